Source: an optimization exercise on an open RTL-to-GDS flow (aim: small area and a short achievable clock period). Production flows keep margins and buffers that such runs may drop. Function was checked by simulation only, so behaviour that the tests miss may differ from the original. Order is by start time. A run may have started before the one above it ended, and the first run may already hold edits. The series may have gaps, and a smaller design here may also do less where the tests do not look.

<file path="flow/run.sh">
#!/bin/bash
# synth_recipe.tcl (not shown) runs the flow's synth.tcl, then flattens the netlist and writes it again
# the make line also repeats each setting of config.mk as NAME=value (left out here)
make -C /OpenROAD-flow-scripts/flow DESIGN_CONFIG=/design/flow/config.mk WORK_HOME=/design/flow/orfs CLKGATE_MAP_FILE= SYNTH_SCRIPT=/design/flow/synth_recipe.tcl finish
</file>
<file path="flow/config.mk">
export PLATFORM = sky130hd
export DESIGN_NAME = mx8_group_sum
export DESIGN_NICKNAME = mx8_group_sum
export VERILOG_FILES = /design/flow/design.v
export SDC_FILE = /design/flow/constraint.sdc
export NUM_CORES = 4
export LEC_CHECK = 0
export CAP_MARGIN = 20
export CORE_MARGIN = 2
export CORE_UTILIZATION = 30
export PLACE_DENSITY = 0.5
export SLEW_MARGIN = 20
</file>
<file path="flow/constraint.sdc">
create_clock -name core_clock -period 70.0 [get_ports {clk}]
set_input_delay 14.0000 -clock core_clock [delete_from_list [all_inputs] [get_ports {clk}]]
set_output_delay 14.0000 -clock core_clock [all_outputs]
set_load 0.01 [all_outputs]
</file>
<file path="flow/design.v">
module mx8_elem_decode (
    input  wire [7:0]        bits,
    input  wire              fmt,      
    output reg               sign,
    output reg  [3:0]        man,
    output reg signed [6:0]  exp,
    output reg               is_nan,
    output reg               is_inf
);
    reg [4:0] e;
    always @(*) begin
        sign   = bits[7];
        is_nan = 1'b0;
        is_inf = 1'b0;
        if (!fmt) begin
            e   = {1'b0, bits[6:3]};
            man = {(e != 5'd0), bits[2:0]};
            exp = ((e == 5'd0) ? 7'sd1 : $signed({2'b00, e})) - 7'sd10;
            is_nan = (bits[6:0] == 7'h7F);
        end else begin
            e   = bits[6:2];
            man = {(e != 5'd0), bits[1:0], 1'b0};
            exp = ((e == 5'd0) ? 7'sd1 : $signed({2'b00, e})) - 7'sd18;
            is_inf = (e == 5'd31) && (bits[1:0] == 2'b00);
            is_nan = (e == 5'd31) && (bits[1:0] != 2'b00);
        end
    end
endmodule
module mx8_group_sum (
    input  wire         clk,
    input  wire         rst,
    input  wire         in_valid,
    input  wire         a_fmt,       
    input  wire         a_mx,        
    input  wire [7:0]   a_scale,     
    input  wire [127:0] a,           
    input  wire         b_fmt,
    input  wire         b_mx,
    input  wire [7:0]   b_scale,
    input  wire [127:0] b,
    output reg          out_valid,
    output reg  [31:0]  gh,
    output reg  [31:0]  gl
);
    localparam N = 16;
    reg         r_valid;
    reg         r_a_fmt, r_a_mx, r_b_fmt, r_b_mx;
    reg [7:0]   r_a_scale, r_b_scale;
    reg [127:0] r_a, r_b;
    always @(posedge clk) begin
        if (rst)
            r_valid <= 1'b0;
        else
            r_valid <= in_valid;
        r_a_fmt   <= a_fmt;
        r_a_mx    <= a_mx;
        r_a_scale <= a_scale;
        r_a       <= a;
        r_b_fmt   <= b_fmt;
        r_b_mx    <= b_mx;
        r_b_scale <= b_scale;
        r_b       <= b;
    end
    wire a_scale_nan = r_a_mx && (r_a_scale == 8'hFF);
    wire b_scale_nan = r_b_mx && (r_b_scale == 8'hFF);
    wire             a_sign [0:N-1];
    wire [3:0]       a_man  [0:N-1];
    wire signed [6:0] a_exp [0:N-1];
    wire             a_nan  [0:N-1];
    wire             a_inf  [0:N-1];
    wire             b_sign [0:N-1];
    wire [3:0]       b_man  [0:N-1];
    wire signed [6:0] b_exp [0:N-1];
    wire             b_nan  [0:N-1];
    wire             b_inf  [0:N-1];
    reg              p_sign [0:N-1];
    reg [7:0]        p_man  [0:N-1];     
    reg signed [7:0] p_exp  [0:N-1];
    reg signed [7:0] p_top  [0:N-1];     
    reg              p_nz   [0:N-1];     
    reg              p_nan  [0:N-1];
    reg              p_inf  [0:N-1];
    genvar gi;
    generate
        for (gi = 0; gi < N; gi = gi + 1) begin : g_dec
            mx8_elem_decode u_da (
                .bits(r_a[8*gi +: 8]), .fmt(r_a_fmt),
                .sign(a_sign[gi]), .man(a_man[gi]), .exp(a_exp[gi]),
                .is_nan(a_nan[gi]), .is_inf(a_inf[gi]));
            mx8_elem_decode u_db (
                .bits(r_b[8*gi +: 8]), .fmt(r_b_fmt),
                .sign(b_sign[gi]), .man(b_man[gi]), .exp(b_exp[gi]),
                .is_nan(b_nan[gi]), .is_inf(b_inf[gi]));
        end
    endgenerate
    integer i, j;
    reg a_zero, b_zero, a_isnan, b_isnan;
    always @(*) begin
        for (i = 0; i < N; i = i + 1) begin
            a_isnan = a_nan[i] || a_scale_nan;
            b_isnan = b_nan[i] || b_scale_nan;
            a_zero  = !a_inf[i] && (a_man[i] == 4'd0);
            b_zero  = !b_inf[i] && (b_man[i] == 4'd0);
            p_sign[i] = a_sign[i] ^ b_sign[i];
            p_man[i]  = a_man[i] * b_man[i];
            p_exp[i]  = a_exp[i] + b_exp[i];
            p_nan[i]  = a_isnan || b_isnan ||
                        (a_inf[i] && b_zero) || (b_inf[i] && a_zero);
            p_inf[i]  = !p_nan[i] && (a_inf[i] || b_inf[i]);
            p_nz[i]   = !p_nan[i] && !p_inf[i] && (p_man[i] != 8'd0);
            p_top[i] = p_exp[i];
            for (j = 1; j < 8; j = j + 1)
                if (p_man[i][j])
                    p_top[i] = p_exp[i] + j;
        end
    end
    reg              any_nz, any_nan, any_pinf, any_ninf;
    reg signed [7:0] e_max;
    always @(*) begin
        any_nz   = 1'b0;
        any_nan  = 1'b0;
        any_pinf = 1'b0;
        any_ninf = 1'b0;
        e_max    = -8'sd128;
        for (i = 0; i < N; i = i + 1) begin
            any_nan  = any_nan  || p_nan[i];
            any_pinf = any_pinf || (p_inf[i] && !p_sign[i]);
            any_ninf = any_ninf || (p_inf[i] &&  p_sign[i]);
            if (p_nz[i]) begin
                any_nz = 1'b1;
                if (p_top[i] > e_max)
                    e_max = p_top[i];
            end
        end
    end
    reg [8:0]         shamt;
    reg [51:0]        shifted;        
    reg [25:0]        addend;
    reg               sticky;
    reg signed [24:0] total;
    always @(*) begin
        sticky = 1'b0;
        total  = 25'sd0;
        for (i = 0; i < N; i = i + 1) begin
            shamt = e_max - p_exp[i];
            if (shamt > 9'd26)
                shamt = 9'd26;
            shifted = {p_man[i], 18'd0, 26'd0} >> shamt;
            addend  = shifted[51:26];
            if (p_nz[i]) begin
                sticky = sticky || (shifted[25:0] != 26'd0);
                if (p_sign[i])
                    total = total - $signed({1'b0, addend[23:0]});
                else
                    total = total + $signed({1'b0, addend[23:0]});
            end
        end
    end
    reg signed [10:0] scale_off;
    reg signed [11:0] e_tot;          
    reg signed [11:0] e_res;          
    reg signed [11:0] sub_sh;         
    reg               t_sign;
    reg [23:0]        t_mag;
    reg [4:0]         t_top;
    reg [23:0]        norm;
    reg [25:0]        n_sub;
    reg [25:0]        rem, half;
    reg               up;
    reg [31:0]        res_h, res_l;
    always @(*) begin
        scale_off = 11'sd0;
        if (r_a_mx)
            scale_off = scale_off + $signed({3'b000, r_a_scale}) - 11'sd127;
        if (r_b_mx)
            scale_off = scale_off + $signed({3'b000, r_b_scale}) - 11'sd127;
        e_tot = e_max + scale_off;
        t_sign = total[24];
        t_mag  = t_sign ? -total[23:0] : total[23:0];
        t_top  = 5'd0;
        for (i = 1; i < 24; i = i + 1)
            if (t_mag[i])
                t_top = i;
        e_res = e_tot - 12'sd18 + $signed({7'd0, t_top});
        norm   = 24'd0;
        n_sub  = 26'd0;
        rem    = 26'd0;
        half   = 26'd0;
        up     = 1'b0;
        sub_sh = 12'sd0;
        res_l  = 32'h0000_0000;
        if (any_nan || (any_pinf && any_ninf)) begin
            res_h = 32'h7FC0_0000;
        end else if (any_pinf) begin
            res_h = 32'h7F80_0000;
        end else if (any_ninf) begin
            res_h = 32'hFF80_0000;
        end else if (!any_nz || total == 25'sd0) begin
            res_h = 32'h0000_0000;
        end else if (e_res > 12'sd127) begin
            res_h = {t_sign, 8'hFF, 23'd0};
        end else if (e_res >= -12'sd126) begin
            norm  = t_mag << (5'd23 - t_top);
            res_h = {t_sign, e_res[7:0] + 8'd127, norm[22:0]};
        end else begin
            sub_sh = -(e_tot + 12'sd131);
            if (sub_sh <= 12'sd0) begin
                n_sub = {2'b00, t_mag} << (-sub_sh);
            end else begin
                if (sub_sh > 12'sd25)
                    sub_sh = 12'sd25;
                n_sub = {2'b00, t_mag} >> sub_sh;
                rem   = {2'b00, t_mag} & ((26'd1 << sub_sh) - 26'd1);
                half  = 26'd1 << (sub_sh - 1);
                up    = (rem > half) || ((rem == half) && (sticky || n_sub[0]));
            end
            res_h = {t_sign, 7'd0, n_sub[23:0]} + {31'd0, up};
            if (rem != 26'd0)
                res_l = {t_sign ^ up, 31'd0};
        end
    end
    always @(posedge clk) begin
        if (rst)
            out_valid <= 1'b0;
        else
            out_valid <= r_valid;
        gh <= res_h;
        gl <= res_l;
    end
endmodule
</file>
==> impl_metrics.yaml, run 1 <==
status:
  status: "complete, no violations"
global_routing:
  grt_first_pass_wirelength_mm: 640
  overflow: 0
  antenna_found_initial: 25
  grt_max_degree: 58
  grt_pass1_vias: 100000
  track_usage_pct: 24.7
hold_path:
  min_delay_path_depth: 1
  min-delay-start: "r_valid"
  hold_path_end: "out_valid"
  hold_path_class: "flip-flop to flip-flop"
timing:
  setup_viol: 0
  finClkSkew_ns: 0.0551
  hold_violations: 0
  max_slew_margin_pct: 21.1
  setup_tns_ns: 0
  worstMarginPinSlew_ns: 1.18
  max_freq_mhz: 15.2
  fin_crit_ns: 65.92
  setup_slack_ns: 4.08
  finalMaxSlewViolations: 0
  post-route-period-util_pct: 94.2
worst_setup_path:
  r2r-end: "gh[16]"
  rrSetupSlack_ns: 4.08
  r2r_start: "r_b[6]"
  cp.arrival_ns: 66.59
  path_common_cell: "ha_1"
  max_stage_delay_ns: 0.65
  r2r_cells: 308
  crit_required_ns: 70.67
  path_max_fanout: 34
  critPathLaunchType: "flip-flop"
  cp-end-kind: "flip-flop"
  worstSetupPathType: "flip-flop to flip-flop"
  slowest_stage: "or4_1"
logic_synthesis:
  yosysWarningCount: 16
  synth.avg_cell_area_um2: 6.89
  ys.flop_type: "dfxtp_1"
  synth-seq-cells: 311
  synth_edf_count: 0
  seq_area_frac_synth_pct: 6.32
  ys_types: 133
  netlist_area_um2: 98500
  synthArstFlopShare_pct: 0
  postSynthCellCount: 14300
routing:
  drt-total-wl_mm: 429
  vias: 108000
  avgRoutedWirePerCell_um: 22.8
  first_pass_iters: 8
  first_iter_violations: 10000
  vias_per_cell: 5.74
  ant_nets: 0
  route.detailed.drc: 0
placed_design:
  numPortBuffers: 312
  preCtsSetupSlack_ns: -1.46
  hpwl_mm: 353
  gp_congestion: 1.01
job:
  max-cap-violations: 0
die:
  die_y_um: 577
  initial_utilization_pct: 30.1
  core_area_um2: 327000
  ios: 344
  fp.dieW_um: 577
  die_area_um2: 333000
  rows: 210
cells_and_area:
  synthToLayoutAreaGrowth_pct: 11.8
  drive_above_1_share_pct: 7.13
  nets: 16000
clocking:
  cts.sinks: 311
  cts_tree: "built"
  ctsHoldBuffers: 0
  htreeDepth: 2
  worstSkewPairLatency_ns: 0.76
  cts_root_buf: "clkbuf_16"
  clk_pin_slew_ns: 0.07
  clockBufferDepth: 3
  cts_buffers: 43
==> registers in the layout, summed over array words and instances, names as in the netlist <==
signal / cells
r_a_fmt: 1
out_valid: 1
r_a: 128
r_b_scale: 8
r_a_mx: 1
r_b: 128
r_b_fmt: 1
gl: 1
gh: 32
r_b_mx: 1
r_valid: 1
r_a_scale: 8
==> cell usage after synthesis (145+ instances only) <==
library cell,count,area share (%)
a21o_1,335,2.6
a21oi_1,1092,5.6
a31oi_1,221,1.4
and2_1,147,0.93
and3_1,145,0.92
clkbuf_1,470,1.8
dfxtp_1,311,6.3
ha_1,1217,15
inv_1,846,3.2
mux2_2,177,2.0
mux2i_1,372,3.8
nand2_1,1426,5.4
nand2b_1,228,1.4
nand3_1,434,2.2
nor2_1,1530,5.8
nor2b_1,175,1.1
nor3_1,349,1.8
o211ai_1,217,1.7
o21a_1,188,1.4
o21ai_0,897,4.6
xnor2_1,662,5.9
xor2_1,464,4.1
==> cell usage in the layout (no fill, tap or decap), types with 65 or more instances in the layout <==
cell,n
ha_1,1215
nor3_1,339
clkdlybuf4s50_1,312
dfxtp_1,309
buf_4,341
nand3_1,428
o21a_1,187
or3_1,87
xnor2_1,643
mux2_2,177
mux2i_1,361
nand2b_1,227
nor2_1,1522
o21ai_0,876
a31oi_1,218
o211ai_1,217
and2_1,145
nor4_1,116
or4_1,65
a21oi_1,1070
or2_2,119
a21o_1,335
o21bai_1,99
fa_1,114
a211oi_1,127
nand4_1,111
o22ai_1,138
inv_1,843
nor2b_1,174
xor2_1,449
nand2_1,1422
and3_1,144
o31ai_1,110
a22oi_1,77
==> cells by family (layout without fill, tap and decap cells) <==
family / after synthesis / count (layout) / synth area share (%)
muxes: 567 / 567 / 6.19
xor gates and xnor gates: 1135 / 1135 / 10.2
DFF: 311 / 311 / 6.32
other: 1 / 44 / 0.00381
AOI/OAI and AO/OA: 4358 / 4358 / 29.1
buffers and inverters: 1459 / 1592 / 5.80
and+or+nand+nor: 5122 / 5122 / 24.6
adders and majority gates: 1339 / 1339 / 17.9
==> metal layers <==
metal,share of wire (%),GRT usage [%]
met2,43,38.7
met4,4.8,10.7
met1,45,33.9
met5,0.012,0
met3,6.6,2.82
==> critical path, delay by kind of cell, from the launching register on <==
| family | cells | cell delay, ns |
|---|---|---|
| compound gates | 122 | 24.45 |
| xor+xnor | 23 | 4.12 |
| fa+ha+maj | 38 | 12.52 |
| buf+inv | 30 | 4.50 |
| flops | 1 | 0.36 |
| mux | 14 | 4.63 |
| simple gates | 81 | 15.06 |
==> final cells by class <==
cell class | count | area (µm²)
diodes | 13 | 32.5
clock buffers | 53 | 1180
clock inverters | 26 | 267
fillers | 35600 | 217000
inverters | 854 | 3220
multi-input cells | 12600 | 88000
flip-flops and latches | 311 | 6230
well taps | 4346 | 5440
repair buffers | 658 | 5740
repair inverters | 1 | 5.00
==> metrics by stage <==
stage	std cells	hold WS [ns]	utilization (%)	area (µm²)
3_3_place_gp	18700	0.447	32.9	107000
4_1_cts	18800	0.454	33.3	109000
6_report	18800	0.453	33.7	110000
3_5_place_dp	18700	0.424	32.9	107000
2_1_floorplan	14300	0.414	-	98600
5_1_grt	18800	0.476	33.7	110000
==> how the worst max path moves through the flow <==
stage / from / to / depth (start not counted)
after floorplan: r_a_fmt / gh[18] / 326
after global placement: r_b[6] / gh[16] / 306
after detailed placement: r_b[6] / gh[16] / 310
after CTS: r_b[6] / gh[16] / 309
after global routing: r_b[6] / gh[15] / 311
final: r_b[6] / gh[16] / 308
==> timing repair <==
item	CTS	global route
setup buffers	2	36
gates cloned	0	1
resized for setup	11	161
pin swaps	1	16
endpoints found under the setup margin	32	33
Power of run 1 is left out: the tool's default activity adds up to more than one toggle a clock period on the data nets, which glitch-free logic cannot reach.
==> inputs of run 2 (changes only) <==
==> flow/design.v (replaced) <==
module mx8_group_sum (
    input  wire         clk,
    input  wire         rst,
    input  wire         in_valid,
    input  wire         a_fmt,
    input  wire         a_mx,
    input  wire [7:0]   a_scale,
    input  wire [127:0] a,
    input  wire         b_fmt,
    input  wire         b_mx,
    input  wire [7:0]   b_scale,
    input  wire [127:0] b,
    output reg          out_valid,
    output reg  [31:0]  gh,
    output reg  [31:0]  gl
);
    localparam N = 16;
    reg         v0;
    reg         r_a_fmt, r_b_fmt, r_a_mx, r_b_mx;
    reg [7:0]   r_a_scale, r_b_scale;
    reg [127:0] r_a, r_b;
    always @(posedge clk) begin
        v0        <= in_valid & ~rst;
        r_a_fmt   <= a_fmt;
        r_b_fmt   <= b_fmt;
        r_a_mx    <= a_mx;
        r_b_mx    <= b_mx;
        r_a_scale <= a_scale;
        r_b_scale <= b_scale;
        r_a       <= a;
        r_b       <= b;
    end
    function [10:0] dec;             
        input [7:0] x;
        input       f;
        reg   [4:0] ex;
        reg   [3:0] mn;
        reg         nan, inf;
        begin
            if (!f) begin
                mn  = {(x[6:3] != 4'd0), x[2:0]};
                ex  = {x[6], ~x[6], x[5:4], x[3] | (x[6:3] == 4'd0)};
                nan = (x[6:0] == 7'h7F);
                inf = 1'b0;
            end else begin
                mn  = {(x[6:2] != 5'd0), x[1:0], 1'b0};
                ex  = {x[6:3], x[2] | (x[6:2] == 5'd0)};
                nan = (x[6:2] == 5'h1F) && (x[1:0] != 2'd0);
                inf = (x[6:2] == 5'h1F) && (x[1:0] == 2'd0);
            end
            dec = {nan, inf, ex, mn};
        end
    endfunction
    wire a_snan = r_a_mx & (&r_a_scale);
    wire b_snan = r_b_mx & (&r_b_scale);
    reg [7:0]  p_man  [0:N-1];
    reg [5:0]  p_exp  [0:N-1];      
    reg [6:0]  p_key  [0:N-1];      
    reg        p_sgn  [0:N-1];
    reg        e_nan, e_pinf, e_ninf;
    integer i, j;
    reg [10:0] da, db;
    reg [2:0]  msb;
    reg        az, bz;
    always @(*) begin
        e_nan  = a_snan | b_snan;
        e_pinf = 1'b0;
        e_ninf = 1'b0;
        for (i = 0; i < N; i = i + 1) begin
            da = dec(r_a[8*i +: 8], r_a_fmt);
            db = dec(r_b[8*i +: 8], r_b_fmt);
            az = (r_a[8*i +: 7] == 7'd0);
            bz = (r_b[8*i +: 7] == 7'd0);
            p_sgn[i] = r_a[8*i+7] ^ r_b[8*i+7];
            p_man[i] = da[3:0] * db[3:0];
            p_exp[i] = {1'b0, da[8:4]} + {1'b0, db[8:4]};
            msb = 3'd0;
            for (j = 1; j < 8; j = j + 1)
                if (p_man[i][j])
                    msb = j;
            p_key[i] = (az | bz) ? 7'd0 : ({1'b0, p_exp[i]} + {4'd0, msb});
            e_nan  = e_nan | da[10] | db[10] | (da[9] & bz) | (db[9] & az);
            e_pinf = e_pinf | ((da[9] | db[9]) & ~p_sgn[i]);
            e_ninf = e_ninf | ((da[9] | db[9]) &  p_sgn[i]);
        end
    end
    reg [6:0]  emax;
    reg [N-1:0] alive, col;
    always @(*) begin
        alive = {N{1'b1}};
        for (j = 6; j >= 0; j = j - 1) begin
            for (i = 0; i < N; i = i + 1)
                col[i] = p_key[i][j];
            emax[j] = |(alive & col);
            if (emax[j])
                alive = alive & col;
        end
    end
    reg [6:0]  sh;
    reg [25:0] wide;
    reg [18:0] addend [0:N-1];
    reg [7:0]  lost;
    reg        sticky;
    reg [4:0]  nneg;
    always @(*) begin
        sticky = 1'b0;
        nneg   = 5'd0;
        for (i = 0; i < N; i = i + 1) begin
            sh   = emax - {1'b0, p_exp[i]};
            wide = {p_man[i], 18'd0} >> sh[4:0];
            addend[i] = ((sh[6:5] != 2'd0) ? 19'd0 : wide[18:0]) ^ {19{p_sgn[i]}};
            lost = 8'd0;
            for (j = 0; j < 8; j = j + 1)
                if (sh > 7'd18 + j)
                    lost[j] = p_man[i][j];
            sticky = sticky | (|lost);
            nneg = nneg + {4'd0, p_sgn[i]};
        end
    end
    function [49:0] csa;             
        input [24:0] x, y, z;
        begin
            csa = {((x & y) | (x & z) | (y & z)) << 1, x ^ y ^ z};
        end
    endfunction
    reg [24:0] rw [0:16];
    reg [24:0] l1 [0:11];
    reg [24:0] l2 [0:7];
    reg [24:0] l3 [0:5];
    reg [24:0] l4 [0:3];
    reg [24:0] l5 [0:2];
    reg [24:0] l6 [0:1];
    reg [5:0]  nneg_n;
    reg [24:0] total;
    always @(*) begin
        for (i = 0; i < N; i = i + 1)
            rw[i] = {6'd0, addend[i]};
        nneg_n = -{1'b0, nneg};
        rw[16] = {nneg_n, 14'd0, nneg};
        for (i = 0; i < 5; i = i + 1)
            {l1[2*i+1], l1[2*i]} = csa(rw[3*i], rw[3*i+1], rw[3*i+2]);
        l1[10] = rw[15];
        l1[11] = rw[16];
        for (i = 0; i < 4; i = i + 1)
            {l2[2*i+1], l2[2*i]} = csa(l1[3*i], l1[3*i+1], l1[3*i+2]);
        {l3[1], l3[0]} = csa(l2[0], l2[1], l2[2]);
        {l3[3], l3[2]} = csa(l2[3], l2[4], l2[5]);
        l3[4] = l2[6];
        l3[5] = l2[7];
        {l4[1], l4[0]} = csa(l3[0], l3[1], l3[2]);
        {l4[3], l4[2]} = csa(l3[3], l3[4], l3[5]);
        {l5[1], l5[0]} = csa(l4[0], l4[1], l4[2]);
        l5[2] = l4[3];
        {l6[1], l6[0]} = csa(l5[0], l5[1], l5[2]);
        total = l6[0] + l6[1];
    end
    reg [10:0] kb;
    always @(*) begin
        kb = {4'd0, emax} - 11'd54 + 11'd127;
        if (r_a_mx) kb = kb + {3'd0, r_a_scale} - 11'd127;
        if (r_b_mx) kb = kb + {3'd0, r_b_scale} - 11'd127;
    end
    reg         v1;
    reg [24:0]  r_t;
    reg [10:0]  r_kb;
    reg         r_sticky;
    reg [1:0]   r_cls;       
    always @(posedge clk) begin
        v1       <= v0 & ~rst;
        r_t      <= total;
        r_kb     <= kb;
        r_sticky <= sticky;
        r_cls    <= (e_nan | (e_pinf & e_ninf)) ? 2'd1 :
                    e_pinf ? 2'd2 : e_ninf ? 2'd3 : 2'd0;
    end
    reg               t_sign;
    reg [22:0]        t_mag;
    reg [4:0]         t_top;
    reg signed [11:0] ef;          
    reg signed [11:0] sub_sh;
    reg [23:0]        norm;
    reg [25:0]        n_sub, rem, half;
    reg               up;
    reg [31:0]        res_h, res_l;
    always @(*) begin
        t_sign = r_t[24];
        t_mag  = t_sign ? -r_t[22:0] : r_t[22:0];
        t_top  = 5'd0;
        for (i = 1; i < 23; i = i + 1)
            if (t_mag[i])
                t_top = i;
        ef = $signed({r_kb[10], r_kb}) + $signed({7'd0, t_top});
        norm   = 24'd0;
        n_sub  = 26'd0;
        rem    = 26'd0;
        half   = 26'd0;
        up     = 1'b0;
        sub_sh = 12'sd0;
        res_l  = 32'h0000_0000;
        if (r_cls == 2'd1) begin
            res_h = 32'h7FC0_0000;
        end else if (r_cls == 2'd2) begin
            res_h = 32'h7F80_0000;
        end else if (r_cls == 2'd3) begin
            res_h = 32'hFF80_0000;
        end else if (r_t == 25'd0) begin
            res_h = 32'h0000_0000;
        end else if (ef > 12'sd254) begin
            res_h = {t_sign, 8'hFF, 23'd0};
        end else if (ef >= 12'sd1) begin
            norm  = {1'b0, t_mag} << (5'd23 - t_top);
            res_h = {t_sign, ef[7:0], norm[22:0]};
        end else begin
            sub_sh = -($signed({r_kb[10], r_kb}) + 12'sd22);
            if (sub_sh <= 12'sd0) begin
                n_sub = {3'b000, t_mag} << (-sub_sh);
            end else begin
                if (sub_sh > 12'sd25)
                    sub_sh = 12'sd25;
                n_sub = {3'b000, t_mag} >> sub_sh;
                rem   = {3'b000, t_mag} & ((26'd1 << sub_sh) - 26'd1);
                half  = 26'd1 << (sub_sh - 1);
                up    = (rem > half) || ((rem == half) && (r_sticky || n_sub[0]));
            end
            res_h = {t_sign, 7'd0, n_sub[23:0]} + {31'd0, up};
            if (rem != 26'd0)
                res_l = {t_sign ^ up, 31'd0};
        end
    end
    always @(posedge clk) begin
        out_valid <= v1 & ~rst;
        gh        <= res_h;
        gl        <= res_l;
    end
endmodule
==> impl_metrics.yaml, run 2 <==
timing:
  finClkSkew_ns: 0.0201
  setup_slack_ns: 44.63
  setup_viol: 0
  grt_setup_unrepaired: "no"
  hold_slack_ns: 0.445
  hold_violations: 0
  finalMaxSlewViolations: 0
  max_freq_mhz: 39.4
  post-route-period-util_pct: 36.2
  fin_crit_ns: 25.37
  setup_tns_ns: 0
  max_slew_margin_pct: 13.9
  worstMarginPinSlew_ns: 1.28
worst_setup_path:
  worstSetupPathType: "flip-flop to flip-flop"
  timing.critical_path.max_delay_family: "compound AO/OA/AOI/OAI gates"
  crit_cells: 87
  path_max_fanout: 54
  r2r_cells: 87
  max_stage_delay_ns: 0.93
  r2r-end: "r_t[24]"
  cp-end-kind: "flip-flop"
  r2r_start: "r_b_fmt"
  critPathBufInv: 12
  slowest_stage: "or4_1"
  crit_end: "r_t[24]"
  path_common_cell: "fa_1"
  critPathLaunchType: "flip-flop"
  crit_required_ns: 70.58
  critical_path.startpoint: "r_b_fmt"
  cp.arrival_ns: 25.95
  rrSetupSlack_ns: 44.63
job:
  max-cap-violations: 0
hold_path:
  hold_path_class: "flip-flop to flip-flop"
logic_synthesis:
  seq_area_frac_synth_pct: 11.3
  synth_area_leaders: "fa_1, dfxtp_1, ha_1"
  yosysWarningCount: 13
  synthArstFlopShare_pct: 0
  synthMostInstantiatedCell: "nor2_1"
  synth-seq-cells: 351
  ys_types: 122
  synth_edf_count: 0
  yosysTopAreaCellShare_pct: 12.7
  postSynthCellCount: 8245
  netlist_area_um2: 62300
  synth_common_cells: "nor2_1, nand2_1, inv_1, a21oi_1, ha_1"
  synth.avg_cell_area_um2: 7.56
  synth_area_leader_cell: "fa_1"
  ys.flop_type: "dfxtp_1"
placed_design:
  gp_congestion: 1.04
  numPortBuffers: 312
  place_area_um2: 68900
  hpwl_mm: 254
  preCtsSetupSlack_ns: 44.96
clocking:
  cts_root_buf: "clkbuf_16"
  cts_tree: "built"
  cts.sinks: 351
  ctsHoldBuffers: 0
  clockBufferDepth: 3
  cts_resized: 0
  htreeDepth: 2
  cts_buffers: 42
  clk_pin_slew_ns: 0.06
  postCtsSetupBuffers: 0
  worstSkewPairLatency_ns: 0.66
global_routing:
  antenna_found_initial: 6
  overflow: 0
  grt_first_pass_wirelength_mm: 415
  grt_pass1_vias: 58600
  track_usage_pct: 26.8
  grt_max_degree: 68
cells_and_area:
  largest_registers: "r_a (128), r_b (128), gh (32)"
  fin_area_um2: 70400
  drive_above_1_share_pct: 6.27
  synthToLayoutAreaGrowth_pct: 13.0
  nets: 9676
  most-common-layout-cells: "nor2_1, nand2_1, inv_1"
  final_common_cell: "nor2_1"
die:
  fp.dieW_um: 460
  initial_utilization_pct: 30.1
  die_y_um: 460
  die_area_um2: 211000
  rows: 167
  ios: 344
  core_area_um2: 207000
routing:
  drt-total-wl_mm: 295
  ant_nets: 0
  vias_per_cell: 5.60
  vias: 62600
  avgRoutedWirePerCell_um: 26.3
  route.detailed.drc: 0
  first_pass_iters: 7
  first_iter_violations: 6662
status:
  status: "complete, no violations"
[run 2: cell count changes after synthesis, moves of 280 or more]
cell,change
ha_1,-669
nand2_1,-582
nor2_1,-568
a21oi_1,-500
o21ai_0,-479
fa_1,+280
[run 2: cells by family after synthesis]
family | after synthesis | synth area share (%)
and+or+nand+nor | 2879 | 21.4
AOI/OAI and AO/OA | 1912 | 19.7
buffers and inverters | 1002 | 6.35
adders and majority gates | 955 | 23.9
xor gates and xnor gates | 713 | 10.0
muxes | 431 | 7.41
DFF | 351 | 11.3
other | 2 | 0.0121
[run 2: worst min-delay path by stage]
stage / from / end / slack, ns / depth (start not counted)
after detailed placement: v0 / v1 / 0.43 / 1
after CTS: v1 / out_valid / 0.46 / 1
final: v1 / out_valid / 0.44 / 1
after floorplan: v1 / out_valid / 0.41 / 1
after global placement: v1 / out_valid / 0.42 / 1
after global routing: v0 / v1 / 0.47 / 1
[run 2: metal layers]
metal | track usage, % | wire (µm) | up-vias
li1 | - | - | 29200
met1 | 36.7 | 131000 | 30100
met2 | 40.5 | 124000 | 2886
met3 | 3.58 | 20200 | 468
met4 | 14.6 | 19800 | 4
met5 | 0 | 34 | -
[run 2: final cells by class]
type / count / area [µm²]
Timing Repair Buffer: 469 / 4300
Multi-Input combinational cell: 6922 / 51700
Antenna cell: 3 / 7.51
Inverter: 669 / 2520
Clock inverter: 15 / 195
Clock buffer: 59 / 1220
Sequential cell: 351 / 7030
Fill cell: 22000 / 136000
Tap cell: 2704 / 3380
[run 2: metrics by stage]
step / std cells / utilization, %
after floorplan: 8275 / -
final: 11200 / 34.1
after global routing: 11200 / 34.1
after detailed placement: 11100 / 33.4
after CTS: 11200 / 34.0
after global placement: 11100 / 33.3
Power of run 2 is left out for the same reason.
==> inputs of run 3 (changes only) <==
==> flow/design.v (replaced) <==
module mx8_group_sum (
    input  wire         clk,
    input  wire         rst,
    input  wire         in_valid,
    input  wire         a_fmt,
    input  wire         a_mx,
    input  wire [7:0]   a_scale,
    input  wire [127:0] a,
    input  wire         b_fmt,
    input  wire         b_mx,
    input  wire [7:0]   b_scale,
    input  wire [127:0] b,
    output reg          out_valid,
    output reg  [31:0]  gh,
    output reg  [31:0]  gl
);
    localparam N = 16;
    reg         v0;
    reg         r_a_fmt, r_b_fmt, r_a_mx, r_b_mx;
    reg [7:0]   r_a_scale, r_b_scale;
    reg [127:0] r_a, r_b;
    always @(posedge clk) begin
        v0        <= in_valid & ~rst;
        r_a_fmt   <= a_fmt;
        r_b_fmt   <= b_fmt;
        r_a_mx    <= a_mx;
        r_b_mx    <= b_mx;
        r_a_scale <= a_scale;
        r_b_scale <= b_scale;
        r_a       <= a;
        r_b       <= b;
    end
    function [11:0] dec;
        input [7:0] x;
        input       fmt;
        reg   [5:0] u;
        reg   [2:0] f;
        reg         nan, inf;
        begin
            if (!fmt) begin
                nan = (x[6:0] == 7'h7F);
                inf = 1'b0;
                if (x[6:3] != 4'd0) begin
                    u = {1'b0, x[6], ~x[6], x[5:3]};
                    f = x[2:0];
                end else if (x[2]) begin
                    u = 6'd8;  f = {x[1:0], 1'b0};
                end else if (x[1]) begin
                    u = 6'd7;  f = {x[0], 2'b00};
                end else begin
                    u = 6'd6;  f = 3'd0;
                end
            end else begin
                nan = (x[6:2] == 5'h1F) && (x[1:0] != 2'd0);
                inf = (x[6:2] == 5'h1F) && (x[1:0] == 2'd0);
                if (x[6:2] != 5'd0) begin
                    u = {1'b0, x[6:2]};
                    f = {x[1:0], 1'b0};
                end else if (x[1]) begin
                    u = 6'd0;  f = {x[0], 2'b00};
                end else begin
                    u = 6'h3F; f = 3'd0;
                end
            end
            dec = {nan, inf, (x[6:0] == 7'd0), u, f};
        end
    endfunction
    wire a_snan = r_a_mx & (&r_a_scale);
    wire b_snan = r_b_mx & (&r_b_scale);
    reg  [7:0] pm    [0:N-1];    
    reg  [6:0] sk    [0:N-1];    
    reg        pz    [0:N-1];    
    reg        psg   [0:N-1];    
    reg  [N-1:0] cbit;
    reg        e_nan, e_pinf, e_ninf;
    integer i, j;
    reg [11:0] da, db;
    reg [6:0]  s;
    always @(*) begin
        e_nan  = a_snan | b_snan;
        e_pinf = 1'b0;
        e_ninf = 1'b0;
        for (i = 0; i < N; i = i + 1) begin
            da = dec(r_a[8*i +: 8], r_a_fmt);
            db = dec(r_b[8*i +: 8], r_b_fmt);
            psg[i] = r_a[8*i+7] ^ r_b[8*i+7];
            pz[i]  = da[9] | db[9];
            pm[i]  = {1'b1, da[2:0]} * {1'b1, db[2:0]};
            cbit[i] = pm[i][7];
            s = {da[8], da[8:3]} + {db[8], db[8:3]};
            sk[i] = pz[i] ? 7'd0 : {~s[6], s[5:0]};
            e_nan  = e_nan | da[11] | db[11] | (da[10] & db[9]) | (db[10] & da[9]);
            e_pinf = e_pinf | ((da[10] | db[10]) & ~psg[i]);
            e_ninf = e_ninf | ((da[10] | db[10]) &  psg[i]);
        end
    end
    reg [6:0] ms [0:30];
    reg       mc [0:30];
    reg       gt, eq;
    always @(*) begin
        for (i = 0; i < N; i = i + 1) begin
            ms[i] = sk[i];
            mc[i] = cbit[i] & ~pz[i];
        end
        for (i = 0; i < N - 1; i = i + 1) begin
            gt = ms[2*i] > ms[2*i+1];
            eq = ms[2*i] == ms[2*i+1];
            ms[N+i] = gt ? ms[2*i] : ms[2*i+1];
            mc[N+i] = gt ? mc[2*i] : (eq ? (mc[2*i] | mc[2*i+1]) : mc[2*i+1]);
        end
    end
    wire [6:0] smax = ms[2*N-2];
    wire       inc  = mc[2*N-2];
    reg [6:0]  dd;
    reg [8:0]  pm2;
    reg [19:0] wide;
    reg [8:0]  lost;
    reg        kill;
    reg [18:0] addend [0:N-1];
    reg        sticky;
    reg [4:0]  nneg;
    always @(*) begin
        sticky = 1'b0;
        nneg   = 5'd0;
        for (i = 0; i < N; i = i + 1) begin
            dd   = smax - sk[i];
            pm2  = inc ? {1'b0, pm[i]} : {pm[i], 1'b0};
            kill = pz[i] | (dd[6:5] != 2'd0) | (dd[4:0] >= 5'd20);
            wide = {pm2, 11'd0} >> dd[4:0];
            addend[i] = (kill ? 19'd0 : wide[18:0]) ^ {19{psg[i]}};
            for (j = 0; j < 9; j = j + 1)
                lost[j] = pm2[j] & ({2'b00, dd} > 9'd11 + j);
            sticky = sticky | (~pz[i] & (|lost));
            nneg = nneg + {4'd0, psg[i]};
        end
    end
    wire [5:0]  nneg_n = -{1'b0, nneg};
    wire [24:0] cs_a, cs_b;
    wire cs_1, cs_2;
    assign {cs_2, cs_1} = addend[0][0] + addend[1][0] + addend[2][0];
    wire cs_3, cs_4;
    assign {cs_4, cs_3} = addend[3][0] + addend[4][0] + addend[5][0];
    wire cs_5, cs_6;
    assign {cs_6, cs_5} = addend[0][1] + addend[1][1] + addend[2][1];
    wire cs_7, cs_8;
    assign {cs_8, cs_7} = addend[3][1] + addend[4][1] + addend[5][1];
    wire cs_9, cs_10;
    assign {cs_10, cs_9} = addend[6][1] + addend[7][1] + addend[8][1];
    wire cs_11, cs_12;
    assign {cs_12, cs_11} = addend[0][2] + addend[1][2] + addend[2][2];
    wire cs_13, cs_14;
    assign {cs_14, cs_13} = addend[3][2] + addend[4][2] + addend[5][2];
    wire cs_15, cs_16;
    assign {cs_16, cs_15} = addend[6][2] + addend[7][2] + addend[8][2];
    wire cs_17, cs_18;
    assign {cs_18, cs_17} = addend[9][2] + addend[10][2];
    wire cs_19, cs_20;
    assign {cs_20, cs_19} = addend[0][3] + addend[1][3] + addend[2][3];
    wire cs_21, cs_22;
    assign {cs_22, cs_21} = addend[3][3] + addend[4][3] + addend[5][3];
    wire cs_23, cs_24;
    assign {cs_24, cs_23} = addend[6][3] + addend[7][3] + addend[8][3];
    wire cs_25, cs_26;
    assign {cs_26, cs_25} = addend[9][3] + addend[10][3] + addend[11][3];
    wire cs_27, cs_28;
    assign {cs_28, cs_27} = addend[0][4] + addend[1][4] + addend[2][4];
    wire cs_29, cs_30;
    assign {cs_30, cs_29} = addend[3][4] + addend[4][4] + addend[5][4];
    wire cs_31, cs_32;
    assign {cs_32, cs_31} = addend[6][4] + addend[7][4] + addend[8][4];
    wire cs_33, cs_34;
    assign {cs_34, cs_33} = addend[9][4] + addend[10][4] + addend[11][4];
    wire cs_35, cs_36;
    assign {cs_36, cs_35} = addend[0][5] + addend[1][5] + addend[2][5];
    wire cs_37, cs_38;
    assign {cs_38, cs_37} = addend[3][5] + addend[4][5] + addend[5][5];
    wire cs_39, cs_40;
    assign {cs_40, cs_39} = addend[6][5] + addend[7][5] + addend[8][5];
    wire cs_41, cs_42;
    assign {cs_42, cs_41} = addend[9][5] + addend[10][5];
    wire cs_43, cs_44;
    assign {cs_44, cs_43} = addend[0][6] + addend[1][6] + addend[2][6];
    wire cs_45, cs_46;
    assign {cs_46, cs_45} = addend[3][6] + addend[4][6] + addend[5][6];
    wire cs_47, cs_48;
    assign {cs_48, cs_47} = addend[6][6] + addend[7][6] + addend[8][6];
    wire cs_49, cs_50;
    assign {cs_50, cs_49} = addend[9][6] + addend[10][6];
    wire cs_51, cs_52;
    assign {cs_52, cs_51} = addend[0][7] + addend[1][7] + addend[2][7];
    wire cs_53, cs_54;
    assign {cs_54, cs_53} = addend[3][7] + addend[4][7] + addend[5][7];
    wire cs_55, cs_56;
    assign {cs_56, cs_55} = addend[6][7] + addend[7][7] + addend[8][7];
    wire cs_57, cs_58;
    assign {cs_58, cs_57} = addend[9][7] + addend[10][7];
    wire cs_59, cs_60;
    assign {cs_60, cs_59} = addend[0][8] + addend[1][8] + addend[2][8];
    wire cs_61, cs_62;
    assign {cs_62, cs_61} = addend[3][8] + addend[4][8] + addend[5][8];
    wire cs_63, cs_64;
    assign {cs_64, cs_63} = addend[6][8] + addend[7][8] + addend[8][8];
    wire cs_65, cs_66;
    assign {cs_66, cs_65} = addend[9][8] + addend[10][8];
    wire cs_67, cs_68;
    assign {cs_68, cs_67} = addend[0][9] + addend[1][9] + addend[2][9];
    wire cs_69, cs_70;
    assign {cs_70, cs_69} = addend[3][9] + addend[4][9] + addend[5][9];
    wire cs_71, cs_72;
    assign {cs_72, cs_71} = addend[6][9] + addend[7][9] + addend[8][9];
    wire cs_73, cs_74;
    assign {cs_74, cs_73} = addend[9][9] + addend[10][9];
    wire cs_75, cs_76;
    assign {cs_76, cs_75} = addend[0][10] + addend[1][10] + addend[2][10];
    wire cs_77, cs_78;
    assign {cs_78, cs_77} = addend[3][10] + addend[4][10] + addend[5][10];
    wire cs_79, cs_80;
    assign {cs_80, cs_79} = addend[6][10] + addend[7][10] + addend[8][10];
    wire cs_81, cs_82;
    assign {cs_82, cs_81} = addend[9][10] + addend[10][10];
    wire cs_83, cs_84;
    assign {cs_84, cs_83} = addend[0][11] + addend[1][11] + addend[2][11];
    wire cs_85, cs_86;
    assign {cs_86, cs_85} = addend[3][11] + addend[4][11] + addend[5][11];
    wire cs_87, cs_88;
    assign {cs_88, cs_87} = addend[6][11] + addend[7][11] + addend[8][11];
    wire cs_89, cs_90;
    assign {cs_90, cs_89} = addend[9][11] + addend[10][11];
    wire cs_91, cs_92;
    assign {cs_92, cs_91} = addend[0][12] + addend[1][12] + addend[2][12];
    wire cs_93, cs_94;
    assign {cs_94, cs_93} = addend[3][12] + addend[4][12] + addend[5][12];
    wire cs_95, cs_96;
    assign {cs_96, cs_95} = addend[6][12] + addend[7][12] + addend[8][12];
    wire cs_97, cs_98;
    assign {cs_98, cs_97} = addend[9][12] + addend[10][12];
    wire cs_99, cs_100;
    assign {cs_100, cs_99} = addend[0][13] + addend[1][13] + addend[2][13];
    wire cs_101, cs_102;
    assign {cs_102, cs_101} = addend[3][13] + addend[4][13] + addend[5][13];
    wire cs_103, cs_104;
    assign {cs_104, cs_103} = addend[6][13] + addend[7][13] + addend[8][13];
    wire cs_105, cs_106;
    assign {cs_106, cs_105} = addend[9][13] + addend[10][13];
    wire cs_107, cs_108;
    assign {cs_108, cs_107} = addend[0][14] + addend[1][14] + addend[2][14];
    wire cs_109, cs_110;
    assign {cs_110, cs_109} = addend[3][14] + addend[4][14] + addend[5][14];
    wire cs_111, cs_112;
    assign {cs_112, cs_111} = addend[6][14] + addend[7][14] + addend[8][14];
    wire cs_113, cs_114;
    assign {cs_114, cs_113} = addend[9][14] + addend[10][14];
    wire cs_115, cs_116;
    assign {cs_116, cs_115} = addend[0][15] + addend[1][15] + addend[2][15];
    wire cs_117, cs_118;
    assign {cs_118, cs_117} = addend[3][15] + addend[4][15] + addend[5][15];
    wire cs_119, cs_120;
    assign {cs_120, cs_119} = addend[6][15] + addend[7][15] + addend[8][15];
    wire cs_121, cs_122;
    assign {cs_122, cs_121} = addend[9][15] + addend[10][15];
    wire cs_123, cs_124;
    assign {cs_124, cs_123} = addend[0][16] + addend[1][16] + addend[2][16];
    wire cs_125, cs_126;
    assign {cs_126, cs_125} = addend[3][16] + addend[4][16] + addend[5][16];
    wire cs_127, cs_128;
    assign {cs_128, cs_127} = addend[6][16] + addend[7][16] + addend[8][16];
    wire cs_129, cs_130;
    assign {cs_130, cs_129} = addend[9][16] + addend[10][16];
    wire cs_131, cs_132;
    assign {cs_132, cs_131} = addend[0][17] + addend[1][17] + addend[2][17];
    wire cs_133, cs_134;
    assign {cs_134, cs_133} = addend[3][17] + addend[4][17] + addend[5][17];
    wire cs_135, cs_136;
    assign {cs_136, cs_135} = addend[6][17] + addend[7][17] + addend[8][17];
    wire cs_137, cs_138;
    assign {cs_138, cs_137} = addend[9][17] + addend[10][17];
    wire cs_139, cs_140;
    assign {cs_140, cs_139} = addend[0][18] + addend[1][18] + addend[2][18];
    wire cs_141, cs_142;
    assign {cs_142, cs_141} = addend[3][18] + addend[4][18] + addend[5][18];
    wire cs_143, cs_144;
    assign {cs_144, cs_143} = addend[6][18] + addend[7][18] + addend[8][18];
    wire cs_145, cs_146;
    assign {cs_146, cs_145} = addend[9][18] + addend[10][18];
    wire cs_147, cs_148;
    assign {cs_148, cs_147} = cs_1 + cs_3 + addend[6][0];
    wire cs_149, cs_150;
    assign {cs_150, cs_149} = addend[7][0] + addend[8][0] + addend[9][0];
    wire cs_151, cs_152;
    assign {cs_152, cs_151} = cs_2 + cs_4 + cs_5;
    wire cs_153, cs_154;
    assign {cs_154, cs_153} = cs_7 + cs_9 + addend[9][1];
    wire cs_155, cs_156;
    assign {cs_156, cs_155} = addend[10][1] + addend[11][1] + addend[12][1];
    wire cs_157, cs_158;
    assign {cs_158, cs_157} = cs_6 + cs_8 + cs_10;
    wire cs_159, cs_160;
    assign {cs_160, cs_159} = cs_11 + cs_13 + cs_15;
    wire cs_161, cs_162;
    assign {cs_162, cs_161} = cs_17 + addend[11][2] + addend[12][2];
    wire cs_163, cs_164;
    assign {cs_164, cs_163} = addend[13][2] + addend[14][2];
    wire cs_165, cs_166;
    assign {cs_166, cs_165} = cs_12 + cs_14 + cs_16;
    wire cs_167, cs_168;
    assign {cs_168, cs_167} = cs_18 + cs_19 + cs_21;
    wire cs_169, cs_170;
    assign {cs_170, cs_169} = cs_23 + cs_25 + addend[12][3];
    wire cs_171, cs_172;
    assign {cs_172, cs_171} = addend[13][3] + addend[14][3] + addend[15][3];
    wire cs_173, cs_174;
    assign {cs_174, cs_173} = cs_20 + cs_22 + cs_24;
    wire cs_175, cs_176;
    assign {cs_176, cs_175} = cs_26 + cs_27 + cs_29;
    wire cs_177, cs_178;
    assign {cs_178, cs_177} = cs_31 + cs_33 + addend[12][4];
    wire cs_179, cs_180;
    assign {cs_180, cs_179} = addend[13][4] + addend[14][4] + addend[15][4];
    wire cs_181, cs_182;
    assign {cs_182, cs_181} = cs_28 + cs_30 + cs_32;
    wire cs_183, cs_184;
    assign {cs_184, cs_183} = cs_34 + cs_35 + cs_37;
    wire cs_185, cs_186;
    assign {cs_186, cs_185} = cs_39 + cs_41 + addend[11][5];
    wire cs_187, cs_188;
    assign {cs_188, cs_187} = addend[12][5] + addend[13][5] + addend[14][5];
    wire cs_189, cs_190;
    assign {cs_190, cs_189} = cs_36 + cs_38 + cs_40;
    wire cs_191, cs_192;
    assign {cs_192, cs_191} = cs_42 + cs_43 + cs_45;
    wire cs_193, cs_194;
    assign {cs_194, cs_193} = cs_47 + cs_49 + addend[11][6];
    wire cs_195, cs_196;
    assign {cs_196, cs_195} = addend[12][6] + addend[13][6] + addend[14][6];
    wire cs_197, cs_198;
    assign {cs_198, cs_197} = cs_44 + cs_46 + cs_48;
    wire cs_199, cs_200;
    assign {cs_200, cs_199} = cs_50 + cs_51 + cs_53;
    wire cs_201, cs_202;
    assign {cs_202, cs_201} = cs_55 + cs_57 + addend[11][7];
    wire cs_203, cs_204;
    assign {cs_204, cs_203} = addend[12][7] + addend[13][7] + addend[14][7];
    wire cs_205, cs_206;
    assign {cs_206, cs_205} = cs_52 + cs_54 + cs_56;
    wire cs_207, cs_208;
    assign {cs_208, cs_207} = cs_58 + cs_59 + cs_61;
    wire cs_209, cs_210;
    assign {cs_210, cs_209} = cs_63 + cs_65 + addend[11][8];
    wire cs_211, cs_212;
    assign {cs_212, cs_211} = addend[12][8] + addend[13][8] + addend[14][8];
    wire cs_213, cs_214;
    assign {cs_214, cs_213} = cs_60 + cs_62 + cs_64;
    wire cs_215, cs_216;
    assign {cs_216, cs_215} = cs_66 + cs_67 + cs_69;
    wire cs_217, cs_218;
    assign {cs_218, cs_217} = cs_71 + cs_73 + addend[11][9];
    wire cs_219, cs_220;
    assign {cs_220, cs_219} = addend[12][9] + addend[13][9] + addend[14][9];
    wire cs_221, cs_222;
    assign {cs_222, cs_221} = cs_68 + cs_70 + cs_72;
    wire cs_223, cs_224;
    assign {cs_224, cs_223} = cs_74 + cs_75 + cs_77;
    wire cs_225, cs_226;
    assign {cs_226, cs_225} = cs_79 + cs_81 + addend[11][10];
    wire cs_227, cs_228;
    assign {cs_228, cs_227} = addend[12][10] + addend[13][10] + addend[14][10];
    wire cs_229, cs_230;
    assign {cs_230, cs_229} = cs_76 + cs_78 + cs_80;
    wire cs_231, cs_232;
    assign {cs_232, cs_231} = cs_82 + cs_83 + cs_85;
    wire cs_233, cs_234;
    assign {cs_234, cs_233} = cs_87 + cs_89 + addend[11][11];
    wire cs_235, cs_236;
    assign {cs_236, cs_235} = addend[12][11] + addend[13][11] + addend[14][11];
    wire cs_237, cs_238;
    assign {cs_238, cs_237} = cs_84 + cs_86 + cs_88;
    wire cs_239, cs_240;
    assign {cs_240, cs_239} = cs_90 + cs_91 + cs_93;
    wire cs_241, cs_242;
    assign {cs_242, cs_241} = cs_95 + cs_97 + addend[11][12];
    wire cs_243, cs_244;
    assign {cs_244, cs_243} = addend[12][12] + addend[13][12] + addend[14][12];
    wire cs_245, cs_246;
    assign {cs_246, cs_245} = cs_92 + cs_94 + cs_96;
    wire cs_247, cs_248;
    assign {cs_248, cs_247} = cs_98 + cs_99 + cs_101;
    wire cs_249, cs_250;
    assign {cs_250, cs_249} = cs_103 + cs_105 + addend[11][13];
    wire cs_251, cs_252;
    assign {cs_252, cs_251} = addend[12][13] + addend[13][13] + addend[14][13];
    wire cs_253, cs_254;
    assign {cs_254, cs_253} = cs_100 + cs_102 + cs_104;
    wire cs_255, cs_256;
    assign {cs_256, cs_255} = cs_106 + cs_107 + cs_109;
    wire cs_257, cs_258;
    assign {cs_258, cs_257} = cs_111 + cs_113 + addend[11][14];
    wire cs_259, cs_260;
    assign {cs_260, cs_259} = addend[12][14] + addend[13][14] + addend[14][14];
    wire cs_261, cs_262;
    assign {cs_262, cs_261} = cs_108 + cs_110 + cs_112;
    wire cs_263, cs_264;
    assign {cs_264, cs_263} = cs_114 + cs_115 + cs_117;
    wire cs_265, cs_266;
    assign {cs_266, cs_265} = cs_119 + cs_121 + addend[11][15];
    wire cs_267, cs_268;
    assign {cs_268, cs_267} = addend[12][15] + addend[13][15] + addend[14][15];
    wire cs_269, cs_270;
    assign {cs_270, cs_269} = cs_116 + cs_118 + cs_120;
    wire cs_271, cs_272;
    assign {cs_272, cs_271} = cs_122 + cs_123 + cs_125;
    wire cs_273, cs_274;
    assign {cs_274, cs_273} = cs_127 + cs_129 + addend[11][16];
    wire cs_275, cs_276;
    assign {cs_276, cs_275} = addend[12][16] + addend[13][16] + addend[14][16];
    wire cs_277, cs_278;
    assign {cs_278, cs_277} = cs_124 + cs_126 + cs_128;
    wire cs_279, cs_280;
    assign {cs_280, cs_279} = cs_130 + cs_131 + cs_133;
    wire cs_281, cs_282;
    assign {cs_282, cs_281} = cs_135 + cs_137 + addend[11][17];
    wire cs_283, cs_284;
    assign {cs_284, cs_283} = addend[12][17] + addend[13][17] + addend[14][17];
    wire cs_285, cs_286;
    assign {cs_286, cs_285} = cs_132 + cs_134 + cs_136;
    wire cs_287, cs_288;
    assign {cs_288, cs_287} = cs_138 + cs_139 + cs_141;
    wire cs_289, cs_290;
    assign {cs_290, cs_289} = cs_143 + cs_145 + addend[11][18];
    wire cs_291, cs_292;
    assign {cs_292, cs_291} = addend[12][18] + addend[13][18] + addend[14][18];
    wire cs_293, cs_294;
    assign {cs_294, cs_293} = cs_147 + cs_149 + addend[10][0];
    wire cs_295, cs_296;
    assign {cs_296, cs_295} = addend[11][0] + addend[12][0];
    wire cs_297, cs_298;
    assign {cs_298, cs_297} = cs_148 + cs_150 + cs_151;
    wire cs_299, cs_300;
    assign {cs_300, cs_299} = cs_153 + cs_155 + addend[13][1];
    wire cs_301, cs_302;
    assign {cs_302, cs_301} = addend[14][1] + addend[15][1];
    wire cs_303, cs_304;
    assign {cs_304, cs_303} = cs_152 + cs_154 + cs_156;
    wire cs_305, cs_306;
    assign {cs_306, cs_305} = cs_157 + cs_159 + cs_161;
    wire cs_307, cs_308;
    assign {cs_308, cs_307} = cs_163 + addend[15][2] + nneg[2];
    wire cs_309, cs_310;
    assign {cs_310, cs_309} = cs_158 + cs_160 + cs_162;
    wire cs_311, cs_312;
    assign {cs_312, cs_311} = cs_164 + cs_165 + cs_167;
    wire cs_313, cs_314;
    assign {cs_314, cs_313} = cs_169 + cs_171 + nneg[3];
    wire cs_315, cs_316;
    assign {cs_316, cs_315} = cs_166 + cs_168 + cs_170;
    wire cs_317, cs_318;
    assign {cs_318, cs_317} = cs_172 + cs_173 + cs_175;
    wire cs_319, cs_320;
    assign {cs_320, cs_319} = cs_177 + cs_179 + nneg[4];
    wire cs_321, cs_322;
    assign {cs_322, cs_321} = cs_174 + cs_176 + cs_178;
    wire cs_323, cs_324;
    assign {cs_324, cs_323} = cs_180 + cs_181 + cs_183;
    wire cs_325, cs_326;
    assign {cs_326, cs_325} = cs_185 + cs_187 + addend[15][5];
    wire cs_327, cs_328;
    assign {cs_328, cs_327} = cs_182 + cs_184 + cs_186;
    wire cs_329, cs_330;
    assign {cs_330, cs_329} = cs_188 + cs_189 + cs_191;
    wire cs_331, cs_332;
    assign {cs_332, cs_331} = cs_193 + cs_195 + addend[15][6];
    wire cs_333, cs_334;
    assign {cs_334, cs_333} = cs_190 + cs_192 + cs_194;
    wire cs_335, cs_336;
    assign {cs_336, cs_335} = cs_196 + cs_197 + cs_199;
    wire cs_337, cs_338;
    assign {cs_338, cs_337} = cs_201 + cs_203 + addend[15][7];
    wire cs_339, cs_340;
    assign {cs_340, cs_339} = cs_198 + cs_200 + cs_202;
    wire cs_341, cs_342;
    assign {cs_342, cs_341} = cs_204 + cs_205 + cs_207;
    wire cs_343, cs_344;
    assign {cs_344, cs_343} = cs_209 + cs_211 + addend[15][8];
    wire cs_345, cs_346;
    assign {cs_346, cs_345} = cs_206 + cs_208 + cs_210;
    wire cs_347, cs_348;
    assign {cs_348, cs_347} = cs_212 + cs_213 + cs_215;
    wire cs_349, cs_350;
    assign {cs_350, cs_349} = cs_217 + cs_219 + addend[15][9];
    wire cs_351, cs_352;
    assign {cs_352, cs_351} = cs_214 + cs_216 + cs_218;
    wire cs_353, cs_354;
    assign {cs_354, cs_353} = cs_220 + cs_221 + cs_223;
    wire cs_355, cs_356;
    assign {cs_356, cs_355} = cs_225 + cs_227 + addend[15][10];
    wire cs_357, cs_358;
    assign {cs_358, cs_357} = cs_222 + cs_224 + cs_226;
    wire cs_359, cs_360;
    assign {cs_360, cs_359} = cs_228 + cs_229 + cs_231;
    wire cs_361, cs_362;
    assign {cs_362, cs_361} = cs_233 + cs_235 + addend[15][11];
    wire cs_363, cs_364;
    assign {cs_364, cs_363} = cs_230 + cs_232 + cs_234;
    wire cs_365, cs_366;
    assign {cs_366, cs_365} = cs_236 + cs_237 + cs_239;
    wire cs_367, cs_368;
    assign {cs_368, cs_367} = cs_241 + cs_243 + addend[15][12];
    wire cs_369, cs_370;
    assign {cs_370, cs_369} = cs_238 + cs_240 + cs_242;
    wire cs_371, cs_372;
    assign {cs_372, cs_371} = cs_244 + cs_245 + cs_247;
    wire cs_373, cs_374;
    assign {cs_374, cs_373} = cs_249 + cs_251 + addend[15][13];
    wire cs_375, cs_376;
    assign {cs_376, cs_375} = cs_246 + cs_248 + cs_250;
    wire cs_377, cs_378;
    assign {cs_378, cs_377} = cs_252 + cs_253 + cs_255;
    wire cs_379, cs_380;
    assign {cs_380, cs_379} = cs_257 + cs_259 + addend[15][14];
    wire cs_381, cs_382;
    assign {cs_382, cs_381} = cs_254 + cs_256 + cs_258;
    wire cs_383, cs_384;
    assign {cs_384, cs_383} = cs_260 + cs_261 + cs_263;
    wire cs_385, cs_386;
    assign {cs_386, cs_385} = cs_265 + cs_267 + addend[15][15];
    wire cs_387, cs_388;
    assign {cs_388, cs_387} = cs_262 + cs_264 + cs_266;
    wire cs_389, cs_390;
    assign {cs_390, cs_389} = cs_268 + cs_269 + cs_271;
    wire cs_391, cs_392;
    assign {cs_392, cs_391} = cs_273 + cs_275 + addend[15][16];
    wire cs_393, cs_394;
    assign {cs_394, cs_393} = cs_270 + cs_272 + cs_274;
    wire cs_395, cs_396;
    assign {cs_396, cs_395} = cs_276 + cs_277 + cs_279;
    wire cs_397, cs_398;
    assign {cs_398, cs_397} = cs_281 + cs_283 + addend[15][17];
    wire cs_399, cs_400;
    assign {cs_400, cs_399} = cs_278 + cs_280 + cs_282;
    wire cs_401, cs_402;
    assign {cs_402, cs_401} = cs_284 + cs_285 + cs_287;
    wire cs_403, cs_404;
    assign {cs_404, cs_403} = cs_289 + cs_291 + addend[15][18];
    wire cs_405, cs_406;
    assign {cs_406, cs_405} = cs_286 + cs_288 + cs_290;
    wire cs_407, cs_408;
    assign {cs_408, cs_407} = cs_292 + cs_140 + cs_142;
    wire cs_409, cs_410;
    assign {cs_410, cs_409} = cs_144 + cs_146 + nneg_n[0];
    wire cs_411, cs_412;
    assign {cs_412, cs_411} = cs_293 + cs_295 + addend[13][0];
    wire cs_413, cs_414;
    assign {cs_414, cs_413} = cs_294 + cs_296 + cs_297;
    wire cs_415, cs_416;
    assign {cs_416, cs_415} = cs_299 + cs_301;
    wire cs_417, cs_418;
    assign {cs_418, cs_417} = cs_298 + cs_300 + cs_302;
    wire cs_419, cs_420;
    assign {cs_420, cs_419} = cs_303 + cs_305 + cs_307;
    wire cs_421, cs_422;
    assign {cs_422, cs_421} = cs_304 + cs_306 + cs_308;
    wire cs_423, cs_424;
    assign {cs_424, cs_423} = cs_309 + cs_311 + cs_313;
    wire cs_425, cs_426;
    assign {cs_426, cs_425} = cs_310 + cs_312 + cs_314;
    wire cs_427, cs_428;
    assign {cs_428, cs_427} = cs_315 + cs_317 + cs_319;
    wire cs_429, cs_430;
    assign {cs_430, cs_429} = cs_316 + cs_318 + cs_320;
    wire cs_431, cs_432;
    assign {cs_432, cs_431} = cs_321 + cs_323 + cs_325;
    wire cs_433, cs_434;
    assign {cs_434, cs_433} = cs_322 + cs_324 + cs_326;
    wire cs_435, cs_436;
    assign {cs_436, cs_435} = cs_327 + cs_329 + cs_331;
    wire cs_437, cs_438;
    assign {cs_438, cs_437} = cs_328 + cs_330 + cs_332;
    wire cs_439, cs_440;
    assign {cs_440, cs_439} = cs_333 + cs_335 + cs_337;
    wire cs_441, cs_442;
    assign {cs_442, cs_441} = cs_334 + cs_336 + cs_338;
    wire cs_443, cs_444;
    assign {cs_444, cs_443} = cs_339 + cs_341 + cs_343;
    wire cs_445, cs_446;
    assign {cs_446, cs_445} = cs_340 + cs_342 + cs_344;
    wire cs_447, cs_448;
    assign {cs_448, cs_447} = cs_345 + cs_347 + cs_349;
    wire cs_449, cs_450;
    assign {cs_450, cs_449} = cs_346 + cs_348 + cs_350;
    wire cs_451, cs_452;
    assign {cs_452, cs_451} = cs_351 + cs_353 + cs_355;
    wire cs_453, cs_454;
    assign {cs_454, cs_453} = cs_352 + cs_354 + cs_356;
    wire cs_455, cs_456;
    assign {cs_456, cs_455} = cs_357 + cs_359 + cs_361;
    wire cs_457, cs_458;
    assign {cs_458, cs_457} = cs_358 + cs_360 + cs_362;
    wire cs_459, cs_460;
    assign {cs_460, cs_459} = cs_363 + cs_365 + cs_367;
    wire cs_461, cs_462;
    assign {cs_462, cs_461} = cs_364 + cs_366 + cs_368;
    wire cs_463, cs_464;
    assign {cs_464, cs_463} = cs_369 + cs_371 + cs_373;
    wire cs_465, cs_466;
    assign {cs_466, cs_465} = cs_370 + cs_372 + cs_374;
    wire cs_467, cs_468;
    assign {cs_468, cs_467} = cs_375 + cs_377 + cs_379;
    wire cs_469, cs_470;
    assign {cs_470, cs_469} = cs_376 + cs_378 + cs_380;
    wire cs_471, cs_472;
    assign {cs_472, cs_471} = cs_381 + cs_383 + cs_385;
    wire cs_473, cs_474;
    assign {cs_474, cs_473} = cs_382 + cs_384 + cs_386;
    wire cs_475, cs_476;
    assign {cs_476, cs_475} = cs_387 + cs_389 + cs_391;
    wire cs_477, cs_478;
    assign {cs_478, cs_477} = cs_388 + cs_390 + cs_392;
    wire cs_479, cs_480;
    assign {cs_480, cs_479} = cs_393 + cs_395 + cs_397;
    wire cs_481, cs_482;
    assign {cs_482, cs_481} = cs_394 + cs_396 + cs_398;
    wire cs_483, cs_484;
    assign {cs_484, cs_483} = cs_399 + cs_401 + cs_403;
    wire cs_485, cs_486;
    assign {cs_486, cs_485} = cs_400 + cs_402 + cs_404;
    wire cs_487, cs_488;
    assign {cs_488, cs_487} = cs_405 + cs_407 + cs_409;
    wire cs_489, cs_490;
    assign {cs_490, cs_489} = cs_406 + cs_408 + cs_410;
    wire cs_491, cs_492;
    assign {cs_492, cs_491} = cs_411 + addend[14][0];
    wire cs_493, cs_494;
    assign {cs_494, cs_493} = cs_412 + cs_413 + cs_415;
    wire cs_495, cs_496;
    assign {cs_496, cs_495} = cs_414 + cs_416 + cs_417;
    wire cs_497, cs_498;
    assign {cs_498, cs_497} = cs_418 + cs_420 + cs_421;
    wire cs_499, cs_500;
    assign {cs_500, cs_499} = cs_422 + cs_424 + cs_425;
    wire cs_501, cs_502;
    assign {cs_502, cs_501} = cs_426 + cs_428 + cs_429;
    wire cs_503, cs_504;
    assign {cs_504, cs_503} = cs_430 + cs_432 + cs_433;
    wire cs_505, cs_506;
    assign {cs_506, cs_505} = cs_434 + cs_436 + cs_437;
    wire cs_507, cs_508;
    assign {cs_508, cs_507} = cs_438 + cs_440 + cs_441;
    wire cs_509, cs_510;
    assign {cs_510, cs_509} = cs_442 + cs_444 + cs_445;
    wire cs_511, cs_512;
    assign {cs_512, cs_511} = cs_446 + cs_448 + cs_449;
    wire cs_513, cs_514;
    assign {cs_514, cs_513} = cs_450 + cs_452 + cs_453;
    wire cs_515, cs_516;
    assign {cs_516, cs_515} = cs_454 + cs_456 + cs_457;
    wire cs_517, cs_518;
    assign {cs_518, cs_517} = cs_458 + cs_460 + cs_461;
    wire cs_519, cs_520;
    assign {cs_520, cs_519} = cs_462 + cs_464 + cs_465;
    wire cs_521, cs_522;
    assign {cs_522, cs_521} = cs_466 + cs_468 + cs_469;
    wire cs_523, cs_524;
    assign {cs_524, cs_523} = cs_470 + cs_472 + cs_473;
    wire cs_525, cs_526;
    assign {cs_526, cs_525} = cs_474 + cs_476 + cs_477;
    wire cs_527, cs_528;
    assign {cs_528, cs_527} = cs_478 + cs_480 + cs_481;
    wire cs_529, cs_530;
    assign {cs_530, cs_529} = cs_482 + cs_484 + cs_485;
    wire cs_531, cs_532;
    assign {cs_532, cs_531} = cs_486 + cs_488 + cs_489;
    wire cs_533, cs_534;
    assign {cs_534, cs_533} = cs_491 + addend[15][0];
    wire cs_535, cs_536;
    assign {cs_536, cs_535} = cs_492 + cs_493 + nneg[1];
    wire cs_537, cs_538;
    assign {cs_538, cs_537} = cs_494 + cs_495 + cs_419;
    wire cs_539, cs_540;
    assign {cs_540, cs_539} = cs_496 + cs_497 + cs_423;
    wire cs_541, cs_542;
    assign {cs_542, cs_541} = cs_498 + cs_499 + cs_427;
    wire cs_543, cs_544;
    assign {cs_544, cs_543} = cs_500 + cs_501 + cs_431;
    wire cs_545, cs_546;
    assign {cs_546, cs_545} = cs_502 + cs_503 + cs_435;
    wire cs_547, cs_548;
    assign {cs_548, cs_547} = cs_504 + cs_505 + cs_439;
    wire cs_549, cs_550;
    assign {cs_550, cs_549} = cs_506 + cs_507 + cs_443;
    wire cs_551, cs_552;
    assign {cs_552, cs_551} = cs_508 + cs_509 + cs_447;
    wire cs_553, cs_554;
    assign {cs_554, cs_553} = cs_510 + cs_511 + cs_451;
    wire cs_555, cs_556;
    assign {cs_556, cs_555} = cs_512 + cs_513 + cs_455;
    wire cs_557, cs_558;
    assign {cs_558, cs_557} = cs_514 + cs_515 + cs_459;
    wire cs_559, cs_560;
    assign {cs_560, cs_559} = cs_516 + cs_517 + cs_463;
    wire cs_561, cs_562;
    assign {cs_562, cs_561} = cs_518 + cs_519 + cs_467;
    wire cs_563, cs_564;
    assign {cs_564, cs_563} = cs_520 + cs_521 + cs_471;
    wire cs_565, cs_566;
    assign {cs_566, cs_565} = cs_522 + cs_523 + cs_475;
    wire cs_567, cs_568;
    assign {cs_568, cs_567} = cs_524 + cs_525 + cs_479;
    wire cs_569, cs_570;
    assign {cs_570, cs_569} = cs_526 + cs_527 + cs_483;
    wire cs_571, cs_572;
    assign {cs_572, cs_571} = cs_528 + cs_529 + cs_487;
    wire cs_573, cs_574;
    assign {cs_574, cs_573} = cs_530 + cs_531 + nneg_n[1];
    wire cs_575, cs_576;
    assign {cs_576, cs_575} = cs_532 + cs_490 + nneg_n[2];
    assign cs_a = {nneg_n[5], nneg_n[4], cs_576, cs_574, cs_572, cs_570, cs_568, cs_566, cs_564, cs_562, cs_560, cs_558, cs_556, cs_554, cs_552, cs_550, cs_548, cs_546, cs_544, cs_542, cs_540, cs_538, cs_536, cs_534, cs_533};
    assign cs_b = {1'b0, 1'b0, nneg_n[3], cs_575, cs_573, cs_571, cs_569, cs_567, cs_565, cs_563, cs_561, cs_559, cs_557, cs_555, cs_553, cs_551, cs_549, cs_547, cs_545, cs_543, cs_541, cs_539, cs_537, cs_535, nneg[0]};
    reg [10:0] kb;
    always @(*) begin
        kb = {4'd0, smax} + {10'd0, inc} + 11'd15;
        if (r_a_mx) kb = kb + {3'd0, r_a_scale} - 11'd127;
        if (r_b_mx) kb = kb + {3'd0, r_b_scale} - 11'd127;
    end
    reg         v1;
    reg [24:0]  r_ca, r_cb;
    reg [10:0]  r_kb;
    reg         r_sticky;
    reg [1:0]   r_cls;       
    always @(posedge clk) begin
        v1       <= v0 & ~rst;
        r_ca     <= cs_a;
        r_cb     <= cs_b;
        r_kb     <= kb;
        r_sticky <= sticky;
        r_cls    <= (e_nan | (e_pinf & e_ninf)) ? 2'd1 :
                    e_pinf ? 2'd2 : e_ninf ? 2'd3 : 2'd0;
    end
    reg [24:0]        r_t;
    reg               t_sign;
    reg [22:0]        t_mag;
    reg [4:0]         t_top;
    reg signed [11:0] ef;          
    reg signed [11:0] sub_sh;
    reg [23:0]        norm;
    reg [25:0]        n_sub, rem, half;
    reg               up;
    reg [31:0]        res_h, res_l;
    always @(*) begin
        r_t    = r_ca + r_cb;
        t_sign = r_t[24];
        t_mag  = t_sign ? -r_t[22:0] : r_t[22:0];
        t_top  = 5'd0;
        for (i = 1; i < 23; i = i + 1)
            if (t_mag[i])
                t_top = i;
        ef = $signed({r_kb[10], r_kb}) + $signed({7'd0, t_top});
        norm   = 24'd0;
        n_sub  = 26'd0;
        rem    = 26'd0;
        half   = 26'd0;
        up     = 1'b0;
        sub_sh = 12'sd0;
        res_l  = 32'h0000_0000;
        if (r_cls == 2'd1) begin
            res_h = 32'h7FC0_0000;
        end else if (r_cls == 2'd2) begin
            res_h = 32'h7F80_0000;
        end else if (r_cls == 2'd3) begin
            res_h = 32'hFF80_0000;
        end else if (r_t == 25'd0) begin
            res_h = 32'h0000_0000;
        end else if (ef > 12'sd254) begin
            res_h = {t_sign, 8'hFF, 23'd0};
        end else if (ef >= 12'sd1) begin
            norm  = {1'b0, t_mag} << (5'd23 - t_top);
            res_h = {t_sign, ef[7:0], norm[22:0]};
        end else begin
            sub_sh = -($signed({r_kb[10], r_kb}) + 12'sd22);
            if (sub_sh <= 12'sd0) begin
                n_sub = {3'b000, t_mag} << (-sub_sh);
            end else begin
                if (sub_sh > 12'sd25)
                    sub_sh = 12'sd25;
                n_sub = {3'b000, t_mag} >> sub_sh;
                rem   = {3'b000, t_mag} & ((26'd1 << sub_sh) - 26'd1);
                half  = 26'd1 << (sub_sh - 1);
                up    = (rem > half) || ((rem == half) && (r_sticky || n_sub[0]));
            end
            res_h = {t_sign, 7'd0, n_sub[23:0]} + {31'd0, up};
            if (rem != 26'd0)
                res_l = {t_sign ^ up, 31'd0};
        end
    end
    always @(posedge clk) begin
        out_valid <= v1 & ~rst;
        gh        <= res_h;
        gl        <= res_l;
    end
endmodule
--- a/flow/config.mk
+++ b/flow/config.mk
@@ -7,6 +7,6 @@
 export LEC_CHECK = 0
 export CAP_MARGIN = 20
 export CORE_MARGIN = 2
-export CORE_UTILIZATION = 30
-export PLACE_DENSITY = 0.5
+export CORE_UTILIZATION = 55
+export PLACE_DENSITY = 0.65
 export SLEW_MARGIN = 20
==> impl_metrics.yaml, run 3 <==
status:
  status: "complete, no violations"
logic_synthesis:
  synthMostInstantiatedCell: "nor2_1"
  postSynthCellCount: 8833
  yosysWarningCount: 8
  synthArstFlopShare_pct: 0
  synth_edf_count: 0
  ys.flop_type: "dfxtp_1"
  yosysTopAreaCellShare_pct: 11.6
  seq_area_frac_synth_pct: 11.1
  synth-seq-cells: 374
  ys_types: 119
  synth_area_leader_cell: "fa_1"
  synth_common_cells: "nor2_1, nand2_1, inv_1, a21oi_1, ha_1"
  netlist_area_um2: 67600
  synth.avg_cell_area_um2: 7.66
  synth_area_leaders: "fa_1, dfxtp_1, ha_1"
clocking:
  htreeDepth: 2
  cts.sinks: 374
  worstSkewPairLatency_ns: 0.63
  postCtsSetupBuffers: 0
  cts_tree: "built"
  clockBufferDepth: 3
  cts_root_buf: "clkbuf_16"
  clk_pin_slew_ns: 0.06
  cts_resized: 0
  ctsHoldBuffers: 0
  cts_buffers: 41
timing:
  setup_viol: 0
  setup_tns_ns: 0
  max_slew_margin_pct: 10.8
  finalMaxSlewViolations: 0
  hold_violations: 0
  worstMarginPinSlew_ns: 1.33
  post-route-period-util_pct: 28.1
  grt_setup_unrepaired: "no"
  hold_slack_ns: 0.457
  fin_crit_ns: 19.67
  finClkSkew_ns: 0.0328
  max_freq_mhz: 50.8
cells_and_area:
  most-common-layout-cells: "nor2_1, nand2_1, inv_1"
  nets: 10200
  fin_util_pct: 60.7
  synthToLayoutAreaGrowth_pct: 9.30
  final_common_cell: "nor2_1"
  drive_above_1_share_pct: 6.41
  largest_registers: "r_a (128), r_b (128), gh (32)"
  fin_cells: 10600
worst_setup_path:
  r2r_start: "r_a_fmt"
  max_stage_delay_ns: 0.82
  critPathBufInv: 7
  critPathLaunchType: "flip-flop"
  slowest_stage: "nor3b_1"
  cp-end-kind: "flip-flop"
  worstSetupPathType: "flip-flop to flip-flop"
  critical_path.startpoint: "r_a_fmt"
  crit_required_ns: 70.53
  path_max_fanout: 80
  cp.arrival_ns: 20.20
  path_common_cell: "o21ai_0"
  timing.critical_path.max_delay_family: "adder cells"
job:
  max-cap-violations: 0
hold_path:
  min-delay-start: "v0"
  hold_path_class: "flip-flop to flip-flop"
die:
  fp.dieW_um: 355
  ios: 344
  initial_utilization_pct: 55.5
  die_area_um2: 126000
  die_y_um: 355
  core_area_um2: 122000
  rows: 128
routing:
  first_pass_iters: 8
  vias: 68600
  route.detailed.drc: 0
  vias_per_cell: 6.47
  first_iter_violations: 8210
  drt-total-wl_mm: 272
  ant_nets: 0
  avgRoutedWirePerCell_um: 25.6
global_routing:
  grt_first_pass_wirelength_mm: 404
  track_usage_pct: 42.1
  overflow: 0
  grt_pass1_vias: 65900
  grt_max_degree: 81
  antenna_found_initial: 16
placed_design:
  numPortBuffers: 312
  dp_cells: 10500
  gp_congestion: 1.11
  hpwl_mm: 228
[run 3: logic make-up (layout without fill, tap and decap cells)]
group | Yosys count | count (layout) | synth area share, %
AOI/OAI and AO/OA | 2207 | 2207 | 21.6
and+or+nand+nor | 2926 | 2926 | 20.2
DFF | 374 | 374 | 11.1
other | 1 | 35 | 0.00554
muxes | 524 | 524 | 8.87
buffers and inverters | 1092 | 1202 | 6.34
adders and majority gates | 994 | 994 | 22.6
xor gates and xnor gates | 715 | 715 | 9.30
[run 3: cell type report]
| type | instances | area [µm²] |
|---|---|---|
| Inverter | 678 | 2550 |
| Tap cell | 1625 | 2030 |
| Timing Repair Buffer | 449 | 4160 |
| Multi-Input combinational cell | 7397 | 56300 |
| Sequential cell | 374 | 7490 |
| Clock inverter | 20 | 216 |
| Fill cell | 11100 | 47900 |
| Clock buffer | 55 | 1150 |
| Antenna cell | 4 | 10.0 |
[run 3: metrics by stage]
step           setup slack (ns)  cell area, µm²
2_1_floorplan             51.35           67800
3_3_place_gp              51.29           72500
3_5_place_dp              50.99           72500
4_1_cts                   50.97           73900
5_1_grt                   49.38           73900
6_report                  50.33           73900
[run 3: final timing paths]
check	endpoint	slack, ns	cells after the start
setup / recovery	r_cb[5]	50.33	65
hold / removal	v1	0.46	1
setup reg to reg	r_cb[5]	50.33	65
hold reg to reg	v1	0.46	1
[run 3: routing by layer]
layer / vias to the layer above / track usage [%] / part of all wire (%)
met5: - / 0 / 0.019
met4: 8 / 29.3 / 8.5
met3: 854 / 7.44 / 8.8
met2: 3647 / 69.0 / 45
met1: 32600 / 50.0 / 38
li1: 31500 / - / -
Power of run 3 is left out for the same reason.
==> inputs of run 4 (changes only) <==
==> flow/design.v (replaced) <==
module mx8_group_sum (
    input  wire         clk,
    input  wire         rst,
    input  wire         in_valid,
    input  wire         a_fmt,
    input  wire         a_mx,
    input  wire [7:0]   a_scale,
    input  wire [127:0] a,
    input  wire         b_fmt,
    input  wire         b_mx,
    input  wire [7:0]   b_scale,
    input  wire [127:0] b,
    output reg          out_valid,
    output reg  [31:0]  gh,
    output reg  [31:0]  gl
);
    localparam N = 16;
    reg         v0;
    reg         r_a_fmt, r_b_fmt;
    reg [7:0]   r_a_sc, r_b_sc;      
    reg [N-1:0] r_sg;                
    reg [111:0] r_a, r_b;            
    integer i, j;
    always @(posedge clk) begin
        v0      <= in_valid & ~rst;
        r_a_fmt <= a_fmt;
        r_b_fmt <= b_fmt;
        r_a_sc  <= a_mx ? a_scale : 8'd127;
        r_b_sc  <= b_mx ? b_scale : 8'd127;
        for (i = 0; i < N; i = i + 1) begin
            r_sg[i]        <= a[8*i+7] ^ b[8*i+7];
            r_a[7*i +: 7]  <= a[8*i +: 7];
            r_b[7*i +: 7]  <= b[8*i +: 7];
        end
    end
    function [11:0] dec;
        input [6:0] x;
        input       fmt;
        reg   [5:0] u;
        reg   [2:0] f;
        reg         nan, inf;
        begin
            if (!fmt) begin
                nan = (x[6:0] == 7'h7F);
                inf = 1'b0;
                if (x[6:3] != 4'd0) begin
                    u = {1'b0, x[6], ~x[6], x[5:3]};
                    f = x[2:0];
                end else if (x[2]) begin
                    u = 6'd8;  f = {x[1:0], 1'b0};
                end else if (x[1]) begin
                    u = 6'd7;  f = {x[0], 2'b00};
                end else begin
                    u = 6'd6;  f = 3'd0;
                end
            end else begin
                nan = (x[6:2] == 5'h1F) && (x[1:0] != 2'd0);
                inf = (x[6:2] == 5'h1F) && (x[1:0] == 2'd0);
                if (x[6:2] != 5'd0) begin
                    u = {1'b0, x[6:2]};
                    f = {x[1:0], 1'b0};
                end else if (x[1]) begin
                    u = 6'd0;  f = {x[0], 2'b00};
                end else begin
                    u = 6'h3F; f = 3'd0;
                end
            end
            dec = {nan, inf, (x[6:0] == 7'd0), u, f};
        end
    endfunction
    wire a_snan = &r_a_sc;
    wire b_snan = &r_b_sc;
    reg  [7:0] pm    [0:N-1];    
    reg  [6:0] sk    [0:N-1];    
    reg        pz    [0:N-1];    
    reg        psg   [0:N-1];    
    reg  [N-1:0] cbit;
    reg        e_nan, e_pinf, e_ninf;
    reg [11:0] da, db;
    reg [6:0]  s;
    always @(*) begin
        e_nan  = a_snan | b_snan;
        e_pinf = 1'b0;
        e_ninf = 1'b0;
        for (i = 0; i < N; i = i + 1) begin
            da = dec(r_a[7*i +: 7], r_a_fmt);
            db = dec(r_b[7*i +: 7], r_b_fmt);
            psg[i] = r_sg[i];
            pz[i]  = da[9] | db[9];
            pm[i]  = 8'd64 + {2'b00, da[2:0], 3'b000} + {2'b00, db[2:0], 3'b000}
                   + {2'b00, {3'b000, da[2:0]} * {3'b000, db[2:0]}};
            cbit[i] = pm[i][7];
            s = {da[8], da[8:3]} + {db[8], db[8:3]};
            sk[i] = pz[i] ? 7'd0 : {~s[6], s[5:0]};
            e_nan  = e_nan | da[11] | db[11] | (da[10] & db[9]) | (db[10] & da[9]);
            e_pinf = e_pinf | ((da[10] | db[10]) & ~psg[i]);
            e_ninf = e_ninf | ((da[10] | db[10]) &  psg[i]);
        end
    end
    reg [8:0]  oh [0:N-1];
    reg [8:0]  orh, ohh;
    reg [3:0]  hmax;
    reg [N-1:0] alive;
    reg [7:0]  vl, vc;
    reg [7:0]  lowm;             
    always @(*) begin
        orh = 9'd0;
        for (i = 0; i < N; i = i + 1) begin
            for (j = 0; j < 8; j = j + 1)
                oh[i][j] = ~pz[i] & sk[i][6] & (sk[i][5:3] == j);
            oh[i][8] = ~pz[i] & ~sk[i][6];
            orh = orh | oh[i];
        end
        ohh = 9'd0;
        hmax = 4'd7;
        if (orh[7:0] == 8'd0)
            ohh[8] = 1'b1;
        for (j = 0; j < 8; j = j + 1)
            if (orh[j]) begin
                ohh = 9'd0;
                ohh[j] = 1'b1;
                hmax = 4'd8 + j;
            end
        for (i = 0; i < N; i = i + 1)
            alive[i] = |(oh[i] & ohh);
        vl = 8'd0;
        vc = 8'd0;
        for (i = 0; i < N; i = i + 1)
            for (j = 0; j < 8; j = j + 1) begin
                vl[j] = vl[j] | (alive[i] & (sk[i][2:0] == j));
                vc[j] = vc[j] | (alive[i] & (sk[i][2:0] == j) & cbit[i]);
            end
        for (j = 0; j < 8; j = j + 1)
            lowm[j] = vc[j] | ((vl >> (j + 1)) != 8'd0);
    end
    reg [3:0]  dh;
    reg [14:0] fine;
    reg [26:0] xk;
    reg        drop;
    reg [26:0] addend [0:N-1];
    reg        sticky;
    reg [4:0]  nneg;
    always @(*) begin
        sticky = 1'b0;
        nneg   = 5'd0;
        for (i = 0; i < N; i = i + 1) begin
            fine = {7'd0, pm[i]} << sk[i][2:0];
            dh   = hmax - sk[i][6:3];
            case (dh)
                4'd0:    begin xk = {fine, 12'd0};        drop = 1'b0;               end
                4'd1:    begin xk = {8'd0, fine, 4'd0};   drop = 1'b0;               end
                4'd2:    begin xk = {16'd0, fine[14:4]};  drop = |fine[3:0];         end
                4'd3:    begin xk = {24'd0, fine[14:12]}; drop = |fine[11:0];        end
                default: begin xk = 27'd0;                drop = 1'b1;               end
            endcase
            if (pz[i]) begin
                xk   = 27'd0;
                drop = 1'b0;
            end
            sticky = sticky | drop | (|(xk[7:0] & lowm));
            addend[i] = {xk[26:8], xk[7:0] & ~lowm} ^ {27{psg[i]}};
            nneg = nneg + {4'd0, psg[i]};
        end
    end
    wire [4:0]  nneg_n = -nneg;
    wire [31:0] cs_a, cs_b;
    wire cs_1, cs_2;
    assign {cs_2, cs_1} = addend[0][0] + addend[1][0] + addend[2][0];
    wire cs_3, cs_4;
    assign {cs_4, cs_3} = addend[3][0] + addend[4][0] + addend[5][0];
    wire cs_5, cs_6;
    assign {cs_6, cs_5} = addend[0][1] + addend[1][1] + addend[2][1];
    wire cs_7, cs_8;
    assign {cs_8, cs_7} = addend[3][1] + addend[4][1] + addend[5][1];
    wire cs_9, cs_10;
    assign {cs_10, cs_9} = addend[6][1] + addend[7][1] + addend[8][1];
    wire cs_11, cs_12;
    assign {cs_12, cs_11} = addend[0][2] + addend[1][2] + addend[2][2];
    wire cs_13, cs_14;
    assign {cs_14, cs_13} = addend[3][2] + addend[4][2] + addend[5][2];
    wire cs_15, cs_16;
    assign {cs_16, cs_15} = addend[6][2] + addend[7][2] + addend[8][2];
    wire cs_17, cs_18;
    assign {cs_18, cs_17} = addend[9][2] + addend[10][2];
    wire cs_19, cs_20;
    assign {cs_20, cs_19} = addend[0][3] + addend[1][3] + addend[2][3];
    wire cs_21, cs_22;
    assign {cs_22, cs_21} = addend[3][3] + addend[4][3] + addend[5][3];
    wire cs_23, cs_24;
    assign {cs_24, cs_23} = addend[6][3] + addend[7][3] + addend[8][3];
    wire cs_25, cs_26;
    assign {cs_26, cs_25} = addend[9][3] + addend[10][3] + addend[11][3];
    wire cs_27, cs_28;
    assign {cs_28, cs_27} = addend[0][4] + addend[1][4] + addend[2][4];
    wire cs_29, cs_30;
    assign {cs_30, cs_29} = addend[3][4] + addend[4][4] + addend[5][4];
    wire cs_31, cs_32;
    assign {cs_32, cs_31} = addend[6][4] + addend[7][4] + addend[8][4];
    wire cs_33, cs_34;
    assign {cs_34, cs_33} = addend[9][4] + addend[10][4] + addend[11][4];
    wire cs_35, cs_36;
    assign {cs_36, cs_35} = addend[0][5] + addend[1][5] + addend[2][5];
    wire cs_37, cs_38;
    assign {cs_38, cs_37} = addend[3][5] + addend[4][5] + addend[5][5];
    wire cs_39, cs_40;
    assign {cs_40, cs_39} = addend[6][5] + addend[7][5] + addend[8][5];
    wire cs_41, cs_42;
    assign {cs_42, cs_41} = addend[9][5] + addend[10][5];
    wire cs_43, cs_44;
    assign {cs_44, cs_43} = addend[0][6] + addend[1][6] + addend[2][6];
    wire cs_45, cs_46;
    assign {cs_46, cs_45} = addend[3][6] + addend[4][6] + addend[5][6];
    wire cs_47, cs_48;
    assign {cs_48, cs_47} = addend[6][6] + addend[7][6] + addend[8][6];
    wire cs_49, cs_50;
    assign {cs_50, cs_49} = addend[9][6] + addend[10][6];
    wire cs_51, cs_52;
    assign {cs_52, cs_51} = addend[0][7] + addend[1][7] + addend[2][7];
    wire cs_53, cs_54;
    assign {cs_54, cs_53} = addend[3][7] + addend[4][7] + addend[5][7];
    wire cs_55, cs_56;
    assign {cs_56, cs_55} = addend[6][7] + addend[7][7] + addend[8][7];
    wire cs_57, cs_58;
    assign {cs_58, cs_57} = addend[9][7] + addend[10][7];
    wire cs_59, cs_60;
    assign {cs_60, cs_59} = addend[0][8] + addend[1][8] + addend[2][8];
    wire cs_61, cs_62;
    assign {cs_62, cs_61} = addend[3][8] + addend[4][8] + addend[5][8];
    wire cs_63, cs_64;
    assign {cs_64, cs_63} = addend[6][8] + addend[7][8] + addend[8][8];
    wire cs_65, cs_66;
    assign {cs_66, cs_65} = addend[9][8] + addend[10][8];
    wire cs_67, cs_68;
    assign {cs_68, cs_67} = addend[0][9] + addend[1][9] + addend[2][9];
    wire cs_69, cs_70;
    assign {cs_70, cs_69} = addend[3][9] + addend[4][9] + addend[5][9];
    wire cs_71, cs_72;
    assign {cs_72, cs_71} = addend[6][9] + addend[7][9] + addend[8][9];
    wire cs_73, cs_74;
    assign {cs_74, cs_73} = addend[9][9] + addend[10][9];
    wire cs_75, cs_76;
    assign {cs_76, cs_75} = addend[0][10] + addend[1][10] + addend[2][10];
    wire cs_77, cs_78;
    assign {cs_78, cs_77} = addend[3][10] + addend[4][10] + addend[5][10];
    wire cs_79, cs_80;
    assign {cs_80, cs_79} = addend[6][10] + addend[7][10] + addend[8][10];
    wire cs_81, cs_82;
    assign {cs_82, cs_81} = addend[9][10] + addend[10][10];
    wire cs_83, cs_84;
    assign {cs_84, cs_83} = addend[0][11] + addend[1][11] + addend[2][11];
    wire cs_85, cs_86;
    assign {cs_86, cs_85} = addend[3][11] + addend[4][11] + addend[5][11];
    wire cs_87, cs_88;
    assign {cs_88, cs_87} = addend[6][11] + addend[7][11] + addend[8][11];
    wire cs_89, cs_90;
    assign {cs_90, cs_89} = addend[9][11] + addend[10][11];
    wire cs_91, cs_92;
    assign {cs_92, cs_91} = addend[0][12] + addend[1][12] + addend[2][12];
    wire cs_93, cs_94;
    assign {cs_94, cs_93} = addend[3][12] + addend[4][12] + addend[5][12];
    wire cs_95, cs_96;
    assign {cs_96, cs_95} = addend[6][12] + addend[7][12] + addend[8][12];
    wire cs_97, cs_98;
    assign {cs_98, cs_97} = addend[9][12] + addend[10][12];
    wire cs_99, cs_100;
    assign {cs_100, cs_99} = addend[0][13] + addend[1][13] + addend[2][13];
    wire cs_101, cs_102;
    assign {cs_102, cs_101} = addend[3][13] + addend[4][13] + addend[5][13];
    wire cs_103, cs_104;
    assign {cs_104, cs_103} = addend[6][13] + addend[7][13] + addend[8][13];
    wire cs_105, cs_106;
    assign {cs_106, cs_105} = addend[9][13] + addend[10][13];
    wire cs_107, cs_108;
    assign {cs_108, cs_107} = addend[0][14] + addend[1][14] + addend[2][14];
    wire cs_109, cs_110;
    assign {cs_110, cs_109} = addend[3][14] + addend[4][14] + addend[5][14];
    wire cs_111, cs_112;
    assign {cs_112, cs_111} = addend[6][14] + addend[7][14] + addend[8][14];
    wire cs_113, cs_114;
    assign {cs_114, cs_113} = addend[9][14] + addend[10][14];
    wire cs_115, cs_116;
    assign {cs_116, cs_115} = addend[0][15] + addend[1][15] + addend[2][15];
    wire cs_117, cs_118;
    assign {cs_118, cs_117} = addend[3][15] + addend[4][15] + addend[5][15];
    wire cs_119, cs_120;
    assign {cs_120, cs_119} = addend[6][15] + addend[7][15] + addend[8][15];
    wire cs_121, cs_122;
    assign {cs_122, cs_121} = addend[9][15] + addend[10][15];
    wire cs_123, cs_124;
    assign {cs_124, cs_123} = addend[0][16] + addend[1][16] + addend[2][16];
    wire cs_125, cs_126;
    assign {cs_126, cs_125} = addend[3][16] + addend[4][16] + addend[5][16];
    wire cs_127, cs_128;
    assign {cs_128, cs_127} = addend[6][16] + addend[7][16] + addend[8][16];
    wire cs_129, cs_130;
    assign {cs_130, cs_129} = addend[9][16] + addend[10][16];
    wire cs_131, cs_132;
    assign {cs_132, cs_131} = addend[0][17] + addend[1][17] + addend[2][17];
    wire cs_133, cs_134;
    assign {cs_134, cs_133} = addend[3][17] + addend[4][17] + addend[5][17];
    wire cs_135, cs_136;
    assign {cs_136, cs_135} = addend[6][17] + addend[7][17] + addend[8][17];
    wire cs_137, cs_138;
    assign {cs_138, cs_137} = addend[9][17] + addend[10][17];
    wire cs_139, cs_140;
    assign {cs_140, cs_139} = addend[0][18] + addend[1][18] + addend[2][18];
    wire cs_141, cs_142;
    assign {cs_142, cs_141} = addend[3][18] + addend[4][18] + addend[5][18];
    wire cs_143, cs_144;
    assign {cs_144, cs_143} = addend[6][18] + addend[7][18] + addend[8][18];
    wire cs_145, cs_146;
    assign {cs_146, cs_145} = addend[9][18] + addend[10][18];
    wire cs_147, cs_148;
    assign {cs_148, cs_147} = addend[0][19] + addend[1][19] + addend[2][19];
    wire cs_149, cs_150;
    assign {cs_150, cs_149} = addend[3][19] + addend[4][19] + addend[5][19];
    wire cs_151, cs_152;
    assign {cs_152, cs_151} = addend[6][19] + addend[7][19] + addend[8][19];
    wire cs_153, cs_154;
    assign {cs_154, cs_153} = addend[9][19] + addend[10][19];
    wire cs_155, cs_156;
    assign {cs_156, cs_155} = addend[0][20] + addend[1][20] + addend[2][20];
    wire cs_157, cs_158;
    assign {cs_158, cs_157} = addend[3][20] + addend[4][20] + addend[5][20];
    wire cs_159, cs_160;
    assign {cs_160, cs_159} = addend[6][20] + addend[7][20] + addend[8][20];
    wire cs_161, cs_162;
    assign {cs_162, cs_161} = addend[9][20] + addend[10][20];
    wire cs_163, cs_164;
    assign {cs_164, cs_163} = addend[0][21] + addend[1][21] + addend[2][21];
    wire cs_165, cs_166;
    assign {cs_166, cs_165} = addend[3][21] + addend[4][21] + addend[5][21];
    wire cs_167, cs_168;
    assign {cs_168, cs_167} = addend[6][21] + addend[7][21] + addend[8][21];
    wire cs_169, cs_170;
    assign {cs_170, cs_169} = addend[9][21] + addend[10][21];
    wire cs_171, cs_172;
    assign {cs_172, cs_171} = addend[0][22] + addend[1][22] + addend[2][22];
    wire cs_173, cs_174;
    assign {cs_174, cs_173} = addend[3][22] + addend[4][22] + addend[5][22];
    wire cs_175, cs_176;
    assign {cs_176, cs_175} = addend[6][22] + addend[7][22] + addend[8][22];
    wire cs_177, cs_178;
    assign {cs_178, cs_177} = addend[9][22] + addend[10][22];
    wire cs_179, cs_180;
    assign {cs_180, cs_179} = addend[0][23] + addend[1][23] + addend[2][23];
    wire cs_181, cs_182;
    assign {cs_182, cs_181} = addend[3][23] + addend[4][23] + addend[5][23];
    wire cs_183, cs_184;
    assign {cs_184, cs_183} = addend[6][23] + addend[7][23] + addend[8][23];
    wire cs_185, cs_186;
    assign {cs_186, cs_185} = addend[9][23] + addend[10][23];
    wire cs_187, cs_188;
    assign {cs_188, cs_187} = addend[0][24] + addend[1][24] + addend[2][24];
    wire cs_189, cs_190;
    assign {cs_190, cs_189} = addend[3][24] + addend[4][24] + addend[5][24];
    wire cs_191, cs_192;
    assign {cs_192, cs_191} = addend[6][24] + addend[7][24] + addend[8][24];
    wire cs_193, cs_194;
    assign {cs_194, cs_193} = addend[9][24] + addend[10][24];
    wire cs_195, cs_196;
    assign {cs_196, cs_195} = addend[0][25] + addend[1][25] + addend[2][25];
    wire cs_197, cs_198;
    assign {cs_198, cs_197} = addend[3][25] + addend[4][25] + addend[5][25];
    wire cs_199, cs_200;
    assign {cs_200, cs_199} = addend[6][25] + addend[7][25] + addend[8][25];
    wire cs_201, cs_202;
    assign {cs_202, cs_201} = addend[9][25] + addend[10][25];
    wire cs_203, cs_204;
    assign {cs_204, cs_203} = addend[0][26] + addend[1][26] + addend[2][26];
    wire cs_205, cs_206;
    assign {cs_206, cs_205} = addend[3][26] + addend[4][26] + addend[5][26];
    wire cs_207, cs_208;
    assign {cs_208, cs_207} = addend[6][26] + addend[7][26] + addend[8][26];
    wire cs_209, cs_210;
    assign {cs_210, cs_209} = addend[9][26] + addend[10][26];
    wire cs_211, cs_212;
    assign {cs_212, cs_211} = cs_1 + cs_3 + addend[6][0];
    wire cs_213, cs_214;
    assign {cs_214, cs_213} = addend[7][0] + addend[8][0] + addend[9][0];
    wire cs_215, cs_216;
    assign {cs_216, cs_215} = cs_2 + cs_4 + cs_5;
    wire cs_217, cs_218;
    assign {cs_218, cs_217} = cs_7 + cs_9 + addend[9][1];
    wire cs_219, cs_220;
    assign {cs_220, cs_219} = addend[10][1] + addend[11][1] + addend[12][1];
    wire cs_221, cs_222;
    assign {cs_222, cs_221} = cs_6 + cs_8 + cs_10;
    wire cs_223, cs_224;
    assign {cs_224, cs_223} = cs_11 + cs_13 + cs_15;
    wire cs_225, cs_226;
    assign {cs_226, cs_225} = cs_17 + addend[11][2] + addend[12][2];
    wire cs_227, cs_228;
    assign {cs_228, cs_227} = addend[13][2] + addend[14][2];
    wire cs_229, cs_230;
    assign {cs_230, cs_229} = cs_12 + cs_14 + cs_16;
    wire cs_231, cs_232;
    assign {cs_232, cs_231} = cs_18 + cs_19 + cs_21;
    wire cs_233, cs_234;
    assign {cs_234, cs_233} = cs_23 + cs_25 + addend[12][3];
    wire cs_235, cs_236;
    assign {cs_236, cs_235} = addend[13][3] + addend[14][3] + addend[15][3];
    wire cs_237, cs_238;
    assign {cs_238, cs_237} = cs_20 + cs_22 + cs_24;
    wire cs_239, cs_240;
    assign {cs_240, cs_239} = cs_26 + cs_27 + cs_29;
    wire cs_241, cs_242;
    assign {cs_242, cs_241} = cs_31 + cs_33 + addend[12][4];
    wire cs_243, cs_244;
    assign {cs_244, cs_243} = addend[13][4] + addend[14][4] + addend[15][4];
    wire cs_245, cs_246;
    assign {cs_246, cs_245} = cs_28 + cs_30 + cs_32;
    wire cs_247, cs_248;
    assign {cs_248, cs_247} = cs_34 + cs_35 + cs_37;
    wire cs_249, cs_250;
    assign {cs_250, cs_249} = cs_39 + cs_41 + addend[11][5];
    wire cs_251, cs_252;
    assign {cs_252, cs_251} = addend[12][5] + addend[13][5] + addend[14][5];
    wire cs_253, cs_254;
    assign {cs_254, cs_253} = cs_36 + cs_38 + cs_40;
    wire cs_255, cs_256;
    assign {cs_256, cs_255} = cs_42 + cs_43 + cs_45;
    wire cs_257, cs_258;
    assign {cs_258, cs_257} = cs_47 + cs_49 + addend[11][6];
    wire cs_259, cs_260;
    assign {cs_260, cs_259} = addend[12][6] + addend[13][6] + addend[14][6];
    wire cs_261, cs_262;
    assign {cs_262, cs_261} = cs_44 + cs_46 + cs_48;
    wire cs_263, cs_264;
    assign {cs_264, cs_263} = cs_50 + cs_51 + cs_53;
    wire cs_265, cs_266;
    assign {cs_266, cs_265} = cs_55 + cs_57 + addend[11][7];
    wire cs_267, cs_268;
    assign {cs_268, cs_267} = addend[12][7] + addend[13][7] + addend[14][7];
    wire cs_269, cs_270;
    assign {cs_270, cs_269} = cs_52 + cs_54 + cs_56;
    wire cs_271, cs_272;
    assign {cs_272, cs_271} = cs_58 + cs_59 + cs_61;
    wire cs_273, cs_274;
    assign {cs_274, cs_273} = cs_63 + cs_65 + addend[11][8];
    wire cs_275, cs_276;
    assign {cs_276, cs_275} = addend[12][8] + addend[13][8] + addend[14][8];
    wire cs_277, cs_278;
    assign {cs_278, cs_277} = cs_60 + cs_62 + cs_64;
    wire cs_279, cs_280;
    assign {cs_280, cs_279} = cs_66 + cs_67 + cs_69;
    wire cs_281, cs_282;
    assign {cs_282, cs_281} = cs_71 + cs_73 + addend[11][9];
    wire cs_283, cs_284;
    assign {cs_284, cs_283} = addend[12][9] + addend[13][9] + addend[14][9];
    wire cs_285, cs_286;
    assign {cs_286, cs_285} = cs_68 + cs_70 + cs_72;
    wire cs_287, cs_288;
    assign {cs_288, cs_287} = cs_74 + cs_75 + cs_77;
    wire cs_289, cs_290;
    assign {cs_290, cs_289} = cs_79 + cs_81 + addend[11][10];
    wire cs_291, cs_292;
    assign {cs_292, cs_291} = addend[12][10] + addend[13][10] + addend[14][10];
    wire cs_293, cs_294;
    assign {cs_294, cs_293} = cs_76 + cs_78 + cs_80;
    wire cs_295, cs_296;
    assign {cs_296, cs_295} = cs_82 + cs_83 + cs_85;
    wire cs_297, cs_298;
    assign {cs_298, cs_297} = cs_87 + cs_89 + addend[11][11];
    wire cs_299, cs_300;
    assign {cs_300, cs_299} = addend[12][11] + addend[13][11] + addend[14][11];
    wire cs_301, cs_302;
    assign {cs_302, cs_301} = cs_84 + cs_86 + cs_88;
    wire cs_303, cs_304;
    assign {cs_304, cs_303} = cs_90 + cs_91 + cs_93;
    wire cs_305, cs_306;
    assign {cs_306, cs_305} = cs_95 + cs_97 + addend[11][12];
    wire cs_307, cs_308;
    assign {cs_308, cs_307} = addend[12][12] + addend[13][12] + addend[14][12];
    wire cs_309, cs_310;
    assign {cs_310, cs_309} = cs_92 + cs_94 + cs_96;
    wire cs_311, cs_312;
    assign {cs_312, cs_311} = cs_98 + cs_99 + cs_101;
    wire cs_313, cs_314;
    assign {cs_314, cs_313} = cs_103 + cs_105 + addend[11][13];
    wire cs_315, cs_316;
    assign {cs_316, cs_315} = addend[12][13] + addend[13][13] + addend[14][13];
    wire cs_317, cs_318;
    assign {cs_318, cs_317} = cs_100 + cs_102 + cs_104;
    wire cs_319, cs_320;
    assign {cs_320, cs_319} = cs_106 + cs_107 + cs_109;
    wire cs_321, cs_322;
    assign {cs_322, cs_321} = cs_111 + cs_113 + addend[11][14];
    wire cs_323, cs_324;
    assign {cs_324, cs_323} = addend[12][14] + addend[13][14] + addend[14][14];
    wire cs_325, cs_326;
    assign {cs_326, cs_325} = cs_108 + cs_110 + cs_112;
    wire cs_327, cs_328;
    assign {cs_328, cs_327} = cs_114 + cs_115 + cs_117;
    wire cs_329, cs_330;
    assign {cs_330, cs_329} = cs_119 + cs_121 + addend[11][15];
    wire cs_331, cs_332;
    assign {cs_332, cs_331} = addend[12][15] + addend[13][15] + addend[14][15];
    wire cs_333, cs_334;
    assign {cs_334, cs_333} = cs_116 + cs_118 + cs_120;
    wire cs_335, cs_336;
    assign {cs_336, cs_335} = cs_122 + cs_123 + cs_125;
    wire cs_337, cs_338;
    assign {cs_338, cs_337} = cs_127 + cs_129 + addend[11][16];
    wire cs_339, cs_340;
    assign {cs_340, cs_339} = addend[12][16] + addend[13][16] + addend[14][16];
    wire cs_341, cs_342;
    assign {cs_342, cs_341} = cs_124 + cs_126 + cs_128;
    wire cs_343, cs_344;
    assign {cs_344, cs_343} = cs_130 + cs_131 + cs_133;
    wire cs_345, cs_346;
    assign {cs_346, cs_345} = cs_135 + cs_137 + addend[11][17];
    wire cs_347, cs_348;
    assign {cs_348, cs_347} = addend[12][17] + addend[13][17] + addend[14][17];
    wire cs_349, cs_350;
    assign {cs_350, cs_349} = cs_132 + cs_134 + cs_136;
    wire cs_351, cs_352;
    assign {cs_352, cs_351} = cs_138 + cs_139 + cs_141;
    wire cs_353, cs_354;
    assign {cs_354, cs_353} = cs_143 + cs_145 + addend[11][18];
    wire cs_355, cs_356;
    assign {cs_356, cs_355} = addend[12][18] + addend[13][18] + addend[14][18];
    wire cs_357, cs_358;
    assign {cs_358, cs_357} = cs_140 + cs_142 + cs_144;
    wire cs_359, cs_360;
    assign {cs_360, cs_359} = cs_146 + cs_147 + cs_149;
    wire cs_361, cs_362;
    assign {cs_362, cs_361} = cs_151 + cs_153 + addend[11][19];
    wire cs_363, cs_364;
    assign {cs_364, cs_363} = addend[12][19] + addend[13][19] + addend[14][19];
    wire cs_365, cs_366;
    assign {cs_366, cs_365} = cs_148 + cs_150 + cs_152;
    wire cs_367, cs_368;
    assign {cs_368, cs_367} = cs_154 + cs_155 + cs_157;
    wire cs_369, cs_370;
    assign {cs_370, cs_369} = cs_159 + cs_161 + addend[11][20];
    wire cs_371, cs_372;
    assign {cs_372, cs_371} = addend[12][20] + addend[13][20] + addend[14][20];
    wire cs_373, cs_374;
    assign {cs_374, cs_373} = cs_156 + cs_158 + cs_160;
    wire cs_375, cs_376;
    assign {cs_376, cs_375} = cs_162 + cs_163 + cs_165;
    wire cs_377, cs_378;
    assign {cs_378, cs_377} = cs_167 + cs_169 + addend[11][21];
    wire cs_379, cs_380;
    assign {cs_380, cs_379} = addend[12][21] + addend[13][21] + addend[14][21];
    wire cs_381, cs_382;
    assign {cs_382, cs_381} = cs_164 + cs_166 + cs_168;
    wire cs_383, cs_384;
    assign {cs_384, cs_383} = cs_170 + cs_171 + cs_173;
    wire cs_385, cs_386;
    assign {cs_386, cs_385} = cs_175 + cs_177 + addend[11][22];
    wire cs_387, cs_388;
    assign {cs_388, cs_387} = addend[12][22] + addend[13][22] + addend[14][22];
    wire cs_389, cs_390;
    assign {cs_390, cs_389} = cs_172 + cs_174 + cs_176;
    wire cs_391, cs_392;
    assign {cs_392, cs_391} = cs_178 + cs_179 + cs_181;
    wire cs_393, cs_394;
    assign {cs_394, cs_393} = cs_183 + cs_185 + addend[11][23];
    wire cs_395, cs_396;
    assign {cs_396, cs_395} = addend[12][23] + addend[13][23] + addend[14][23];
    wire cs_397, cs_398;
    assign {cs_398, cs_397} = cs_180 + cs_182 + cs_184;
    wire cs_399, cs_400;
    assign {cs_400, cs_399} = cs_186 + cs_187 + cs_189;
    wire cs_401, cs_402;
    assign {cs_402, cs_401} = cs_191 + cs_193 + addend[11][24];
    wire cs_403, cs_404;
    assign {cs_404, cs_403} = addend[12][24] + addend[13][24] + addend[14][24];
    wire cs_405, cs_406;
    assign {cs_406, cs_405} = cs_188 + cs_190 + cs_192;
    wire cs_407, cs_408;
    assign {cs_408, cs_407} = cs_194 + cs_195 + cs_197;
    wire cs_409, cs_410;
    assign {cs_410, cs_409} = cs_199 + cs_201 + addend[11][25];
    wire cs_411, cs_412;
    assign {cs_412, cs_411} = addend[12][25] + addend[13][25] + addend[14][25];
    wire cs_413, cs_414;
    assign {cs_414, cs_413} = cs_196 + cs_198 + cs_200;
    wire cs_415, cs_416;
    assign {cs_416, cs_415} = cs_202 + cs_203 + cs_205;
    wire cs_417, cs_418;
    assign {cs_418, cs_417} = cs_207 + cs_209 + addend[11][26];
    wire cs_419, cs_420;
    assign {cs_420, cs_419} = addend[12][26] + addend[13][26] + addend[14][26];
    wire cs_421, cs_422;
    assign {cs_422, cs_421} = cs_211 + cs_213 + addend[10][0];
    wire cs_423, cs_424;
    assign {cs_424, cs_423} = addend[11][0] + addend[12][0];
    wire cs_425, cs_426;
    assign {cs_426, cs_425} = cs_212 + cs_214 + cs_215;
    wire cs_427, cs_428;
    assign {cs_428, cs_427} = cs_217 + cs_219 + addend[13][1];
    wire cs_429, cs_430;
    assign {cs_430, cs_429} = addend[14][1] + addend[15][1];
    wire cs_431, cs_432;
    assign {cs_432, cs_431} = cs_216 + cs_218 + cs_220;
    wire cs_433, cs_434;
    assign {cs_434, cs_433} = cs_221 + cs_223 + cs_225;
    wire cs_435, cs_436;
    assign {cs_436, cs_435} = cs_227 + addend[15][2] + nneg[2];
    wire cs_437, cs_438;
    assign {cs_438, cs_437} = cs_222 + cs_224 + cs_226;
    wire cs_439, cs_440;
    assign {cs_440, cs_439} = cs_228 + cs_229 + cs_231;
    wire cs_441, cs_442;
    assign {cs_442, cs_441} = cs_233 + cs_235 + nneg[3];
    wire cs_443, cs_444;
    assign {cs_444, cs_443} = cs_230 + cs_232 + cs_234;
    wire cs_445, cs_446;
    assign {cs_446, cs_445} = cs_236 + cs_237 + cs_239;
    wire cs_447, cs_448;
    assign {cs_448, cs_447} = cs_241 + cs_243 + nneg[4];
    wire cs_449, cs_450;
    assign {cs_450, cs_449} = cs_238 + cs_240 + cs_242;
    wire cs_451, cs_452;
    assign {cs_452, cs_451} = cs_244 + cs_245 + cs_247;
    wire cs_453, cs_454;
    assign {cs_454, cs_453} = cs_249 + cs_251 + addend[15][5];
    wire cs_455, cs_456;
    assign {cs_456, cs_455} = cs_246 + cs_248 + cs_250;
    wire cs_457, cs_458;
    assign {cs_458, cs_457} = cs_252 + cs_253 + cs_255;
    wire cs_459, cs_460;
    assign {cs_460, cs_459} = cs_257 + cs_259 + addend[15][6];
    wire cs_461, cs_462;
    assign {cs_462, cs_461} = cs_254 + cs_256 + cs_258;
    wire cs_463, cs_464;
    assign {cs_464, cs_463} = cs_260 + cs_261 + cs_263;
    wire cs_465, cs_466;
    assign {cs_466, cs_465} = cs_265 + cs_267 + addend[15][7];
    wire cs_467, cs_468;
    assign {cs_468, cs_467} = cs_262 + cs_264 + cs_266;
    wire cs_469, cs_470;
    assign {cs_470, cs_469} = cs_268 + cs_269 + cs_271;
    wire cs_471, cs_472;
    assign {cs_472, cs_471} = cs_273 + cs_275 + addend[15][8];
    wire cs_473, cs_474;
    assign {cs_474, cs_473} = cs_270 + cs_272 + cs_274;
    wire cs_475, cs_476;
    assign {cs_476, cs_475} = cs_276 + cs_277 + cs_279;
    wire cs_477, cs_478;
    assign {cs_478, cs_477} = cs_281 + cs_283 + addend[15][9];
    wire cs_479, cs_480;
    assign {cs_480, cs_479} = cs_278 + cs_280 + cs_282;
    wire cs_481, cs_482;
    assign {cs_482, cs_481} = cs_284 + cs_285 + cs_287;
    wire cs_483, cs_484;
    assign {cs_484, cs_483} = cs_289 + cs_291 + addend[15][10];
    wire cs_485, cs_486;
    assign {cs_486, cs_485} = cs_286 + cs_288 + cs_290;
    wire cs_487, cs_488;
    assign {cs_488, cs_487} = cs_292 + cs_293 + cs_295;
    wire cs_489, cs_490;
    assign {cs_490, cs_489} = cs_297 + cs_299 + addend[15][11];
    wire cs_491, cs_492;
    assign {cs_492, cs_491} = cs_294 + cs_296 + cs_298;
    wire cs_493, cs_494;
    assign {cs_494, cs_493} = cs_300 + cs_301 + cs_303;
    wire cs_495, cs_496;
    assign {cs_496, cs_495} = cs_305 + cs_307 + addend[15][12];
    wire cs_497, cs_498;
    assign {cs_498, cs_497} = cs_302 + cs_304 + cs_306;
    wire cs_499, cs_500;
    assign {cs_500, cs_499} = cs_308 + cs_309 + cs_311;
    wire cs_501, cs_502;
    assign {cs_502, cs_501} = cs_313 + cs_315 + addend[15][13];
    wire cs_503, cs_504;
    assign {cs_504, cs_503} = cs_310 + cs_312 + cs_314;
    wire cs_505, cs_506;
    assign {cs_506, cs_505} = cs_316 + cs_317 + cs_319;
    wire cs_507, cs_508;
    assign {cs_508, cs_507} = cs_321 + cs_323 + addend[15][14];
    wire cs_509, cs_510;
    assign {cs_510, cs_509} = cs_318 + cs_320 + cs_322;
    wire cs_511, cs_512;
    assign {cs_512, cs_511} = cs_324 + cs_325 + cs_327;
    wire cs_513, cs_514;
    assign {cs_514, cs_513} = cs_329 + cs_331 + addend[15][15];
    wire cs_515, cs_516;
    assign {cs_516, cs_515} = cs_326 + cs_328 + cs_330;
    wire cs_517, cs_518;
    assign {cs_518, cs_517} = cs_332 + cs_333 + cs_335;
    wire cs_519, cs_520;
    assign {cs_520, cs_519} = cs_337 + cs_339 + addend[15][16];
    wire cs_521, cs_522;
    assign {cs_522, cs_521} = cs_334 + cs_336 + cs_338;
    wire cs_523, cs_524;
    assign {cs_524, cs_523} = cs_340 + cs_341 + cs_343;
    wire cs_525, cs_526;
    assign {cs_526, cs_525} = cs_345 + cs_347 + addend[15][17];
    wire cs_527, cs_528;
    assign {cs_528, cs_527} = cs_342 + cs_344 + cs_346;
    wire cs_529, cs_530;
    assign {cs_530, cs_529} = cs_348 + cs_349 + cs_351;
    wire cs_531, cs_532;
    assign {cs_532, cs_531} = cs_353 + cs_355 + addend[15][18];
    wire cs_533, cs_534;
    assign {cs_534, cs_533} = cs_350 + cs_352 + cs_354;
    wire cs_535, cs_536;
    assign {cs_536, cs_535} = cs_356 + cs_357 + cs_359;
    wire cs_537, cs_538;
    assign {cs_538, cs_537} = cs_361 + cs_363 + addend[15][19];
    wire cs_539, cs_540;
    assign {cs_540, cs_539} = cs_358 + cs_360 + cs_362;
    wire cs_541, cs_542;
    assign {cs_542, cs_541} = cs_364 + cs_365 + cs_367;
    wire cs_543, cs_544;
    assign {cs_544, cs_543} = cs_369 + cs_371 + addend[15][20];
    wire cs_545, cs_546;
    assign {cs_546, cs_545} = cs_366 + cs_368 + cs_370;
    wire cs_547, cs_548;
    assign {cs_548, cs_547} = cs_372 + cs_373 + cs_375;
    wire cs_549, cs_550;
    assign {cs_550, cs_549} = cs_377 + cs_379 + addend[15][21];
    wire cs_551, cs_552;
    assign {cs_552, cs_551} = cs_374 + cs_376 + cs_378;
    wire cs_553, cs_554;
    assign {cs_554, cs_553} = cs_380 + cs_381 + cs_383;
    wire cs_555, cs_556;
    assign {cs_556, cs_555} = cs_385 + cs_387 + addend[15][22];
    wire cs_557, cs_558;
    assign {cs_558, cs_557} = cs_382 + cs_384 + cs_386;
    wire cs_559, cs_560;
    assign {cs_560, cs_559} = cs_388 + cs_389 + cs_391;
    wire cs_561, cs_562;
    assign {cs_562, cs_561} = cs_393 + cs_395 + addend[15][23];
    wire cs_563, cs_564;
    assign {cs_564, cs_563} = cs_390 + cs_392 + cs_394;
    wire cs_565, cs_566;
    assign {cs_566, cs_565} = cs_396 + cs_397 + cs_399;
    wire cs_567, cs_568;
    assign {cs_568, cs_567} = cs_401 + cs_403 + addend[15][24];
    wire cs_569, cs_570;
    assign {cs_570, cs_569} = cs_398 + cs_400 + cs_402;
    wire cs_571, cs_572;
    assign {cs_572, cs_571} = cs_404 + cs_405 + cs_407;
    wire cs_573, cs_574;
    assign {cs_574, cs_573} = cs_409 + cs_411 + addend[15][25];
    wire cs_575, cs_576;
    assign {cs_576, cs_575} = cs_406 + cs_408 + cs_410;
    wire cs_577, cs_578;
    assign {cs_578, cs_577} = cs_412 + cs_413 + cs_415;
    wire cs_579, cs_580;
    assign {cs_580, cs_579} = cs_417 + cs_419 + addend[15][26];
    wire cs_581, cs_582;
    assign {cs_582, cs_581} = cs_414 + cs_416 + cs_418;
    wire cs_583, cs_584;
    assign {cs_584, cs_583} = cs_420 + cs_204 + cs_206;
    wire cs_585, cs_586;
    assign {cs_586, cs_585} = cs_208 + cs_210 + nneg_n[0];
    wire cs_587, cs_588;
    assign {cs_588, cs_587} = cs_421 + cs_423 + addend[13][0];
    wire cs_589, cs_590;
    assign {cs_590, cs_589} = cs_422 + cs_424 + cs_425;
    wire cs_591, cs_592;
    assign {cs_592, cs_591} = cs_427 + cs_429;
    wire cs_593, cs_594;
    assign {cs_594, cs_593} = cs_426 + cs_428 + cs_430;
    wire cs_595, cs_596;
    assign {cs_596, cs_595} = cs_431 + cs_433 + cs_435;
    wire cs_597, cs_598;
    assign {cs_598, cs_597} = cs_432 + cs_434 + cs_436;
    wire cs_599, cs_600;
    assign {cs_600, cs_599} = cs_437 + cs_439 + cs_441;
    wire cs_601, cs_602;
    assign {cs_602, cs_601} = cs_438 + cs_440 + cs_442;
    wire cs_603, cs_604;
    assign {cs_604, cs_603} = cs_443 + cs_445 + cs_447;
    wire cs_605, cs_606;
    assign {cs_606, cs_605} = cs_444 + cs_446 + cs_448;
    wire cs_607, cs_608;
    assign {cs_608, cs_607} = cs_449 + cs_451 + cs_453;
    wire cs_609, cs_610;
    assign {cs_610, cs_609} = cs_450 + cs_452 + cs_454;
    wire cs_611, cs_612;
    assign {cs_612, cs_611} = cs_455 + cs_457 + cs_459;
    wire cs_613, cs_614;
    assign {cs_614, cs_613} = cs_456 + cs_458 + cs_460;
    wire cs_615, cs_616;
    assign {cs_616, cs_615} = cs_461 + cs_463 + cs_465;
    wire cs_617, cs_618;
    assign {cs_618, cs_617} = cs_462 + cs_464 + cs_466;
    wire cs_619, cs_620;
    assign {cs_620, cs_619} = cs_467 + cs_469 + cs_471;
    wire cs_621, cs_622;
    assign {cs_622, cs_621} = cs_468 + cs_470 + cs_472;
    wire cs_623, cs_624;
    assign {cs_624, cs_623} = cs_473 + cs_475 + cs_477;
    wire cs_625, cs_626;
    assign {cs_626, cs_625} = cs_474 + cs_476 + cs_478;
    wire cs_627, cs_628;
    assign {cs_628, cs_627} = cs_479 + cs_481 + cs_483;
    wire cs_629, cs_630;
    assign {cs_630, cs_629} = cs_480 + cs_482 + cs_484;
    wire cs_631, cs_632;
    assign {cs_632, cs_631} = cs_485 + cs_487 + cs_489;
    wire cs_633, cs_634;
    assign {cs_634, cs_633} = cs_486 + cs_488 + cs_490;
    wire cs_635, cs_636;
    assign {cs_636, cs_635} = cs_491 + cs_493 + cs_495;
    wire cs_637, cs_638;
    assign {cs_638, cs_637} = cs_492 + cs_494 + cs_496;
    wire cs_639, cs_640;
    assign {cs_640, cs_639} = cs_497 + cs_499 + cs_501;
    wire cs_641, cs_642;
    assign {cs_642, cs_641} = cs_498 + cs_500 + cs_502;
    wire cs_643, cs_644;
    assign {cs_644, cs_643} = cs_503 + cs_505 + cs_507;
    wire cs_645, cs_646;
    assign {cs_646, cs_645} = cs_504 + cs_506 + cs_508;
    wire cs_647, cs_648;
    assign {cs_648, cs_647} = cs_509 + cs_511 + cs_513;
    wire cs_649, cs_650;
    assign {cs_650, cs_649} = cs_510 + cs_512 + cs_514;
    wire cs_651, cs_652;
    assign {cs_652, cs_651} = cs_515 + cs_517 + cs_519;
    wire cs_653, cs_654;
    assign {cs_654, cs_653} = cs_516 + cs_518 + cs_520;
    wire cs_655, cs_656;
    assign {cs_656, cs_655} = cs_521 + cs_523 + cs_525;
    wire cs_657, cs_658;
    assign {cs_658, cs_657} = cs_522 + cs_524 + cs_526;
    wire cs_659, cs_660;
    assign {cs_660, cs_659} = cs_527 + cs_529 + cs_531;
    wire cs_661, cs_662;
    assign {cs_662, cs_661} = cs_528 + cs_530 + cs_532;
    wire cs_663, cs_664;
    assign {cs_664, cs_663} = cs_533 + cs_535 + cs_537;
    wire cs_665, cs_666;
    assign {cs_666, cs_665} = cs_534 + cs_536 + cs_538;
    wire cs_667, cs_668;
    assign {cs_668, cs_667} = cs_539 + cs_541 + cs_543;
    wire cs_669, cs_670;
    assign {cs_670, cs_669} = cs_540 + cs_542 + cs_544;
    wire cs_671, cs_672;
    assign {cs_672, cs_671} = cs_545 + cs_547 + cs_549;
    wire cs_673, cs_674;
    assign {cs_674, cs_673} = cs_546 + cs_548 + cs_550;
    wire cs_675, cs_676;
    assign {cs_676, cs_675} = cs_551 + cs_553 + cs_555;
    wire cs_677, cs_678;
    assign {cs_678, cs_677} = cs_552 + cs_554 + cs_556;
    wire cs_679, cs_680;
    assign {cs_680, cs_679} = cs_557 + cs_559 + cs_561;
    wire cs_681, cs_682;
    assign {cs_682, cs_681} = cs_558 + cs_560 + cs_562;
    wire cs_683, cs_684;
    assign {cs_684, cs_683} = cs_563 + cs_565 + cs_567;
    wire cs_685, cs_686;
    assign {cs_686, cs_685} = cs_564 + cs_566 + cs_568;
    wire cs_687, cs_688;
    assign {cs_688, cs_687} = cs_569 + cs_571 + cs_573;
    wire cs_689, cs_690;
    assign {cs_690, cs_689} = cs_570 + cs_572 + cs_574;
    wire cs_691, cs_692;
    assign {cs_692, cs_691} = cs_575 + cs_577 + cs_579;
    wire cs_693, cs_694;
    assign {cs_694, cs_693} = cs_576 + cs_578 + cs_580;
    wire cs_695, cs_696;
    assign {cs_696, cs_695} = cs_581 + cs_583 + cs_585;
    wire cs_697, cs_698;
    assign {cs_698, cs_697} = cs_582 + cs_584 + cs_586;
    wire cs_699, cs_700;
    assign {cs_700, cs_699} = cs_587 + addend[14][0];
    wire cs_701, cs_702;
    assign {cs_702, cs_701} = cs_588 + cs_589 + cs_591;
    wire cs_703, cs_704;
    assign {cs_704, cs_703} = cs_590 + cs_592 + cs_593;
    wire cs_705, cs_706;
    assign {cs_706, cs_705} = cs_594 + cs_596 + cs_597;
    wire cs_707, cs_708;
    assign {cs_708, cs_707} = cs_598 + cs_600 + cs_601;
    wire cs_709, cs_710;
    assign {cs_710, cs_709} = cs_602 + cs_604 + cs_605;
    wire cs_711, cs_712;
    assign {cs_712, cs_711} = cs_606 + cs_608 + cs_609;
    wire cs_713, cs_714;
    assign {cs_714, cs_713} = cs_610 + cs_612 + cs_613;
    wire cs_715, cs_716;
    assign {cs_716, cs_715} = cs_614 + cs_616 + cs_617;
    wire cs_717, cs_718;
    assign {cs_718, cs_717} = cs_618 + cs_620 + cs_621;
    wire cs_719, cs_720;
    assign {cs_720, cs_719} = cs_622 + cs_624 + cs_625;
    wire cs_721, cs_722;
    assign {cs_722, cs_721} = cs_626 + cs_628 + cs_629;
    wire cs_723, cs_724;
    assign {cs_724, cs_723} = cs_630 + cs_632 + cs_633;
    wire cs_725, cs_726;
    assign {cs_726, cs_725} = cs_634 + cs_636 + cs_637;
    wire cs_727, cs_728;
    assign {cs_728, cs_727} = cs_638 + cs_640 + cs_641;
    wire cs_729, cs_730;
    assign {cs_730, cs_729} = cs_642 + cs_644 + cs_645;
    wire cs_731, cs_732;
    assign {cs_732, cs_731} = cs_646 + cs_648 + cs_649;
    wire cs_733, cs_734;
    assign {cs_734, cs_733} = cs_650 + cs_652 + cs_653;
    wire cs_735, cs_736;
    assign {cs_736, cs_735} = cs_654 + cs_656 + cs_657;
    wire cs_737, cs_738;
    assign {cs_738, cs_737} = cs_658 + cs_660 + cs_661;
    wire cs_739, cs_740;
    assign {cs_740, cs_739} = cs_662 + cs_664 + cs_665;
    wire cs_741, cs_742;
    assign {cs_742, cs_741} = cs_666 + cs_668 + cs_669;
    wire cs_743, cs_744;
    assign {cs_744, cs_743} = cs_670 + cs_672 + cs_673;
    wire cs_745, cs_746;
    assign {cs_746, cs_745} = cs_674 + cs_676 + cs_677;
    wire cs_747, cs_748;
    assign {cs_748, cs_747} = cs_678 + cs_680 + cs_681;
    wire cs_749, cs_750;
    assign {cs_750, cs_749} = cs_682 + cs_684 + cs_685;
    wire cs_751, cs_752;
    assign {cs_752, cs_751} = cs_686 + cs_688 + cs_689;
    wire cs_753, cs_754;
    assign {cs_754, cs_753} = cs_690 + cs_692 + cs_693;
    wire cs_755, cs_756;
    assign {cs_756, cs_755} = cs_694 + cs_696 + cs_697;
    wire cs_757, cs_758;
    assign {cs_758, cs_757} = cs_699 + addend[15][0];
    wire cs_759, cs_760;
    assign {cs_760, cs_759} = cs_700 + cs_701 + nneg[1];
    wire cs_761, cs_762;
    assign {cs_762, cs_761} = cs_702 + cs_703 + cs_595;
    wire cs_763, cs_764;
    assign {cs_764, cs_763} = cs_704 + cs_705 + cs_599;
    wire cs_765, cs_766;
    assign {cs_766, cs_765} = cs_706 + cs_707 + cs_603;
    wire cs_767, cs_768;
    assign {cs_768, cs_767} = cs_708 + cs_709 + cs_607;
    wire cs_769, cs_770;
    assign {cs_770, cs_769} = cs_710 + cs_711 + cs_611;
    wire cs_771, cs_772;
    assign {cs_772, cs_771} = cs_712 + cs_713 + cs_615;
    wire cs_773, cs_774;
    assign {cs_774, cs_773} = cs_714 + cs_715 + cs_619;
    wire cs_775, cs_776;
    assign {cs_776, cs_775} = cs_716 + cs_717 + cs_623;
    wire cs_777, cs_778;
    assign {cs_778, cs_777} = cs_718 + cs_719 + cs_627;
    wire cs_779, cs_780;
    assign {cs_780, cs_779} = cs_720 + cs_721 + cs_631;
    wire cs_781, cs_782;
    assign {cs_782, cs_781} = cs_722 + cs_723 + cs_635;
    wire cs_783, cs_784;
    assign {cs_784, cs_783} = cs_724 + cs_725 + cs_639;
    wire cs_785, cs_786;
    assign {cs_786, cs_785} = cs_726 + cs_727 + cs_643;
    wire cs_787, cs_788;
    assign {cs_788, cs_787} = cs_728 + cs_729 + cs_647;
    wire cs_789, cs_790;
    assign {cs_790, cs_789} = cs_730 + cs_731 + cs_651;
    wire cs_791, cs_792;
    assign {cs_792, cs_791} = cs_732 + cs_733 + cs_655;
    wire cs_793, cs_794;
    assign {cs_794, cs_793} = cs_734 + cs_735 + cs_659;
    wire cs_795, cs_796;
    assign {cs_796, cs_795} = cs_736 + cs_737 + cs_663;
    wire cs_797, cs_798;
    assign {cs_798, cs_797} = cs_738 + cs_739 + cs_667;
    wire cs_799, cs_800;
    assign {cs_800, cs_799} = cs_740 + cs_741 + cs_671;
    wire cs_801, cs_802;
    assign {cs_802, cs_801} = cs_742 + cs_743 + cs_675;
    wire cs_803, cs_804;
    assign {cs_804, cs_803} = cs_744 + cs_745 + cs_679;
    wire cs_805, cs_806;
    assign {cs_806, cs_805} = cs_746 + cs_747 + cs_683;
    wire cs_807, cs_808;
    assign {cs_808, cs_807} = cs_748 + cs_749 + cs_687;
    wire cs_809, cs_810;
    assign {cs_810, cs_809} = cs_750 + cs_751 + cs_691;
    wire cs_811, cs_812;
    assign {cs_812, cs_811} = cs_752 + cs_753 + cs_695;
    wire cs_813, cs_814;
    assign {cs_814, cs_813} = cs_754 + cs_755 + nneg_n[1];
    wire cs_815, cs_816;
    assign {cs_816, cs_815} = cs_756 + cs_698 + nneg_n[2];
    assign cs_a = {nneg_n[4], cs_816, cs_814, cs_812, cs_810, cs_808, cs_806, cs_804, cs_802, cs_800, cs_798, cs_796, cs_794, cs_792, cs_790, cs_788, cs_786, cs_784, cs_782, cs_780, cs_778, cs_776, cs_774, cs_772, cs_770, cs_768, cs_766, cs_764, cs_762, cs_760, cs_758, cs_757};
    assign cs_b = {1'b0, nneg_n[3], cs_815, cs_813, cs_811, cs_809, cs_807, cs_805, cs_803, cs_801, cs_799, cs_797, cs_795, cs_793, cs_791, cs_789, cs_787, cs_785, cs_783, cs_781, cs_779, cs_777, cs_775, cs_773, cs_771, cs_769, cs_767, cs_765, cs_763, cs_761, cs_759, nneg[0]};
    wire [11:0] kb = {5'd0, hmax, 3'd0} + {4'd0, r_a_sc} + {4'd0, r_b_sc} - 12'd209;
    reg         v1;
    reg [31:0]  r_ca, r_cb;
    reg [11:0]  r_kb;
    reg         r_sticky;
    reg [1:0]   r_cls;       
    always @(posedge clk) begin
        v1       <= v0 & ~rst;
        r_ca     <= cs_a;
        r_cb     <= cs_b;
        r_kb     <= kb;
        r_sticky <= sticky;
        r_cls    <= (e_nan | (e_pinf & e_ninf)) ? 2'd1 :
                    e_pinf ? 2'd2 : e_ninf ? 2'd3 : 2'd0;
    end
    reg [31:0]        tp;
    reg               sgn;
    reg [30:0]        mag, nm;
    reg [4:0]         lz;
    reg [22:0]        sig;         
    reg signed [12:0] ef;          
    reg [12:0]        m;
    reg [23:0]        x;
    reg               rb, g, up;
    reg [31:0]        res_h, res_l;
    always @(*) begin
        tp  = r_ca + r_cb;
        sgn = tp[31];
        mag = (tp[30:0] ^ {31{sgn}}) + {30'd0, sgn};
        lz  = 5'd30;
        for (i = 0; i < 31; i = i + 1)
            if (mag[i])
                lz = 30 - i;
        nm  = mag << lz;
        sig = nm[30:8];
        ef  = $signed({r_kb[11], r_kb}) - $signed({8'd0, lz});
        m  = -ef;
        x  = {sig, 1'b0};
        rb = 1'b0;
        if (m > 13'd24) begin
            rb = 1'b1;
            x  = 24'd0;
        end else begin
            for (i = 0; i < 5; i = i + 1)
                if (m[i]) begin
                    rb = rb | (|(x & ((24'd1 << (1 << i)) - 24'd1)));
                    x  = x >> (1 << i);
                end
        end
        g  = x[0];
        up = g & (rb | r_sticky | x[1]);
        res_l = 32'h0000_0000;
        if (r_cls == 2'd1)
            res_h = 32'h7FC0_0000;
        else if (r_cls == 2'd2)
            res_h = 32'h7F80_0000;
        else if (r_cls == 2'd3)
            res_h = 32'hFF80_0000;
        else if (tp == 32'd0)
            res_h = 32'h0000_0000;
        else if (ef > 13'sd254)
            res_h = {sgn, 8'hFF, 23'd0};
        else if (ef >= 13'sd1)
            res_h = {sgn, ef[7:0], sig[21:0], 1'b0};
        else begin
            res_h = {sgn, 8'd0, x[23:1]} + {31'd0, up};
            if (g | rb)
                res_l = {sgn ^ up, 31'd0};
        end
    end
    always @(posedge clk) begin
        out_valid <= v1 & ~rst;
        gh        <= res_h;
        gl        <= res_l;
    end
endmodule
--- a/flow/config.mk
+++ b/flow/config.mk
@@ -5,6 +5,7 @@
 export SDC_FILE = /design/flow/constraint.sdc
 export NUM_CORES = 4
 export LEC_CHECK = 0
+export ABC_AREA = 1
 export CAP_MARGIN = 20
 export CORE_MARGIN = 2
 export CORE_UTILIZATION = 55
==> impl_metrics.yaml, run 4 <==
routing:
  ant_nets: 0
  first_pass_iters: 10
  route.detailed.drc: 0
  vias: 70000
  first_iter_violations: 11000
  drt-total-wl_mm: 294
  avgRoutedWirePerCell_um: 26.2
  vias_per_cell: 6.22
worst_setup_path:
  r2r_cells: 48
  max_stage_delay_ns: 0.58
  path_max_fanout: 1
  r2r_start: "r_a_fmt"
  cp-end-kind: "output port"
  critPathLaunchType: "flip-flop"
  crit_cells: 1
  crit_required_ns: 56.00
  cp.arrival_ns: 1.54
  crit_end: "gh[28]"
  rrSetupSlack_ns: 56.31
  critPathBufInv: 1
  worstSetupPathType: "flip-flop to output port"
  critical_path.startpoint: "gh[28]"
  timing.critical_path.max_delay_family: "buffers and inverters"
  r2r-end: "r_cb[4]"
  slowest_stage: "clkdlybuf4s50_1"
  critical_path.cell_chain: "clkdlybuf4s50_1"
cells_and_area:
  seqCellArea_um2: 7440
  most-common-layout-cells: "nand2_1, inv_1, nor2_1"
  antenna_cells: 0
  synthToLayoutAreaGrowth_pct: 8.92
  final_common_cell: "nand2_1"
  multi_input_area_um2: 48300
  largest_registers: "r_a (112), r_b (112)"
  fillers: 10400
  nets: 10800
  drive_above_1_share_pct: 4.37
timing:
  max_freq_mhz: 64.4
  grt_setup_unrepaired: "no"
  post-route-period-util_pct: 22.2
  max_slew_margin_pct: 7.52
  finalMaxSlewViolations: 0
  setup_viol: 0
  hold_violations: 0
  worstMarginPinSlew_ns: 1.38
  fin_crit_ns: 15.54
  finClkSkew_ns: 0.0380
  setup_tns_ns: 0
logic_synthesis:
  ys_types: 86
  synth.avg_cell_area_um2: 6.56
  seq_area_frac_synth_pct: 11.8
  synth-seq-cells: 371
  ys.flop_type: "dfxtp_1"
  postSynthCellCount: 9570
  synth_area_leaders: "fa_1, dfxtp_1, nand2_1"
  synthMostInstantiatedCell: "nand2_1"
  yosysWarningCount: 7
  synth_common_cells: "nand2_1, inv_1, nor2_1, nand3_1, xor2_1"
  synth_edf_count: 0
  synth_area_leader_cell: "fa_1"
  yosysTopAreaCellShare_pct: 16.7
  netlist_area_um2: 62800
  synthArstFlopShare_pct: 0
clocking:
  clk_pin_slew_ns: 0.06
  cts_buffers: 38
  cts_root_buf: "clkbuf_16"
  cts_tree: "built"
  ctsHoldBuffers: 0
  cts_resized: 0
  htreeDepth: 2
  worstSkewPairLatency_ns: 0.64
  postCtsSetupBuffers: 0
  cts.sinks: 371
  clockBufferDepth: 3
die:
  die_y_um: 342
  ios: 344
  initial_utilization_pct: 55.7
  rows: 123
  fp.dieW_um: 342
  die_area_um2: 117000
  core_area_um2: 113000
job:
  max-cap-violations: 0
placed_design:
  numPortBuffers: 312
  hpwl_mm: 248
  gp_congestion: 1.18
global_routing:
  met2_usage_pct: 70.5
  grt_pass1_vias: 64900
  track_usage_pct: 49.0
  grt_max_degree: 73
  overflow: 0
  antenna_found_initial: 3
  grt_first_pass_wirelength_mm: 420
  grt-busiest-layer: "met2"
  met3_usage_pct: 15.5
  met1_usage_pct: 60.2
hold_path:
  hold_path_class: "flip-flop to flip-flop"
status:
  status: "complete, no violations"
run 4: changes by cell type in the layout (fill, tap and decap cells not counted), moves of 330 or more:
| cell | previous run | this run |
|---|---|---|
| nand2_1 | 801 | 1908 |
| inv_1 | 664 | 1474 |
| xnor2_1 | 533 | 37 |
| xor2_1 | 159 | 595 |
| nand3_1 | 269 | 684 |
| a21oi_1 | 585 | 247 |
| mux2i_1 | 342 | 12 |
run 4: cell families (layout without fill, tap and decap cells):
| group | count (synthesis) | in the layout | synth area share (%) |
|---|---|---|---|
| AO/OA/AOI/OAI | 1407 | 1407 | 13.5 |
| XOR/XNOR | 636 | 636 | 8.94 |
| adder cells (fa/ha/maj) | 848 | 848 | 23.2 |
| buffers and inverters | 1868 | 2014 | 11.6 |
| flip-flops | 371 | 371 | 11.8 |
| multiplexers | 12 | 12 | 0.191 |
| other | 1 | 31 | 0.00597 |
| AND/OR/NAND/NOR | 4427 | 4427 | 30.8 |
run 4: per-stage QoR:
| step | std cells | utilization (%) | hold WS, ns | worst slack [ns] | instance area (µm²) |
|---|---|---|---|---|---|
| detailed placement | 11200 | 59.5 | 0.405 | 55.12 | 67100 |
| CTS | 11200 | 60.6 | 0.413 | 54.46 | 68400 |
| floorplan | 9600 | - | 0.388 | 55.61 | 62900 |
| global route | 11200 | 60.6 | 0.435 | 54.43 | 68400 |
| finish | 11200 | 60.6 | 0.408 | 54.46 | 68400 |
| global placement | 11200 | 59.5 | 0.392 | 55.18 | 67100 |
run 4: worst min path at each step:
stage | startpoint | endpoint | slack, ns | depth (start not counted)
6_report | v1 | out_valid | 0.41 | 2
5_1_grt | v1 | out_valid | 0.43 | 2
4_1_cts | v1 | out_valid | 0.41 | 2
3_5_place_dp | v1 | out_valid | 0.40 | 2
3_3_place_gp | v1 | out_valid | 0.39 | 2
2_1_floorplan | v1 | out_valid | 0.39 | 2
run 4: area by class of cell:
type | count | area share [%]
sequential | 371 | 10.9
multi-input combinational | 7361 | 70.6
clock buffer | 50 | 1.54
clock inverter | 15 | 0.232
inverter | 1551 | 8.51
tap | 1500 | 2.74
timing repair buffer | 398 | 5.51
run 4: metal layers:
layer / share of wire, % / wire length (µm)
met1: 36 / 105000
met2: 40 / 118000
met3: 14 / 40900
met4: 10 / 29700
met5: 0.0092 / 27
Power of run 4 is left out for the same reason.
==> inputs of run 5 (changes only) <==
==> flow/flow/run.sh (new file) <==
#!/bin/bash
# Standard layout, with the port buffers made of plain buf_2 cells
# (the standard flow picks a clkdlybuf4s50_1 delay buffer for every port).
set -o pipefail
cp standard.sh standard_sh.log
export BUFFER_PORTS_ARGS="-buffer_cell sky130_fd_sc_hd__buf_2"
bash standard.sh > standard.log 2>&1
==> flow/standard.sh (new file) <==
#!/bin/bash
# synth_recipe.tcl (not shown) runs the flow's synth.tcl, then flattens the netlist and writes it again
# the make line also repeats each setting of config.mk as NAME=value (left out here)
make -C /OpenROAD-flow-scripts/flow DESIGN_CONFIG=/design/flow/config.mk WORK_HOME=/design/flow/orfs CLKGATE_MAP_FILE= SYNTH_SCRIPT=/design/flow/synth_recipe.tcl "${@:-finish}"
removed: flow/run.sh
==> impl_metrics.yaml, run 5 <==
status:
  status: "complete, no violations"
cells_and_area:
  drive_above_1_share_pct: 7.56
  most-common-layout-cells: "nand2_1, inv_1, nor2_1"
  final_common_cell: "nand2_1"
  multi_input_area_um2: 48300
  fin_util_pct: 59.3
  nets: 10800
  synthToLayoutAreaGrowth_pct: 6.55
  seqCellArea_um2: 7430
  largest_registers: "r_a (112), r_b (112)"
  fillers: 10700
die:
  rows: 123
  ios: 344
  die_area_um2: 117000
  die_y_um: 342
  fp.dieW_um: 342
  core_area_um2: 113000
  initial_utilization_pct: 55.7
timing:
  grt_setup_unrepaired: "no"
  setup_tns_ns: 0
  fin_crit_ns: 15.11
  finalMaxSlewViolations: 0
  max_slew_margin_pct: 6.41
  setup_slack_ns: 54.89
  post-route-period-util_pct: 21.6
  finClkSkew_ns: 0.0413
  max_freq_mhz: 66.2
  hold_violations: 0
  setup_viol: 0
  worstMarginPinSlew_ns: 1.39
worst_setup_path:
  r2r_cells: 43
  max_stage_delay_ns: 0.32
  timing.critical_path.max_delay_family: "flip-flops"
  rrSetupSlack_ns: 56.14
  critPathBufInv: 1
  crit_cells: 1
  worstSetupPathType: "flip-flop to output port"
  cp-end-kind: "output port"
  critical_path.cell_chain: "buf_2"
  critPathLaunchType: "flip-flop"
  path_max_fanout: 1
  cp.arrival_ns: 1.11
  crit_required_ns: 56.00
  slowest_stage: "dfxtp_1"
clocking:
  clk_pin_slew_ns: 0.06
  cts_root_buf: "clkbuf_16"
  clockBufferDepth: 3
  htreeDepth: 2
  cts_tree: "built"
  ctsHoldBuffers: 0
  worstSkewPairLatency_ns: 0.65
  cts_buffers: 38
  cts.sinks: 371
  postCtsSetupBuffers: 0
  cts_resized: 0
logic_synthesis:
  synth_simple_gate_area_share_pct: 30.8
  synthMuxAreaShare_pct: 0.191
  synth_area_leaders: "fa_1, dfxtp_1, nand2_1"
  synth.avg_cell_area_um2: 6.56
  synth_area_leader_cell: "fa_1"
  yosysTopAreaCellShare_pct: 16.7
  synth-seq-cells: 371
  seq_area_frac_synth_pct: 11.8
  synth_compound_area_share_pct: 13.5
  synth_comb_area_leader: "simple AND/OR/NAND/NOR gates"
  yosysWarningCount: 7
  synthXorXnorAreaFrac_pct: 8.94
  netlist_area_um2: 62800
  synth_common_cells: "nand2_1, inv_1, nor2_1, nand3_1, xor2_1"
  synth_edf_count: 0
  ys_types: 86
  ys.flop_type: "dfxtp_1"
  synthArstFlopShare_pct: 0
  postSynthCellCount: 9570
  synthAdderAreaFrac_pct: 23.2
  synthMostInstantiatedCell: "nand2_1"
global_routing:
  met1_usage_pct: 61.5
  grt_pass1_vias: 63900
  met2_usage_pct: 70.4
  met3_usage_pct: 12.2
  antenna_found_initial: 5
  track_usage_pct: 48.5
  grt_max_degree: 72
  overflow: 0
  grt_first_pass_wirelength_mm: 417
  grt-busiest-layer: "met2"
routing:
  first_iter_violations: 10700
  first_pass_iters: 9
  ant_nets: 0
  drt-total-wl_mm: 294
  route.detailed.drc: 0
  vias_per_cell: 6.20
  avgRoutedWirePerCell_um: 26.1
  vias: 69800
placed_design:
  preCtsSetupSlack_ns: 55.56
  hpwl_mm: 248
  numPortBuffers: 312
  gp_congestion: 1.16
hold_path:
  min_delay_path_depth: 2
  hold_path_class: "flip-flop to flip-flop"
job:
  max-cap-violations: 0
[run 5: cell counts after synthesis]
Identical to the previous run, type by type.
[run 5: cell families after synthesis]
kind of cell               after synthesis
xor gates and xnor gates               636
AOI/OAI and AO/OA                     1407
muxes                                   12
adders and majority gates              848
buffers and inverters                 1868
other                                    1
DFF                                    371
and+or+nand+nor                       4427
[run 5: worst paths after layout]
path                                   to     from
worst min-delay path            out_valid       v1
worst min register to register  out_valid       v1
worst max register to register    r_cb[4]  r_b[20]
worst max-delay path               gh[29]   gh[29]
[run 5: routing by layer]
layer  routed length, µm  part of all wire (%)
met3               36500                    12
met5                  48                 0.016
met1              110000                    37
met2              118000                    40
met4               29100                   9.9
[run 5: cell type report]
type / instances / share of cell area (%)
flip-flops and latches: 371 / 11.1
inverters: 1551 / 8.70
well taps: 1500 / 2.81
clock inverters: 16 / 0.337
clock buffers: 54 / 1.60
multi-input cells: 7361 / 72.1
repair buffers: 396 / 3.28
diodes: 4 / 0.0150
[run 5: per-stage QoR]
| stage | cell area [µm²] | hold WS (ns) | instances |
|---|---|---|---|
| after floorplan | 62900 | 0.388 | 9600 |
| after global placement | 65600 | 0.392 | 11200 |
| after detailed placement | 65600 | 0.400 | 11200 |
| after CTS | 66900 | 0.413 | 11200 |
| after global routing | 66900 | 0.433 | 11200 |
| final | 66900 | 0.407 | 11300 |
Power of run 5 is left out for the same reason.
==> inputs of run 6 (changes only) <==
==> flow/flow/run.sh (replaced) <==
#!/bin/bash
# The standard layout (standard.sh), with two changes:
#  - the port buffers are plain buf_2 cells; the standard flow picks a
#    clkdlybuf4s50_1 delay buffer for every port;
#  - ABC maps the logic with flow/area_map.abc instead of ORFS's
#    abc_area.script. Synthesis is otherwise the standard synthesis
#    (synth_recipe.tcl, sourced unchanged), so its registers are the same.
set -euo pipefail
W=$(pwd)
cp standard.sh standard_sh.log
{
  cat <<EOT
rename source __std_source
proc source {args} {
  set r [uplevel 1 [list __std_source {*}\$args]]
  if {[string match *synth_preamble.tcl [lindex \$args end]]} {
    uplevel #0 {set abc_args [lreplace \$abc_args 1 1 $W/flow/area_map.abc]}
  }
  return \$r
}
EOT
  cat synth_recipe.tcl
} > my_synth.tcl
sed "s#SYNTH_SCRIPT=[^ ]*#SYNTH_SCRIPT=$W/my_synth.tcl#" standard.sh > my_standard.sh
export BUFFER_PORTS_ARGS="-buffer_cell sky130_fd_sc_hd__buf_2"
bash my_standard.sh > standard.log 2>&1
==> flow/flow/area_map.abc (new file) <==
strash
dch -f
map -a
topo
stime -c
buffer -c
upsize -c
dnsize -c
==> impl_metrics.yaml, run 6 <==
routing:
  first_iter_violations: 10100
  drt-total-wl_mm: 274
  route.detailed.drc: 0
  vias: 66000
  avgRoutedWirePerCell_um: 26.0
  ant_nets: 0
  first_pass_iters: 10
  vias_per_cell: 6.25
worst_setup_path:
  crit_required_ns: 56.00
  max_stage_delay_ns: 0.32
  cp.arrival_ns: 1.08
  path_max_fanout: 1
  slowest_stage: "dfxtp_1"
  cp-end-kind: "output port"
  timing.critical_path.max_delay_family: "flip-flops"
  critPathBufInv: 1
  critical_path.cell_chain: "buf_2"
  critPathLaunchType: "flip-flop"
  worstSetupPathType: "flip-flop to output port"
cells_and_area:
  final_common_cell: "nand2_1"
  synthToLayoutAreaGrowth_pct: 6.47
  most-common-layout-cells: "nand2_1, nor2_1, inv_1"
  fin_area_um2: 64300
  largest_registers: "r_a (112), r_b (112)"
  seqCellArea_um2: 7430
  drive_above_1_share_pct: 7.34
  multi_input_area_um2: 46800
  fin_util_pct: 59.1
  fillers: 10300
  nets: 10200
clocking:
  worstSkewPairLatency_ns: 0.64
  cts_resized: 0
  clockBufferDepth: 3
  clk_pin_slew_ns: 0.06
  htreeDepth: 2
  ctsHoldBuffers: 0
  cts.sinks: 371
  cts_tree: "built"
  cts_root_buf: "clkbuf_16"
  postCtsSetupBuffers: 0
  cts_buffers: 38
timing:
  max_freq_mhz: 66.3
  grt_setup_unrepaired: "no"
  worstMarginPinSlew_ns: 1.21
  hold_violations: 0
  setup_tns_ns: 0
  finClkSkew_ns: 0.0489
  post-route-period-util_pct: 21.5
  max_slew_margin_pct: 18.2
  setup_viol: 0
  fin_crit_ns: 15.08
  finalMaxSlewViolations: 0
logic_synthesis:
  synth_common_cells: "nand2_1, nor2_1, inv_1, xor2_1, fa_1"
  ys_types: 84
  synthMostInstantiatedCell: "nand2_1"
  synth-seq-cells: 371
  postSynthCellCount: 8937
  synth.avg_cell_area_um2: 6.76
  yosysTopAreaCellShare_pct: 17.4
  netlist_area_um2: 60400
  ys.flop_type: "dfxtp_1"
  synth_area_leader_cell: "fa_1"
  yosysWarningCount: 7
  synthArstFlopShare_pct: 0
  synth_edf_count: 0
  synth_area_leaders: "fa_1, dfxtp_1, nand2_1"
  seq_area_frac_synth_pct: 12.3
placed_design:
  gp_congestion: 1.19
  hpwl_mm: 230
  numPortBuffers: 312
  place_area_um2: 63000
die:
  die_area_um2: 112000
  fp.dieW_um: 335
  ios: 344
  core_area_um2: 109000
  rows: 121
  initial_utilization_pct: 55.5
  die_y_um: 335
job:
  max-cap-violations: 0
global_routing:
  overflow: 0
  grt_max_degree: 88
  grt_first_pass_wirelength_mm: 390
  antenna_found_initial: 14
  grt_pass1_vias: 59900
  track_usage_pct: 47.4
hold_path:
  hold_path_class: "flip-flop to flip-flop"
status:
  status: "complete, no violations"
## run 6: worst paths after layout
check | startpoint | endpoint | slack (ns) | cells after the start
setup / recovery | gh[28] | gh[28] | 54.92 | 1
hold / removal | v1 | out_valid | 0.42 | 2
setup reg to reg | r_a[41] | r_cb[1] | 55.53 | 53
hold reg to reg | v1 | out_valid | 0.42 | 2
## run 6: layer usage
metal  wire length (µm)  global-route usage [%]  vias to the layer above
met4              24900                    34.7                       18
li1                   -                       -                    29600
met3              38200                    16.1                      979
met5                271                    1.74                        -
met1             100000                    59.1                    30500
met2             110000                    67.7                     4820
## run 6: logic make-up (layout without fill, tap and decap cells)
| family | count (synthesis) | count (layout) | share of synthesized area (%) |
|---|---|---|---|
| simple gates | 3888 | 3888 | 27.3 |
| buf+inv | 1590 | 1751 | 10.4 |
| compound gates | 1550 | 1550 | 15.7 |
| fa+ha+maj | 848 | 848 | 24.1 |
| xor+xnor | 641 | 641 | 9.38 |
| flops | 371 | 371 | 12.3 |
| mux | 48 | 48 | 0.796 |
| other cells | 1 | 36 | 0.00621 |
## run 6: cell type report
type                       instances  share of cell area (%)
tap                             1414                    2.75
clock inverter                    17                   0.356
clock buffer                      51                    1.68
timing repair buffer             373                    3.16
inverter                        1310                    7.67
sequential                       371                    11.6
multi-input combinational       7006                    72.8
antenna                            5                  0.0195
## run 6: worst reg2reg max path: cells and delay by family, from the launching register on
kind / cells / cell delay (ns)
AO/OA/AOI/OAI: 12 / 2.63
flip-flops: 1 / 0.35
AND/OR/NAND/NOR: 21 / 5.84
XOR/XNOR: 1 / 0.19
adder cells (fa/ha/maj): 8 / 3.66
buffers and inverters: 11 / 1.65
## run 6: per-stage QoR
step           std cells  hold slack, ns  worst slack, ns
2_1_floorplan       8967           0.388            55.56
3_3_place_gp       10500           0.395            55.46
3_5_place_dp       10500           0.399            55.44
4_1_cts            10500           0.420            54.91
5_1_grt            10500           0.446            54.89
6_report           10500           0.415            54.92
Power of run 6 is left out for the same reason.
==> inputs of run 7 (changes only) <==
--- a/flow/config.mk
+++ b/flow/config.mk
@@ -9,5 +9,7 @@
 export CAP_MARGIN = 20
 export CORE_MARGIN = 2
 export CORE_UTILIZATION = 55
+export CTS_CLUSTER_DIAMETER = 100
+export CTS_CLUSTER_SIZE = 30
 export PLACE_DENSITY = 0.65
 export SLEW_MARGIN = 20
==> impl_metrics.yaml, run 7 <==
status:
  status: "complete, no violations"
placed_design:
  numPortBuffers: 312
  gp_congestion: 1.19
  hpwl_mm: 230
clocking:
  worstSkewPairLatency_ns: 0.60
  clockBufferDepth: 3
  cts.sinks: 371
  cts_buffers: 17
  cts_tree: "built"
  postCtsSetupBuffers: 0
  clk_pin_slew_ns: 0.10
  htreeDepth: 1
  ctsHoldBuffers: 0
  cts_root_buf: "clkbuf_16"
  cts_resized: 0
timing:
  worstMarginPinSlew_ns: 1.23
  finClkSkew_ns: 0.0362
  post-route-period-util_pct: 21.5
  max_slew_margin_pct: 18.1
  finalMaxSlewViolations: 0
  setup_viol: 0
  hold_violations: 0
  hold_slack_ns: 0.418
  setup_tns_ns: 0
  fin_crit_ns: 15.07
  max_freq_mhz: 66.3
  grt_setup_unrepaired: "no"
cells_and_area:
  multi_input_area_um2: 46800
  most-common-layout-cells: "nand2_1, nor2_1, inv_1"
  synthToLayoutAreaGrowth_pct: 5.18
  fillers: 10400
  largest_registers: "r_a (112), r_b (112)"
  final_common_cell: "nand2_1"
  seqCellArea_um2: 7430
  nets: 10200
  drive_above_1_share_pct: 6.97
worst_setup_path:
  slowest_stage: "dfxtp_1"
  timing.critical_path.max_delay_family: "flip-flops"
  path_max_fanout: 1
  critPathBufInv: 1
  r2r_cells: 53
  critPathLaunchType: "flip-flop"
  crit_cells: 1
  max_stage_delay_ns: 0.34
  critical_path.cell_chain: "buf_2"
  worstSetupPathType: "flip-flop to output port"
  crit_required_ns: 56.00
  cp-end-kind: "output port"
  cp.arrival_ns: 1.07
logic_synthesis:
  yosysTopAreaCellShare_pct: 17.4
  netlist_area_um2: 60400
  ys.flop_type: "dfxtp_1"
  postSynthCellCount: 8937
  synth_edf_count: 0
  synth_common_cells: "nand2_1, nor2_1, inv_1, xor2_1, fa_1"
  yosysWarningCount: 7
  synth.avg_cell_area_um2: 6.76
  synthMostInstantiatedCell: "nand2_1"
  synth-seq-cells: 371
  seq_area_frac_synth_pct: 12.3
  ys_types: 84
  synth_area_leaders: "fa_1, dfxtp_1, nand2_1"
  synthArstFlopShare_pct: 0
  synth_area_leader_cell: "fa_1"
global_routing:
  antenna_found_initial: 14
  overflow: 0
  grt_pass1_vias: 59200
  track_usage_pct: 46.7
  grt_max_degree: 88
  grt_first_pass_wirelength_mm: 385
die:
  die_y_um: 335
  initial_utilization_pct: 55.5
  ios: 344
  fp.dieW_um: 335
  core_area_um2: 109000
  die_area_um2: 112000
  rows: 121
job:
  max-cap-violations: 0
routing:
  first_pass_iters: 9
  drt-total-wl_mm: 272
  first_iter_violations: 9805
  avgRoutedWirePerCell_um: 25.8
  ant_nets: 0
  vias_per_cell: 6.24
  route.detailed.drc: 0
  vias: 65600
hold_path:
  hold_path_class: "flip-flop to flip-flop"
  min_delay_path_depth: 2
[run 7: cell counts after synthesis]
No cell type changed its count.
[run 7: stage by stage]
| step | util (%) | setup WS [ns] | instance area (µm²) | instances |
|---|---|---|---|---|
| final | 58.4 | 54.93 | 63500 | 10500 |
| after global routing | 58.3 | 54.90 | 63500 | 10500 |
| after CTS | 58.3 | 54.91 | 63500 | 10500 |
| after detailed placement | 57.8 | 55.44 | 63000 | 10500 |
| after global placement | 57.8 | 55.46 | 62900 | 10500 |
| after floorplan | - | 55.56 | 60500 | 8967 |
[run 7: worst paths after layout]
path | start | to | slack (ns)
max | gh[24] | gh[24] | 54.93
min | v0 | v1 | 0.42
max reg2reg | r_a[41] | r_cb[1] | 55.73
min reg2reg | v0 | v1 | 0.42
[run 7: cell families (layout without fill, tap and decap cells)]
| family | after synthesis | in the layout | share of synthesized area (%) |
|---|---|---|---|
| fa+ha+maj | 848 | 848 | 24.1 |
| flops | 371 | 371 | 12.3 |
| mux | 48 | 48 | 0.796 |
| compound gates | 1550 | 1550 | 15.7 |
| buf+inv | 1590 | 1709 | 10.4 |
| xor+xnor | 641 | 641 | 9.38 |
| simple gates | 3888 | 3888 | 27.3 |
| other cells | 1 | 40 | 0.00621 |
[run 7: final cells by class]
| cell class | instances | share of cell area (%) |
|---|---|---|
| clock buffers | 21 | 0.741 |
| diodes | 9 | 0.0355 |
| repair buffers | 372 | 3.18 |
| well taps | 1414 | 2.79 |
| flip-flops and latches | 371 | 11.7 |
| clock inverters | 6 | 0.100 |
| multi-input cells | 7006 | 73.7 |
| inverters | 1310 | 7.76 |
[run 7: metal layers]
layer	GRT usage [%]	vias up	wire [µm]
met1	58.9	30500	101000
met5	0	-	106
met4	33.4	18	24800
li1	-	29600	-
met2	67.2	4577	109000
met3	15.0	941	36900
Power of run 7 is left out for the same reason.
==> inputs of run 8 (changes only) <==
--- a/flow/config.mk
+++ b/flow/config.mk
@@ -8,8 +8,6 @@
 export ABC_AREA = 1
 export CAP_MARGIN = 20
 export CORE_MARGIN = 2
-export CORE_UTILIZATION = 55
-export CTS_CLUSTER_DIAMETER = 100
-export CTS_CLUSTER_SIZE = 30
-export PLACE_DENSITY = 0.65
+export CORE_UTILIZATION = 65
+export PLACE_DENSITY = 0.75
 export SLEW_MARGIN = 20
==> impl_metrics.yaml, run 8 <==
worst_setup_path:
  timing.critical_path.max_delay_family: "flip-flops"
  rrSetupSlack_ns: 55.50
  critical_path.cell_chain: "buf_2"
  worstSetupPathType: "flip-flop to output port"
  max_stage_delay_ns: 0.34
  cp-end-kind: "output port"
  path_max_fanout: 1
  critPathLaunchType: "flip-flop"
  cp.arrival_ns: 1.14
  critPathBufInv: 1
  crit_required_ns: 56.00
  slowest_stage: "dfxtp_1"
routing:
  vias_per_cell: 6.63
  first_iter_violations: 12700
  first_pass_iters: 11
  avgRoutedWirePerCell_um: 26.6
  route.detailed.drc: 0
  ant_nets: 0
  drt-total-wl_mm: 277
  vias: 68900
placed_design:
  hpwl_mm: 218
  gp_congestion: 1.22
  numPortBuffers: 312
logic_synthesis:
  synth_common_cells: "nand2_1, nor2_1, inv_1, xor2_1, fa_1"
  yosysWarningCount: 7
  synthArstFlopShare_pct: 0
  synth_edf_count: 0
  ys.flop_type: "dfxtp_1"
  postSynthCellCount: 8937
  synth_area_leader_cell: "fa_1"
  netlist_area_um2: 60400
  synthMostInstantiatedCell: "nand2_1"
  synth_area_leaders: "fa_1, dfxtp_1, nand2_1"
  seq_area_frac_synth_pct: 12.3
  synth-seq-cells: 371
  yosysTopAreaCellShare_pct: 17.4
  synth.avg_cell_area_um2: 6.76
  ys_types: 84
clocking:
  cts_buffers: 38
  htreeDepth: 2
  clockBufferDepth: 3
  worstSkewPairLatency_ns: 0.68
  ctsHoldBuffers: 0
  cts.sinks: 371
  postCtsSetupBuffers: 0
  cts_tree: "built"
  clk_pin_slew_ns: 0.06
  cts_root_buf: "clkbuf_16"
  cts_resized: 0
cells_and_area:
  fin_util_pct: 69.7
  most-common-layout-cells: "nand2_1, nor2_1, inv_1"
  largest_registers: "r_a (112), r_b (112)"
  final_common_cell: "nand2_1"
  synthToLayoutAreaGrowth_pct: 6.14
  nets: 10200
  drive_above_1_share_pct: 7.39
  fillers: 7707
timing:
  max_freq_mhz: 66.1
  hold_violations: 0
  worstMarginPinSlew_ns: 1.17
  post-route-period-util_pct: 21.6
  setup_tns_ns: 0
  fin_crit_ns: 15.14
  finalMaxSlewViolations: 0
  max_slew_margin_pct: 21.5
  setup_viol: 0
  hold_slack_ns: 0.412
  finClkSkew_ns: 0.0386
  grt_setup_unrepaired: "no"
die:
  ios: 344
  core_area_um2: 91900
  fp.dieW_um: 309
  initial_utilization_pct: 65.7
  die_area_um2: 95400
  rows: 111
  die_y_um: 309
global_routing:
  track_usage_pct: 57.2
  grt_first_pass_wirelength_mm: 397
  grt_max_degree: 99
  overflow: 0
  antenna_found_initial: 27
  grt_pass1_vias: 61900
job:
  max-cap-violations: 0
hold_path:
  hold_path_class: "flip-flop to flip-flop"
status:
  status: "complete, no violations"
[run 8: worst paths after layout]
kind,from,cells after the start,end
setup / recovery,gh[1],1,gh[1]
hold / removal,v0,2,v1
setup reg to reg,r_a[94],47,r_cb[1]
hold reg to reg,v0,2,v1
[run 8: kinds of logic (layout without fill, tap and decap cells)]
group | count (synthesis) | after routing | synth area share, %
AND/OR/NAND/NOR | 3888 | 3888 | 27.3
buffers and inverters | 1590 | 1747 | 10.4
AO/OA/AOI/OAI | 1550 | 1550 | 15.7
adder cells (fa/ha/maj) | 848 | 848 | 24.1
XOR/XNOR | 641 | 641 | 9.38
flip-flops | 371 | 371 | 12.3
multiplexers | 48 | 48 | 0.796
other | 1 | 54 | 0.00621
[run 8: per-stage QoR]
stage	instances	instance area (µm²)	setup WS, ns
4_1_cts	10400	63900	54.90
3_3_place_gp	10300	62700	55.46
2_1_floorplan	8967	60500	55.56
5_1_grt	10400	64100	54.86
6_report	10400	64100	54.86
3_5_place_dp	10300	62700	55.41
[run 8: cell type report]
class	instances	area [µm²]	share of cell area (%)
Multi-Input combinational cell	7006	46900	73.1
Sequential cell	371	7430	11.6
Inverter	1310	4930	7.69
Timing Repair Buffer	369	2010	3.13
Tap cell	1243	1560	2.43
Clock buffer	53	1100	1.71
Clock inverter	15	153	0.238
Antenna cell	23	57.6	0.0898
[run 8: worst register-to-register path, delay by kind of cell (launching register included)]
family,cells,cell delay [ns]
simple gates,18,4.85
buf+inv,8,1.64
fa+ha+maj,7,3.51
flops,1,0.35
compound gates,13,3.82
xor+xnor,1,0.19
[run 8: layer usage]
metal | routed length, µm | GRT usage [%] | vias up
li1 | - | - | 29600
met2 | 106000 | 77.9 | 6082
met5 | 844 | 6.27 | -
met3 | 48600 | 33.3 | 1714
met1 | 92000 | 64.8 | 31500
met4 | 29400 | 43.7 | 24
Power of run 8 is left out for the same reason.
==> inputs of run 9 (changes only) <==
==> flow/design.v (replaced) <==
module mx8_group_sum (
    input  wire         clk,
    input  wire         rst,
    input  wire         in_valid,
    input  wire         a_fmt,
    input  wire         a_mx,
    input  wire [7:0]   a_scale,
    input  wire [127:0] a,
    input  wire         b_fmt,
    input  wire         b_mx,
    input  wire [7:0]   b_scale,
    input  wire [127:0] b,
    output reg          out_valid,
    output reg  [31:0]  gh,
    output reg  [31:0]  gl
);
    localparam N = 16;
    reg         v0;
    reg         r_a_fmt, r_b_fmt;
    reg [7:0]   r_a_sc, r_b_sc;      
    reg [N-1:0] r_sg;                
    reg [111:0] r_a, r_b;            
    integer i, j;
    always @(posedge clk) begin
        v0      <= in_valid & ~rst;
        r_a_fmt <= a_fmt;
        r_b_fmt <= b_fmt;
        r_a_sc  <= a_mx ? a_scale : 8'd127;
        r_b_sc  <= b_mx ? b_scale : 8'd127;
        for (i = 0; i < N; i = i + 1) begin
            r_sg[i]        <= a[8*i+7] ^ b[8*i+7];
            r_a[7*i +: 7]  <= a[8*i +: 7];
            r_b[7*i +: 7]  <= b[8*i +: 7];
        end
    end
    function [11:0] dec;
        input [6:0] x;
        input       fmt;
        reg   [5:0] u;
        reg   [2:0] f;
        reg         nan, inf;
        begin
            if (!fmt) begin
                nan = (x[6:0] == 7'h7F);
                inf = 1'b0;
                if (x[6:3] != 4'd0) begin
                    u = {1'b0, x[6], ~x[6], x[5:3]};
                    f = x[2:0];
                end else if (x[2]) begin
                    u = 6'd8;  f = {x[1:0], 1'b0};
                end else if (x[1]) begin
                    u = 6'd7;  f = {x[0], 2'b00};
                end else begin
                    u = 6'd6;  f = 3'd0;
                end
            end else begin
                nan = (x[6:2] == 5'h1F) && (x[1:0] != 2'd0);
                inf = (x[6:2] == 5'h1F) && (x[1:0] == 2'd0);
                if (x[6:2] != 5'd0) begin
                    u = {1'b0, x[6:2]};
                    f = {x[1:0], 1'b0};
                end else if (x[1]) begin
                    u = 6'd0;  f = {x[0], 2'b00};
                end else begin
                    u = 6'h3F; f = 3'd0;
                end
            end
            dec = {nan, inf, (x[6:0] == 7'd0), u, f};
        end
    endfunction
    wire a_snan = &r_a_sc;
    wire b_snan = &r_b_sc;
    reg  [7:0] pm    [0:N-1];    
    reg  [6:0] sk    [0:N-1];    
    reg        pz    [0:N-1];    
    reg        psg   [0:N-1];    
    reg  [N-1:0] cbit;
    reg        e_nan, e_pinf, e_ninf;
    reg [11:0] da, db;
    reg [6:0]  s;
    always @(*) begin
        e_nan  = a_snan | b_snan;
        e_pinf = 1'b0;
        e_ninf = 1'b0;
        for (i = 0; i < N; i = i + 1) begin
            da = dec(r_a[7*i +: 7], r_a_fmt);
            db = dec(r_b[7*i +: 7], r_b_fmt);
            psg[i] = r_sg[i];
            pz[i]  = da[9] | db[9];
            pm[i]  = 8'd64 + {2'b00, da[2:0], 3'b000} + {2'b00, db[2:0], 3'b000}
                   + {2'b00, {3'b000, da[2:0]} * {3'b000, db[2:0]}};
            cbit[i] = pm[i][7];
            s = {da[8], da[8:3]} + {db[8], db[8:3]};
            sk[i] = pz[i] ? 7'd0 : {~s[6], s[5:0]};
            e_nan  = e_nan | da[11] | db[11] | (da[10] & db[9]) | (db[10] & da[9]);
            e_pinf = e_pinf | ((da[10] | db[10]) & ~psg[i]);
            e_ninf = e_ninf | ((da[10] | db[10]) &  psg[i]);
        end
    end
    reg [16:0] oh [0:N-1];
    reg [16:0] orh, ohh;
    reg [4:0]  hmax;
    reg [N-1:0] alive;
    reg [3:0]  vl, vc;
    reg [3:0]  lowm;             
    always @(*) begin
        orh = 17'd0;
        for (i = 0; i < N; i = i + 1) begin
            for (j = 0; j < 16; j = j + 1)
                oh[i][j] = ~pz[i] & sk[i][6] & (sk[i][5:2] == j);
            oh[i][16] = ~pz[i] & ~sk[i][6];
            orh = orh | oh[i];
        end
        ohh = 17'd0;
        hmax = 5'd15;
        if (orh[15:0] == 16'd0)
            ohh[16] = 1'b1;
        for (j = 0; j < 16; j = j + 1)
            if (orh[j]) begin
                ohh = 17'd0;
                ohh[j] = 1'b1;
                hmax = 5'd16 + j;
            end
        for (i = 0; i < N; i = i + 1)
            alive[i] = ~pz[i] & (sk[i][6:2] == hmax);
        vl = 4'd0;
        vc = 4'd0;
        for (i = 0; i < N; i = i + 1)
            for (j = 0; j < 4; j = j + 1) begin
                vl[j] = vl[j] | (alive[i] & (sk[i][1:0] == j));
                vc[j] = vc[j] | (alive[i] & (sk[i][1:0] == j) & cbit[i]);
            end
        for (j = 0; j < 4; j = j + 1)
            lowm[j] = vc[j] | ((vl >> (j + 1)) != 4'd0);
    end
    reg [4:0]  dh;
    reg [10:0] fine;
    reg [22:0] xk;
    reg        drop;
    reg [22:0] addend [0:N-1];
    reg        sticky;
    reg [4:0]  nneg;
    always @(*) begin
        sticky = 1'b0;
        nneg   = 5'd0;
        for (i = 0; i < N; i = i + 1) begin
            fine = {3'd0, pm[i]} << sk[i][1:0];
            dh   = hmax - sk[i][6:2];
            case (dh)
                5'd0:    begin xk = {fine, 12'd0};         drop = 1'b0;        end
                5'd1:    begin xk = {4'd0, fine, 8'd0};    drop = 1'b0;        end
                5'd2:    begin xk = {8'd0, fine, 4'd0};    drop = 1'b0;        end
                5'd3:    begin xk = {12'd0, fine};         drop = 1'b0;        end
                5'd4:    begin xk = {16'd0, fine[10:4]};   drop = |fine[3:0];  end
                5'd5:    begin xk = {20'd0, fine[10:8]};   drop = |fine[7:0];  end
                default: begin xk = 23'd0;                 drop = 1'b1;        end
            endcase
            if (pz[i]) begin
                xk   = 23'd0;
                drop = 1'b0;
            end
            sticky = sticky | drop | (|(xk[3:0] & lowm));
            addend[i] = {xk[22:4], xk[3:0] & ~lowm} ^ {23{psg[i]}};
            nneg = nneg + {4'd0, psg[i]};
        end
    end
    wire [4:0]  nneg_n = -nneg;
    wire [27:0] cs_a, cs_b;
    wire cs_1, cs_2;
    assign {cs_2, cs_1} = addend[0][0] + addend[1][0] + addend[2][0];
    wire cs_3, cs_4;
    assign {cs_4, cs_3} = addend[3][0] + addend[4][0] + addend[5][0];
    wire cs_5, cs_6;
    assign {cs_6, cs_5} = addend[0][1] + addend[1][1] + addend[2][1];
    wire cs_7, cs_8;
    assign {cs_8, cs_7} = addend[3][1] + addend[4][1] + addend[5][1];
    wire cs_9, cs_10;
    assign {cs_10, cs_9} = addend[6][1] + addend[7][1] + addend[8][1];
    wire cs_11, cs_12;
    assign {cs_12, cs_11} = addend[0][2] + addend[1][2] + addend[2][2];
    wire cs_13, cs_14;
    assign {cs_14, cs_13} = addend[3][2] + addend[4][2] + addend[5][2];
    wire cs_15, cs_16;
    assign {cs_16, cs_15} = addend[6][2] + addend[7][2] + addend[8][2];
    wire cs_17, cs_18;
    assign {cs_18, cs_17} = addend[9][2] + addend[10][2];
    wire cs_19, cs_20;
    assign {cs_20, cs_19} = addend[0][3] + addend[1][3] + addend[2][3];
    wire cs_21, cs_22;
    assign {cs_22, cs_21} = addend[3][3] + addend[4][3] + addend[5][3];
    wire cs_23, cs_24;
    assign {cs_24, cs_23} = addend[6][3] + addend[7][3] + addend[8][3];
    wire cs_25, cs_26;
    assign {cs_26, cs_25} = addend[9][3] + addend[10][3] + addend[11][3];
    wire cs_27, cs_28;
    assign {cs_28, cs_27} = addend[0][4] + addend[1][4] + addend[2][4];
    wire cs_29, cs_30;
    assign {cs_30, cs_29} = addend[3][4] + addend[4][4] + addend[5][4];
    wire cs_31, cs_32;
    assign {cs_32, cs_31} = addend[6][4] + addend[7][4] + addend[8][4];
    wire cs_33, cs_34;
    assign {cs_34, cs_33} = addend[9][4] + addend[10][4] + addend[11][4];
    wire cs_35, cs_36;
    assign {cs_36, cs_35} = addend[0][5] + addend[1][5] + addend[2][5];
    wire cs_37, cs_38;
    assign {cs_38, cs_37} = addend[3][5] + addend[4][5] + addend[5][5];
    wire cs_39, cs_40;
    assign {cs_40, cs_39} = addend[6][5] + addend[7][5] + addend[8][5];
    wire cs_41, cs_42;
    assign {cs_42, cs_41} = addend[9][5] + addend[10][5];
    wire cs_43, cs_44;
    assign {cs_44, cs_43} = addend[0][6] + addend[1][6] + addend[2][6];
    wire cs_45, cs_46;
    assign {cs_46, cs_45} = addend[3][6] + addend[4][6] + addend[5][6];
    wire cs_47, cs_48;
    assign {cs_48, cs_47} = addend[6][6] + addend[7][6] + addend[8][6];
    wire cs_49, cs_50;
    assign {cs_50, cs_49} = addend[9][6] + addend[10][6];
    wire cs_51, cs_52;
    assign {cs_52, cs_51} = addend[0][7] + addend[1][7] + addend[2][7];
    wire cs_53, cs_54;
    assign {cs_54, cs_53} = addend[3][7] + addend[4][7] + addend[5][7];
    wire cs_55, cs_56;
    assign {cs_56, cs_55} = addend[6][7] + addend[7][7] + addend[8][7];
    wire cs_57, cs_58;
    assign {cs_58, cs_57} = addend[9][7] + addend[10][7];
    wire cs_59, cs_60;
    assign {cs_60, cs_59} = addend[0][8] + addend[1][8] + addend[2][8];
    wire cs_61, cs_62;
    assign {cs_62, cs_61} = addend[3][8] + addend[4][8] + addend[5][8];
    wire cs_63, cs_64;
    assign {cs_64, cs_63} = addend[6][8] + addend[7][8] + addend[8][8];
    wire cs_65, cs_66;
    assign {cs_66, cs_65} = addend[9][8] + addend[10][8];
    wire cs_67, cs_68;
    assign {cs_68, cs_67} = addend[0][9] + addend[1][9] + addend[2][9];
    wire cs_69, cs_70;
    assign {cs_70, cs_69} = addend[3][9] + addend[4][9] + addend[5][9];
    wire cs_71, cs_72;
    assign {cs_72, cs_71} = addend[6][9] + addend[7][9] + addend[8][9];
    wire cs_73, cs_74;
    assign {cs_74, cs_73} = addend[9][9] + addend[10][9];
    wire cs_75, cs_76;
    assign {cs_76, cs_75} = addend[0][10] + addend[1][10] + addend[2][10];
    wire cs_77, cs_78;
    assign {cs_78, cs_77} = addend[3][10] + addend[4][10] + addend[5][10];
    wire cs_79, cs_80;
    assign {cs_80, cs_79} = addend[6][10] + addend[7][10] + addend[8][10];
    wire cs_81, cs_82;
    assign {cs_82, cs_81} = addend[9][10] + addend[10][10];
    wire cs_83, cs_84;
    assign {cs_84, cs_83} = addend[0][11] + addend[1][11] + addend[2][11];
    wire cs_85, cs_86;
    assign {cs_86, cs_85} = addend[3][11] + addend[4][11] + addend[5][11];
    wire cs_87, cs_88;
    assign {cs_88, cs_87} = addend[6][11] + addend[7][11] + addend[8][11];
    wire cs_89, cs_90;
    assign {cs_90, cs_89} = addend[9][11] + addend[10][11];
    wire cs_91, cs_92;
    assign {cs_92, cs_91} = addend[0][12] + addend[1][12] + addend[2][12];
    wire cs_93, cs_94;
    assign {cs_94, cs_93} = addend[3][12] + addend[4][12] + addend[5][12];
    wire cs_95, cs_96;
    assign {cs_96, cs_95} = addend[6][12] + addend[7][12] + addend[8][12];
    wire cs_97, cs_98;
    assign {cs_98, cs_97} = addend[9][12] + addend[10][12];
    wire cs_99, cs_100;
    assign {cs_100, cs_99} = addend[0][13] + addend[1][13] + addend[2][13];
    wire cs_101, cs_102;
    assign {cs_102, cs_101} = addend[3][13] + addend[4][13] + addend[5][13];
    wire cs_103, cs_104;
    assign {cs_104, cs_103} = addend[6][13] + addend[7][13] + addend[8][13];
    wire cs_105, cs_106;
    assign {cs_106, cs_105} = addend[9][13] + addend[10][13];
    wire cs_107, cs_108;
    assign {cs_108, cs_107} = addend[0][14] + addend[1][14] + addend[2][14];
    wire cs_109, cs_110;
    assign {cs_110, cs_109} = addend[3][14] + addend[4][14] + addend[5][14];
    wire cs_111, cs_112;
    assign {cs_112, cs_111} = addend[6][14] + addend[7][14] + addend[8][14];
    wire cs_113, cs_114;
    assign {cs_114, cs_113} = addend[9][14] + addend[10][14];
    wire cs_115, cs_116;
    assign {cs_116, cs_115} = addend[0][15] + addend[1][15] + addend[2][15];
    wire cs_117, cs_118;
    assign {cs_118, cs_117} = addend[3][15] + addend[4][15] + addend[5][15];
    wire cs_119, cs_120;
    assign {cs_120, cs_119} = addend[6][15] + addend[7][15] + addend[8][15];
    wire cs_121, cs_122;
    assign {cs_122, cs_121} = addend[9][15] + addend[10][15];
    wire cs_123, cs_124;
    assign {cs_124, cs_123} = addend[0][16] + addend[1][16] + addend[2][16];
    wire cs_125, cs_126;
    assign {cs_126, cs_125} = addend[3][16] + addend[4][16] + addend[5][16];
    wire cs_127, cs_128;
    assign {cs_128, cs_127} = addend[6][16] + addend[7][16] + addend[8][16];
    wire cs_129, cs_130;
    assign {cs_130, cs_129} = addend[9][16] + addend[10][16];
    wire cs_131, cs_132;
    assign {cs_132, cs_131} = addend[0][17] + addend[1][17] + addend[2][17];
    wire cs_133, cs_134;
    assign {cs_134, cs_133} = addend[3][17] + addend[4][17] + addend[5][17];
    wire cs_135, cs_136;
    assign {cs_136, cs_135} = addend[6][17] + addend[7][17] + addend[8][17];
    wire cs_137, cs_138;
    assign {cs_138, cs_137} = addend[9][17] + addend[10][17];
    wire cs_139, cs_140;
    assign {cs_140, cs_139} = addend[0][18] + addend[1][18] + addend[2][18];
    wire cs_141, cs_142;
    assign {cs_142, cs_141} = addend[3][18] + addend[4][18] + addend[5][18];
    wire cs_143, cs_144;
    assign {cs_144, cs_143} = addend[6][18] + addend[7][18] + addend[8][18];
    wire cs_145, cs_146;
    assign {cs_146, cs_145} = addend[9][18] + addend[10][18];
    wire cs_147, cs_148;
    assign {cs_148, cs_147} = addend[0][19] + addend[1][19] + addend[2][19];
    wire cs_149, cs_150;
    assign {cs_150, cs_149} = addend[3][19] + addend[4][19] + addend[5][19];
    wire cs_151, cs_152;
    assign {cs_152, cs_151} = addend[6][19] + addend[7][19] + addend[8][19];
    wire cs_153, cs_154;
    assign {cs_154, cs_153} = addend[9][19] + addend[10][19];
    wire cs_155, cs_156;
    assign {cs_156, cs_155} = addend[0][20] + addend[1][20] + addend[2][20];
    wire cs_157, cs_158;
    assign {cs_158, cs_157} = addend[3][20] + addend[4][20] + addend[5][20];
    wire cs_159, cs_160;
    assign {cs_160, cs_159} = addend[6][20] + addend[7][20] + addend[8][20];
    wire cs_161, cs_162;
    assign {cs_162, cs_161} = addend[9][20] + addend[10][20];
    wire cs_163, cs_164;
    assign {cs_164, cs_163} = addend[0][21] + addend[1][21] + addend[2][21];
    wire cs_165, cs_166;
    assign {cs_166, cs_165} = addend[3][21] + addend[4][21] + addend[5][21];
    wire cs_167, cs_168;
    assign {cs_168, cs_167} = addend[6][21] + addend[7][21] + addend[8][21];
    wire cs_169, cs_170;
    assign {cs_170, cs_169} = addend[9][21] + addend[10][21];
    wire cs_171, cs_172;
    assign {cs_172, cs_171} = addend[0][22] + addend[1][22] + addend[2][22];
    wire cs_173, cs_174;
    assign {cs_174, cs_173} = addend[3][22] + addend[4][22] + addend[5][22];
    wire cs_175, cs_176;
    assign {cs_176, cs_175} = addend[6][22] + addend[7][22] + addend[8][22];
    wire cs_177, cs_178;
    assign {cs_178, cs_177} = addend[9][22] + addend[10][22];
    wire cs_179, cs_180;
    assign {cs_180, cs_179} = cs_1 + cs_3 + addend[6][0];
    wire cs_181, cs_182;
    assign {cs_182, cs_181} = addend[7][0] + addend[8][0] + addend[9][0];
    wire cs_183, cs_184;
    assign {cs_184, cs_183} = cs_2 + cs_4 + cs_5;
    wire cs_185, cs_186;
    assign {cs_186, cs_185} = cs_7 + cs_9 + addend[9][1];
    wire cs_187, cs_188;
    assign {cs_188, cs_187} = addend[10][1] + addend[11][1] + addend[12][1];
    wire cs_189, cs_190;
    assign {cs_190, cs_189} = cs_6 + cs_8 + cs_10;
    wire cs_191, cs_192;
    assign {cs_192, cs_191} = cs_11 + cs_13 + cs_15;
    wire cs_193, cs_194;
    assign {cs_194, cs_193} = cs_17 + addend[11][2] + addend[12][2];
    wire cs_195, cs_196;
    assign {cs_196, cs_195} = addend[13][2] + addend[14][2];
    wire cs_197, cs_198;
    assign {cs_198, cs_197} = cs_12 + cs_14 + cs_16;
    wire cs_199, cs_200;
    assign {cs_200, cs_199} = cs_18 + cs_19 + cs_21;
    wire cs_201, cs_202;
    assign {cs_202, cs_201} = cs_23 + cs_25 + addend[12][3];
    wire cs_203, cs_204;
    assign {cs_204, cs_203} = addend[13][3] + addend[14][3] + addend[15][3];
    wire cs_205, cs_206;
    assign {cs_206, cs_205} = cs_20 + cs_22 + cs_24;
    wire cs_207, cs_208;
    assign {cs_208, cs_207} = cs_26 + cs_27 + cs_29;
    wire cs_209, cs_210;
    assign {cs_210, cs_209} = cs_31 + cs_33 + addend[12][4];
    wire cs_211, cs_212;
    assign {cs_212, cs_211} = addend[13][4] + addend[14][4] + addend[15][4];
    wire cs_213, cs_214;
    assign {cs_214, cs_213} = cs_28 + cs_30 + cs_32;
    wire cs_215, cs_216;
    assign {cs_216, cs_215} = cs_34 + cs_35 + cs_37;
    wire cs_217, cs_218;
    assign {cs_218, cs_217} = cs_39 + cs_41 + addend[11][5];
    wire cs_219, cs_220;
    assign {cs_220, cs_219} = addend[12][5] + addend[13][5] + addend[14][5];
    wire cs_221, cs_222;
    assign {cs_222, cs_221} = cs_36 + cs_38 + cs_40;
    wire cs_223, cs_224;
    assign {cs_224, cs_223} = cs_42 + cs_43 + cs_45;
    wire cs_225, cs_226;
    assign {cs_226, cs_225} = cs_47 + cs_49 + addend[11][6];
    wire cs_227, cs_228;
    assign {cs_228, cs_227} = addend[12][6] + addend[13][6] + addend[14][6];
    wire cs_229, cs_230;
    assign {cs_230, cs_229} = cs_44 + cs_46 + cs_48;
    wire cs_231, cs_232;
    assign {cs_232, cs_231} = cs_50 + cs_51 + cs_53;
    wire cs_233, cs_234;
    assign {cs_234, cs_233} = cs_55 + cs_57 + addend[11][7];
    wire cs_235, cs_236;
    assign {cs_236, cs_235} = addend[12][7] + addend[13][7] + addend[14][7];
    wire cs_237, cs_238;
    assign {cs_238, cs_237} = cs_52 + cs_54 + cs_56;
    wire cs_239, cs_240;
    assign {cs_240, cs_239} = cs_58 + cs_59 + cs_61;
    wire cs_241, cs_242;
    assign {cs_242, cs_241} = cs_63 + cs_65 + addend[11][8];
    wire cs_243, cs_244;
    assign {cs_244, cs_243} = addend[12][8] + addend[13][8] + addend[14][8];
    wire cs_245, cs_246;
    assign {cs_246, cs_245} = cs_60 + cs_62 + cs_64;
    wire cs_247, cs_248;
    assign {cs_248, cs_247} = cs_66 + cs_67 + cs_69;
    wire cs_249, cs_250;
    assign {cs_250, cs_249} = cs_71 + cs_73 + addend[11][9];
    wire cs_251, cs_252;
    assign {cs_252, cs_251} = addend[12][9] + addend[13][9] + addend[14][9];
    wire cs_253, cs_254;
    assign {cs_254, cs_253} = cs_68 + cs_70 + cs_72;
    wire cs_255, cs_256;
    assign {cs_256, cs_255} = cs_74 + cs_75 + cs_77;
    wire cs_257, cs_258;
    assign {cs_258, cs_257} = cs_79 + cs_81 + addend[11][10];
    wire cs_259, cs_260;
    assign {cs_260, cs_259} = addend[12][10] + addend[13][10] + addend[14][10];
    wire cs_261, cs_262;
    assign {cs_262, cs_261} = cs_76 + cs_78 + cs_80;
    wire cs_263, cs_264;
    assign {cs_264, cs_263} = cs_82 + cs_83 + cs_85;
    wire cs_265, cs_266;
    assign {cs_266, cs_265} = cs_87 + cs_89 + addend[11][11];
    wire cs_267, cs_268;
    assign {cs_268, cs_267} = addend[12][11] + addend[13][11] + addend[14][11];
    wire cs_269, cs_270;
    assign {cs_270, cs_269} = cs_84 + cs_86 + cs_88;
    wire cs_271, cs_272;
    assign {cs_272, cs_271} = cs_90 + cs_91 + cs_93;
    wire cs_273, cs_274;
    assign {cs_274, cs_273} = cs_95 + cs_97 + addend[11][12];
    wire cs_275, cs_276;
    assign {cs_276, cs_275} = addend[12][12] + addend[13][12] + addend[14][12];
    wire cs_277, cs_278;
    assign {cs_278, cs_277} = cs_92 + cs_94 + cs_96;
    wire cs_279, cs_280;
    assign {cs_280, cs_279} = cs_98 + cs_99 + cs_101;
    wire cs_281, cs_282;
    assign {cs_282, cs_281} = cs_103 + cs_105 + addend[11][13];
    wire cs_283, cs_284;
    assign {cs_284, cs_283} = addend[12][13] + addend[13][13] + addend[14][13];
    wire cs_285, cs_286;
    assign {cs_286, cs_285} = cs_100 + cs_102 + cs_104;
    wire cs_287, cs_288;
    assign {cs_288, cs_287} = cs_106 + cs_107 + cs_109;
    wire cs_289, cs_290;
    assign {cs_290, cs_289} = cs_111 + cs_113 + addend[11][14];
    wire cs_291, cs_292;
    assign {cs_292, cs_291} = addend[12][14] + addend[13][14] + addend[14][14];
    wire cs_293, cs_294;
    assign {cs_294, cs_293} = cs_108 + cs_110 + cs_112;
    wire cs_295, cs_296;
    assign {cs_296, cs_295} = cs_114 + cs_115 + cs_117;
    wire cs_297, cs_298;
    assign {cs_298, cs_297} = cs_119 + cs_121 + addend[11][15];
    wire cs_299, cs_300;
    assign {cs_300, cs_299} = addend[12][15] + addend[13][15] + addend[14][15];
    wire cs_301, cs_302;
    assign {cs_302, cs_301} = cs_116 + cs_118 + cs_120;
    wire cs_303, cs_304;
    assign {cs_304, cs_303} = cs_122 + cs_123 + cs_125;
    wire cs_305, cs_306;
    assign {cs_306, cs_305} = cs_127 + cs_129 + addend[11][16];
    wire cs_307, cs_308;
    assign {cs_308, cs_307} = addend[12][16] + addend[13][16] + addend[14][16];
    wire cs_309, cs_310;
    assign {cs_310, cs_309} = cs_124 + cs_126 + cs_128;
    wire cs_311, cs_312;
    assign {cs_312, cs_311} = cs_130 + cs_131 + cs_133;
    wire cs_313, cs_314;
    assign {cs_314, cs_313} = cs_135 + cs_137 + addend[11][17];
    wire cs_315, cs_316;
    assign {cs_316, cs_315} = addend[12][17] + addend[13][17] + addend[14][17];
    wire cs_317, cs_318;
    assign {cs_318, cs_317} = cs_132 + cs_134 + cs_136;
    wire cs_319, cs_320;
    assign {cs_320, cs_319} = cs_138 + cs_139 + cs_141;
    wire cs_321, cs_322;
    assign {cs_322, cs_321} = cs_143 + cs_145 + addend[11][18];
    wire cs_323, cs_324;
    assign {cs_324, cs_323} = addend[12][18] + addend[13][18] + addend[14][18];
    wire cs_325, cs_326;
    assign {cs_326, cs_325} = cs_140 + cs_142 + cs_144;
    wire cs_327, cs_328;
    assign {cs_328, cs_327} = cs_146 + cs_147 + cs_149;
    wire cs_329, cs_330;
    assign {cs_330, cs_329} = cs_151 + cs_153 + addend[11][19];
    wire cs_331, cs_332;
    assign {cs_332, cs_331} = addend[12][19] + addend[13][19] + addend[14][19];
    wire cs_333, cs_334;
    assign {cs_334, cs_333} = cs_148 + cs_150 + cs_152;
    wire cs_335, cs_336;
    assign {cs_336, cs_335} = cs_154 + cs_155 + cs_157;
    wire cs_337, cs_338;
    assign {cs_338, cs_337} = cs_159 + cs_161 + addend[11][20];
    wire cs_339, cs_340;
    assign {cs_340, cs_339} = addend[12][20] + addend[13][20] + addend[14][20];
    wire cs_341, cs_342;
    assign {cs_342, cs_341} = cs_156 + cs_158 + cs_160;
    wire cs_343, cs_344;
    assign {cs_344, cs_343} = cs_162 + cs_163 + cs_165;
    wire cs_345, cs_346;
    assign {cs_346, cs_345} = cs_167 + cs_169 + addend[11][21];
    wire cs_347, cs_348;
    assign {cs_348, cs_347} = addend[12][21] + addend[13][21] + addend[14][21];
    wire cs_349, cs_350;
    assign {cs_350, cs_349} = cs_164 + cs_166 + cs_168;
    wire cs_351, cs_352;
    assign {cs_352, cs_351} = cs_170 + cs_171 + cs_173;
    wire cs_353, cs_354;
    assign {cs_354, cs_353} = cs_175 + cs_177 + addend[11][22];
    wire cs_355, cs_356;
    assign {cs_356, cs_355} = addend[12][22] + addend[13][22] + addend[14][22];
    wire cs_357, cs_358;
    assign {cs_358, cs_357} = cs_179 + cs_181 + addend[10][0];
    wire cs_359, cs_360;
    assign {cs_360, cs_359} = addend[11][0] + addend[12][0];
    wire cs_361, cs_362;
    assign {cs_362, cs_361} = cs_180 + cs_182 + cs_183;
    wire cs_363, cs_364;
    assign {cs_364, cs_363} = cs_185 + cs_187 + addend[13][1];
    wire cs_365, cs_366;
    assign {cs_366, cs_365} = addend[14][1] + addend[15][1];
    wire cs_367, cs_368;
    assign {cs_368, cs_367} = cs_184 + cs_186 + cs_188;
    wire cs_369, cs_370;
    assign {cs_370, cs_369} = cs_189 + cs_191 + cs_193;
    wire cs_371, cs_372;
    assign {cs_372, cs_371} = cs_195 + addend[15][2] + nneg[2];
    wire cs_373, cs_374;
    assign {cs_374, cs_373} = cs_190 + cs_192 + cs_194;
    wire cs_375, cs_376;
    assign {cs_376, cs_375} = cs_196 + cs_197 + cs_199;
    wire cs_377, cs_378;
    assign {cs_378, cs_377} = cs_201 + cs_203 + nneg[3];
    wire cs_379, cs_380;
    assign {cs_380, cs_379} = cs_198 + cs_200 + cs_202;
    wire cs_381, cs_382;
    assign {cs_382, cs_381} = cs_204 + cs_205 + cs_207;
    wire cs_383, cs_384;
    assign {cs_384, cs_383} = cs_209 + cs_211 + nneg[4];
    wire cs_385, cs_386;
    assign {cs_386, cs_385} = cs_206 + cs_208 + cs_210;
    wire cs_387, cs_388;
    assign {cs_388, cs_387} = cs_212 + cs_213 + cs_215;
    wire cs_389, cs_390;
    assign {cs_390, cs_389} = cs_217 + cs_219 + addend[15][5];
    wire cs_391, cs_392;
    assign {cs_392, cs_391} = cs_214 + cs_216 + cs_218;
    wire cs_393, cs_394;
    assign {cs_394, cs_393} = cs_220 + cs_221 + cs_223;
    wire cs_395, cs_396;
    assign {cs_396, cs_395} = cs_225 + cs_227 + addend[15][6];
    wire cs_397, cs_398;
    assign {cs_398, cs_397} = cs_222 + cs_224 + cs_226;
    wire cs_399, cs_400;
    assign {cs_400, cs_399} = cs_228 + cs_229 + cs_231;
    wire cs_401, cs_402;
    assign {cs_402, cs_401} = cs_233 + cs_235 + addend[15][7];
    wire cs_403, cs_404;
    assign {cs_404, cs_403} = cs_230 + cs_232 + cs_234;
    wire cs_405, cs_406;
    assign {cs_406, cs_405} = cs_236 + cs_237 + cs_239;
    wire cs_407, cs_408;
    assign {cs_408, cs_407} = cs_241 + cs_243 + addend[15][8];
    wire cs_409, cs_410;
    assign {cs_410, cs_409} = cs_238 + cs_240 + cs_242;
    wire cs_411, cs_412;
    assign {cs_412, cs_411} = cs_244 + cs_245 + cs_247;
    wire cs_413, cs_414;
    assign {cs_414, cs_413} = cs_249 + cs_251 + addend[15][9];
    wire cs_415, cs_416;
    assign {cs_416, cs_415} = cs_246 + cs_248 + cs_250;
    wire cs_417, cs_418;
    assign {cs_418, cs_417} = cs_252 + cs_253 + cs_255;
    wire cs_419, cs_420;
    assign {cs_420, cs_419} = cs_257 + cs_259 + addend[15][10];
    wire cs_421, cs_422;
    assign {cs_422, cs_421} = cs_254 + cs_256 + cs_258;
    wire cs_423, cs_424;
    assign {cs_424, cs_423} = cs_260 + cs_261 + cs_263;
    wire cs_425, cs_426;
    assign {cs_426, cs_425} = cs_265 + cs_267 + addend[15][11];
    wire cs_427, cs_428;
    assign {cs_428, cs_427} = cs_262 + cs_264 + cs_266;
    wire cs_429, cs_430;
    assign {cs_430, cs_429} = cs_268 + cs_269 + cs_271;
    wire cs_431, cs_432;
    assign {cs_432, cs_431} = cs_273 + cs_275 + addend[15][12];
    wire cs_433, cs_434;
    assign {cs_434, cs_433} = cs_270 + cs_272 + cs_274;
    wire cs_435, cs_436;
    assign {cs_436, cs_435} = cs_276 + cs_277 + cs_279;
    wire cs_437, cs_438;
    assign {cs_438, cs_437} = cs_281 + cs_283 + addend[15][13];
    wire cs_439, cs_440;
    assign {cs_440, cs_439} = cs_278 + cs_280 + cs_282;
    wire cs_441, cs_442;
    assign {cs_442, cs_441} = cs_284 + cs_285 + cs_287;
    wire cs_443, cs_444;
    assign {cs_444, cs_443} = cs_289 + cs_291 + addend[15][14];
    wire cs_445, cs_446;
    assign {cs_446, cs_445} = cs_286 + cs_288 + cs_290;
    wire cs_447, cs_448;
    assign {cs_448, cs_447} = cs_292 + cs_293 + cs_295;
    wire cs_449, cs_450;
    assign {cs_450, cs_449} = cs_297 + cs_299 + addend[15][15];
    wire cs_451, cs_452;
    assign {cs_452, cs_451} = cs_294 + cs_296 + cs_298;
    wire cs_453, cs_454;
    assign {cs_454, cs_453} = cs_300 + cs_301 + cs_303;
    wire cs_455, cs_456;
    assign {cs_456, cs_455} = cs_305 + cs_307 + addend[15][16];
    wire cs_457, cs_458;
    assign {cs_458, cs_457} = cs_302 + cs_304 + cs_306;
    wire cs_459, cs_460;
    assign {cs_460, cs_459} = cs_308 + cs_309 + cs_311;
    wire cs_461, cs_462;
    assign {cs_462, cs_461} = cs_313 + cs_315 + addend[15][17];
    wire cs_463, cs_464;
    assign {cs_464, cs_463} = cs_310 + cs_312 + cs_314;
    wire cs_465, cs_466;
    assign {cs_466, cs_465} = cs_316 + cs_317 + cs_319;
    wire cs_467, cs_468;
    assign {cs_468, cs_467} = cs_321 + cs_323 + addend[15][18];
    wire cs_469, cs_470;
    assign {cs_470, cs_469} = cs_318 + cs_320 + cs_322;
    wire cs_471, cs_472;
    assign {cs_472, cs_471} = cs_324 + cs_325 + cs_327;
    wire cs_473, cs_474;
    assign {cs_474, cs_473} = cs_329 + cs_331 + addend[15][19];
    wire cs_475, cs_476;
    assign {cs_476, cs_475} = cs_326 + cs_328 + cs_330;
    wire cs_477, cs_478;
    assign {cs_478, cs_477} = cs_332 + cs_333 + cs_335;
    wire cs_479, cs_480;
    assign {cs_480, cs_479} = cs_337 + cs_339 + addend[15][20];
    wire cs_481, cs_482;
    assign {cs_482, cs_481} = cs_334 + cs_336 + cs_338;
    wire cs_483, cs_484;
    assign {cs_484, cs_483} = cs_340 + cs_341 + cs_343;
    wire cs_485, cs_486;
    assign {cs_486, cs_485} = cs_345 + cs_347 + addend[15][21];
    wire cs_487, cs_488;
    assign {cs_488, cs_487} = cs_342 + cs_344 + cs_346;
    wire cs_489, cs_490;
    assign {cs_490, cs_489} = cs_348 + cs_349 + cs_351;
    wire cs_491, cs_492;
    assign {cs_492, cs_491} = cs_353 + cs_355 + addend[15][22];
    wire cs_493, cs_494;
    assign {cs_494, cs_493} = cs_350 + cs_352 + cs_354;
    wire cs_495, cs_496;
    assign {cs_496, cs_495} = cs_356 + cs_172 + cs_174;
    wire cs_497, cs_498;
    assign {cs_498, cs_497} = cs_176 + cs_178 + nneg_n[0];
    wire cs_499, cs_500;
    assign {cs_500, cs_499} = cs_357 + cs_359 + addend[13][0];
    wire cs_501, cs_502;
    assign {cs_502, cs_501} = cs_358 + cs_360 + cs_361;
    wire cs_503, cs_504;
    assign {cs_504, cs_503} = cs_363 + cs_365;
    wire cs_505, cs_506;
    assign {cs_506, cs_505} = cs_362 + cs_364 + cs_366;
    wire cs_507, cs_508;
    assign {cs_508, cs_507} = cs_367 + cs_369 + cs_371;
    wire cs_509, cs_510;
    assign {cs_510, cs_509} = cs_368 + cs_370 + cs_372;
    wire cs_511, cs_512;
    assign {cs_512, cs_511} = cs_373 + cs_375 + cs_377;
    wire cs_513, cs_514;
    assign {cs_514, cs_513} = cs_374 + cs_376 + cs_378;
    wire cs_515, cs_516;
    assign {cs_516, cs_515} = cs_379 + cs_381 + cs_383;
    wire cs_517, cs_518;
    assign {cs_518, cs_517} = cs_380 + cs_382 + cs_384;
    wire cs_519, cs_520;
    assign {cs_520, cs_519} = cs_385 + cs_387 + cs_389;
    wire cs_521, cs_522;
    assign {cs_522, cs_521} = cs_386 + cs_388 + cs_390;
    wire cs_523, cs_524;
    assign {cs_524, cs_523} = cs_391 + cs_393 + cs_395;
    wire cs_525, cs_526;
    assign {cs_526, cs_525} = cs_392 + cs_394 + cs_396;
    wire cs_527, cs_528;
    assign {cs_528, cs_527} = cs_397 + cs_399 + cs_401;
    wire cs_529, cs_530;
    assign {cs_530, cs_529} = cs_398 + cs_400 + cs_402;
    wire cs_531, cs_532;
    assign {cs_532, cs_531} = cs_403 + cs_405 + cs_407;
    wire cs_533, cs_534;
    assign {cs_534, cs_533} = cs_404 + cs_406 + cs_408;
    wire cs_535, cs_536;
    assign {cs_536, cs_535} = cs_409 + cs_411 + cs_413;
    wire cs_537, cs_538;
    assign {cs_538, cs_537} = cs_410 + cs_412 + cs_414;
    wire cs_539, cs_540;
    assign {cs_540, cs_539} = cs_415 + cs_417 + cs_419;
    wire cs_541, cs_542;
    assign {cs_542, cs_541} = cs_416 + cs_418 + cs_420;
    wire cs_543, cs_544;
    assign {cs_544, cs_543} = cs_421 + cs_423 + cs_425;
    wire cs_545, cs_546;
    assign {cs_546, cs_545} = cs_422 + cs_424 + cs_426;
    wire cs_547, cs_548;
    assign {cs_548, cs_547} = cs_427 + cs_429 + cs_431;
    wire cs_549, cs_550;
    assign {cs_550, cs_549} = cs_428 + cs_430 + cs_432;
    wire cs_551, cs_552;
    assign {cs_552, cs_551} = cs_433 + cs_435 + cs_437;
    wire cs_553, cs_554;
    assign {cs_554, cs_553} = cs_434 + cs_436 + cs_438;
    wire cs_555, cs_556;
    assign {cs_556, cs_555} = cs_439 + cs_441 + cs_443;
    wire cs_557, cs_558;
    assign {cs_558, cs_557} = cs_440 + cs_442 + cs_444;
    wire cs_559, cs_560;
    assign {cs_560, cs_559} = cs_445 + cs_447 + cs_449;
    wire cs_561, cs_562;
    assign {cs_562, cs_561} = cs_446 + cs_448 + cs_450;
    wire cs_563, cs_564;
    assign {cs_564, cs_563} = cs_451 + cs_453 + cs_455;
    wire cs_565, cs_566;
    assign {cs_566, cs_565} = cs_452 + cs_454 + cs_456;
    wire cs_567, cs_568;
    assign {cs_568, cs_567} = cs_457 + cs_459 + cs_461;
    wire cs_569, cs_570;
    assign {cs_570, cs_569} = cs_458 + cs_460 + cs_462;
    wire cs_571, cs_572;
    assign {cs_572, cs_571} = cs_463 + cs_465 + cs_467;
    wire cs_573, cs_574;
    assign {cs_574, cs_573} = cs_464 + cs_466 + cs_468;
    wire cs_575, cs_576;
    assign {cs_576, cs_575} = cs_469 + cs_471 + cs_473;
    wire cs_577, cs_578;
    assign {cs_578, cs_577} = cs_470 + cs_472 + cs_474;
    wire cs_579, cs_580;
    assign {cs_580, cs_579} = cs_475 + cs_477 + cs_479;
    wire cs_581, cs_582;
    assign {cs_582, cs_581} = cs_476 + cs_478 + cs_480;
    wire cs_583, cs_584;
    assign {cs_584, cs_583} = cs_481 + cs_483 + cs_485;
    wire cs_585, cs_586;
    assign {cs_586, cs_585} = cs_482 + cs_484 + cs_486;
    wire cs_587, cs_588;
    assign {cs_588, cs_587} = cs_487 + cs_489 + cs_491;
    wire cs_589, cs_590;
    assign {cs_590, cs_589} = cs_488 + cs_490 + cs_492;
    wire cs_591, cs_592;
    assign {cs_592, cs_591} = cs_493 + cs_495 + cs_497;
    wire cs_593, cs_594;
    assign {cs_594, cs_593} = cs_494 + cs_496 + cs_498;
    wire cs_595, cs_596;
    assign {cs_596, cs_595} = cs_499 + addend[14][0];
    wire cs_597, cs_598;
    assign {cs_598, cs_597} = cs_500 + cs_501 + cs_503;
    wire cs_599, cs_600;
    assign {cs_600, cs_599} = cs_502 + cs_504 + cs_505;
    wire cs_601, cs_602;
    assign {cs_602, cs_601} = cs_506 + cs_508 + cs_509;
    wire cs_603, cs_604;
    assign {cs_604, cs_603} = cs_510 + cs_512 + cs_513;
    wire cs_605, cs_606;
    assign {cs_606, cs_605} = cs_514 + cs_516 + cs_517;
    wire cs_607, cs_608;
    assign {cs_608, cs_607} = cs_518 + cs_520 + cs_521;
    wire cs_609, cs_610;
    assign {cs_610, cs_609} = cs_522 + cs_524 + cs_525;
    wire cs_611, cs_612;
    assign {cs_612, cs_611} = cs_526 + cs_528 + cs_529;
    wire cs_613, cs_614;
    assign {cs_614, cs_613} = cs_530 + cs_532 + cs_533;
    wire cs_615, cs_616;
    assign {cs_616, cs_615} = cs_534 + cs_536 + cs_537;
    wire cs_617, cs_618;
    assign {cs_618, cs_617} = cs_538 + cs_540 + cs_541;
    wire cs_619, cs_620;
    assign {cs_620, cs_619} = cs_542 + cs_544 + cs_545;
    wire cs_621, cs_622;
    assign {cs_622, cs_621} = cs_546 + cs_548 + cs_549;
    wire cs_623, cs_624;
    assign {cs_624, cs_623} = cs_550 + cs_552 + cs_553;
    wire cs_625, cs_626;
    assign {cs_626, cs_625} = cs_554 + cs_556 + cs_557;
    wire cs_627, cs_628;
    assign {cs_628, cs_627} = cs_558 + cs_560 + cs_561;
    wire cs_629, cs_630;
    assign {cs_630, cs_629} = cs_562 + cs_564 + cs_565;
    wire cs_631, cs_632;
    assign {cs_632, cs_631} = cs_566 + cs_568 + cs_569;
    wire cs_633, cs_634;
    assign {cs_634, cs_633} = cs_570 + cs_572 + cs_573;
    wire cs_635, cs_636;
    assign {cs_636, cs_635} = cs_574 + cs_576 + cs_577;
    wire cs_637, cs_638;
    assign {cs_638, cs_637} = cs_578 + cs_580 + cs_581;
    wire cs_639, cs_640;
    assign {cs_640, cs_639} = cs_582 + cs_584 + cs_585;
    wire cs_641, cs_642;
    assign {cs_642, cs_641} = cs_586 + cs_588 + cs_589;
    wire cs_643, cs_644;
    assign {cs_644, cs_643} = cs_590 + cs_592 + cs_593;
    wire cs_645, cs_646;
    assign {cs_646, cs_645} = cs_595 + addend[15][0];
    wire cs_647, cs_648;
    assign {cs_648, cs_647} = cs_596 + cs_597 + nneg[1];
    wire cs_649, cs_650;
    assign {cs_650, cs_649} = cs_598 + cs_599 + cs_507;
    wire cs_651, cs_652;
    assign {cs_652, cs_651} = cs_600 + cs_601 + cs_511;
    wire cs_653, cs_654;
    assign {cs_654, cs_653} = cs_602 + cs_603 + cs_515;
    wire cs_655, cs_656;
    assign {cs_656, cs_655} = cs_604 + cs_605 + cs_519;
    wire cs_657, cs_658;
    assign {cs_658, cs_657} = cs_606 + cs_607 + cs_523;
    wire cs_659, cs_660;
    assign {cs_660, cs_659} = cs_608 + cs_609 + cs_527;
    wire cs_661, cs_662;
    assign {cs_662, cs_661} = cs_610 + cs_611 + cs_531;
    wire cs_663, cs_664;
    assign {cs_664, cs_663} = cs_612 + cs_613 + cs_535;
    wire cs_665, cs_666;
    assign {cs_666, cs_665} = cs_614 + cs_615 + cs_539;
    wire cs_667, cs_668;
    assign {cs_668, cs_667} = cs_616 + cs_617 + cs_543;
    wire cs_669, cs_670;
    assign {cs_670, cs_669} = cs_618 + cs_619 + cs_547;
    wire cs_671, cs_672;
    assign {cs_672, cs_671} = cs_620 + cs_621 + cs_551;
    wire cs_673, cs_674;
    assign {cs_674, cs_673} = cs_622 + cs_623 + cs_555;
    wire cs_675, cs_676;
    assign {cs_676, cs_675} = cs_624 + cs_625 + cs_559;
    wire cs_677, cs_678;
    assign {cs_678, cs_677} = cs_626 + cs_627 + cs_563;
    wire cs_679, cs_680;
    assign {cs_680, cs_679} = cs_628 + cs_629 + cs_567;
    wire cs_681, cs_682;
    assign {cs_682, cs_681} = cs_630 + cs_631 + cs_571;
    wire cs_683, cs_684;
    assign {cs_684, cs_683} = cs_632 + cs_633 + cs_575;
    wire cs_685, cs_686;
    assign {cs_686, cs_685} = cs_634 + cs_635 + cs_579;
    wire cs_687, cs_688;
    assign {cs_688, cs_687} = cs_636 + cs_637 + cs_583;
    wire cs_689, cs_690;
    assign {cs_690, cs_689} = cs_638 + cs_639 + cs_587;
    wire cs_691, cs_692;
    assign {cs_692, cs_691} = cs_640 + cs_641 + cs_591;
    wire cs_693, cs_694;
    assign {cs_694, cs_693} = cs_642 + cs_643 + nneg_n[1];
    wire cs_695, cs_696;
    assign {cs_696, cs_695} = cs_644 + cs_594 + nneg_n[2];
    assign cs_a = {nneg_n[4], cs_696, cs_694, cs_692, cs_690, cs_688, cs_686, cs_684, cs_682, cs_680, cs_678, cs_676, cs_674, cs_672, cs_670, cs_668, cs_666, cs_664, cs_662, cs_660, cs_658, cs_656, cs_654, cs_652, cs_650, cs_648, cs_646, cs_645};
    assign cs_b = {1'b0, nneg_n[3], cs_695, cs_693, cs_691, cs_689, cs_687, cs_685, cs_683, cs_681, cs_679, cs_677, cs_675, cs_673, cs_671, cs_669, cs_667, cs_665, cs_663, cs_661, cs_659, cs_657, cs_655, cs_653, cs_651, cs_649, cs_647, nneg[0]};
    wire [11:0] kb = {5'd0, hmax, 2'd0} + {4'd0, r_a_sc} + {4'd0, r_b_sc} - 12'd213;
    reg         v1;
    reg [27:0]  r_ca, r_cb;
    reg [11:0]  r_kb;
    reg         r_sticky;
    reg [1:0]   r_cls;       
    always @(posedge clk) begin
        v1       <= v0 & ~rst;
        r_ca     <= cs_a;
        r_cb     <= cs_b;
        r_kb     <= kb;
        r_sticky <= sticky;
        r_cls    <= (e_nan | (e_pinf & e_ninf)) ? 2'd1 :
                    e_pinf ? 2'd2 : e_ninf ? 2'd3 : 2'd0;
    end
    reg [27:0]        tp;
    reg               sgn;
    reg [26:0]        mag, nm;
    reg [4:0]         lz;
    reg [22:0]        sig;         
    reg signed [12:0] ef;          
    reg [12:0]        m;
    reg [23:0]        x;
    reg               rb, g, up;
    reg [31:0]        res_h, res_l;
    always @(*) begin
        tp  = r_ca + r_cb;
        sgn = tp[27];
        mag = (tp[26:0] ^ {27{sgn}}) + {26'd0, sgn};
        lz  = 5'd26;
        for (i = 0; i < 27; i = i + 1)
            if (mag[i])
                lz = 26 - i;
        nm  = mag << lz;
        sig = nm[26:4];
        ef  = $signed({r_kb[11], r_kb}) - $signed({8'd0, lz});
        m  = -ef;
        x  = {sig, 1'b0};
        rb = 1'b0;
        if (m > 13'd24) begin
            rb = 1'b1;
            x  = 24'd0;
        end else begin
            for (i = 0; i < 5; i = i + 1)
                if (m[i]) begin
                    rb = rb | (|(x & ((24'd1 << (1 << i)) - 24'd1)));
                    x  = x >> (1 << i);
                end
        end
        g  = x[0];
        up = g & (rb | r_sticky | x[1]);
        res_l = 32'h0000_0000;
        if (r_cls == 2'd1)
            res_h = 32'h7FC0_0000;
        else if (r_cls == 2'd2)
            res_h = 32'h7F80_0000;
        else if (r_cls == 2'd3)
            res_h = 32'hFF80_0000;
        else if (tp == 28'd0)
            res_h = 32'h0000_0000;
        else if (ef > 13'sd254)
            res_h = {sgn, 8'hFF, 23'd0};
        else if (ef >= 13'sd1)
            res_h = {sgn, ef[7:0], sig[21:0], 1'b0};
        else begin
            res_h = {sgn, 8'd0, x[23:1]} + {31'd0, up};
            if (g | rb)
                res_l = {sgn ^ up, 31'd0};
        end
    end
    always @(posedge clk) begin
        out_valid <= v1 & ~rst;
        gh        <= res_h;
        gl        <= res_l;
    end
endmodule
--- a/flow/config.mk
+++ b/flow/config.mk
@@ -8,6 +8,8 @@
 export ABC_AREA = 1
 export CAP_MARGIN = 20
 export CORE_MARGIN = 2
-export CORE_UTILIZATION = 65
-export PLACE_DENSITY = 0.75
+export CORE_UTILIZATION = 55
+export CTS_CLUSTER_DIAMETER = 100
+export CTS_CLUSTER_SIZE = 30
+export PLACE_DENSITY = 0.65
 export SLEW_MARGIN = 20
==> impl_metrics.yaml, run 9 <==
die:
  fp.dieW_um: 327
  initial_utilization_pct: 55.4
  ios: 344
  die_y_um: 327
  die_area_um2: 107000
  core_area_um2: 103000
  rows: 118
worst_setup_path:
  path_common_cell: "nor2_1"
  crit_required_ns: 70.52
  path_max_fanout: 16
  max_stage_delay_ns: 0.80
  r2r_start: "r_b[20]"
  r2r-end: "r_cb[5]"
  cp.arrival_ns: 15.60
  rrSetupSlack_ns: 54.91
  cp-end-kind: "flip-flop"
  worstSetupPathType: "flip-flop to flip-flop"
  critPathLaunchType: "flip-flop"
  r2r_cells: 56
  slowest_stage: "a2111oi_0"
logic_synthesis:
  synthAdderAreaFrac_pct: 23.6
  postSynthCellCount: 8423
  synth_simple_gate_area_share_pct: 24.5
  synthMostInstantiatedCell: "inv_1"
  synth_common_cells: "inv_1, nand2_1, nor2_1, o21ai_0, xor2_1"
  synth_area_leader_cell: "fa_1"
  netlist_area_um2: 57300
  ys.flop_type: "dfxtp_1"
  synth_comb_area_leader: "simple AND/OR/NAND/NOR gates"
  synthXorXnorAreaFrac_pct: 8.72
  synth-seq-cells: 363
  ys_types: 74
  synthMuxAreaShare_pct: 0.559
  synth.avg_cell_area_um2: 6.80
  yosysTopAreaCellShare_pct: 16.4
  seq_area_frac_synth_pct: 12.7
  synth_edf_count: 0
  yosysWarningCount: 7
  synth_area_leaders: "fa_1, dfxtp_1, inv_1"
  synth_compound_area_share_pct: 18.9
  synthArstFlopShare_pct: 0
global_routing:
  track_usage_pct: 45.2
  antenna_found_initial: 4
  grt_first_pass_wirelength_mm: 360
  grt_pass1_vias: 57200
  met1_usage_pct: 59.1
  grt-busiest-layer: "met2"
  grt_max_degree: 92
  overflow: 0
  met2_usage_pct: 65.5
  met3_usage_pct: 10.6
clocking:
  postCtsSetupBuffers: 0
  cts.sinks: 363
  cts_resized: 0
  clk_pin_slew_ns: 0.11
  cts_root_buf: "clkbuf_16"
  htreeDepth: 1
  clockBufferDepth: 3
  worstSkewPairLatency_ns: 0.60
  cts_buffers: 18
  ctsHoldBuffers: 0
  cts_tree: "built"
cells_and_area:
  fin_util_pct: 58.8
  most-common-layout-cells: "inv_1, nand2_1, nor2_1"
  drive_above_1_share_pct: 6.93
  largest_registers: "r_a (112), r_b (112), gh (32)"
  final_common_cell: "inv_1"
  synthToLayoutAreaGrowth_pct: 6.10
  nets: 9704
timing:
  worstMarginPinSlew_ns: 1.31
  setup_tns_ns: 0
  setup_viol: 0
  max_slew_margin_pct: 11.7
  hold_violations: 0
  setup_slack_ns: 54.91
  grt_setup_unrepaired: "no"
  finClkSkew_ns: 0.0312
  post-route-period-util_pct: 21.6
  finalMaxSlewViolations: 0
  fin_crit_ns: 15.09
  max_freq_mhz: 66.3
placed_design:
  hpwl_mm: 215
  preCtsSetupSlack_ns: 55.52
  numPortBuffers: 312
  gp_congestion: 1.16
hold_path:
  hold_path_class: "flip-flop to flip-flop"
  hold_path_end: "out_valid"
  min_delay_path_depth: 2
  min-delay-start: "v1"
routing:
  first_pass_iters: 6
  vias_per_cell: 6.21
  drt-total-wl_mm: 251
  avgRoutedWirePerCell_um: 25.0
  first_iter_violations: 9184
  route.detailed.drc: 0
  vias: 62100
  ant_nets: 0
status:
  status: "complete, no violations"
job:
  max-cap-violations: 0
[run 9: cell count changes after synthesis, sizes merged, moves of 58 or more]
| cell | change |
|---|---|
| o22ai | -138 |
| xor2 | -72 |
| nand2 | -384 |
| clkbuf | -58 |
| inv | +115 |
| o21ai | +148 |
| nor2 | -136 |
| a22oi | +160 |
[run 9: metrics by stage]
stage | cells | cell area (µm²) | hold WS, ns
after floorplan | 8453 | 57400 | 0.388
after global placement | 9984 | 60100 | 0.392
after detailed placement | 9984 | 60200 | 0.404
after CTS | 10000 | 60700 | 0.420
after global routing | 10000 | 60800 | 0.437
final | 10000 | 60800 | 0.421
[run 9: area by class of cell]
class | instances | area [µm²]
Timing Repair Buffer | 370 | 2000
Fill cell | 9825 | 42600
Tap cell | 1380 | 1730
Inverter | 1401 | 5260
Clock inverter | 6 | 104
Multi-Input combinational cell | 6471 | 43900
Clock buffer | 20 | 479
Sequential cell | 363 | 7270
Antenna cell | 1 | 2.50
[run 9: how the worst max path moves through the flow]
stage,from,slack (ns),to,depth (start not counted)
finish,r_b[20],54.91,r_cb[5],56
global route,r_b[20],54.78,r_cb[5],56
CTS,gh[0],54.91,gh[0],1
detailed placement,a_mx,55.52,r_a_sc[7],2
global placement,b_mx,55.54,r_b_sc[7],2
floorplan,a_mx,55.56,r_a_sc[0],2
[run 9: metal layers]
metal / share of wire (%) / vias up / wire [µm]
li1: - / 28200 / -
met1: 39 / 28900 / 97400
met2: 40 / 4203 / 101000
met3: 12 / 801 / 29700
met4: 8.9 / 6 / 22400
met5: 0.017 / - / 43
[run 9: worst max-delay path: cells and delay by family (launching register included)]
family	cells	cell delay [ns]
xor+xnor	1	0.18
flops	1	0.35
fa+ha+maj	8	3.57
simple gates	20	4.48
compound gates	20	5.38
buf+inv	7	1.03
[run 9: cells by family (layout without fill, tap and decap cells)]
kind of cell / count (synthesis) / count (layout)
adder cells (fa/ha/maj): 800 / 800
flip-flops: 363 / 363
multiplexers: 32 / 32
buffers and inverters: 1619 / 1797
AND/OR/NAND/NOR: 3300 / 3300
XOR/XNOR: 569 / 569
other: 1 / 32
AO/OA/AOI/OAI: 1739 / 1739
Power of run 9 is left out for the same reason.
==> inputs of run 10 (changes only) <==
--- a/flow/design.v
+++ b/flow/design.v
@@ -98,7 +98,10 @@
         end
     end
     reg [16:0] oh [0:N-1];
-    reg [16:0] orh, ohh;
+    reg [16:0] orh;
+    reg [7:0]  q3;
+    reg [3:0]  q2;
+    reg [1:0]  q1;
     reg [4:0]  hmax;
     reg [N-1:0] alive;
     reg [3:0]  vl, vc;
@@ -111,16 +114,11 @@
             oh[i][16] = ~pz[i] & ~sk[i][6];
             orh = orh | oh[i];
         end
-        ohh = 17'd0;
-        hmax = 5'd15;
-        if (orh[15:0] == 16'd0)
-            ohh[16] = 1'b1;
-        for (j = 0; j < 16; j = j + 1)
-            if (orh[j]) begin
-                ohh = 17'd0;
-                ohh[j] = 1'b1;
-                hmax = 5'd16 + j;
-            end
+        q3 = (|orh[15:8]) ? orh[15:8] : orh[7:0];
+        q2 = (|q3[7:4])   ? q3[7:4]   : q3[3:0];
+        q1 = (|q2[3:2])   ? q2[3:2]   : q2[1:0];
+        hmax = (|orh[15:0]) ? {1'b1, |orh[15:8], |q3[7:4], |q2[3:2], q1[1]}
+                            : 5'd15;
         for (i = 0; i < N; i = i + 1)
             alive[i] = ~pz[i] & (sk[i][6:2] == hmax);
         vl = 4'd0;
==> impl_metrics.yaml, run 10 <==
routing:
  vias_per_cell: 6.18
  drt-total-wl_mm: 243
  route.detailed.drc: 0
  ant_nets: 0
  avgRoutedWirePerCell_um: 24.7
  first_iter_violations: 9822
  first_pass_iters: 11
  vias: 60800
placed_design:
  numPortBuffers: 312
  hpwl_mm: 207
  gp_congestion: 1.20
die:
  die_area_um2: 106000
  rows: 117
  ios: 344
  fp.dieW_um: 325
  die_y_um: 325
  initial_utilization_pct: 55.6
  core_area_um2: 102000
logic_synthesis:
  synth_common_cells: "inv_1, nand2_1, nor2_1, xor2_1, o21ai_0"
  synth_area_leader_cell: "fa_1"
  postSynthCellCount: 8263
  synth.avg_cell_area_um2: 6.87
  netlist_area_um2: 56800
  ys.flop_type: "dfxtp_1"
  seq_area_frac_synth_pct: 12.8
  synth-seq-cells: 363
  synth_edf_count: 0
  ys_types: 81
  synthArstFlopShare_pct: 0
  yosysTopAreaCellShare_pct: 16.6
  yosysWarningCount: 7
  synthMostInstantiatedCell: "inv_1"
  synth_area_leaders: "fa_1, dfxtp_1, inv_1"
clocking:
  cts_resized: 0
  clockBufferDepth: 3
  htreeDepth: 1
  ctsHoldBuffers: 0
  worstSkewPairLatency_ns: 0.61
  cts_tree: "built"
  clk_pin_slew_ns: 0.11
  cts_buffers: 20
  cts.sinks: 363
  cts_root_buf: "clkbuf_16"
  postCtsSetupBuffers: 0
job:
  max-cap-violations: 0
timing:
  finClkSkew_ns: 0.0267
  post-route-period-util_pct: 21.5
  max_slew_margin_pct: 11.9
  max_freq_mhz: 66.4
  setup_tns_ns: 0
  hold_violations: 0
  finalMaxSlewViolations: 0
  fin_crit_ns: 15.07
  worstMarginPinSlew_ns: 1.31
  setup_viol: 0
  grt_setup_unrepaired: "no"
global_routing:
  grt_first_pass_wirelength_mm: 349
  antenna_found_initial: 1
  grt-busiest-layer: "met2"
  met1_usage_pct: 58.7
  grt_max_degree: 92
  grt_pass1_vias: 54700
  overflow: 0
  met2_usage_pct: 61.4
  track_usage_pct: 44.1
  met3_usage_pct: 11.9
cells_and_area:
  nets: 9536
  most-common-layout-cells: "inv_1, nand2_1, nor2_1"
  final_common_cell: "inv_1"
  drive_above_1_share_pct: 7.01
  synthToLayoutAreaGrowth_pct: 6.22
  largest_registers: "r_a (112), r_b (112), gh (32)"
worst_setup_path:
  critPathLaunchType: "flip-flop"
  path_max_fanout: 1
  cp-end-kind: "output port"
  slowest_stage: "dfxtp_1"
  crit_required_ns: 56.00
  critPathBufInv: 1
  worstSetupPathType: "flip-flop to output port"
  cp.arrival_ns: 1.07
  timing.critical_path.max_delay_family: "flip-flops"
  critical_path.cell_chain: "buf_2"
  max_stage_delay_ns: 0.34
status:
  status: "complete, no violations"
hold_path:
  hold_path_class: "flip-flop to flip-flop"
==> run 10: cell count changes in the layout (fill, tap and decap cells not counted), sizes merged, moves of 31 or more <==
cell	delta
a21oi	+31
a22oi	+56
inv	-70
nand2	-33
nor2	-82
o21ai	-38
==> run 10: cells by family (layout without fill, tap and decap cells) <==
| group | count (synthesis) | after routing | share of synthesized area (%) |
|---|---|---|---|
| AND/OR/NAND/NOR | 3215 | 3215 | 24.2 |
| flip-flops | 363 | 363 | 12.8 |
| AO/OA/AOI/OAI | 1720 | 1720 | 18.9 |
| buffers and inverters | 1541 | 1716 | 10.5 |
| adder cells (fa/ha/maj) | 800 | 800 | 23.8 |
| other | 1 | 36 | 0.00660 |
| XOR/XNOR | 578 | 578 | 8.96 |
| multiplexers | 45 | 45 | 0.793 |
==> run 10: per-layer routing <==
layer / wire length, µm / share of wire [%] / vias to the layer above
met5: 0 / 0 / -
met4: 22400 / 9.2 / 0
met3: 32200 / 13 / 750
met2: 93700 / 39 / 4257
met1: 94500 / 39 / 28000
li1: - / - / 27800
==> run 10: through the flow <==
step	std cells	util, %	hold WS, ns	instance area, µm²	worst slack [ns]
floorplan	8293	-	0.388	56900	55.56
global placement	9802	58.4	0.390	59500	55.55
detailed placement	9803	58.4	0.400	59600	55.53
CTS	9836	59.1	0.417	60300	54.91
global route	9836	59.1	0.431	60300	54.42
finish	9841	59.1	0.415	60300	54.93
==> run 10: area by class of cell <==
class                           count  area, µm²
Clock inverter                      7        149
Timing Repair Buffer              361       1930
Multi-Input combinational cell   6389      43700
Fill cell                        9768      41700
Sequential cell                   363       7270
Clock buffer                       26        554
Tap cell                         1368       1710
Antenna cell                        5       12.5
Inverter                         1322       4960
==> run 10: final timing paths <==
check / start / end / slack, ns / depth (start not counted)
max: gh[12] / gh[12] / 54.93 / 1
min: v1 / out_valid / 0.41 / 2
max reg2reg: r_a_fmt / r_cb[2] / 55.08 / 58
min reg2reg: v1 / out_valid / 0.41 / 2
Power of run 10 is left out for the same reason.
==> inputs of run 11 (changes only) <==
--- a/flow/design.v
+++ b/flow/design.v
@@ -133,8 +133,8 @@
     end
     reg [4:0]  dh;
     reg [10:0] fine;
-    reg [22:0] xk;
-    reg        drop;
+    reg [22:0] xk, x1, x2, x3;
+    reg        drop, kill;
     reg [22:0] addend [0:N-1];
     reg        sticky;
     reg [4:0]  nneg;
@@ -144,19 +144,12 @@
         for (i = 0; i < N; i = i + 1) begin
             fine = {3'd0, pm[i]} << sk[i][1:0];
             dh   = hmax - sk[i][6:2];
-            case (dh)
-                5'd0:    begin xk = {fine, 12'd0};         drop = 1'b0;        end
-                5'd1:    begin xk = {4'd0, fine, 8'd0};    drop = 1'b0;        end
-                5'd2:    begin xk = {8'd0, fine, 4'd0};    drop = 1'b0;        end
-                5'd3:    begin xk = {12'd0, fine};         drop = 1'b0;        end
-                5'd4:    begin xk = {16'd0, fine[10:4]};   drop = |fine[3:0];  end
-                5'd5:    begin xk = {20'd0, fine[10:8]};   drop = |fine[7:0];  end
-                default: begin xk = 23'd0;                 drop = 1'b1;        end
-            endcase
-            if (pz[i]) begin
-                xk   = 23'd0;
-                drop = 1'b0;
-            end
+            x1   = dh[0] ? {4'd0, fine, 8'd0} : {fine, 12'd0};
+            x2   = dh[1] ? {8'd0, x1[22:8]}   : x1;
+            x3   = dh[2] ? {16'd0, x2[22:16]} : x2;
+            kill = pz[i] | dh[4] | dh[3] | (dh[2] & dh[1]);
+            xk   = kill ? 23'd0 : x3;
+            drop = ~pz[i] & (kill | (dh[2] & (dh[0] ? (|fine[7:0]) : (|fine[3:0]))));
             sticky = sticky | drop | (|(xk[3:0] & lowm));
             addend[i] = {xk[22:4], xk[3:0] & ~lowm} ^ {23{psg[i]}};
             nneg = nneg + {4'd0, psg[i]};
==> impl_metrics.yaml, run 11 <==
status:
  status: "complete, no violations"
logic_synthesis:
  yosysTopAreaCellShare_pct: 16.7
  netlist_area_um2: 56300
  ys_types: 82
  seq_area_frac_synth_pct: 12.9
  yosysWarningCount: 7
  synth_edf_count: 0
  synthMostInstantiatedCell: "nor2_1"
  ys.flop_type: "dfxtp_1"
  synth.avg_cell_area_um2: 6.74
  synth-seq-cells: 363
  synth_common_cells: "nor2_1, nand2_1, inv_1, xor2_1, o21ai_0"
  synth_area_leaders: "fa_1, dfxtp_1, nor2_1"
  postSynthCellCount: 8358
  synthArstFlopShare_pct: 0
  synth_area_leader_cell: "fa_1"
die:
  ios: 344
  core_area_um2: 102000
  fp.dieW_um: 324
  die_y_um: 324
  initial_utilization_pct: 55.4
  rows: 117
  die_area_um2: 105000
clocking:
  ctsHoldBuffers: 0
  cts_root_buf: "clkbuf_16"
  postCtsSetupBuffers: 0
  cts_tree: "built"
  worstSkewPairLatency_ns: 0.63
  clockBufferDepth: 3
  cts.sinks: 363
  cts_buffers: 18
  htreeDepth: 1
  cts_resized: 0
  clk_pin_slew_ns: 0.11
timing:
  hold_slack_ns: 0.410
  fin_crit_ns: 15.10
  finalMaxSlewViolations: 0
  finClkSkew_ns: 0.0339
  hold_violations: 0
  setup_viol: 0
  grt_setup_unrepaired: "no"
  max_freq_mhz: 66.2
  worstMarginPinSlew_ns: 1.27
  max_slew_margin_pct: 14.7
  setup_tns_ns: 0
  post-route-period-util_pct: 21.6
global_routing:
  track_usage_pct: 44.2
  grt_first_pass_wirelength_mm: 345
  overflow: 0
  grt_pass1_vias: 56300
  antenna_found_initial: 7
  grt_max_degree: 84
worst_setup_path:
  critPathBufInv: 1
  max_stage_delay_ns: 0.35
  crit_required_ns: 56.00
  path_max_fanout: 1
  worstSetupPathType: "flip-flop to output port"
  timing.critical_path.max_delay_family: "flip-flops"
  slowest_stage: "dfxtp_1"
  critical_path.cell_chain: "buf_2"
  cp.arrival_ns: 1.10
  critPathLaunchType: "flip-flop"
  cp-end-kind: "output port"
routing:
  route.detailed.drc: 0
  drt-total-wl_mm: 237
  vias: 60200
  avgRoutedWirePerCell_um: 24.0
  ant_nets: 0
  vias_per_cell: 6.09
  first_iter_violations: 6731
  first_pass_iters: 7
cells_and_area:
  nets: 9595
  multi_input_area_um2: 43400
  fillers: 9638
  synthToLayoutAreaGrowth_pct: 5.88
  fin_cells: 9895
  most-common-layout-cells: "nor2_1, nand2_1, inv_1"
  fin_area_um2: 59700
  seqCellArea_um2: 7270
  largest_registers: "r_a (112), r_b (112), gh (32)"
  drive_above_1_share_pct: 6.82
  final_common_cell: "nor2_1"
placed_design:
  gp_congestion: 1.16
  numPortBuffers: 312
  dp_cells: 9863
  hpwl_mm: 206
  place_area_um2: 59000
hold_path:
  hold_path_class: "flip-flop to flip-flop"
job:
  max-cap-violations: 0
## run 11: cell types whose count changed after synthesis, moves of 45 or more
cell and delta:
a22oi_1 -212, clkbuf_1 +45, inv_1 -79, nand2_1 +72, nor2_1 +275, nor3_1 -49
## run 11: through the flow
| step | util (%) | worst slack (ns) |
|---|---|---|
| global placement | 58.0 | 55.54 |
| CTS | 58.6 | 54.88 |
| finish | 58.6 | 54.90 |
| floorplan | - | 55.56 |
| global route | 58.6 | 54.24 |
| detailed placement | 58.0 | 55.52 |
## run 11: kinds of logic after synthesis
group | Yosys count | synth area share [%]
other cells | 1 | 0.00666
buf+inv | 1513 | 10.4
simple gates | 3536 | 26.5
xor+xnor | 543 | 8.47
flops | 363 | 12.9
fa+ha+maj | 801 | 24.1
mux | 60 | 1.07
compound gates | 1541 | 16.6
## run 11: path summary, 6_finish.rpt
kind | from | end | slack (ns) | depth (start not counted)
max reg2reg | r_b_fmt | r_cb[2] | 55.14 | 55
min | v0 | v1 | 0.41 | 2
max | gh[23] | gh[23] | 54.90 | 1
min reg2reg | v0 | v1 | 0.41 | 2
## run 11: area by class of cell
type | count | area share (%)
flip-flops and latches | 363 | 12.2
repair buffers | 366 | 3.30
diodes | 5 | 0.0210
clock buffers | 20 | 0.803
well taps | 1368 | 2.87
inverters | 1254 | 7.90
multi-input cells | 6512 | 72.7
clock inverters | 7 | 0.191
## run 11: routing by layer
metal	track usage (%)	vias up	part of all wire, %
li1	-	27700	-
met1	53.2	28000	37
met2	68.8	3626	43
met3	8.97	864	10
met4	35.0	8	9.6
met5	0	-	0.022
Power of run 11 is left out for the same reason.
==> inputs of run 12 (changes only) <==
==> flow/flow/run.sh (replaced) <==
#!/bin/bash
# Standard layout, with the port buffers made of plain buf_2 cells
# (the standard flow picks a clkdlybuf4s50_1 delay buffer for every port).
set -o pipefail
cp standard.sh standard_sh.log
export BUFFER_PORTS_ARGS="-buffer_cell sky130_fd_sc_hd__buf_2"
bash standard.sh > standard.log 2>&1
removed: flow/flow/area_map.abc
==> impl_metrics.yaml, run 12 <==
die:
  ios: 344
  core_area_um2: 105000
  fp.dieW_um: 329
  initial_utilization_pct: 55.4
  die_area_um2: 109000
  rows: 119
  die_y_um: 329
worst_setup_path:
  max_stage_delay_ns: 0.77
  rrSetupSlack_ns: 54.88
  crit_required_ns: 70.50
  crit_end: "r_cb[1]"
  slowest_stage: "nor4_1"
  r2r_cells: 57
  critPathLaunchType: "flip-flop"
  cp.arrival_ns: 15.62
  worstSetupPathType: "flip-flop to flip-flop"
  critical_path.startpoint: "r_b[10]"
  path_max_fanout: 17
  cp-end-kind: "flip-flop"
  r2r-end: "r_cb[1]"
  r2r_start: "r_b[10]"
  path_common_cell: "nand2_1"
clocking:
  htreeDepth: 1
  cts_root_buf: "clkbuf_16"
  cts.sinks: 363
  worstSkewPairLatency_ns: 0.64
  postCtsSetupBuffers: 0
  clk_pin_slew_ns: 0.11
  clockBufferDepth: 3
  cts_buffers: 21
  ctsHoldBuffers: 0
  cts_resized: 0
  cts_tree: "built"
timing:
  setup_tns_ns: 0
  finClkSkew_ns: 0.0316
  setup_viol: 0
  finalMaxSlewViolations: 0
  post-route-period-util_pct: 21.6
  hold_violations: 0
  max_slew_margin_pct: 16.3
  worstMarginPinSlew_ns: 1.24
  setup_slack_ns: 54.88
  fin_crit_ns: 15.12
  max_freq_mhz: 66.1
  grt_setup_unrepaired: "no"
placed_design:
  dp_cells: 10400
  hpwl_mm: 211
  preCtsSetupSlack_ns: 55.55
  numPortBuffers: 312
  gp_congestion: 1.17
global_routing:
  antenna_found_initial: 6
  grt_first_pass_wirelength_mm: 355
  track_usage_pct: 43.8
  overflow: 0
  grt_max_degree: 94
  grt_pass1_vias: 57500
logic_synthesis:
  synthMostInstantiatedCell: "nand2_1"
  netlist_area_um2: 58300
  yosysWarningCount: 7
  synth_area_leader_cell: "fa_1"
  synthArstFlopShare_pct: 0
  ys_types: 81
  synth_edf_count: 0
  postSynthCellCount: 8886
  synth_common_cells: "nand2_1, inv_1, nor2_1, nand3_1, o21ai_0"
  synth-seq-cells: 363
  seq_area_frac_synth_pct: 12.5
  synth_area_leaders: "fa_1, dfxtp_1, nand2_1"
  yosysTopAreaCellShare_pct: 16.2
  ys.flop_type: "dfxtp_1"
  synth.avg_cell_area_um2: 6.56
hold_path:
  min-delay-start: "v1"
  hold_path_class: "flip-flop to flip-flop"
routing:
  vias: 62900
  avgRoutedWirePerCell_um: 23.5
  vias_per_cell: 6.03
  ant_nets: 0
  drt-total-wl_mm: 245
  first_pass_iters: 7
  route.detailed.drc: 0
  first_iter_violations: 8814
job:
  max-cap-violations: 0
cells_and_area:
  largest_registers: "r_a (112), r_b (112), gh (32)"
  final_common_cell: "nand2_1"
  fin_cells: 10400
  nets: 10100
  most-common-layout-cells: "nand2_1, inv_1, nor2_1"
  drive_above_1_share_pct: 6.57
  synthToLayoutAreaGrowth_pct: 5.91
status:
  status: "complete, no violations"
==> run 12: worst max-delay path, delay by kind of cell (launching register included) <==
kind	cells	cell delay, ns
simple gates	28	5.89
fa+ha+maj	8	4.00
compound gates	11	2.73
buf+inv	9	1.75
flops	1	0.35
xor+xnor	1	0.24
==> run 12: metal layers <==
| metal | wire length [µm] | up-vias | track usage, % |
|---|---|---|---|
| met5 | 30 | - | 0 |
| met4 | 18500 | 4 | 27.7 |
| met3 | 29800 | 632 | 12.0 |
| met2 | 101000 | 3927 | 64.0 |
| met1 | 96000 | 29200 | 57.0 |
| li1 | - | 29200 | - |
==> run 12: stage by stage <==
step	util, %	area [µm²]	hold WS, ns
2_1_floorplan	-	58400	0.388
5_1_grt	58.7	61700	0.428
3_5_place_dp	57.9	60900	0.398
6_report	58.7	61700	0.412
3_3_place_gp	57.9	60900	0.394
4_1_cts	58.6	61600	0.416
==> run 12: cells by family after synthesis <==
family	after synthesis	share of synthesized area [%]
and+or+nand+nor	4096	30.3
DFF	363	12.5
buffers and inverters	1706	11.4
xor gates and xnor gates	556	8.38
muxes	18	0.309
AOI/OAI and AO/OA	1345	13.9
adders and majority gates	801	23.3
other	1	0.00644
==> run 12: cell type report <==
cell class	count	area (µm²)
Tap cell	1391	1740
Sequential cell	363	7280
Clock inverter	12	213
Fill cell	10200	43400
Multi-Input combinational cell	6847	44600
Timing Repair Buffer	365	1970
Antenna cell	6	15.0
Clock buffer	23	533
Inverter	1433	5380
==> run 12: how the worst min path moves through the flow <==
stage          depth (start not counted)   endpoint  slack, ns
2_1_floorplan                          2  out_valid       0.39
3_3_place_gp                           2  out_valid       0.39
3_5_place_dp                           2  out_valid       0.40
4_1_cts                                2  out_valid       0.42
5_1_grt                                2  out_valid       0.43
6_report                               2  out_valid       0.41
Power of run 12 is left out for the same reason.
==> inputs of run 13 (changes only) <==
==> flow/flow/run.sh (replaced) <==
#!/bin/bash
# The standard layout (standard.sh), with two changes:
#  - the port buffers are plain buf_1 cells; the standard flow picks a
#    clkdlybuf4s50_1 delay buffer for every port;
#  - ABC maps the logic with flow/area_map.abc instead of ORFS's
#    abc_area.script. Synthesis is otherwise the standard synthesis
#    (synth_recipe.tcl, sourced unchanged), so its registers are the same.
set -euo pipefail
W=$(pwd)
cp standard.sh standard_sh.log
{
  cat <<EOT
rename source __std_source
proc source {args} {
  set r [uplevel 1 [list __std_source {*}\$args]]
  if {[string match *synth_preamble.tcl [lindex \$args end]]} {
    uplevel #0 {set abc_args [lreplace \$abc_args 1 1 $W/flow/area_map.abc]}
  }
  return \$r
}
EOT
  cat synth_recipe.tcl
} > my_synth.tcl
sed "s#SYNTH_SCRIPT=[^ ]*#SYNTH_SCRIPT=$W/my_synth.tcl#" standard.sh > my_standard.sh
export BUFFER_PORTS_ARGS="-buffer_cell sky130_fd_sc_hd__buf_1"
bash my_standard.sh > standard.log 2>&1
==> flow/flow/area_map.abc (new file) <==
strash
dch -f
map -a
topo
stime -c
buffer -c
upsize -c
dnsize -c
==> impl_metrics.yaml, run 13 <==
status:
  status: "complete, no violations"
die:
  die_area_um2: 105000
  fp.dieW_um: 324
  die_y_um: 324
  rows: 117
  core_area_um2: 102000
  initial_utilization_pct: 55.4
  ios: 344
worst_setup_path:
  worstSetupPathType: "flip-flop to output port"
  path_max_fanout: 1
  critPathBufInv: 1
  max_stage_delay_ns: 0.33
  critical_path.cell_chain: "buf_1"
  timing.critical_path.max_delay_family: "flip-flops"
  crit_required_ns: 56.00
  critPathLaunchType: "flip-flop"
  slowest_stage: "dfxtp_1"
  cp.arrival_ns: 1.13
  cp-end-kind: "output port"
clocking:
  clockBufferDepth: 3
  ctsHoldBuffers: 0
  cts_root_buf: "clkbuf_16"
  htreeDepth: 1
  cts_resized: 0
  clk_pin_slew_ns: 0.11
  cts_buffers: 19
  postCtsSetupBuffers: 0
  cts_tree: "built"
  cts.sinks: 363
  worstSkewPairLatency_ns: 0.63
timing:
  setup_tns_ns: 0
  finClkSkew_ns: 0.0453
  fin_crit_ns: 15.13
  setup_viol: 0
  post-route-period-util_pct: 21.6
  hold_violations: 0
  max_freq_mhz: 66.1
  max_slew_margin_pct: 8.19
  finalMaxSlewViolations: 0
  worstMarginPinSlew_ns: 1.36
  grt_setup_unrepaired: "no"
cells_and_area:
  fillers: 9826
  final_common_cell: "nor2_1"
  nets: 9594
  synthToLayoutAreaGrowth_pct: 5.22
  largest_registers: "r_a (112), r_b (112), gh (32)"
  drive_above_1_share_pct: 3.14
  most-common-layout-cells: "nor2_1, nand2_1, inv_1"
logic_synthesis:
  ys.flop_type: "dfxtp_1"
  synth.avg_cell_area_um2: 6.74
  postSynthCellCount: 8358
  netlist_area_um2: 56300
  yosysTopAreaCellShare_pct: 16.7
  synth_area_leader_cell: "fa_1"
  synth_area_leaders: "fa_1, dfxtp_1, nor2_1"
  synthMostInstantiatedCell: "nor2_1"
  synthArstFlopShare_pct: 0
  synth_common_cells: "nor2_1, nand2_1, inv_1, xor2_1, o21ai_0"
  yosysWarningCount: 7
  ys_types: 82
  synth-seq-cells: 363
  seq_area_frac_synth_pct: 12.9
  synth_edf_count: 0
routing:
  drt-total-wl_mm: 242
  vias_per_cell: 6.15
  route.detailed.drc: 0
  avgRoutedWirePerCell_um: 24.4
  vias: 60800
  ant_nets: 0
  first_iter_violations: 7222
  first_pass_iters: 9
global_routing:
  track_usage_pct: 44.9
  antenna_found_initial: 7
  grt_max_degree: 84
  overflow: 0
  grt_pass1_vias: 56700
  grt_first_pass_wirelength_mm: 350
hold_path:
  hold_path_class: "flip-flop to flip-flop"
job:
  max-cap-violations: 0
placed_design:
  gp_congestion: 1.18
  numPortBuffers: 312
  hpwl_mm: 209
==> run 13: path summary, 6_finish.rpt <==
| kind | start | end | slack, ns | cells past startpoint |
|---|---|---|---|---|
| max | gh[22] | gh[22] | 54.87 | 1 |
| min | v0 | v1 | 0.41 | 2 |
| max reg2reg | r_a_fmt | r_cb[1] | 55.10 | 54 |
| min reg2reg | v0 | v1 | 0.41 | 2 |
==> run 13: layout make-up <==
cell class	instances	area (µm²)	area share, %
antenna	2	5.00	0.00844
sequential	363	7280	12.3
tap	1368	1710	2.89
clock buffer	19	475	0.802
timing repair buffer	364	1560	2.63
clock inverter	10	180	0.304
inverter	1254	4710	7.95
multi-input combinational	6512	43400	73.2
==> run 13: logic make-up (layout without fill, tap and decap cells) <==
group                      count (synthesis)  count (layout)  synth area share [%]
and+or+nand+nor                         3536            3536                  26.5
AOI/OAI and AO/OA                       1541            1541                  16.6
buffers and inverters                   1513            1647                  10.4
adders and majority gates                801             801                  24.1
xor gates and xnor gates                 543             543                  8.47
DFF                                      363             363                  12.9
muxes                                     60              60                  1.07
other                                      1              33               0.00666
==> run 13: metal layers <==
metal / GRT usage, % / share of wire, %
met4: 33.7 / 9.4
met5: 0 / 0.024
met2: 70.9 / 43
met3: 10.0 / 10
met1: 53.6 / 37
==> run 13: through the flow <==
step	instance area [µm²]	util, %	hold slack, ns	setup WS (ns)	std cells
finish	59300	58.3	0.412	54.87	9892
global route	59300	58.3	0.435	54.26	9890
CTS	59300	58.3	0.412	54.84	9890
detailed placement	58600	57.6	0.397	55.34	9861
global placement	58600	57.6	0.390	55.37	9860
floorplan	56500	-	0.388	55.56	8388
Power of run 13 is left out for the same reason.

[re-timing with driven ports]
Ports are ideal in the flow. The routed layouts listed here were re-timed in OpenROAD.
Step 1 (the two cells are an assumption about what drives the block):
set clk [get_ports {clk}]
set_driving_cell -lib_cell sky130_fd_sc_hd__clkbuf_16 $clk
set_driving_cell -lib_cell sky130_fd_sc_hd__buf_2 [delete_from_list [all_inputs] $clk]
Step 2 times the ports against the registers' clock, not the clock port: input delays grow and output delays shrink by t, the midpoint of the rising clock arrivals with the driver on.
Three values: no drivers, after step 1, after step 2; two values: the first two.
run	t (ns)	slack for setup (ns)	hold WS [ns]	worst register clock-pin slew, ns	worst slew at a driven data input, ns
run 1	0.824	4.078 / 4.078 / 4.078	0.453 / 0.453 / 0.453	0.07 / 0.07	0.13
run 2	0.747	44.631 / 44.631 / 44.631	0.445 / 0.445 / 0.445	0.06 / 0.06	0.09
run 3	0.702	50.332 / 50.332 / 50.332	0.457 / 0.457 / 0.457	0.07 / 0.07	0.11
run 4	0.704	54.462 / 54.379 / 55.083	0.408 / 0.408 / 0.408	0.07 / 0.07	0.06
run 5	0.713	54.890 / 54.804 / 55.517	0.407 / 0.407 / 0.407	0.07 / 0.07	0.06
run 6	0.696	54.919 / 54.840 / 55.447	0.415 / 0.415 / 0.415	0.07 / 0.07	0.06
run 7	0.666	54.926 / 54.845 / 55.457	0.418 / 0.418 / 0.418	0.11 / 0.11	0.04
run 8	0.734	54.861 / 54.784 / 55.401	0.412 / 0.412 / 0.412	0.07 / 0.07	0.06
run 9	0.665	54.915 / 54.840 / 54.915	0.421 / 0.421 / 0.421	0.11 / 0.11	0.05
run 10	0.678	54.933 / 54.855 / 55.075	0.415 / 0.415 / 0.415	0.11 / 0.11	0.05
run 11	0.686	54.904 / 54.826 / 55.141	0.410 / 0.410 / 0.410	0.11 / 0.11	0.05
run 12	0.705	54.882 / 54.799 / 54.882	0.412 / 0.412 / 0.412	0.11 / 0.11	0.06
run 13	0.688	54.868 / 54.787 / 55.102	0.412 / 0.412 / 0.412	0.12 / 0.12	0.05
After both steps every run listed still meets setup and hold.
